Context: an optimization exercise on an open-source flow, tuned for small area, a short achievable clock period and few clock cycles per item. The choices shown serve that exercise and are no tape-out recipe. At most, simulation tests tie the RTL to the original design; equivalence was not proved. Runs are listed by start time; runs that overlapped did not see each other's results, and the first one shown may already differ from the original design. The series may have gaps, and a smaller design here may also do less where the tests do not look. No functional check of the RTL was part of run 2.

`flow/constraint.sdc`:
```
create_clock -name core_clock -period 100.0 [get_ports {clk}]
set_input_delay 20.0000 -clock core_clock [delete_from_list [all_inputs] [get_ports {clk}]]
set_output_delay 20.0000 -clock core_clock [all_outputs]
set_load 0.01 [all_outputs]
```
`flow/config.mk`:
```
export PLATFORM = sky130hd
export DESIGN_NAME = dec_screen
export DESIGN_NICKNAME = dec_screen
export VERILOG_FILES = /design/flow/design.v
export SDC_FILE = /design/flow/constraint.sdc
export NUM_CORES = 4
export LEC_CHECK = 0
export CAP_MARGIN = 20
export CORE_MARGIN = 2
export CORE_UTILIZATION = 40
export SETUP_SLACK_MARGIN = 2
export SLEW_MARGIN = 20
```
`flow/design.v`:
```
module dec_quant (
    input  wire        mode3,    
    input  wire [15:0] vol1,
    input  wire [15:0] vol2,
    input  wire [15:0] vol3,
    input  wire [15:0] vol4,
    input  wire [15:0] vol5,
    input  wire [15:0] vol6,
    input  wire [15:0] y,
    input  wire [15:0] t,
    output reg  [2:0]  level
);
    wire [2:0] m = mode3 ? 3'd7 : 3'd3;
    reg [15:0] vol [0:7];
    always @* begin
        vol[0] = 16'd0;
        vol[1] = vol1;
        vol[2] = vol2;
        vol[3] = mode3 ? vol3 : 16'hffff;
        vol[4] = vol4;
        vol[5] = vol5;
        vol[6] = vol6;
        vol[7] = 16'hffff;
    end
    reg [2:0]  k;
    reg [15:0] lo, hi, den;
    reg [16:0] rem;
    reg [15:0] f;              
    integer i, b;
    always @* begin
        k = 3'd0;
        for (i = 1; i < 8; i = i + 1)
            if (i[2:0] <= m && vol[i] <= y)
                k = i[2:0];
        lo  = vol[k];
        hi  = vol[k + 3'd1];
        den = hi - lo;
        rem = {1'b0, y - lo};
        f   = 16'd0;
        for (b = 15; b >= 0; b = b - 1) begin
            rem = {rem[15:0], 1'b0};
            if (rem >= {1'b0, den}) begin
                rem  = rem - {1'b0, den};
                f[b] = 1'b1;
            end
        end
        if (k == m)
            level = m;
        else
            level = (f > t) ? k + 3'd1 : k;
    end
endmodule
module dec_screen (
    input  wire        clk,
    input  wire        rst,           
    input  wire        cfg_mode3,     
    input  wire [15:0] cfg_vol1,
    input  wire [15:0] cfg_vol2,
    input  wire [15:0] cfg_vol3,
    input  wire [15:0] cfg_vol4,
    input  wire [15:0] cfg_vol5,
    input  wire [15:0] cfg_vol6,
    input  wire [7:0]  cfg_werr,      
    input  wire [7:0]  cfg_w1,        
    input  wire [7:0]  cfg_w2,        
    input  wire        in_valid,
    output wire        in_ready,
    input  wire [15:0] in_cv,         
    input  wire [7:0]  in_gain,       
    input  wire [15:0] in_thr,        
    input  wire [1:0]  in_st,         
    input  wire        in_cr,         
    input  wire        in_sol,        
    input  wire        in_eol,        
    output reg         out_valid,
    input  wire        out_ready,
    output reg  [2:0]  out_level
);
    localparam ST_OK  = 2'd0;
    function [15:0] vol_of;
        input [2:0] lv;
        begin
            case (lv)
                3'd0: vol_of = 16'd0;
                3'd1: vol_of = cfg_vol1;
                3'd2: vol_of = cfg_vol2;
                3'd3: vol_of = cfg_mode3 ? cfg_vol3 : 16'hffff;
                3'd4: vol_of = cfg_vol4;
                3'd5: vol_of = cfg_vol5;
                3'd6: vol_of = cfg_vol6;
                default: vol_of = 16'hffff;
            endcase
        end
    endfunction
    function is_dead;
        input [1:0] st;
        begin
            is_dead = (st == 2'd1) || (st == 2'd3);
        end
    endfunction
    reg  [1:0] bub_cnt;                      
    wire       out_free = !out_valid || out_ready;
    assign     in_ready = out_free && (bub_cnt == 2'd0);
    wire       in_fire  = in_valid && in_ready;
    wire       shift    = out_free && (in_fire || bub_cnt != 2'd0);
    reg  signed [17:0] e_reg;                
    wire [23:0] dg    = in_cv * in_gain;
    wire [16:0] dg7   = dg[23:7];
    wire [15:0] d     = dg7[16] ? 16'hffff : dg7[15:0];
    wire signed [17:0] e_in = (in_cr || in_sol) ? 18'sd0 : e_reg;
    wire signed [18:0] x    = $signed({3'b000, d}) + e_in;
    wire [15:0] xc = x[18] ? 16'd0 : (x[17:16] != 2'b00) ? 16'hffff : x[15:0];
    wire [2:0] q_scr;
    dec_quant u_q_scr (
        .mode3(cfg_mode3),
        .vol1(cfg_vol1), .vol2(cfg_vol2), .vol3(cfg_vol3),
        .vol4(cfg_vol4), .vol5(cfg_vol5), .vol6(cfg_vol6),
        .y(xc), .t(in_thr), .level(q_scr)
    );
    wire        d_nz    = (d != 16'd0);
    wire [2:0]  lvl_scr = d_nz ? q_scr : 3'd0;
    wire signed [17:0] err   = $signed({2'b00, xc}) - $signed({2'b00, vol_of(lvl_scr)});
    wire signed [26:0] err_w = err * $signed({1'b0, cfg_werr});
    wire signed [26:0] err_sh = err_w >>> 8;      
    wire signed [18:0] err_s  = err_sh[18:0];
    wire signed [17:0] e_nxt = !d_nz              ? 18'sd0 :
                               (err_s >  19'sd16384) ? 18'sd16384 :
                               (err_s < -19'sd16384) ? -18'sd16384 :
                               err_s[17:0];
    always @(posedge clk)
        if (in_fire)
            e_reg <= e_nxt;
    reg        w_vld [0:4];
    reg        w_sol [0:4];
    reg        w_eol [0:4];
    reg [2:0]  w_lvl [0:4];
    reg        w_dnz [0:4];
    reg [1:0]  w_st  [0:4];
    reg [15:0] w_thr [0:4];
    integer j;
    always @(posedge clk) begin
        if (shift) begin
            for (j = 4; j > 0; j = j - 1) begin
                w_vld[j] <= w_vld[j-1];
                w_sol[j] <= w_sol[j-1];
                w_eol[j] <= w_eol[j-1];
                w_lvl[j] <= w_lvl[j-1];
                w_dnz[j] <= w_dnz[j-1];
                w_st[j]  <= w_st[j-1];
                w_thr[j] <= w_thr[j-1];
            end
            w_vld[0] <= in_fire;
            w_sol[0] <= in_sol;
            w_eol[0] <= in_eol;
            w_lvl[0] <= lvl_scr;
            w_dnz[0] <= d_nz;
            w_st[0]  <= in_st;
            w_thr[0] <= in_thr;
        end
        if (rst)
            for (j = 0; j < 5; j = j + 1)
                w_vld[j] <= 1'b0;
    end
    wire nb_l1 = w_vld[3] && !w_sol[2];                  
    wire nb_l2 = nb_l1 && w_vld[4] && !w_sol[3];         
    wire nb_r1 = w_vld[1] && !w_eol[2];                  
    wire nb_r2 = nb_r1 && w_vld[0] && !w_eol[1];         
    wire [23:0] sh_l1 = vol_of(w_lvl[3]) * cfg_w1;
    wire [23:0] sh_l2 = vol_of(w_lvl[4]) * cfg_w2;
    wire [23:0] sh_r1 = vol_of(w_lvl[1]) * cfg_w1;
    wire [23:0] sh_r2 = vol_of(w_lvl[0]) * cfg_w2;
    wire [17:0] acc = ((nb_l1 && is_dead(w_st[3])) ? {2'b00, sh_l1[23:8]} : 18'd0)
                    + ((nb_l2 && is_dead(w_st[4])) ? {2'b00, sh_l2[23:8]} : 18'd0)
                    + ((nb_r1 && is_dead(w_st[1])) ? {2'b00, sh_r1[23:8]} : 18'd0)
                    + ((nb_r2 && is_dead(w_st[0])) ? {2'b00, sh_r2[23:8]} : 18'd0);
    wire [18:0] ysum = {3'b000, vol_of(w_lvl[2])} + {1'b0, acc};
    wire [15:0] yq   = (ysum[18:16] != 3'b000) ? 16'hffff : ysum[15:0];
    wire [2:0] q_fin;
    dec_quant u_q_fin (
        .mode3(cfg_mode3),
        .vol1(cfg_vol1), .vol2(cfg_vol2), .vol3(cfg_vol3),
        .vol4(cfg_vol4), .vol5(cfg_vol5), .vol6(cfg_vol6),
        .y(yq), .t(w_thr[2]), .level(q_fin)
    );
    wire [2:0] lvl_fin = (w_st[2] != ST_OK || !w_dnz[2]) ? 3'd0 : q_fin;
    always @(posedge clk) begin
        if (rst) begin
            out_valid <= 1'b0;
            bub_cnt   <= 2'd0;
        end else begin
            if (shift) begin
                out_valid <= w_vld[2];
                out_level <= lvl_fin;
            end else if (out_ready) begin
                out_valid <= 1'b0;
            end
            if (in_fire && in_eol)
                bub_cnt <= 2'd3;
            else if (shift && bub_cnt != 2'd0)
                bub_cnt <= bub_cnt - 2'd1;
        end
    end
endmodule
```
`flow/run.sh`:
```
#!/bin/bash
# synth_recipe.tcl (not shown) runs the flow's synth.tcl, then flattens the netlist and writes it again
# the make line also repeats each setting of config.mk as NAME=value (left out here)
make -C /OpenROAD-flow-scripts/flow DESIGN_CONFIG=/design/flow/config.mk WORK_HOME=/design/flow/orfs CLKGATE_MAP_FILE= SYNTH_SCRIPT=/design/flow/synth_recipe.tcl finish
```
==> flow_summary_export.csv, run 1 <==
group,metric,value,unit
worst_setup_path,worstSetupStartpointType,"input port",
finish,layout-drive-gt1-share,13.7,%
routing,total_via_count_in_the_routed_design,72000,
die,die_height,431,µm
worst_setup_path,critical_path.top_delay_family,"compound AO/OA/AOI/OAI gates",
worst_setup_path,endpoint_required_time_on_the_critical_path,100.18,ns
die,floorplan.initialDensity,40.3,%
routing,initial_drt_pass_iterations,7,
routing,drtIter0Drc,6721,
routing,avgViaCountPerCell,6.05,
global_routing,global_route_total_usage_across_every_layer,31.0,%
clocking,cts_sinks,110,
finish,multi_input_area,0.0654,mm²
logic_synthesis,synth_seq_cells,110,
clocking,cts-hold-fix-buffers,0,
logic_synthesis,yosysWarningCount,17,
routing,routed_wire_length_per_instance,25.0,µm
logic_synthesis,fraction_of_synthesized_cell_area_taken_by_the_top_area_cell_type,18.6,%
timing,unrepaired_setup_endpoints_after_global_routing,"false",
logic_synthesis,syn-num-nets,10900,
logic_synthesis,postSynthCellCount,9113,
die,die_area,0.185,mm²
worst_setup_path,cp_slowest_stage_delay,0.60,ns
timing,finClkSkew,0.0206,ns
finish,area.growth.synth_to_final,12.3,%
routing,drc,0,
clocking,insertion_delay,0.43,ns
worst_setup_path,critical_path_class,"in2reg",
die,num_rows,156,
placement,gp_congestion,1.03,
status,run_status,"complete, no violations",
global_routing,grt_first_pass_wirelength,438000,µm
die,die_width,431,µm
logic_synthesis,netlist_area,0.0728,mm²
global_routing,congestion_overflow_gr,0,
timing,fmax,10.8,MHz
finish,filler_cell_count,18000,
logic_synthesis,synth_edf_count,102,
timing,final_period_minus_worst_setup_slack,92.97,ns
timing,finalMaxSlewViolations,0,
logic_synthesis,synth_area_leaders,"sky130_fd_sc_hd__ha_1 (19%), sky130_fd_sc_hd__fa_1 (16%), sky130_fd_sc_hd__xnor2_1 (5.5%)",
logic_synthesis,synthTopCellsByCount,"sky130_fd_sc_hd__ha_1 (1085), sky130_fd_sc_hd__inv_1 (916), sky130_fd_sc_hd__a21oi_1 (778)",
timing,setup_violations,0,
global_routing,antenna_found_initial,34,
finish,fin_util,45.2,%
clocking,clock-root-buffer,"sky130_fd_sc_hd__clkbuf_16",
global_routing,grt_pass1_vias,69900,
worst_setup_path,worstPathMaxFanout,26,
logic_synthesis,asyncSetResetFlopFracSynth,0,%
die,pin_count,175,
worst_setup_path,cp_num_buf_inv,27,
timing,worst_slew_pin_slew,1.19,ns
clocking,cts-root-to-sink-buffers,2,
flow_run,cap_violations,0,
clocking,clock_tree.htree_level_count,3,
worst_setup_path,critPathSlowestCell,"sky130_fd_sc_hd__or4_4",
clocking,numCtsBuffers,9,
finish,largest_register_ffs,48,
die,coreArea,0.181,mm²
worst_setup_path,worst_ep_arrival_time,93.14,ns
logic_synthesis,synth_flop_cell,"sky130_fd_sc_hd__edfxtp_1",
placement,place.detailed.hpwl,224000,µm
routing,antenna_violating_nets_post_route,0,
global_routing,grt_start_max_net_pins,76,
timing,max_slew_margin,20.5,%
logic_synthesis,seq_area_frac_synth,4.43,%
clocking,tritoncts,"done",
routing,drt_wl_total,297000,µm
worst_setup_path,worst_setup_path_end_kind,"flip-flop",
clocking,worst_setup_hold_path_clk_slew,0.10,ns
timing,finalHoldViolations,0,
finish,seq_area,0.00322,mm²
placement,portBuffers,174,
logic_synthesis,syn_area_per_cell,7.99,µm²
timing,setup_tns,0,ns
finish,nets,11300,
timing,timing.final.crit_share,93.0,%
min_path,worstHoldPathType,"reg2reg",
logic_synthesis,yosysUniqueCellTypes,149,
logic_synthesis,netlist.top_cell.by_area,"sky130_fd_sc_hd__ha_1",
logic_synthesis,most_common_cell_in_the_netlist,"sky130_fd_sc_hd__ha_1",
worst_setup_path,critical_path_s_most_frequent_cell,"sky130_fd_sc_hd__o21bai_1",
## cell usage in the layout (no fill, tap or decap), types with 133 or more instances in the layout
master / Yosys / layout
sky130_fd_sc_hd__a21o_1: 248 / 248
sky130_fd_sc_hd__a21oi_1: 778 / 704
sky130_fd_sc_hd__and2_1: 498 / 495
sky130_fd_sc_hd__buf_4: 9 / 572
sky130_fd_sc_hd__clkdlybuf4s50_1: 0 / 160
sky130_fd_sc_hd__fa_1: 577 / 577
sky130_fd_sc_hd__ha_1: 1085 / 1077
sky130_fd_sc_hd__inv_1: 916 / 909
sky130_fd_sc_hd__mux2_2: 312 / 311
sky130_fd_sc_hd__nand2_1: 724 / 722
sky130_fd_sc_hd__nand4_1: 133 / 133
sky130_fd_sc_hd__nor2_1: 470 / 462
sky130_fd_sc_hd__nor2b_1: 143 / 141
sky130_fd_sc_hd__o21ai_0: 402 / 378
sky130_fd_sc_hd__o21bai_1: 203 / 200
sky130_fd_sc_hd__xnor2_1: 456 / 429
## final timing paths
kind	start	to	slack [ns]	cells after the start
worst min register to register	w_thr[0][2]	w_thr[1][2]	0.41	0
worst max-delay path	in_gain[0]	e_reg[12]	7.03	410
worst min-delay path	w_thr[0][2]	w_thr[1][2]	0.41	0
worst max register to register	w_lvl[3][1]	out_level[2]	26.79	363
## metal layers
| layer | global-route usage [%] | up-vias | routed length, µm |
|---|---|---|---|
| li1 | - | 32900 | - |
| met1 | 40.1 | 34900 | 122000 |
| met2 | 49.1 | 3197 | 131000 |
| met3 | 5.74 | 933 | 25700 |
| met4 | 15.9 | 14 | 18500 |
| met5 | 0 | - | 77 |
## logic make-up (layout without fill, tap and decap cells)
group,count (synthesis),in the layout,share of synthesized area (%)
AOI/OAI and AO/OA,2431,2432,22.2
xor gates and xnor gates,577,577,6.94
adders and majority gates,1662,1662,34.5
buffers and inverters,1329,1707,7.36
DFF,110,110,4.43
muxes,444,444,6.76
other,0,21,0
and+or+nand+nor,2560,2561,17.9
## worst register-to-register path, delay by kind of cell, from the launching register on
family	cells	cell delay [ns]
adders and majority gates	31	11.07
buffers and inverters	18	3.26
AOI/OAI and AO/OA	247	46.11
and+or+nand+nor	57	9.78
DFF	1	0.34
muxes	7	1.99
xor gates and xnor gates	3	0.39
## metrics by stage
stage / instances / area, µm² / setup WS, ns / hold WS (ns)
floorplan: 9113 / 72800 / 3.66 / 0.400
global placement: 11800 / 80000 / 2.10 / 0.402
finish: 11900 / 81700 / 7.03 / 0.407
CTS: 11800 / 80300 / 2.07 / 0.408
detailed placement: 11800 / 80000 / 0.713 / 0.405
global route: 11900 / 81700 / 1.54 / 0.419
## timing repair
item / CTS / global route
cloned: 0 / 4
endpoints found under the setup margin: 18 / 21
setup buffers: 2 / 51
resized for setup: 11 / 247
pin swaps: 0 / 26
## area by class of cell
class | instances | share of cell area [%]
Multi-Input combinational cell | 7676 | 80.0
Timing Repair Buffer | 755 | 7.59
Inverter | 934 | 4.35
Sequential cell | 110 | 3.94
Tap cell | 2370 | 3.63
Clock buffer | 9 | 0.276
Clock inverter | 7 | 0.112
Antenna cell | 21 | 0.0643
Timing Repair inverter | 2 | 0.0122
Testbench counts, summed over its fixed seeds: cycles 31,861, items 31,469.
Power of run 1 is not shown: default switching activity piles up to over one toggle a cycle in this logic, so the estimate is an artifact.
==> run 2, diff against run 1 <==
==> flow/design.v (replaced) <==
module dec_quant (
    input  wire        mode3,    
    input  wire [15:0] vol1,
    input  wire [15:0] vol2,
    input  wire [15:0] vol3,
    input  wire [15:0] vol4,
    input  wire [15:0] vol5,
    input  wire [15:0] vol6,
    input  wire [15:0] y,
    input  wire [15:0] t,
    output wire [2:0]  level,
    output wire [15:0] r,        
    output wire [15:0] den,      
    output wire        up        
);
    wire ymax = &y;
    wire c1 = y >= vol1;
    wire c2 = y >= vol2;
    wire c3 = mode3 ? (y >= vol3) : ymax;
    wire c4 = mode3 & (y >= vol4);
    wire c5 = mode3 & (y >= vol5);
    wire c6 = mode3 & (y >= vol6);
    wire c7 = mode3 & ymax;
    wire [2:0] k = {c4, c2 & ~c4 | c6, c1 & ~c2 | c3 & ~c4 | c5 & ~c6 | c7};
    wire top = c7 | (~mode3 & c3);        
    wire [15:0] lo = c7 ? 16'hffff : c6 ? vol6 : c5 ? vol5 : c4 ? vol4 :
                     c3 ? (mode3 ? vol3 : 16'hffff) :
                     c2 ? vol2 : c1 ? vol1 : 16'd0;
    wire [15:0] hi = c6 ? 16'hffff : c5 ? vol6 : c4 ? vol5 : c3 ? vol4 :
                     c2 ? (mode3 ? vol3 : 16'hffff) : c1 ? vol2 : vol1;
    assign r   = y - lo;
    assign den = hi - lo;
    wire [33:0] td = t * den;
    wire [33:0] s  = {2'b00, r, 16'd0} - td - {18'd0, den};
    assign up    = ~top & ~s[33];
    assign level = k + {2'b00, up};
endmodule
module dec_screen (
    input  wire        clk,
    input  wire        rst,           
    input  wire        cfg_mode3,     
    input  wire [15:0] cfg_vol1,
    input  wire [15:0] cfg_vol2,
    input  wire [15:0] cfg_vol3,
    input  wire [15:0] cfg_vol4,
    input  wire [15:0] cfg_vol5,
    input  wire [15:0] cfg_vol6,
    input  wire [7:0]  cfg_werr,      
    input  wire [7:0]  cfg_w1,        
    input  wire [7:0]  cfg_w2,        
    input  wire        in_valid,
    output wire        in_ready,
    input  wire [15:0] in_cv,         
    input  wire [7:0]  in_gain,       
    input  wire [15:0] in_thr,        
    input  wire [1:0]  in_st,         
    input  wire        in_cr,         
    input  wire        in_sol,        
    input  wire        in_eol,        
    output reg         out_valid,
    input  wire        out_ready,
    output reg  [2:0]  out_level
);
    localparam [3:0] NSLOT = 4'd7;
    reg        m3;
    reg [15:0] v1, v2, v3, v4, v5, v6;
    reg [7:0]  werr, w1, w2;
    always @(posedge clk) begin
        m3 <= cfg_mode3;
        v1 <= cfg_vol1; v2 <= cfg_vol2; v3 <= cfg_vol3;
        v4 <= cfg_vol4; v5 <= cfg_vol5; v6 <= cfg_vol6;
        werr <= cfg_werr; w1 <= cfg_w1; w2 <= cfg_w2;
    end
    function [15:0] vol_of;
        input [2:0] lv;
        begin
            case (lv)
                3'd0: vol_of = 16'd0;
                3'd1: vol_of = v1;
                3'd2: vol_of = v2;
                3'd3: vol_of = m3 ? v3 : 16'hffff;
                3'd4: vol_of = v4;
                3'd5: vol_of = v5;
                3'd6: vol_of = v6;
                default: vol_of = 16'hffff;
            endcase
        end
    endfunction
    reg        in_rdy;
    reg  [3:0] cnt;                           
    assign     in_ready = in_rdy;
    wire       acc = in_valid & in_rdy;
    wire       del = out_valid & out_ready;
    always @(posedge clk) begin
        if (rst) begin
            cnt    <= 4'd0;
            in_rdy <= 1'b1;
        end else begin
            cnt <= cnt + {3'd0, acc} - {3'd0, del};
            case ({acc, del})
                2'b10:   in_rdy <= (cnt <= NSLOT - 4'd2);
                2'b01:   in_rdy <= 1'b1;
                default: in_rdy <= (cnt <= NSLOT - 4'd1);
            endcase
        end
    end
    reg        i_v;
    reg [15:0] i_cv, i_thr;
    reg [7:0]  i_g;
    reg [1:0]  i_st;
    reg        i_cr, i_sol, i_eol;
    always @(posedge clk) begin
        i_v   <= acc & ~rst;
        i_cv  <= in_cv;
        i_g   <= in_gain;
        i_thr <= in_thr;
        i_st  <= in_st;
        i_cr  <= in_cr;
        i_sol <= in_sol;
        i_eol <= in_eol;
    end
    wire [23:0] dg = i_cv * i_g;
    reg        a_v, a_rs, a_sol, a_eol, a_dead, a_ok, a_dnz;
    reg [15:0] a_d, a_thr;
    always @(posedge clk) begin
        a_v    <= i_v & ~rst;
        a_d    <= dg[23] ? 16'hffff : dg[22:7];
        a_dnz  <= |dg[23:7];
        a_thr  <= i_thr;
        a_rs   <= i_cr | i_sol;
        a_sol  <= i_sol;
        a_eol  <= i_eol;
        a_dead <= i_st[0];                    
        a_ok   <= (i_st == 2'd0);
    end
    reg  signed [15:0] e_reg;
    wire signed [17:0] x  = $signed({2'b00, a_d}) + (a_rs ? 18'sd0 : {{2{e_reg[15]}}, e_reg});
    wire [15:0]        xc = x[17] ? 16'd0 : x[16] ? 16'hffff : x[15:0];
    wire [2:0]  q1;
    wire [15:0] q1_r, q1_den;
    wire        q1_up;
    dec_quant u_q_scr (
        .mode3(m3),
        .vol1(v1), .vol2(v2), .vol3(v3), .vol4(v4), .vol5(v5), .vol6(v6),
        .y(xc), .t(a_thr), .level(q1), .r(q1_r), .den(q1_den), .up(q1_up)
    );
    wire signed [16:0] err   = q1_up ? $signed({1'b0, q1_r}) - $signed({1'b0, q1_den})
                                     : $signed({1'b0, q1_r});
    wire signed [25:0] err_w = err * $signed({1'b0, werr});
    wire signed [17:0] err_s = err_w[25:8];   
    wire signed [15:0] e_nxt = !a_dnz                ? 16'sd0 :
                               (err_s >  18'sd16384) ? 16'sd16384 :
                               (err_s < -18'sd16384) ? -16'sd16384 :
                               err_s[15:0];
    always @(posedge clk)
        if (a_v)
            e_reg <= e_nxt;
    reg        w_v   [0:2];
    reg        w_sol [0:1];
    reg        w_eol [0:2];
    reg        w_ok  [0:2];
    reg [15:0] w_thr [0:2];
    reg        w0_dead;
    reg [2:0]  w0_lvl;
    reg [15:0] w1_s1;
    reg [15:0] w_s2  [1:2];
    reg [17:0] w_yl  [1:2];
    wire [15:0] v0   = vol_of(w0_lvl);
    wire [23:0] p1   = v0 * w1;
    wire [23:0] p2   = v0 * w2;
    wire [15:0] s1_0 = w0_dead ? p1[23:8] : 16'd0;
    wire [15:0] s2_0 = w0_dead ? p2[23:8] : 16'd0;
    wire        l1   = ~w_sol[0] & w_v[1];
    wire        l2   = l1 & ~w_sol[1] & w_v[2];
    wire [17:0] yl0  = {2'b00, v0} + (l1 ? {2'b00, w1_s1} : 18'd0)
                                   + (l2 ? {2'b00, w_s2[2]} : 18'd0);
    wire wfull = a_v | (w_v[0] & w_eol[0]) | (w_v[1] & w_eol[1] & ~w_v[0]);
    wire wsh   = wfull | (w_v[1] & w_eol[1]);
    reg  f_go;
    always @(posedge clk) begin
        if (wsh) begin
            w_v[2]   <= w_v[1];
            w_eol[2] <= w_eol[1];
            w_ok[2]  <= w_ok[1];
            w_thr[2] <= w_thr[1];
            w_s2[2]  <= w_s2[1];
            w_yl[2]  <= w_yl[1];
            w_v[1]   <= w_v[0] & wfull;
            w_sol[1] <= w_sol[0];
            w_eol[1] <= w_eol[0];
            w_ok[1]  <= w_ok[0];
            w_thr[1] <= w_thr[0];
            w1_s1    <= s1_0;
            w_s2[1]  <= s2_0;
            w_yl[1]  <= yl0;
        end
        if (wfull) begin
            w_v[0]   <= a_v;
            w_sol[0] <= a_sol;
            w_eol[0] <= a_eol;
            w0_dead  <= a_dead;
            w0_lvl   <= a_dnz ? q1 : 3'd0;
            w_ok[0]  <= a_ok & a_dnz;
            w_thr[0] <= a_thr;
        end
        if (rst) begin
            w_v[0] <= 1'b0;
            w_v[1] <= 1'b0;
            w_v[2] <= 1'b0;
        end
        f_go <= wsh & w_v[1] & ~rst;
    end
    wire        r1   = w_v[1] & ~w_eol[2];
    wire        r2   = r1 & w_v[0] & ~w_eol[1];
    wire [18:0] ysum = {1'b0, w_yl[2]} + (r1 ? {3'b000, w1_s1} : 19'd0)
                                       + (r2 ? {3'b000, s2_0} : 19'd0);
    wire [15:0] yq   = (ysum[18:16] != 3'b000) ? 16'hffff : ysum[15:0];
    wire [2:0]  q2;
    wire [15:0] q2_r, q2_den;
    wire        q2_up;
    dec_quant u_q_fin (
        .mode3(m3),
        .vol1(v1), .vol2(v2), .vol3(v3), .vol4(v4), .vol5(v5), .vol6(v6),
        .y(yq), .t(w_thr[2]), .level(q2), .r(q2_r), .den(q2_den), .up(q2_up)
    );
    wire [2:0] f_lvl = w_ok[2] ? q2 : 3'd0;
    reg [2:0] qm [0:7];
    reg [2:0] q_rd, q_wr;
    reg [3:0] q_n;
    wire      out_free = ~out_valid | out_ready;
    wire      q_pop  = out_free & (q_n != 4'd0);
    wire      bypass = out_free & (q_n == 4'd0);
    wire      q_push = f_go & ~bypass;
    always @(posedge clk) begin
        if (q_push)
            qm[q_wr] <= f_lvl;
        if (out_free) begin
            if (q_n != 4'd0)
                out_level <= qm[q_rd];
            else
                out_level <= f_lvl;
        end
        if (rst) begin
            out_valid <= 1'b0;
            q_rd <= 3'd0;
            q_wr <= 3'd0;
            q_n  <= 4'd0;
        end else begin
            if (out_free)
                out_valid <= (q_n != 4'd0) | f_go;
            q_rd <= q_rd + {2'd0, q_pop};
            q_wr <= q_wr + {2'd0, q_push};
            q_n  <= q_n + {3'd0, q_push} - {3'd0, q_pop};
        end
    end
endmodule
--- a/flow/config.mk
+++ b/flow/config.mk
@@ -6,4 +6,5 @@
 export NUM_CORES = 4
 export LEC_CHECK = 0
+export ABC_AREA = 1
 export CAP_MARGIN = 20
 export CORE_MARGIN = 2
==> flow_summary_export.csv, run 2 <==
group,metric,value,unit
flow_run,cap_violations,0,
clocking,worst_setup_hold_path_clk_slew,0.06,ns
finish,antenna_cells_inserted,0,
logic_synthesis,netlist.top_cell.by_area,"sky130_fd_sc_hd__fa_1",
die,die_width,396,µm
die,die_area,0.157,mm²
worst_setup_path,critical_path.reg2reg.startpoint,"m3",
clocking,insertion_delay,0.69,ns
finish,largest_register_ffs,48,
die,num_rows,143,
logic_synthesis,asyncSetResetFlopFracSynth,0,%
clocking,tritoncts,"done",
logic_synthesis,synthTopCellsByCount,"sky130_fd_sc_hd__inv_1 (1644), sky130_fd_sc_hd__nand2_1 (1329), sky130_fd_sc_hd__ha_1 (834)",
routing,drtIter0Drc,4803,
logic_synthesis,syn_area_per_cell,8.02,µm²
finish,final_cell_mix,"sky130_fd_sc_hd__inv_1 (1642), sky130_fd_sc_hd__nand2_1 (1327), sky130_fd_sc_hd__ha_1 (834), sky130_fd_sc_hd__fa_1 (784), sky130_fd_sc_hd__nor2_1 (766)",
routing,drc,0,
routing,avgViaCountPerCell,5.35,
finish,nets,9539,
timing,finalHoldViolations,0,
clocking,numCtsBuffers,54,
global_routing,grt_pass1_vias,52900,
logic_synthesis,fraction_of_synthesized_cell_area_taken_by_the_top_area_cell_type,25.5,%
worst_setup_path,cp-endpoint,"out_level[2]",
logic_synthesis,synth_area_leaders,"sky130_fd_sc_hd__fa_1 (25%), sky130_fd_sc_hd__ha_1 (17%), sky130_fd_sc_hd__inv_1 (10%)",
worst_setup_path,reg2reg_to,"out_level[2]",
clocking,post-cts-setup-buffers,0,
timing,unrepaired_setup_endpoints_after_global_routing,"false",
clocking,clock-root-buffer,"sky130_fd_sc_hd__clkbuf_16",
routing,route.met2.wl,91600,µm
worst_setup_path,endpoint_required_time_on_the_critical_path,100.52,ns
timing,fmax,39.4,MHz
logic_synthesis,netlist_area,0.0616,mm²
placement,place.detailed.hpwl,169000,µm
global_routing,grt_first_pass_wirelength,319000,µm
global_routing,global_route_total_usage_across_every_layer,26.6,%
die,die_height,396,µm
placement,portBuffers,174,
global_routing,congestion_overflow_gr,0,
timing,setup_tns,0,ns
logic_synthesis,postSynthCellCount,7680,
worst_setup_path,worst_setup_path_end_kind,"flip-flop",
placement,gp_congestion,1.02,
clocking,cts-hold-fix-buffers,0,
logic_synthesis,yosysUniqueCellTypes,69,
worst_setup_path,worst_ep_arrival_time,25.91,ns
status,run_status,"complete, no violations",
worst_setup_path,critical_path_s_most_frequent_cell,"sky130_fd_sc_hd__nand2_1",
global_routing,grt_start_max_net_pins,75,
timing,timing.final.crit_share,25.4,%
worst_setup_path,worstPathMaxFanout,30,
routing,initial_drt_pass_iterations,8,
worst_setup_path,cp_num_buf_inv,15,
die,coreArea,0.152,mm²
logic_synthesis,syn-num-nets,9468,
worst_setup_path,critPathLaunch,"m3",
timing,finClkSkew,0.0467,ns
timing,finalMaxSlewViolations,0,
routing,antenna_violating_nets_post_route,0,
worst_setup_path,cp_num_cells,94,
worst_setup_path,critical_path_class,"reg2reg",
timing,setup_violations,0,
timing,worst_slew_pin_slew,1.27,ns
clocking,post_cts_resized,0,
routing,top_layer_used,"met5",
finish,layout.cells.most_common,"sky130_fd_sc_hd__inv_1",
worst_setup_path,critPathSlowestCell,"sky130_fd_sc_hd__dfxtp_1",
finish,area.growth.synth_to_final,9.55,%
logic_synthesis,synth_flop_cell,"sky130_fd_sc_hd__dfxtp_1",
logic_synthesis,seq_area_frac_synth,16.5,%
worst_setup_path,rr_worst_depth,94,
logic_synthesis,synth_edf_count,187,
routing,routed_wire_length_per_instance,21.2,µm
clocking,cts_sinks,413,
worst_setup_path,critical_path.top_delay_family,"adder cells",
clocking,clock_tree.htree_level_count,2,
timing,max_slew_margin,15.6,%
die,pin_count,175,
routing,wl_met3,17200,µm
logic_synthesis,yosysWarningCount,15,
finish,layout-drive-gt1-share,3.28,%
clocking,cts-root-to-sink-buffers,3,
timing,final_period_minus_worst_setup_slack,25.39,ns
logic_synthesis,synth_seq_cells,413,
routing,drt_wl_total,208000,µm
worst_setup_path,cp_slowest_stage_delay,0.93,ns
die,floorplan.initialDensity,40.4,%
routing,total_via_count_in_the_routed_design,52600,
worst_setup_path,worstSetupStartpointType,"flip-flop",
min_path,worstHoldPathType,"reg2reg",
global_routing,antenna_found_initial,9,
worst_setup_path,timing.reg2reg.setup_slack,74.61,ns
logic_synthesis,most_common_cell_in_the_netlist,"sky130_fd_sc_hd__inv_1",
routing,met1_length,89600,µm
finish,regMostFlops,"w_thr",
==> run 2: area by class of cell <==
cell class                 instances  area (µm²)
clock buffer                      63        1450
clock inverter                    39         488
tap                             2030        2540
fill                           15300       85000
timing repair buffer             234        2190
sequential                       413       10100
multi-input combinational       5385       44400
inverter                        1663        6240
==> run 2: how the worst min path moves through the flow <==
stage / slack (ns) / endpoint / from / depth (start not counted)
3_5_place_dp: 0.31 / a_thr[5] / i_thr[5] / 0
3_3_place_gp: 0.31 / a_thr[6] / i_thr[6] / 0
4_1_cts: 0.32 / a_thr[3] / i_thr[3] / 0
6_report: 0.32 / a_thr[3] / i_thr[3] / 0
5_1_grt: 0.33 / a_thr[3] / i_thr[3] / 0
2_1_floorplan: 0.31 / a_eol / i_eol / 0
==> run 2: cell families (layout without fill, tap and decap cells) <==
| kind of cell | after synthesis | in the layout | share of synthesized area, % |
|---|---|---|---|
| and+or+nand+nor | 2546 | 2546 | 16.9 |
| buffers and inverters | 1882 | 1999 | 11.5 |
| adders and majority gates | 1618 | 1618 | 42.4 |
| AOI/OAI and AO/OA | 1045 | 1045 | 10.1 |
| DFF | 413 | 413 | 16.5 |
| xor gates and xnor gates | 173 | 173 | 2.54 |
| muxes | 3 | 3 | 0.0488 |
==> run 2: through the flow <==
stage	area, µm²	instances	utilization [%]	hold WS (ns)	worst slack (ns)
detailed placement	65500	9725	43.0	0.312	75.25
floorplan	61600	7680	-	0.310	78.47
global route	67500	9827	44.3	0.325	73.05
global placement	65500	9725	43.0	0.310	75.40
finish	67500	9827	44.3	0.325	74.61
CTS	67500	9827	44.2	0.325	75.16
==> run 2: routing by layer <==
layer	vias to the layer above	global-route usage, %
li1	24400	-
met1	25700	36.2
met2	2026	41.7
met3	449	4.93
met4	12	11.1
met5	-	0
Power of run 2 is left out for the same reason.
==> run 3, diff against run 2 <==
--- a/flow/design.v
+++ b/flow/design.v
@@ -3,8 +3,15 @@
     input  wire [15:0] vol1,
     input  wire [15:0] vol2,
-    input  wire [15:0] vol3,
+    input  wire [15:0] vol3,     
     input  wire [15:0] vol4,
     input  wire [15:0] vol5,
     input  wire [15:0] vol6,
+    input  wire [15:0] den0,     
+    input  wire [15:0] den1,
+    input  wire [15:0] den2,
+    input  wire [15:0] den3,
+    input  wire [15:0] den4,
+    input  wire [15:0] den5,
+    input  wire [15:0] den6,
     input  wire [15:0] y,
     input  wire [15:0] t,
@@ -25,15 +32,536 @@
     wire top = c7 | (~mode3 & c3);        
     wire [15:0] lo = c7 ? 16'hffff : c6 ? vol6 : c5 ? vol5 : c4 ? vol4 :
-                     c3 ? (mode3 ? vol3 : 16'hffff) :
-                     c2 ? vol2 : c1 ? vol1 : 16'd0;
-    wire [15:0] hi = c6 ? 16'hffff : c5 ? vol6 : c4 ? vol5 : c3 ? vol4 :
-                     c2 ? (mode3 ? vol3 : 16'hffff) : c1 ? vol2 : vol1;
+                     c3 ? vol3 : c2 ? vol2 : c1 ? vol1 : 16'd0;
+    assign den = c6 ? den6 : c5 ? den5 : c4 ? den4 : c3 ? den3 :
+                 c2 ? den2 : c1 ? den1 : den0;
     assign r   = y - lo;
-    assign den = hi - lo;
-    wire [33:0] td = t * den;
-    wire [33:0] s  = {2'b00, r, 16'd0} - td - {18'd0, den};
-    assign up    = ~top & ~s[33];
+    wire ge;
+    dec_mcmp u_mcmp (.r(r), .t(t), .den(den), .ge(ge));
+    assign up    = ~top & ge;
     assign level = k + {2'b00, up};
 endmodule
+module dec_mcmp (
+    input  wire [15:0] r,
+    input  wire [15:0] t,
+    input  wire [15:0] den,
+    output wire        ge
+);
+    wire m_1 = (t[0] & den[0]) ^ den[0] ^ 1'b1;
+    wire m_2 = ((t[0] & den[0]) & den[0]) | ((t[0] & den[0]) & 1'b1) | (den[0] & 1'b1);
+    wire m_4 = (t[0] & den[1]) ^ (t[1] & den[0]) ^ den[1];
+    wire m_5 = ((t[0] & den[1]) & (t[1] & den[0])) | ((t[0] & den[1]) & den[1]) | ((t[1] & den[0]) & den[1]);
+    wire m_7 = (t[0] & den[2]) ^ (t[1] & den[1]) ^ (t[2] & den[0]);
+    wire m_8 = ((t[0] & den[2]) & (t[1] & den[1])) | ((t[0] & den[2]) & (t[2] & den[0])) | ((t[1] & den[1]) & (t[2] & den[0]));
+    wire m_10 = (t[0] & den[3]) ^ (t[1] & den[2]) ^ (t[2] & den[1]);
+    wire m_11 = ((t[0] & den[3]) & (t[1] & den[2])) | ((t[0] & den[3]) & (t[2] & den[1])) | ((t[1] & den[2]) & (t[2] & den[1]));
+    wire m_13 = (t[3] & den[0]) ^ den[3] ^ 1'b1;
+    wire m_14 = ((t[3] & den[0]) & den[3]) | ((t[3] & den[0]) & 1'b1) | (den[3] & 1'b1);
+    wire m_16 = (t[0] & den[4]) ^ (t[1] & den[3]) ^ (t[2] & den[2]);
+    wire m_17 = ((t[0] & den[4]) & (t[1] & den[3])) | ((t[0] & den[4]) & (t[2] & den[2])) | ((t[1] & den[3]) & (t[2] & den[2]));
+    wire m_19 = (t[3] & den[1]) ^ (t[4] & den[0]) ^ den[4];
+    wire m_20 = ((t[3] & den[1]) & (t[4] & den[0])) | ((t[3] & den[1]) & den[4]) | ((t[4] & den[0]) & den[4]);
+    wire m_22 = (t[0] & den[5]) ^ (t[1] & den[4]) ^ (t[2] & den[3]);
+    wire m_23 = ((t[0] & den[5]) & (t[1] & den[4])) | ((t[0] & den[5]) & (t[2] & den[3])) | ((t[1] & den[4]) & (t[2] & den[3]));
+    wire m_25 = (t[3] & den[2]) ^ (t[4] & den[1]) ^ (t[5] & den[0]);
+    wire m_26 = ((t[3] & den[2]) & (t[4] & den[1])) | ((t[3] & den[2]) & (t[5] & den[0])) | ((t[4] & den[1]) & (t[5] & den[0]));
+    wire m_28 = (t[0] & den[6]) ^ (t[1] & den[5]) ^ (t[2] & den[4]);
+    wire m_29 = ((t[0] & den[6]) & (t[1] & den[5])) | ((t[0] & den[6]) & (t[2] & den[4])) | ((t[1] & den[5]) & (t[2] & den[4]));
+    wire m_31 = (t[3] & den[3]) ^ (t[4] & den[2]) ^ (t[5] & den[1]);
+    wire m_32 = ((t[3] & den[3]) & (t[4] & den[2])) | ((t[3] & den[3]) & (t[5] & den[1])) | ((t[4] & den[2]) & (t[5] & den[1]));
+    wire m_34 = (t[6] & den[0]) ^ den[6] ^ 1'b1;
+    wire m_35 = ((t[6] & den[0]) & den[6]) | ((t[6] & den[0]) & 1'b1) | (den[6] & 1'b1);
+    wire m_37 = (t[0] & den[7]) ^ (t[1] & den[6]) ^ (t[2] & den[5]);
+    wire m_38 = ((t[0] & den[7]) & (t[1] & den[6])) | ((t[0] & den[7]) & (t[2] & den[5])) | ((t[1] & den[6]) & (t[2] & den[5]));
+    wire m_40 = (t[3] & den[4]) ^ (t[4] & den[3]) ^ (t[5] & den[2]);
+    wire m_41 = ((t[3] & den[4]) & (t[4] & den[3])) | ((t[3] & den[4]) & (t[5] & den[2])) | ((t[4] & den[3]) & (t[5] & den[2]));
+    wire m_43 = (t[6] & den[1]) ^ (t[7] & den[0]) ^ den[7];
+    wire m_44 = ((t[6] & den[1]) & (t[7] & den[0])) | ((t[6] & den[1]) & den[7]) | ((t[7] & den[0]) & den[7]);
+    wire m_46 = (t[0] & den[8]) ^ (t[1] & den[7]) ^ (t[2] & den[6]);
+    wire m_47 = ((t[0] & den[8]) & (t[1] & den[7])) | ((t[0] & den[8]) & (t[2] & den[6])) | ((t[1] & den[7]) & (t[2] & den[6]));
+    wire m_49 = (t[3] & den[5]) ^ (t[4] & den[4]) ^ (t[5] & den[3]);
+    wire m_50 = ((t[3] & den[5]) & (t[4] & den[4])) | ((t[3] & den[5]) & (t[5] & den[3])) | ((t[4] & den[4]) & (t[5] & den[3]));
+    wire m_52 = (t[6] & den[2]) ^ (t[7] & den[1]) ^ (t[8] & den[0]);
+    wire m_53 = ((t[6] & den[2]) & (t[7] & den[1])) | ((t[6] & den[2]) & (t[8] & den[0])) | ((t[7] & den[1]) & (t[8] & den[0]));
+    wire m_55 = (t[0] & den[9]) ^ (t[1] & den[8]) ^ (t[2] & den[7]);
+    wire m_56 = ((t[0] & den[9]) & (t[1] & den[8])) | ((t[0] & den[9]) & (t[2] & den[7])) | ((t[1] & den[8]) & (t[2] & den[7]));
+    wire m_58 = (t[3] & den[6]) ^ (t[4] & den[5]) ^ (t[5] & den[4]);
+    wire m_59 = ((t[3] & den[6]) & (t[4] & den[5])) | ((t[3] & den[6]) & (t[5] & den[4])) | ((t[4] & den[5]) & (t[5] & den[4]));
+    wire m_61 = (t[6] & den[3]) ^ (t[7] & den[2]) ^ (t[8] & den[1]);
+    wire m_62 = ((t[6] & den[3]) & (t[7] & den[2])) | ((t[6] & den[3]) & (t[8] & den[1])) | ((t[7] & den[2]) & (t[8] & den[1]));
+    wire m_64 = (t[9] & den[0]) ^ den[9] ^ 1'b1;
+    wire m_65 = ((t[9] & den[0]) & den[9]) | ((t[9] & den[0]) & 1'b1) | (den[9] & 1'b1);
+    wire m_67 = (t[0] & den[10]) ^ (t[1] & den[9]) ^ (t[2] & den[8]);
+    wire m_68 = ((t[0] & den[10]) & (t[1] & den[9])) | ((t[0] & den[10]) & (t[2] & den[8])) | ((t[1] & den[9]) & (t[2] & den[8]));
+    wire m_70 = (t[3] & den[7]) ^ (t[4] & den[6]) ^ (t[5] & den[5]);
+    wire m_71 = ((t[3] & den[7]) & (t[4] & den[6])) | ((t[3] & den[7]) & (t[5] & den[5])) | ((t[4] & den[6]) & (t[5] & den[5]));
+    wire m_73 = (t[6] & den[4]) ^ (t[7] & den[3]) ^ (t[8] & den[2]);
+    wire m_74 = ((t[6] & den[4]) & (t[7] & den[3])) | ((t[6] & den[4]) & (t[8] & den[2])) | ((t[7] & den[3]) & (t[8] & den[2]));
+    wire m_76 = (t[9] & den[1]) ^ (t[10] & den[0]) ^ den[10];
+    wire m_77 = ((t[9] & den[1]) & (t[10] & den[0])) | ((t[9] & den[1]) & den[10]) | ((t[10] & den[0]) & den[10]);
+    wire m_79 = (t[0] & den[11]) ^ (t[1] & den[10]) ^ (t[2] & den[9]);
+    wire m_80 = ((t[0] & den[11]) & (t[1] & den[10])) | ((t[0] & den[11]) & (t[2] & den[9])) | ((t[1] & den[10]) & (t[2] & den[9]));
+    wire m_82 = (t[3] & den[8]) ^ (t[4] & den[7]) ^ (t[5] & den[6]);
+    wire m_83 = ((t[3] & den[8]) & (t[4] & den[7])) | ((t[3] & den[8]) & (t[5] & den[6])) | ((t[4] & den[7]) & (t[5] & den[6]));
+    wire m_85 = (t[6] & den[5]) ^ (t[7] & den[4]) ^ (t[8] & den[3]);
+    wire m_86 = ((t[6] & den[5]) & (t[7] & den[4])) | ((t[6] & den[5]) & (t[8] & den[3])) | ((t[7] & den[4]) & (t[8] & den[3]));
+    wire m_88 = (t[9] & den[2]) ^ (t[10] & den[1]) ^ (t[11] & den[0]);
+    wire m_89 = ((t[9] & den[2]) & (t[10] & den[1])) | ((t[9] & den[2]) & (t[11] & den[0])) | ((t[10] & den[1]) & (t[11] & den[0]));
+    wire m_91 = (t[0] & den[12]) ^ (t[1] & den[11]) ^ (t[2] & den[10]);
+    wire m_92 = ((t[0] & den[12]) & (t[1] & den[11])) | ((t[0] & den[12]) & (t[2] & den[10])) | ((t[1] & den[11]) & (t[2] & den[10]));
+    wire m_94 = (t[3] & den[9]) ^ (t[4] & den[8]) ^ (t[5] & den[7]);
+    wire m_95 = ((t[3] & den[9]) & (t[4] & den[8])) | ((t[3] & den[9]) & (t[5] & den[7])) | ((t[4] & den[8]) & (t[5] & den[7]));
+    wire m_97 = (t[6] & den[6]) ^ (t[7] & den[5]) ^ (t[8] & den[4]);
+    wire m_98 = ((t[6] & den[6]) & (t[7] & den[5])) | ((t[6] & den[6]) & (t[8] & den[4])) | ((t[7] & den[5]) & (t[8] & den[4]));
+    wire m_100 = (t[9] & den[3]) ^ (t[10] & den[2]) ^ (t[11] & den[1]);
+    wire m_101 = ((t[9] & den[3]) & (t[10] & den[2])) | ((t[9] & den[3]) & (t[11] & den[1])) | ((t[10] & den[2]) & (t[11] & den[1]));
+    wire m_103 = (t[12] & den[0]) ^ den[12] ^ 1'b1;
+    wire m_104 = ((t[12] & den[0]) & den[12]) | ((t[12] & den[0]) & 1'b1) | (den[12] & 1'b1);
+    wire m_106 = (t[0] & den[13]) ^ (t[1] & den[12]) ^ (t[2] & den[11]);
+    wire m_107 = ((t[0] & den[13]) & (t[1] & den[12])) | ((t[0] & den[13]) & (t[2] & den[11])) | ((t[1] & den[12]) & (t[2] & den[11]));
+    wire m_109 = (t[3] & den[10]) ^ (t[4] & den[9]) ^ (t[5] & den[8]);
+    wire m_110 = ((t[3] & den[10]) & (t[4] & den[9])) | ((t[3] & den[10]) & (t[5] & den[8])) | ((t[4] & den[9]) & (t[5] & den[8]));
+    wire m_112 = (t[6] & den[7]) ^ (t[7] & den[6]) ^ (t[8] & den[5]);
+    wire m_113 = ((t[6] & den[7]) & (t[7] & den[6])) | ((t[6] & den[7]) & (t[8] & den[5])) | ((t[7] & den[6]) & (t[8] & den[5]));
+    wire m_115 = (t[9] & den[4]) ^ (t[10] & den[3]) ^ (t[11] & den[2]);
+    wire m_116 = ((t[9] & den[4]) & (t[10] & den[3])) | ((t[9] & den[4]) & (t[11] & den[2])) | ((t[10] & den[3]) & (t[11] & den[2]));
+    wire m_118 = (t[12] & den[1]) ^ (t[13] & den[0]) ^ den[13];
+    wire m_119 = ((t[12] & den[1]) & (t[13] & den[0])) | ((t[12] & den[1]) & den[13]) | ((t[13] & den[0]) & den[13]);
+    wire m_121 = (t[0] & den[14]) ^ (t[1] & den[13]) ^ (t[2] & den[12]);
+    wire m_122 = ((t[0] & den[14]) & (t[1] & den[13])) | ((t[0] & den[14]) & (t[2] & den[12])) | ((t[1] & den[13]) & (t[2] & den[12]));
+    wire m_124 = (t[3] & den[11]) ^ (t[4] & den[10]) ^ (t[5] & den[9]);
+    wire m_125 = ((t[3] & den[11]) & (t[4] & den[10])) | ((t[3] & den[11]) & (t[5] & den[9])) | ((t[4] & den[10]) & (t[5] & den[9]));
+    wire m_127 = (t[6] & den[8]) ^ (t[7] & den[7]) ^ (t[8] & den[6]);
+    wire m_128 = ((t[6] & den[8]) & (t[7] & den[7])) | ((t[6] & den[8]) & (t[8] & den[6])) | ((t[7] & den[7]) & (t[8] & den[6]));
+    wire m_130 = (t[9] & den[5]) ^ (t[10] & den[4]) ^ (t[11] & den[3]);
+    wire m_131 = ((t[9] & den[5]) & (t[10] & den[4])) | ((t[9] & den[5]) & (t[11] & den[3])) | ((t[10] & den[4]) & (t[11] & den[3]));
+    wire m_133 = (t[12] & den[2]) ^ (t[13] & den[1]) ^ (t[14] & den[0]);
+    wire m_134 = ((t[12] & den[2]) & (t[13] & den[1])) | ((t[12] & den[2]) & (t[14] & den[0])) | ((t[13] & den[1]) & (t[14] & den[0]));
+    wire m_136 = (t[0] & den[15]) ^ (t[1] & den[14]) ^ (t[2] & den[13]);
+    wire m_137 = ((t[0] & den[15]) & (t[1] & den[14])) | ((t[0] & den[15]) & (t[2] & den[13])) | ((t[1] & den[14]) & (t[2] & den[13]));
+    wire m_139 = (t[3] & den[12]) ^ (t[4] & den[11]) ^ (t[5] & den[10]);
+    wire m_140 = ((t[3] & den[12]) & (t[4] & den[11])) | ((t[3] & den[12]) & (t[5] & den[10])) | ((t[4] & den[11]) & (t[5] & den[10]));
+    wire m_142 = (t[6] & den[9]) ^ (t[7] & den[8]) ^ (t[8] & den[7]);
+    wire m_143 = ((t[6] & den[9]) & (t[7] & den[8])) | ((t[6] & den[9]) & (t[8] & den[7])) | ((t[7] & den[8]) & (t[8] & den[7]));
+    wire m_145 = (t[9] & den[6]) ^ (t[10] & den[5]) ^ (t[11] & den[4]);
+    wire m_146 = ((t[9] & den[6]) & (t[10] & den[5])) | ((t[9] & den[6]) & (t[11] & den[4])) | ((t[10] & den[5]) & (t[11] & den[4]));
+    wire m_148 = (t[12] & den[3]) ^ (t[13] & den[2]) ^ (t[14] & den[1]);
+    wire m_149 = ((t[12] & den[3]) & (t[13] & den[2])) | ((t[12] & den[3]) & (t[14] & den[1])) | ((t[13] & den[2]) & (t[14] & den[1]));
+    wire m_151 = (t[15] & den[0]) ^ den[15] ^ 1'b1;
+    wire m_152 = ((t[15] & den[0]) & den[15]) | ((t[15] & den[0]) & 1'b1) | (den[15] & 1'b1);
+    wire m_154 = (t[1] & den[15]) ^ (t[2] & den[14]) ^ (t[3] & den[13]);
+    wire m_155 = ((t[1] & den[15]) & (t[2] & den[14])) | ((t[1] & den[15]) & (t[3] & den[13])) | ((t[2] & den[14]) & (t[3] & den[13]));
+    wire m_157 = (t[4] & den[12]) ^ (t[5] & den[11]) ^ (t[6] & den[10]);
+    wire m_158 = ((t[4] & den[12]) & (t[5] & den[11])) | ((t[4] & den[12]) & (t[6] & den[10])) | ((t[5] & den[11]) & (t[6] & den[10]));
+    wire m_160 = (t[7] & den[9]) ^ (t[8] & den[8]) ^ (t[9] & den[7]);
+    wire m_161 = ((t[7] & den[9]) & (t[8] & den[8])) | ((t[7] & den[9]) & (t[9] & den[7])) | ((t[8] & den[8]) & (t[9] & den[7]));
+    wire m_163 = (t[10] & den[6]) ^ (t[11] & den[5]) ^ (t[12] & den[4]);
+    wire m_164 = ((t[10] & den[6]) & (t[11] & den[5])) | ((t[10] & den[6]) & (t[12] & den[4])) | ((t[11] & den[5]) & (t[12] & den[4]));
+    wire m_166 = (t[13] & den[3]) ^ (t[14] & den[2]) ^ (t[15] & den[1]);
+    wire m_167 = ((t[13] & den[3]) & (t[14] & den[2])) | ((t[13] & den[3]) & (t[15] & den[1])) | ((t[14] & den[2]) & (t[15] & den[1]));
+    wire m_169 = (t[2] & den[15]) ^ (t[3] & den[14]) ^ (t[4] & den[13]);
+    wire m_170 = ((t[2] & den[15]) & (t[3] & den[14])) | ((t[2] & den[15]) & (t[4] & den[13])) | ((t[3] & den[14]) & (t[4] & den[13]));
+    wire m_172 = (t[5] & den[12]) ^ (t[6] & den[11]) ^ (t[7] & den[10]);
+    wire m_173 = ((t[5] & den[12]) & (t[6] & den[11])) | ((t[5] & den[12]) & (t[7] & den[10])) | ((t[6] & den[11]) & (t[7] & den[10]));
+    wire m_175 = (t[8] & den[9]) ^ (t[9] & den[8]) ^ (t[10] & den[7]);
+    wire m_176 = ((t[8] & den[9]) & (t[9] & den[8])) | ((t[8] & den[9]) & (t[10] & den[7])) | ((t[9] & den[8]) & (t[10] & den[7]));
+    wire m_178 = (t[11] & den[6]) ^ (t[12] & den[5]) ^ (t[13] & den[4]);
+    wire m_179 = ((t[11] & den[6]) & (t[12] & den[5])) | ((t[11] & den[6]) & (t[13] & den[4])) | ((t[12] & den[5]) & (t[13] & den[4]));
+    wire m_181 = (t[14] & den[3]) ^ (t[15] & den[2]) ^ ~r[1];
+    wire m_182 = ((t[14] & den[3]) & (t[15] & den[2])) | ((t[14] & den[3]) & ~r[1]) | ((t[15] & den[2]) & ~r[1]);
+    wire m_184 = (t[3] & den[15]) ^ (t[4] & den[14]) ^ (t[5] & den[13]);
+    wire m_185 = ((t[3] & den[15]) & (t[4] & den[14])) | ((t[3] & den[15]) & (t[5] & den[13])) | ((t[4] & den[14]) & (t[5] & den[13]));
+    wire m_187 = (t[6] & den[12]) ^ (t[7] & den[11]) ^ (t[8] & den[10]);
+    wire m_188 = ((t[6] & den[12]) & (t[7] & den[11])) | ((t[6] & den[12]) & (t[8] & den[10])) | ((t[7] & den[11]) & (t[8] & den[10]));
+    wire m_190 = (t[9] & den[9]) ^ (t[10] & den[8]) ^ (t[11] & den[7]);
+    wire m_191 = ((t[9] & den[9]) & (t[10] & den[8])) | ((t[9] & den[9]) & (t[11] & den[7])) | ((t[10] & den[8]) & (t[11] & den[7]));
+    wire m_193 = (t[12] & den[6]) ^ (t[13] & den[5]) ^ (t[14] & den[4]);
+    wire m_194 = ((t[12] & den[6]) & (t[13] & den[5])) | ((t[12] & den[6]) & (t[14] & den[4])) | ((t[13] & den[5]) & (t[14] & den[4]));
+    wire m_196 = (t[4] & den[15]) ^ (t[5] & den[14]) ^ (t[6] & den[13]);
+    wire m_197 = ((t[4] & den[15]) & (t[5] & den[14])) | ((t[4] & den[15]) & (t[6] & den[13])) | ((t[5] & den[14]) & (t[6] & den[13]));
+    wire m_199 = (t[7] & den[12]) ^ (t[8] & den[11]) ^ (t[9] & den[10]);
+    wire m_200 = ((t[7] & den[12]) & (t[8] & den[11])) | ((t[7] & den[12]) & (t[9] & den[10])) | ((t[8] & den[11]) & (t[9] & den[10]));
+    wire m_202 = (t[10] & den[9]) ^ (t[11] & den[8]) ^ (t[12] & den[7]);
+    wire m_203 = ((t[10] & den[9]) & (t[11] & den[8])) | ((t[10] & den[9]) & (t[12] & den[7])) | ((t[11] & den[8]) & (t[12] & den[7]));
+    wire m_205 = (t[13] & den[6]) ^ (t[14] & den[5]) ^ (t[15] & den[4]);
+    wire m_206 = ((t[13] & den[6]) & (t[14] & den[5])) | ((t[13] & den[6]) & (t[15] & den[4])) | ((t[14] & den[5]) & (t[15] & den[4]));
+    wire m_208 = (t[5] & den[15]) ^ (t[6] & den[14]) ^ (t[7] & den[13]);
+    wire m_209 = ((t[5] & den[15]) & (t[6] & den[14])) | ((t[5] & den[15]) & (t[7] & den[13])) | ((t[6] & den[14]) & (t[7] & den[13]));
+    wire m_211 = (t[8] & den[12]) ^ (t[9] & den[11]) ^ (t[10] & den[10]);
+    wire m_212 = ((t[8] & den[12]) & (t[9] & den[11])) | ((t[8] & den[12]) & (t[10] & den[10])) | ((t[9] & den[11]) & (t[10] & den[10]));
+    wire m_214 = (t[11] & den[9]) ^ (t[12] & den[8]) ^ (t[13] & den[7]);
+    wire m_215 = ((t[11] & den[9]) & (t[12] & den[8])) | ((t[11] & den[9]) & (t[13] & den[7])) | ((t[12] & den[8]) & (t[13] & den[7]));
+    wire m_217 = (t[14] & den[6]) ^ (t[15] & den[5]) ^ ~r[4];
+    wire m_218 = ((t[14] & den[6]) & (t[15] & den[5])) | ((t[14] & den[6]) & ~r[4]) | ((t[15] & den[5]) & ~r[4]);
+    wire m_220 = (t[6] & den[15]) ^ (t[7] & den[14]) ^ (t[8] & den[13]);
+    wire m_221 = ((t[6] & den[15]) & (t[7] & den[14])) | ((t[6] & den[15]) & (t[8] & den[13])) | ((t[7] & den[14]) & (t[8] & den[13]));
+    wire m_223 = (t[9] & den[12]) ^ (t[10] & den[11]) ^ (t[11] & den[10]);
+    wire m_224 = ((t[9] & den[12]) & (t[10] & den[11])) | ((t[9] & den[12]) & (t[11] & den[10])) | ((t[10] & den[11]) & (t[11] & den[10]));
+    wire m_226 = (t[12] & den[9]) ^ (t[13] & den[8]) ^ (t[14] & den[7]);
+    wire m_227 = ((t[12] & den[9]) & (t[13] & den[8])) | ((t[12] & den[9]) & (t[14] & den[7])) | ((t[13] & den[8]) & (t[14] & den[7]));
+    wire m_229 = (t[7] & den[15]) ^ (t[8] & den[14]) ^ (t[9] & den[13]);
+    wire m_230 = ((t[7] & den[15]) & (t[8] & den[14])) | ((t[7] & den[15]) & (t[9] & den[13])) | ((t[8] & den[14]) & (t[9] & den[13]));
+    wire m_232 = (t[10] & den[12]) ^ (t[11] & den[11]) ^ (t[12] & den[10]);
+    wire m_233 = ((t[10] & den[12]) & (t[11] & den[11])) | ((t[10] & den[12]) & (t[12] & den[10])) | ((t[11] & den[11]) & (t[12] & den[10]));
+    wire m_235 = (t[13] & den[9]) ^ (t[14] & den[8]) ^ (t[15] & den[7]);
+    wire m_236 = ((t[13] & den[9]) & (t[14] & den[8])) | ((t[13] & den[9]) & (t[15] & den[7])) | ((t[14] & den[8]) & (t[15] & den[7]));
+    wire m_238 = (t[8] & den[15]) ^ (t[9] & den[14]) ^ (t[10] & den[13]);
+    wire m_239 = ((t[8] & den[15]) & (t[9] & den[14])) | ((t[8] & den[15]) & (t[10] & den[13])) | ((t[9] & den[14]) & (t[10] & den[13]));
+    wire m_241 = (t[11] & den[12]) ^ (t[12] & den[11]) ^ (t[13] & den[10]);
+    wire m_242 = ((t[11] & den[12]) & (t[12] & den[11])) | ((t[11] & den[12]) & (t[13] & den[10])) | ((t[12] & den[11]) & (t[13] & den[10]));
+    wire m_244 = (t[14] & den[9]) ^ (t[15] & den[8]) ^ ~r[7];
+    wire m_245 = ((t[14] & den[9]) & (t[15] & den[8])) | ((t[14] & den[9]) & ~r[7]) | ((t[15] & den[8]) & ~r[7]);
+    wire m_247 = (t[9] & den[15]) ^ (t[10] & den[14]) ^ (t[11] & den[13]);
+    wire m_248 = ((t[9] & den[15]) & (t[10] & den[14])) | ((t[9] & den[15]) & (t[11] & den[13])) | ((t[10] & den[14]) & (t[11] & den[13]));
+    wire m_250 = (t[12] & den[12]) ^ (t[13] & den[11]) ^ (t[14] & den[10]);
+    wire m_251 = ((t[12] & den[12]) & (t[13] & den[11])) | ((t[12] & den[12]) & (t[14] & den[10])) | ((t[13] & den[11]) & (t[14] & den[10]));
+    wire m_253 = (t[10] & den[15]) ^ (t[11] & den[14]) ^ (t[12] & den[13]);
+    wire m_254 = ((t[10] & den[15]) & (t[11] & den[14])) | ((t[10] & den[15]) & (t[12] & den[13])) | ((t[11] & den[14]) & (t[12] & den[13]));
+    wire m_256 = (t[13] & den[12]) ^ (t[14] & den[11]) ^ (t[15] & den[10]);
+    wire m_257 = ((t[13] & den[12]) & (t[14] & den[11])) | ((t[13] & den[12]) & (t[15] & den[10])) | ((t[14] & den[11]) & (t[15] & den[10]));
+    wire m_259 = (t[11] & den[15]) ^ (t[12] & den[14]) ^ (t[13] & den[13]);
+    wire m_260 = ((t[11] & den[15]) & (t[12] & den[14])) | ((t[11] & den[15]) & (t[13] & den[13])) | ((t[12] & den[14]) & (t[13] & den[13]));
+    wire m_262 = (t[14] & den[12]) ^ (t[15] & den[11]) ^ ~r[10];
+    wire m_263 = ((t[14] & den[12]) & (t[15] & den[11])) | ((t[14] & den[12]) & ~r[10]) | ((t[15] & den[11]) & ~r[10]);
+    wire m_265 = (t[12] & den[15]) ^ (t[13] & den[14]) ^ (t[14] & den[13]);
+    wire m_266 = ((t[12] & den[15]) & (t[13] & den[14])) | ((t[12] & den[15]) & (t[14] & den[13])) | ((t[13] & den[14]) & (t[14] & den[13]));
+    wire m_268 = (t[13] & den[15]) ^ (t[14] & den[14]) ^ (t[15] & den[13]);
+    wire m_269 = ((t[13] & den[15]) & (t[14] & den[14])) | ((t[13] & den[15]) & (t[15] & den[13])) | ((t[14] & den[14]) & (t[15] & den[13]));
+    wire m_271 = (t[14] & den[15]) ^ (t[15] & den[14]) ^ ~r[13];
+    wire m_272 = ((t[14] & den[15]) & (t[15] & den[14])) | ((t[14] & den[15]) & ~r[13]) | ((t[15] & den[14]) & ~r[13]);
+    wire m_274 = m_2 ^ m_4 ^ 1'b1;
+    wire m_275 = (m_2 & m_4) | (m_2 & 1'b1) | (m_4 & 1'b1);
+    wire m_277 = m_5 ^ m_7 ^ den[2];
+    wire m_278 = (m_5 & m_7) | (m_5 & den[2]) | (m_7 & den[2]);
+    wire m_280 = m_8 ^ m_10 ^ m_13;
+    wire m_281 = (m_8 & m_10) | (m_8 & m_13) | (m_10 & m_13);
+    wire m_283 = m_11 ^ m_14 ^ m_16;
+    wire m_284 = (m_11 & m_14) | (m_11 & m_16) | (m_14 & m_16);
+    wire m_286 = m_17 ^ m_20 ^ m_22;
+    wire m_287 = (m_17 & m_20) | (m_17 & m_22) | (m_20 & m_22);
+    wire m_289 = m_25 ^ den[5] ^ 1'b1;
+    wire m_290 = (m_25 & den[5]) | (m_25 & 1'b1) | (den[5] & 1'b1);
+    wire m_292 = m_23 ^ m_26 ^ m_28;
+    wire m_293 = (m_23 & m_26) | (m_23 & m_28) | (m_26 & m_28);
+    wire m_295 = m_29 ^ m_32 ^ m_35;
+    wire m_296 = (m_29 & m_32) | (m_29 & m_35) | (m_32 & m_35);
+    wire m_298 = m_37 ^ m_40 ^ m_43;
+    wire m_299 = (m_37 & m_40) | (m_37 & m_43) | (m_40 & m_43);
+    wire m_301 = m_38 ^ m_41 ^ m_44;
+    wire m_302 = (m_38 & m_41) | (m_38 & m_44) | (m_41 & m_44);
+    wire m_304 = m_46 ^ m_49 ^ m_52;
+    wire m_305 = (m_46 & m_49) | (m_46 & m_52) | (m_49 & m_52);
+    wire m_307 = m_47 ^ m_50 ^ m_53;
+    wire m_308 = (m_47 & m_50) | (m_47 & m_53) | (m_50 & m_53);
+    wire m_310 = m_55 ^ m_58 ^ m_61;
+    wire m_311 = (m_55 & m_58) | (m_55 & m_61) | (m_58 & m_61);
+    wire m_313 = m_56 ^ m_59 ^ m_62;
+    wire m_314 = (m_56 & m_59) | (m_56 & m_62) | (m_59 & m_62);
+    wire m_316 = m_65 ^ m_67 ^ m_70;
+    wire m_317 = (m_65 & m_67) | (m_65 & m_70) | (m_67 & m_70);
+    wire m_319 = m_73 ^ m_76 ^ 1'b1;
+    wire m_320 = (m_73 & m_76) | (m_73 & 1'b1) | (m_76 & 1'b1);
+    wire m_322 = m_68 ^ m_71 ^ m_74;
+    wire m_323 = (m_68 & m_71) | (m_68 & m_74) | (m_71 & m_74);
+    wire m_325 = m_77 ^ m_79 ^ m_82;
+    wire m_326 = (m_77 & m_79) | (m_77 & m_82) | (m_79 & m_82);
+    wire m_328 = m_85 ^ m_88 ^ den[11];
+    wire m_329 = (m_85 & m_88) | (m_85 & den[11]) | (m_88 & den[11]);
+    wire m_331 = m_80 ^ m_83 ^ m_86;
+    wire m_332 = (m_80 & m_83) | (m_80 & m_86) | (m_83 & m_86);
+    wire m_334 = m_89 ^ m_91 ^ m_94;
+    wire m_335 = (m_89 & m_91) | (m_89 & m_94) | (m_91 & m_94);
+    wire m_337 = m_97 ^ m_100 ^ m_103;
+    wire m_338 = (m_97 & m_100) | (m_97 & m_103) | (m_100 & m_103);
+    wire m_340 = m_92 ^ m_95 ^ m_98;
+    wire m_341 = (m_92 & m_95) | (m_92 & m_98) | (m_95 & m_98);
+    wire m_343 = m_101 ^ m_104 ^ m_106;
+    wire m_344 = (m_101 & m_104) | (m_101 & m_106) | (m_104 & m_106);
+    wire m_346 = m_109 ^ m_112 ^ m_115;
+    wire m_347 = (m_109 & m_112) | (m_109 & m_115) | (m_112 & m_115);
+    wire m_349 = m_107 ^ m_110 ^ m_113;
+    wire m_350 = (m_107 & m_110) | (m_107 & m_113) | (m_110 & m_113);
+    wire m_352 = m_116 ^ m_119 ^ m_121;
+    wire m_353 = (m_116 & m_119) | (m_116 & m_121) | (m_119 & m_121);
+    wire m_355 = m_124 ^ m_127 ^ m_130;
+    wire m_356 = (m_124 & m_127) | (m_124 & m_130) | (m_127 & m_130);
+    wire m_358 = m_133 ^ den[14] ^ 1'b1;
+    wire m_359 = (m_133 & den[14]) | (m_133 & 1'b1) | (den[14] & 1'b1);
+    wire m_361 = m_122 ^ m_125 ^ m_128;
+    wire m_362 = (m_122 & m_125) | (m_122 & m_128) | (m_125 & m_128);
+    wire m_364 = m_131 ^ m_134 ^ m_136;
+    wire m_365 = (m_131 & m_134) | (m_131 & m_136) | (m_134 & m_136);
+    wire m_367 = m_139 ^ m_142 ^ m_145;
+    wire m_368 = (m_139 & m_142) | (m_139 & m_145) | (m_142 & m_145);
+    wire m_370 = m_137 ^ m_140 ^ m_143;
+    wire m_371 = (m_137 & m_140) | (m_137 & m_143) | (m_140 & m_143);
+    wire m_373 = m_146 ^ m_149 ^ m_152;
+    wire m_374 = (m_146 & m_149) | (m_146 & m_152) | (m_149 & m_152);
+    wire m_376 = m_154 ^ m_157 ^ m_160;
+    wire m_377 = (m_154 & m_157) | (m_154 & m_160) | (m_157 & m_160);
+    wire m_379 = m_163 ^ m_166 ^ ~r[0];
+    wire m_380 = (m_163 & m_166) | (m_163 & ~r[0]) | (m_166 & ~r[0]);
+    wire m_382 = m_155 ^ m_158 ^ m_161;
+    wire m_383 = (m_155 & m_158) | (m_155 & m_161) | (m_158 & m_161);
+    wire m_385 = m_164 ^ m_167 ^ m_169;
+    wire m_386 = (m_164 & m_167) | (m_164 & m_169) | (m_167 & m_169);
+    wire m_388 = m_172 ^ m_175 ^ m_178;
+    wire m_389 = (m_172 & m_175) | (m_172 & m_178) | (m_175 & m_178);
+    wire m_391 = m_170 ^ m_173 ^ m_176;
+    wire m_392 = (m_170 & m_173) | (m_170 & m_176) | (m_173 & m_176);
+    wire m_394 = m_179 ^ m_182 ^ m_184;
+    wire m_395 = (m_179 & m_182) | (m_179 & m_184) | (m_182 & m_184);
+    wire m_397 = m_187 ^ m_190 ^ m_193;
+    wire m_398 = (m_187 & m_190) | (m_187 & m_193) | (m_190 & m_193);
+    wire m_400 = m_185 ^ m_188 ^ m_191;
+    wire m_401 = (m_185 & m_188) | (m_185 & m_191) | (m_188 & m_191);
+    wire m_403 = m_194 ^ m_196 ^ m_199;
+    wire m_404 = (m_194 & m_196) | (m_194 & m_199) | (m_196 & m_199);
+    wire m_406 = m_202 ^ m_205 ^ ~r[3];
+    wire m_407 = (m_202 & m_205) | (m_202 & ~r[3]) | (m_205 & ~r[3]);
+    wire m_409 = m_197 ^ m_200 ^ m_203;
+    wire m_410 = (m_197 & m_200) | (m_197 & m_203) | (m_200 & m_203);
+    wire m_412 = m_206 ^ m_208 ^ m_211;
+    wire m_413 = (m_206 & m_208) | (m_206 & m_211) | (m_208 & m_211);
+    wire m_415 = m_209 ^ m_212 ^ m_215;
+    wire m_416 = (m_209 & m_212) | (m_209 & m_215) | (m_212 & m_215);
+    wire m_418 = m_218 ^ m_220 ^ m_223;
+    wire m_419 = (m_218 & m_220) | (m_218 & m_223) | (m_220 & m_223);
+    wire m_421 = m_226 ^ (t[15] & den[6]) ^ ~r[5];
+    wire m_422 = (m_226 & (t[15] & den[6])) | (m_226 & ~r[5]) | ((t[15] & den[6]) & ~r[5]);
+    wire m_424 = m_221 ^ m_224 ^ m_227;
+    wire m_425 = (m_221 & m_224) | (m_221 & m_227) | (m_224 & m_227);
+    wire m_427 = m_229 ^ m_232 ^ m_235;
+    wire m_428 = (m_229 & m_232) | (m_229 & m_235) | (m_232 & m_235);
+    wire m_430 = m_230 ^ m_233 ^ m_236;
+    wire m_431 = (m_230 & m_233) | (m_230 & m_236) | (m_233 & m_236);
+    wire m_433 = m_238 ^ m_241 ^ m_244;
+    wire m_434 = (m_238 & m_241) | (m_238 & m_244) | (m_241 & m_244);
+    wire m_436 = m_239 ^ m_242 ^ m_245;
+    wire m_437 = (m_239 & m_242) | (m_239 & m_245) | (m_242 & m_245);
+    wire m_439 = m_247 ^ m_250 ^ (t[15] & den[9]);
+    wire m_440 = (m_247 & m_250) | (m_247 & (t[15] & den[9])) | (m_250 & (t[15] & den[9]));
+    wire m_442 = m_248 ^ m_251 ^ m_253;
+    wire m_443 = (m_248 & m_251) | (m_248 & m_253) | (m_251 & m_253);
+    wire m_445 = m_254 ^ m_257 ^ m_259;
+    wire m_446 = (m_254 & m_257) | (m_254 & m_259) | (m_257 & m_259);
+    wire m_448 = m_260 ^ m_263 ^ m_265;
+    wire m_449 = (m_260 & m_263) | (m_260 & m_265) | (m_263 & m_265);
+    wire m_451 = m_266 ^ m_268 ^ ~r[12];
+    wire m_452 = (m_266 & m_268) | (m_266 & ~r[12]) | (m_268 & ~r[12]);
+    wire m_454 = m_272 ^ (t[15] & den[15]) ^ ~r[14];
+    wire m_455 = (m_272 & (t[15] & den[15])) | (m_272 & ~r[14]) | ((t[15] & den[15]) & ~r[14]);
+    wire m_457 = m_275 ^ m_277 ^ 1'b1;
+    wire m_458 = (m_275 & m_277) | (m_275 & 1'b1) | (m_277 & 1'b1);
+    wire m_460 = m_281 ^ m_283 ^ m_19;
+    wire m_461 = (m_281 & m_283) | (m_281 & m_19) | (m_283 & m_19);
+    wire m_463 = m_284 ^ m_286 ^ m_289;
+    wire m_464 = (m_284 & m_286) | (m_284 & m_289) | (m_286 & m_289);
+    wire m_466 = m_287 ^ m_290 ^ m_292;
+    wire m_467 = (m_287 & m_290) | (m_287 & m_292) | (m_290 & m_292);
+    wire m_469 = m_293 ^ m_295 ^ m_298;
+    wire m_470 = (m_293 & m_295) | (m_293 & m_298) | (m_295 & m_298);
+    wire m_472 = m_296 ^ m_299 ^ m_301;
+    wire m_473 = (m_296 & m_299) | (m_296 & m_301) | (m_299 & m_301);
+    wire m_475 = m_304 ^ den[8] ^ 1'b1;
+    wire m_476 = (m_304 & den[8]) | (m_304 & 1'b1) | (den[8] & 1'b1);
+    wire m_478 = m_302 ^ m_305 ^ m_307;
+    wire m_479 = (m_302 & m_305) | (m_302 & m_307) | (m_305 & m_307);
+    wire m_481 = m_308 ^ m_311 ^ m_313;
+    wire m_482 = (m_308 & m_311) | (m_308 & m_313) | (m_311 & m_313);
+    wire m_484 = m_314 ^ m_317 ^ m_320;
+    wire m_485 = (m_314 & m_317) | (m_314 & m_320) | (m_317 & m_320);
+    wire m_487 = m_322 ^ m_325 ^ m_328;
+    wire m_488 = (m_322 & m_325) | (m_322 & m_328) | (m_325 & m_328);
+    wire m_490 = m_323 ^ m_326 ^ m_329;
+    wire m_491 = (m_323 & m_326) | (m_323 & m_329) | (m_326 & m_329);
+    wire m_493 = m_331 ^ m_334 ^ m_337;
+    wire m_494 = (m_331 & m_334) | (m_331 & m_337) | (m_334 & m_337);
+    wire m_496 = m_332 ^ m_335 ^ m_338;
+    wire m_497 = (m_332 & m_335) | (m_332 & m_338) | (m_335 & m_338);
+    wire m_499 = m_340 ^ m_343 ^ m_346;
+    wire m_500 = (m_340 & m_343) | (m_340 & m_346) | (m_343 & m_346);
+    wire m_502 = m_341 ^ m_344 ^ m_347;
+    wire m_503 = (m_341 & m_344) | (m_341 & m_347) | (m_344 & m_347);
+    wire m_505 = m_349 ^ m_352 ^ m_355;
+    wire m_506 = (m_349 & m_352) | (m_349 & m_355) | (m_352 & m_355);
+    wire m_508 = m_350 ^ m_353 ^ m_356;
+    wire m_509 = (m_350 & m_353) | (m_350 & m_356) | (m_353 & m_356);
+    wire m_511 = m_359 ^ m_361 ^ m_364;
+    wire m_512 = (m_359 & m_361) | (m_359 & m_364) | (m_361 & m_364);
+    wire m_514 = m_367 ^ m_148 ^ m_151;
+    wire m_515 = (m_367 & m_148) | (m_367 & m_151) | (m_148 & m_151);
+    wire m_517 = m_362 ^ m_365 ^ m_368;
+    wire m_518 = (m_362 & m_365) | (m_362 & m_368) | (m_365 & m_368);
+    wire m_520 = m_370 ^ m_373 ^ m_376;
+    wire m_521 = (m_370 & m_373) | (m_370 & m_376) | (m_373 & m_376);
+    wire m_523 = m_371 ^ m_374 ^ m_377;
+    wire m_524 = (m_371 & m_374) | (m_371 & m_377) | (m_374 & m_377);
+    wire m_526 = m_380 ^ m_382 ^ m_385;
+    wire m_527 = (m_380 & m_382) | (m_380 & m_385) | (m_382 & m_385);
+    wire m_529 = m_383 ^ m_386 ^ m_389;
+    wire m_530 = (m_383 & m_386) | (m_383 & m_389) | (m_386 & m_389);
+    wire m_532 = m_391 ^ m_394 ^ m_397;
+    wire m_533 = (m_391 & m_394) | (m_391 & m_397) | (m_394 & m_397);
+    wire m_535 = m_392 ^ m_395 ^ m_398;
+    wire m_536 = (m_392 & m_395) | (m_392 & m_398) | (m_395 & m_398);
+    wire m_538 = m_400 ^ m_403 ^ m_406;
+    wire m_539 = (m_400 & m_403) | (m_400 & m_406) | (m_403 & m_406);
+    wire m_541 = m_401 ^ m_404 ^ m_407;
+    wire m_542 = (m_401 & m_404) | (m_401 & m_407) | (m_404 & m_407);
+    wire m_544 = m_409 ^ m_412 ^ m_214;
+    wire m_545 = (m_409 & m_412) | (m_409 & m_214) | (m_412 & m_214);
+    wire m_547 = m_410 ^ m_413 ^ m_415;
+    wire m_548 = (m_410 & m_413) | (m_410 & m_415) | (m_413 & m_415);
+    wire m_550 = m_416 ^ m_419 ^ m_422;
+    wire m_551 = (m_416 & m_419) | (m_416 & m_422) | (m_419 & m_422);
+    wire m_553 = m_424 ^ m_427 ^ ~r[6];
+    wire m_554 = (m_424 & m_427) | (m_424 & ~r[6]) | (m_427 & ~r[6]);
+    wire m_556 = m_425 ^ m_428 ^ m_430;
+    wire m_557 = (m_425 & m_428) | (m_425 & m_430) | (m_428 & m_430);
+    wire m_559 = m_431 ^ m_434 ^ m_436;
+    wire m_560 = (m_431 & m_434) | (m_431 & m_436) | (m_434 & m_436);
+    wire m_562 = m_437 ^ m_440 ^ m_442;
+    wire m_563 = (m_437 & m_440) | (m_437 & m_442) | (m_440 & m_442);
+    wire m_565 = m_443 ^ m_445 ^ m_262;
+    wire m_566 = (m_443 & m_445) | (m_443 & m_262) | (m_445 & m_262);
+    wire m_568 = m_446 ^ m_448 ^ (t[15] & den[12]);
+    wire m_569 = (m_446 & m_448) | (m_446 & (t[15] & den[12])) | (m_448 & (t[15] & den[12]));
+    wire m_571 = m_452 ^ m_269 ^ m_271;
+    wire m_572 = (m_452 & m_269) | (m_452 & m_271) | (m_269 & m_271);
+    wire m_574 = m_458 ^ m_278 ^ m_280;
+    wire m_575 = (m_458 & m_278) | (m_458 & m_280) | (m_278 & m_280);
+    wire m_577 = m_464 ^ m_466 ^ m_31;
+    wire m_578 = (m_464 & m_466) | (m_464 & m_31) | (m_466 & m_31);
+    wire m_580 = m_467 ^ m_469 ^ 1'b1;
+    wire m_581 = (m_467 & m_469) | (m_467 & 1'b1) | (m_469 & 1'b1);
+    wire m_583 = m_470 ^ m_472 ^ m_475;
+    wire m_584 = (m_470 & m_472) | (m_470 & m_475) | (m_472 & m_475);
+    wire m_586 = m_473 ^ m_476 ^ m_478;
+    wire m_587 = (m_473 & m_476) | (m_473 & m_478) | (m_476 & m_478);
+    wire m_589 = m_479 ^ m_481 ^ m_316;
+    wire m_590 = (m_479 & m_481) | (m_479 & m_316) | (m_481 & m_316);
+    wire m_592 = m_482 ^ m_484 ^ m_487;
+    wire m_593 = (m_482 & m_484) | (m_482 & m_487) | (m_484 & m_487);
+    wire m_595 = m_485 ^ m_488 ^ m_490;
+    wire m_596 = (m_485 & m_488) | (m_485 & m_490) | (m_488 & m_490);
+    wire m_598 = m_491 ^ m_494 ^ m_496;
+    wire m_599 = (m_491 & m_494) | (m_491 & m_496) | (m_494 & m_496);
+    wire m_601 = m_499 ^ m_118 ^ 1'b1;
+    wire m_602 = (m_499 & m_118) | (m_499 & 1'b1) | (m_118 & 1'b1);
+    wire m_604 = m_497 ^ m_500 ^ m_502;
+    wire m_605 = (m_497 & m_500) | (m_497 & m_502) | (m_500 & m_502);
+    wire m_607 = m_503 ^ m_506 ^ m_508;
+    wire m_608 = (m_503 & m_506) | (m_503 & m_508) | (m_506 & m_508);
+    wire m_610 = m_509 ^ m_512 ^ m_515;
+    wire m_611 = (m_509 & m_512) | (m_509 & m_515) | (m_512 & m_515);
+    wire m_613 = m_517 ^ m_520 ^ m_379;
+    wire m_614 = (m_517 & m_520) | (m_517 & m_379) | (m_520 & m_379);
+    wire m_616 = m_518 ^ m_521 ^ m_523;
+    wire m_617 = (m_518 & m_521) | (m_518 & m_523) | (m_521 & m_523);
+    wire m_619 = m_526 ^ m_388 ^ m_181;
+    wire m_620 = (m_526 & m_388) | (m_526 & m_181) | (m_388 & m_181);
+    wire m_622 = m_524 ^ m_527 ^ m_529;
+    wire m_623 = (m_524 & m_527) | (m_524 & m_529) | (m_527 & m_529);
+    wire m_625 = m_532 ^ (t[15] & den[3]) ^ ~r[2];
+    wire m_626 = (m_532 & (t[15] & den[3])) | (m_532 & ~r[2]) | ((t[15] & den[3]) & ~r[2]);
+    wire m_628 = m_530 ^ m_533 ^ m_535;
+    wire m_629 = (m_530 & m_533) | (m_530 & m_535) | (m_533 & m_535);
+    wire m_631 = m_536 ^ m_539 ^ m_541;
+    wire m_632 = (m_536 & m_539) | (m_536 & m_541) | (m_539 & m_541);
+    wire m_634 = m_542 ^ m_545 ^ m_547;
+    wire m_635 = (m_542 & m_545) | (m_542 & m_547) | (m_545 & m_547);
+    wire m_637 = m_548 ^ m_550 ^ m_553;
+    wire m_638 = (m_548 & m_550) | (m_548 & m_553) | (m_550 & m_553);
+    wire m_640 = m_551 ^ m_554 ^ m_556;
+    wire m_641 = (m_551 & m_554) | (m_551 & m_556) | (m_554 & m_556);
+    wire m_643 = m_557 ^ m_559 ^ m_439;
+    wire m_644 = (m_557 & m_559) | (m_557 & m_439) | (m_559 & m_439);
+    wire m_646 = m_560 ^ m_562 ^ m_256;
+    wire m_647 = (m_560 & m_562) | (m_560 & m_256) | (m_562 & m_256);
+    wire m_649 = m_566 ^ m_568 ^ ~r[11];
+    wire m_650 = (m_566 & m_568) | (m_566 & ~r[11]) | (m_568 & ~r[11]);
+    wire m_652 = m_569 ^ m_449 ^ m_451;
+    wire m_653 = (m_569 & m_449) | (m_569 & m_451) | (m_449 & m_451);
+    wire m_655 = m_575 ^ m_460 ^ 1'b1;
+    wire m_656 = (m_575 & m_460) | (m_575 & 1'b1) | (m_460 & 1'b1);
+    wire m_658 = m_584 ^ m_586 ^ m_310;
+    wire m_659 = (m_584 & m_586) | (m_584 & m_310) | (m_586 & m_310);
+    wire m_661 = m_587 ^ m_589 ^ m_319;
+    wire m_662 = (m_587 & m_589) | (m_587 & m_319) | (m_589 & m_319);
+    wire m_664 = m_590 ^ m_592 ^ 1'b1;
+    wire m_665 = (m_590 & m_592) | (m_590 & 1'b1) | (m_592 & 1'b1);
+    wire m_667 = m_593 ^ m_595 ^ m_493;
+    wire m_668 = (m_593 & m_595) | (m_593 & m_493) | (m_595 & m_493);
+    wire m_670 = m_596 ^ m_598 ^ m_601;
+    wire m_671 = (m_596 & m_598) | (m_596 & m_601) | (m_598 & m_601);
+    wire m_673 = m_599 ^ m_602 ^ m_604;
+    wire m_674 = (m_599 & m_602) | (m_599 & m_604) | (m_602 & m_604);
+    wire m_676 = m_605 ^ m_607 ^ m_511;
+    wire m_677 = (m_605 & m_607) | (m_605 & m_511) | (m_607 & m_511);
+    wire m_679 = m_608 ^ m_610 ^ m_613;
+    wire m_680 = (m_608 & m_610) | (m_608 & m_613) | (m_610 & m_613);
+    wire m_682 = m_611 ^ m_614 ^ m_616;
+    wire m_683 = (m_611 & m_614) | (m_611 & m_616) | (m_614 & m_616);
+    wire m_685 = m_617 ^ m_620 ^ m_622;
+    wire m_686 = (m_617 & m_620) | (m_617 & m_622) | (m_620 & m_622);
+    wire m_688 = m_623 ^ m_626 ^ m_628;
+    wire m_689 = (m_623 & m_626) | (m_623 & m_628) | (m_626 & m_628);
+    wire m_691 = m_629 ^ m_631 ^ m_544;
+    wire m_692 = (m_629 & m_631) | (m_629 & m_544) | (m_631 & m_544);
+    wire m_694 = m_632 ^ m_634 ^ m_418;
+    wire m_695 = (m_632 & m_634) | (m_632 & m_418) | (m_634 & m_418);
+    wire m_697 = m_638 ^ m_640 ^ m_433;
+    wire m_698 = (m_638 & m_640) | (m_638 & m_433) | (m_640 & m_433);
+    wire m_700 = m_641 ^ m_643 ^ ~r[8];
+    wire m_701 = (m_641 & m_643) | (m_641 & ~r[8]) | (m_643 & ~r[8]);
+    wire m_703 = m_644 ^ m_646 ^ ~r[9];
+    wire m_704 = (m_644 & m_646) | (m_644 & ~r[9]) | (m_646 & ~r[9]);
+    wire m_706 = m_647 ^ m_563 ^ m_565;
+    wire m_707 = (m_647 & m_563) | (m_647 & m_565) | (m_563 & m_565);
+    wire m_709 = m_656 ^ m_461 ^ m_463;
+    wire m_710 = (m_656 & m_461) | (m_656 & m_463) | (m_461 & m_463);
+    wire m_712 = m_671 ^ m_673 ^ m_505;
+    wire m_713 = (m_671 & m_673) | (m_671 & m_505) | (m_673 & m_505);
+    wire m_715 = m_674 ^ m_676 ^ m_514;
+    wire m_716 = (m_674 & m_676) | (m_674 & m_514) | (m_676 & m_514);
+    wire m_718 = m_680 ^ m_682 ^ m_619;
+    wire m_719 = (m_680 & m_682) | (m_680 & m_619) | (m_682 & m_619);
+    wire m_721 = m_683 ^ m_685 ^ m_625;
+    wire m_722 = (m_683 & m_685) | (m_683 & m_625) | (m_685 & m_625);
+    wire m_724 = m_686 ^ m_688 ^ m_538;
+    wire m_725 = (m_686 & m_688) | (m_686 & m_538) | (m_688 & m_538);
+    wire m_727 = m_689 ^ m_691 ^ m_217;
+    wire m_728 = (m_689 & m_691) | (m_689 & m_217) | (m_691 & m_217);
+    wire m_730 = m_692 ^ m_694 ^ m_421;
+    wire m_731 = (m_692 & m_694) | (m_692 & m_421) | (m_694 & m_421);
+    wire m_733 = m_695 ^ m_635 ^ m_637;
+    wire m_734 = (m_695 & m_635) | (m_695 & m_637) | (m_635 & m_637);
+    wire m_736 = m_710 ^ m_577 ^ m_34;
+    wire m_737 = (m_710 & m_577) | (m_710 & m_34) | (m_577 & m_34);
+    wire m_739 = m_716 ^ m_677 ^ m_679;
+    wire m_740 = (m_716 & m_677) | (m_716 & m_679) | (m_677 & m_679);
+    wire m_742 = m_737 ^ m_578 ^ m_580;
+    wire m_743 = (m_737 & m_578) | (m_737 & m_580) | (m_578 & m_580);
+    wire m_745 = m_743 ^ m_581 ^ m_583;
+    wire m_746 = (m_743 & m_581) | (m_743 & m_583) | (m_581 & m_583);
+    wire m_748 = m_746 ^ m_658 ^ m_64;
+    wire m_749 = (m_746 & m_658) | (m_746 & m_64) | (m_658 & m_64);
+    wire m_751 = m_749 ^ m_659 ^ m_661;
+    wire m_752 = (m_749 & m_659) | (m_749 & m_661) | (m_659 & m_661);
+    wire m_754 = m_752 ^ m_662 ^ m_664;
+    wire m_755 = (m_752 & m_662) | (m_752 & m_664) | (m_662 & m_664);
+    wire m_757 = m_755 ^ m_665 ^ m_667;
+    wire m_758 = (m_755 & m_665) | (m_755 & m_667) | (m_665 & m_667);
+    wire m_760 = m_758 ^ m_668 ^ m_670;
+    wire m_761 = (m_758 & m_668) | (m_758 & m_670) | (m_668 & m_670);
+    wire m_763 = m_761 ^ m_712 ^ m_358;
+    wire m_764 = (m_761 & m_712) | (m_761 & m_358) | (m_712 & m_358);
+    wire m_766 = m_764 ^ m_713 ^ m_715;
+    wire m_767 = (m_764 & m_713) | (m_764 & m_715) | (m_713 & m_715);
+    wire [33:0] sa = {1'b0, 1'b1, m_455, m_572, m_653, m_650, m_707, m_704, m_701, m_698, m_734, m_731, m_728, m_725, m_722, m_719, m_740, m_767, m_766, m_763, m_760, m_757, m_754, m_751, m_748, m_745, m_742, m_736, m_709, m_655, m_574, m_457, m_274, m_1};
+    wire [33:0] sb = {1'b0, 1'b0, ~r[15], m_454, m_571, m_652, m_649, m_706, m_703, m_700, m_697, m_733, m_730, m_727, m_724, m_721, m_718, m_739, 1'b0, 1'b0, 1'b0, 1'b0, 1'b0, 1'b0, 1'b0, 1'b0, 1'b0, 1'b0, 1'b0, 1'b0, 1'b0, 1'b0, 1'b0, 1'b0};
+    wire [33:0] z  = sa + sb;
+    assign ge = ~z[33];
+endmodule
 module dec_screen (
     input  wire        clk,
@@ -62,5 +590,5 @@
     output reg  [2:0]  out_level
 );
-    localparam [3:0] NSLOT = 4'd7;
+    localparam NSLOT = 8;
     reg        m3;
     reg [15:0] v1, v2, v3, v4, v5, v6;
@@ -72,4 +600,12 @@
         werr <= cfg_werr; w1 <= cfg_w1; w2 <= cfg_w2;
     end
+    wire [15:0] v3e = m3 ? v3 : 16'hffff;
+    wire [15:0] dn0 = v1;
+    wire [15:0] dn1 = v2 - v1;
+    wire [15:0] dn2 = v3e - v2;
+    wire [15:0] dn3 = v4 - v3;
+    wire [15:0] dn4 = v5 - v4;
+    wire [15:0] dn5 = v6 - v5;
+    wire [15:0] dn6 = ~v6;
     function [15:0] vol_of;
         input [2:0] lv;
@@ -88,19 +624,21 @@
     endfunction
     reg        in_rdy;
-    reg  [3:0] cnt;                           
+    reg  [7:0] ct;
     assign     in_ready = in_rdy;
     wire       acc = in_valid & in_rdy;
     wire       del = out_valid & out_ready;
     always @(posedge clk) begin
-        if (rst) begin
-            cnt    <= 4'd0;
+        if (acc & ~del) begin
+            ct     <= {ct[6:0], 1'b1};
+            in_rdy <= ~ct[NSLOT - 2];
+        end else if (del & ~acc) begin
+            ct     <= {1'b0, ct[7:1]};
             in_rdy <= 1'b1;
         end else begin
-            cnt <= cnt + {3'd0, acc} - {3'd0, del};
-            case ({acc, del})
-                2'b10:   in_rdy <= (cnt <= NSLOT - 4'd2);
-                2'b01:   in_rdy <= 1'b1;
-                default: in_rdy <= (cnt <= NSLOT - 4'd1);
-            endcase
+            in_rdy <= ~ct[NSLOT - 1];
+        end
+        if (rst) begin
+            ct     <= 8'd0;
+            in_rdy <= 1'b1;
         end
     end
@@ -142,15 +680,16 @@
     dec_quant u_q_scr (
         .mode3(m3),
-        .vol1(v1), .vol2(v2), .vol3(v3), .vol4(v4), .vol5(v5), .vol6(v6),
+        .vol1(v1), .vol2(v2), .vol3(v3e), .vol4(v4), .vol5(v5), .vol6(v6),
+        .den0(dn0), .den1(dn1), .den2(dn2), .den3(dn3), .den4(dn4), .den5(dn5), .den6(dn6),
         .y(xc), .t(a_thr), .level(q1), .r(q1_r), .den(q1_den), .up(q1_up)
     );
-    wire signed [16:0] err   = q1_up ? $signed({1'b0, q1_r}) - $signed({1'b0, q1_den})
-                                     : $signed({1'b0, q1_r});
-    wire signed [25:0] err_w = err * $signed({1'b0, werr});
-    wire signed [17:0] err_s = err_w[25:8];   
-    wire signed [15:0] e_nxt = !a_dnz                ? 16'sd0 :
-                               (err_s >  18'sd16384) ? 16'sd16384 :
-                               (err_s < -18'sd16384) ? -16'sd16384 :
-                               err_s[15:0];
+    wire [23:0] pa   = q1_r * werr;                   
+    wire [15:0] nb   = q1_den - q1_r;                 
+    wire [23:0] pb   = nb * werr;
+    wire [16:0] ea   = pa[23:8];                      
+    wire [16:0] eb   = pb[23:8] + {16'd0, |pb[7:0]};  
+    wire signed [15:0] e_a = (ea > 17'd16384) ? 16'sd16384 : $signed(ea[15:0]);
+    wire signed [15:0] e_b = (eb > 17'd16384) ? -16'sd16384 : -$signed(eb[15:0]);
+    wire signed [15:0] e_nxt = !a_dnz ? 16'sd0 : q1_up ? e_b : e_a;
     always @(posedge clk)
         if (a_v)
@@ -216,4 +755,12 @@
                                        + (r2 ? {3'b000, s2_0} : 19'd0);
     wire [15:0] yq   = (ysum[18:16] != 3'b000) ? 16'hffff : ysum[15:0];
+    reg        g_v, g_ok;
+    reg [15:0] g_y, g_thr;
+    always @(posedge clk) begin
+        g_v   <= f_go & ~rst;
+        g_ok  <= w_ok[2];
+        g_y   <= yq;
+        g_thr <= w_thr[2];
+    end
     wire [2:0]  q2;
     wire [15:0] q2_r, q2_den;
@@ -221,35 +768,30 @@
     dec_quant u_q_fin (
         .mode3(m3),
-        .vol1(v1), .vol2(v2), .vol3(v3), .vol4(v4), .vol5(v5), .vol6(v6),
-        .y(yq), .t(w_thr[2]), .level(q2), .r(q2_r), .den(q2_den), .up(q2_up)
+        .vol1(v1), .vol2(v2), .vol3(v3e), .vol4(v4), .vol5(v5), .vol6(v6),
+        .den0(dn0), .den1(dn1), .den2(dn2), .den3(dn3), .den4(dn4), .den5(dn5), .den6(dn6),
+        .y(g_y), .t(g_thr), .level(q2), .r(q2_r), .den(q2_den), .up(q2_up)
     );
-    wire [2:0] f_lvl = w_ok[2] ? q2 : 3'd0;
-    reg [2:0] qm [0:7];
-    reg [2:0] q_rd, q_wr;
-    reg [3:0] q_n;
-    wire      out_free = ~out_valid | out_ready;
-    wire      q_pop  = out_free & (q_n != 4'd0);
-    wire      bypass = out_free & (q_n == 4'd0);
-    wire      q_push = f_go & ~bypass;
+    wire [2:0] f_lvl = g_ok ? q2 : 3'd0;
+    reg  [2:0] qm [0:7];
+    reg  [2:0] q_rd, q_wr;
+    wire [2:0] q_rd1 = q_rd + 3'd1;
+    wire [2:0] q_wr1 = q_wr + 3'd1;
+    wire       q_emp = (q_rd == q_wr);
+    wire       out_free = ~out_valid | out_ready;
     always @(posedge clk) begin
-        if (q_push)
+        if (g_v)
             qm[q_wr] <= f_lvl;
         if (out_free) begin
-            if (q_n != 4'd0)
-                out_level <= qm[q_rd];
-            else
-                out_level <= f_lvl;
+            out_level <= q_emp ? f_lvl : qm[q_rd];
+            out_valid <= ~q_emp | g_v;
+            if (~q_emp)
+                q_rd <= q_rd1;
         end
+        if (g_v & ~(out_free & q_emp))
+            q_wr <= q_wr1;
         if (rst) begin
             out_valid <= 1'b0;
             q_rd <= 3'd0;
             q_wr <= 3'd0;
-            q_n  <= 4'd0;
-        end else begin
-            if (out_free)
-                out_valid <= (q_n != 4'd0) | f_go;
-            q_rd <= q_rd + {2'd0, q_pop};
-            q_wr <= q_wr + {2'd0, q_push};
-            q_n  <= q_n + {3'd0, q_push} - {3'd0, q_pop};
         end
     end
==> flow_summary_export.csv, run 3 <==
group,metric,value,unit
timing,setup_ws,78.46,ns
routing,drc,0,
placement,gp_congestion,1.00,
worst_setup_path,worstSetupStartpointType,"flip-flop",
worst_setup_path,worst_setup_path_end_kind,"output pin",
global_routing,antenna_found_initial,2,
finish,antenna_cells_inserted,0,
timing,unrepaired_setup_endpoints_after_global_routing,"false",
die,die_area,0.160,mm²
worst_setup_path,critPathSlowestCell,"sky130_fd_sc_hd__clkdlybuf4s50_1",
timing,worst_slew_pin_slew,1.10,ns
routing,wl_met3,17700,µm
global_routing,congestion_overflow_gr,0,
timing,finClkSkew,0.0389,ns
routing,avgViaCountPerCell,5.29,
worst_setup_path,critPathLaunch,"out_valid",
clocking,worst_setup_hold_path_clk_slew,0.06,ns
worst_setup_path,critical_path.reg2reg.startpoint,"a_rs",
routing,initial_drt_pass_iterations,6,
placement,portBuffers,174,
clocking,cts-root-to-sink-buffers,3,
logic_synthesis,syn_area_per_cell,8.10,µm²
die,die_width,401,µm
logic_synthesis,syn-num-nets,9477,
global_routing,grt_first_pass_wirelength,320000,µm
timing,setup_violations,0,
timing,finalHoldViolations,0,
min_path,min-delay-start,"i_thr[11]",
timing,max_slew_margin,26.4,%
routing,routed_wire_length_per_instance,20.9,µm
routing,top_layer_used,"met5",
logic_synthesis,netlist.top_cell.by_area,"sky130_fd_sc_hd__fa_1",
worst_setup_path,critical_path.top_delay_family,"buffers and inverters",
clocking,cts_sinks,450,
timing,final_period_minus_worst_setup_slack,21.54,ns
flow_run,cap_violations,0,
worst_setup_path,worst_ep_arrival_time,1.54,ns
clocking,cts-hold-fix-buffers,0,
logic_synthesis,synth_seq_cells,450,
global_routing,grt_start_max_net_pins,68,
timing,setup_tns,0,ns
routing,route.met2.wl,91900,µm
clocking,clock-root-buffer,"sky130_fd_sc_hd__clkbuf_16",
die,coreArea,0.156,mm²
die,pin_count,175,
clocking,post_cts_resized,0,
routing,total_via_count_in_the_routed_design,52600,
logic_synthesis,fraction_of_synthesized_cell_area_taken_by_the_top_area_cell_type,29.0,%
timing,finalMaxSlewViolations,0,
routing,met1_length,88600,µm
logic_synthesis,postSynthCellCount,7768,
clocking,numCtsBuffers,55,
die,floorplan.initialDensity,40.3,%
timing,timing.final.crit_share,21.5,%
routing,drt_wl_total,208000,µm
worst_setup_path,endpoint_required_time_on_the_critical_path,80.00,ns
finish,nets,9548,
logic_synthesis,synth_flop_cell,"sky130_fd_sc_hd__dfxtp_1",
die,num_rows,145,
logic_synthesis,netlist_area,0.0629,mm²
status,run_status,"complete, no violations",
logic_synthesis,synth_area_leaders,"sky130_fd_sc_hd__fa_1 (29%), sky130_fd_sc_hd__ha_1 (12%), sky130_fd_sc_hd__inv_1 (10%)",
routing,antenna_violating_nets_post_route,0,
finish,regMostFlops,"w_thr",
worst_setup_path,cp_num_buf_inv,1,
finish,final_cell_mix,"sky130_fd_sc_hd__inv_1 (1676), sky130_fd_sc_hd__nand2_1 (1401), sky130_fd_sc_hd__fa_1 (913), sky130_fd_sc_hd__nor2_1 (839), sky130_fd_sc_hd__ha_1 (626)",
placement,dp_slack,78.39,ns
worst_setup_path,critical_path_class,"reg2out",
clocking,insertion_delay,0.69,ns
worst_setup_path,worstPathMaxFanout,3,
finish,largest_register_ffs,48,
placement,place.detailed.hpwl,168000,µm
min_path,worstHoldPathType,"reg2reg",
finish,area.growth.synth_to_final,9.35,%
die,die_height,401,µm
global_routing,grt_pass1_vias,54000,
clocking,clock_tree.htree_level_count,2,
finish,layout-drive-gt1-share,3.74,%
timing,fmax,46.4,MHz
worst_setup_path,cp_cell_sequence,"clkdlybuf4s50_1",
logic_synthesis,most_common_cell_in_the_netlist,"sky130_fd_sc_hd__inv_1",
routing,drtIter0Drc,4727,
logic_synthesis,yosysWarningCount,8,
logic_synthesis,yosysUniqueCellTypes,73,
worst_setup_path,cp_slowest_stage_delay,0.54,ns
logic_synthesis,synth_edf_count,187,
finish,layout.cells.most_common,"sky130_fd_sc_hd__inv_1",
logic_synthesis,seq_area_frac_synth,17.3,%
clocking,tritoncts,"done",
clocking,post-cts-setup-buffers,0,
global_routing,global_route_total_usage_across_every_layer,26.0,%
logic_synthesis,synthTopCellsByCount,"sky130_fd_sc_hd__inv_1 (1677), sky130_fd_sc_hd__nand2_1 (1402), sky130_fd_sc_hd__fa_1 (913)",
logic_synthesis,asyncSetResetFlopFracSynth,0,%
[run 3: cell count changes after synthesis, moves of 54 or more]
cell and delta:
sky130_fd_sc_hd__nand3_1 -100, sky130_fd_sc_hd__fa_1 +129, sky130_fd_sc_hd__ha_1 -208, sky130_fd_sc_hd__nand2_1 +73
sky130_fd_sc_hd__nor2_1 +73, sky130_fd_sc_hd__a21oi_1 -54
[run 3: logic make-up (layout without fill, tap and decap cells)]
kind of cell               Yosys count  after routing  synth area share, %
AOI/OAI and AO/OA                 1013           1013                 9.60
buffers and inverters             1953           2071                 11.8
and+or+nand+nor                   2603           2603                 16.8
xor gates and xnor gates           204            204                 2.91
muxes                                6              6               0.0955
adders and majority gates         1539           1539                 41.5
DFF                                450            450                 17.3
[run 3: final cells by class]
type                            instances  area [µm²]
Inverter                             1736        6520
Tap cell                             2058        2570
Clock buffer                           68        1540
Clock inverter                         36         395
Fill cell                           15600       87400
Multi-Input combinational cell       5365       44700
Sequential cell                       450       10900
Timing Repair Buffer                  231        2170
[run 3: worst paths after layout]
check	endpoint	slack [ns]	depth (start not counted)
max	out_valid	78.46	1
min	a_thr[11]	0.32	0
max reg2reg	e_reg[9]	83.99	73
min reg2reg	a_thr[11]	0.32	0
[run 3: metrics by stage]
step	instance area, µm²	cells	hold WS (ns)	utilization [%]
final	68800	9944	0.325	44.0
after CTS	68800	9942	0.328	44.0
after detailed placement	66800	9838	0.313	42.8
after global routing	68800	9944	0.333	44.0
after global placement	66800	9838	0.313	42.8
after floorplan	62900	7768	0.310	-
[run 3: per-layer routing]
metal,up-vias,track usage (%)
li1,24200,-
met1,25800,35.0
met2,2221,40.9
met3,448,4.84
met4,2,11.1
met5,-,0
Testbench counts for the RTL of run 3, summed over its fixed seeds: cycles 31,525, items 31,469.
Power of run 3 is left out for the same reason.
==> run 4, diff against run 3 <==
--- a/flow/config.mk
+++ b/flow/config.mk
@@ -9,5 +9,6 @@
 export CAP_MARGIN = 20
 export CORE_MARGIN = 2
-export CORE_UTILIZATION = 40
+export CORE_UTILIZATION = 65
+export PLACE_DENSITY = 0.75
 export SETUP_SLACK_MARGIN = 2
 export SLEW_MARGIN = 20
==> flow_summary_export.csv, run 4 <==
group,metric,value,unit
status,run_status,"complete, no violations",
min_path,worstHoldPathType,"reg2reg",
logic_synthesis,asyncSetResetFlopFracSynth,0,%
logic_synthesis,synth_flop_cell,"sky130_fd_sc_hd__dfxtp_1",
worst_setup_path,worstSetupStartpointType,"flip-flop",
worst_setup_path,critPathSlowestCell,"sky130_fd_sc_hd__clkdlybuf4s50_1",
routing,avgViaCountPerCell,5.87,
routing,total_via_count_in_the_routed_design,53700,
logic_synthesis,syn-num-nets,9477,
die,die_height,315,µm
finish,nets,9540,
logic_synthesis,netlist_area,0.0629,mm²
die,die_area,0.0993,mm²
clocking,cts_sinks,450,
logic_synthesis,synth_edf_count,187,
logic_synthesis,synth_area_leaders,"sky130_fd_sc_hd__fa_1 (29%), sky130_fd_sc_hd__ha_1 (12%), sky130_fd_sc_hd__inv_1 (10%)",
timing,unrepaired_setup_endpoints_after_global_routing,"false",
worst_setup_path,worstPathMaxFanout,3,
routing,drc,0,
global_routing,global_route_total_usage_across_every_layer,40.6,%
placement,portBuffers,174,
logic_synthesis,seq_area_frac_synth,17.3,%
global_routing,grt_start_max_net_pins,72,
global_routing,grt_first_pass_wirelength,306000,µm
finish,layout-drive-gt1-share,3.53,%
routing,initial_drt_pass_iterations,7,
logic_synthesis,netlist.top_cell.by_area,"sky130_fd_sc_hd__fa_1",
worst_setup_path,endpoint_required_time_on_the_critical_path,80.00,ns
placement,place.detailed.hpwl,159000,µm
worst_setup_path,cp_cell_sequence,"clkdlybuf4s50_1",
clocking,tritoncts,"done",
worst_setup_path,worst_ep_arrival_time,1.56,ns
global_routing,congestion_overflow_gr,0,
timing,finalHoldViolations,0,
worst_setup_path,critical_path_class,"reg2out",
routing,routed_wire_length_per_instance,21.7,µm
timing,timing.final.crit_share,21.6,%
clocking,post_cts_resized,0,
timing,finClkSkew,0.0472,ns
clocking,cts-hold-fix-buffers,0,
die,coreArea,0.0963,mm²
worst_setup_path,worst_setup_path_end_kind,"output pin",
timing,max_slew_margin,23.4,%
timing,finalMaxSlewViolations,0,
finish,area.growth.synth_to_final,7.41,%
logic_synthesis,yosysWarningCount,8,
clocking,clock_tree.htree_level_count,2,
worst_setup_path,cp_num_buf_inv,1,
timing,final_period_minus_worst_setup_slack,21.56,ns
timing,fmax,46.4,MHz
routing,drt_wl_total,199000,µm
finish,largest_register_ffs,48,
finish,final_cell_mix,"sky130_fd_sc_hd__inv_1 (1676), sky130_fd_sc_hd__nand2_1 (1402), sky130_fd_sc_hd__fa_1 (913), sky130_fd_sc_hd__nor2_1 (839), sky130_fd_sc_hd__ha_1 (626)",
clocking,clock-root-buffer,"sky130_fd_sc_hd__clkbuf_16",
clocking,cts-root-to-sink-buffers,3,
finish,filler_cell_count,7738,
global_routing,antenna_found_initial,1,
finish,antenna_cells_inserted,0,
logic_synthesis,fraction_of_synthesized_cell_area_taken_by_the_top_area_cell_type,29.0,%
die,die_width,315,µm
routing,antenna_violating_nets_post_route,0,
global_routing,grt_pass1_vias,54500,
worst_setup_path,critical_path.top_delay_family,"buffers and inverters",
flow_run,cap_violations,0,
timing,setup_violations,0,
placement,gp_congestion,1.04,
die,num_rows,114,
routing,drtIter0Drc,5382,
clocking,numCtsBuffers,49,
clocking,worst_setup_hold_path_clk_slew,0.07,ns
logic_synthesis,synthTopCellsByCount,"sky130_fd_sc_hd__inv_1 (1677), sky130_fd_sc_hd__nand2_1 (1402), sky130_fd_sc_hd__fa_1 (913)",
finish,regMostFlops,"w_thr",
die,pin_count,175,
finish,layout.cells.most_common,"sky130_fd_sc_hd__inv_1",
logic_synthesis,syn_area_per_cell,8.10,µm²
logic_synthesis,most_common_cell_in_the_netlist,"sky130_fd_sc_hd__inv_1",
worst_setup_path,cp_slowest_stage_delay,0.57,ns
timing,setup_tns,0,ns
logic_synthesis,postSynthCellCount,7768,
die,floorplan.initialDensity,65.4,%
logic_synthesis,yosysUniqueCellTypes,73,
clocking,post-cts-setup-buffers,0,
timing,worst_slew_pin_slew,1.14,ns
clocking,insertion_delay,0.66,ns
logic_synthesis,synth_seq_cells,450,
-- run 4: logic make-up (layout without fill, tap and decap cells) --
logic type / Yosys count / in the layout / share of synthesized area, %
AND/OR/NAND/NOR: 2603 / 2603 / 16.8
buffers and inverters: 1953 / 2056 / 11.8
adder cells (fa/ha/maj): 1539 / 1539 / 41.5
AO/OA/AOI/OAI: 1013 / 1013 / 9.60
flip-flops: 450 / 450 / 17.3
XOR/XNOR: 204 / 204 / 2.91
multiplexers: 6 / 6 / 0.0955
-- run 4: per-stage QoR --
stage	cell area, µm²	utilization [%]	std cells	setup slack [ns]	hold WS, ns
floorplan	62900	-	7768	79.01	0.310
global placement	65800	68.4	9055	78.45	0.310
detailed placement	65800	68.4	9055	78.39	0.312
CTS	67600	70.2	9146	78.42	0.327
global route	67600	70.2	9147	78.41	0.332
finish	67600	70.2	9147	78.44	0.327
-- run 4: final timing paths --
path	from	end	slack, ns	cells past startpoint
setup / recovery	out_valid	out_valid	78.44	1
hold / removal	i_thr[7]	a_thr[7]	0.33	0
setup reg to reg	a_rs	e_reg[3]	83.87	71
hold reg to reg	i_thr[7]	a_thr[7]	0.33	0
-- run 4: routing by layer --
layer | vias to the layer above | global-route usage (%) | part of all wire [%]
met3 | 706 | 9.94 | 11
met5 | - | 0 | 0.0055
li1 | 24200 | - | -
met4 | 2 | 22.2 | 6.6
met1 | 25800 | 52.3 | 38
met2 | 3075 | 63.1 | 44
-- run 4: cell type report --
cell class | count | area [µm²] | share of cell area, %
Multi-Input combinational cell | 5365 | 44700 | 66.1
Sequential cell | 450 | 10900 | 16.1
Inverter | 1736 | 6520 | 9.65
Timing Repair Buffer | 229 | 2150 | 3.19
Tap cell | 1276 | 1600 | 2.36
Clock buffer | 64 | 1430 | 2.11
Clock inverter | 27 | 304 | 0.450
Power of run 4 is left out for the same reason.
==> run 5, diff against run 4 <==
--- a/flow/design.v
+++ b/flow/design.v
@@ -1,3 +1,5 @@
-module dec_quant (
+module dec_quant #(
+    parameter FAST = 1           
+) (
     input  wire        mode3,    
     input  wire [15:0] vol1,
@@ -37,5 +39,11 @@
     assign r   = y - lo;
     wire ge;
-    dec_mcmp u_mcmp (.r(r), .t(t), .den(den), .ge(ge));
+    generate
+        if (FAST) begin : g_fast
+            dec_mcmp u_mcmp (.r(r), .t(t), .den(den), .ge(ge));
+        end else begin : g_small
+            dec_mcmp_r u_mcmp (.r(r), .t(t), .den(den), .ge(ge));
+        end
+    endgenerate
     assign up    = ~top & ge;
     assign level = k + {2'b00, up};
@@ -564,4 +572,723 @@
     assign ge = ~z[33];
 endmodule
+module dec_mcmp_r (
+    input  wire [15:0] r,
+    input  wire [15:0] t,
+    input  wire [15:0] den,
+    output wire        ge
+);
+    wire m_1 = (t[0] & den[0]) ^ den[0] ^ 1'b1;
+    wire m_2 = ((t[0] & den[0]) & den[0]) | ((t[0] & den[0]) & 1'b1) | (den[0] & 1'b1);
+    wire m_4 = (t[0] & den[1]) ^ (t[1] & den[0]) ^ den[1];
+    wire m_5 = ((t[0] & den[1]) & (t[1] & den[0])) | ((t[0] & den[1]) & den[1]) | ((t[1] & den[0]) & den[1]);
+    wire m_7 = (t[0] & den[2]) ^ (t[1] & den[1]) ^ (t[2] & den[0]);
+    wire m_8 = ((t[0] & den[2]) & (t[1] & den[1])) | ((t[0] & den[2]) & (t[2] & den[0])) | ((t[1] & den[1]) & (t[2] & den[0]));
+    wire m_10 = (t[0] & den[3]) ^ (t[1] & den[2]) ^ (t[2] & den[1]);
+    wire m_11 = ((t[0] & den[3]) & (t[1] & den[2])) | ((t[0] & den[3]) & (t[2] & den[1])) | ((t[1] & den[2]) & (t[2] & den[1]));
+    wire m_13 = (t[3] & den[0]) ^ den[3] ^ 1'b1;
+    wire m_14 = ((t[3] & den[0]) & den[3]) | ((t[3] & den[0]) & 1'b1) | (den[3] & 1'b1);
+    wire m_16 = (t[0] & den[4]) ^ (t[1] & den[3]) ^ (t[2] & den[2]);
+    wire m_17 = ((t[0] & den[4]) & (t[1] & den[3])) | ((t[0] & den[4]) & (t[2] & den[2])) | ((t[1] & den[3]) & (t[2] & den[2]));
+    wire m_19 = (t[3] & den[1]) ^ (t[4] & den[0]) ^ den[4];
+    wire m_20 = ((t[3] & den[1]) & (t[4] & den[0])) | ((t[3] & den[1]) & den[4]) | ((t[4] & den[0]) & den[4]);
+    wire m_22 = (t[0] & den[5]) ^ (t[1] & den[4]) ^ (t[2] & den[3]);
+    wire m_23 = ((t[0] & den[5]) & (t[1] & den[4])) | ((t[0] & den[5]) & (t[2] & den[3])) | ((t[1] & den[4]) & (t[2] & den[3]));
+    wire m_25 = (t[3] & den[2]) ^ (t[4] & den[1]) ^ (t[5] & den[0]);
+    wire m_26 = ((t[3] & den[2]) & (t[4] & den[1])) | ((t[3] & den[2]) & (t[5] & den[0])) | ((t[4] & den[1]) & (t[5] & den[0]));
+    wire m_28 = (t[0] & den[6]) ^ (t[1] & den[5]) ^ (t[2] & den[4]);
+    wire m_29 = ((t[0] & den[6]) & (t[1] & den[5])) | ((t[0] & den[6]) & (t[2] & den[4])) | ((t[1] & den[5]) & (t[2] & den[4]));
+    wire m_31 = (t[3] & den[3]) ^ (t[4] & den[2]) ^ (t[5] & den[1]);
+    wire m_32 = ((t[3] & den[3]) & (t[4] & den[2])) | ((t[3] & den[3]) & (t[5] & den[1])) | ((t[4] & den[2]) & (t[5] & den[1]));
+    wire m_34 = (t[6] & den[0]) ^ den[6] ^ 1'b1;
+    wire m_35 = ((t[6] & den[0]) & den[6]) | ((t[6] & den[0]) & 1'b1) | (den[6] & 1'b1);
+    wire m_37 = (t[0] & den[7]) ^ (t[1] & den[6]) ^ (t[2] & den[5]);
+    wire m_38 = ((t[0] & den[7]) & (t[1] & den[6])) | ((t[0] & den[7]) & (t[2] & den[5])) | ((t[1] & den[6]) & (t[2] & den[5]));
+    wire m_40 = (t[3] & den[4]) ^ (t[4] & den[3]) ^ (t[5] & den[2]);
+    wire m_41 = ((t[3] & den[4]) & (t[4] & den[3])) | ((t[3] & den[4]) & (t[5] & den[2])) | ((t[4] & den[3]) & (t[5] & den[2]));
+    wire m_43 = (t[6] & den[1]) ^ (t[7] & den[0]) ^ den[7];
+    wire m_44 = ((t[6] & den[1]) & (t[7] & den[0])) | ((t[6] & den[1]) & den[7]) | ((t[7] & den[0]) & den[7]);
+    wire m_46 = (t[0] & den[8]) ^ (t[1] & den[7]) ^ (t[2] & den[6]);
+    wire m_47 = ((t[0] & den[8]) & (t[1] & den[7])) | ((t[0] & den[8]) & (t[2] & den[6])) | ((t[1] & den[7]) & (t[2] & den[6]));
+    wire m_49 = (t[3] & den[5]) ^ (t[4] & den[4]) ^ (t[5] & den[3]);
+    wire m_50 = ((t[3] & den[5]) & (t[4] & den[4])) | ((t[3] & den[5]) & (t[5] & den[3])) | ((t[4] & den[4]) & (t[5] & den[3]));
+    wire m_52 = (t[6] & den[2]) ^ (t[7] & den[1]) ^ (t[8] & den[0]);
+    wire m_53 = ((t[6] & den[2]) & (t[7] & den[1])) | ((t[6] & den[2]) & (t[8] & den[0])) | ((t[7] & den[1]) & (t[8] & den[0]));
+    wire m_55 = (t[0] & den[9]) ^ (t[1] & den[8]) ^ (t[2] & den[7]);
+    wire m_56 = ((t[0] & den[9]) & (t[1] & den[8])) | ((t[0] & den[9]) & (t[2] & den[7])) | ((t[1] & den[8]) & (t[2] & den[7]));
+    wire m_58 = (t[3] & den[6]) ^ (t[4] & den[5]) ^ (t[5] & den[4]);
+    wire m_59 = ((t[3] & den[6]) & (t[4] & den[5])) | ((t[3] & den[6]) & (t[5] & den[4])) | ((t[4] & den[5]) & (t[5] & den[4]));
+    wire m_61 = (t[6] & den[3]) ^ (t[7] & den[2]) ^ (t[8] & den[1]);
+    wire m_62 = ((t[6] & den[3]) & (t[7] & den[2])) | ((t[6] & den[3]) & (t[8] & den[1])) | ((t[7] & den[2]) & (t[8] & den[1]));
+    wire m_64 = (t[9] & den[0]) ^ den[9] ^ 1'b1;
+    wire m_65 = ((t[9] & den[0]) & den[9]) | ((t[9] & den[0]) & 1'b1) | (den[9] & 1'b1);
+    wire m_67 = (t[0] & den[10]) ^ (t[1] & den[9]) ^ (t[2] & den[8]);
+    wire m_68 = ((t[0] & den[10]) & (t[1] & den[9])) | ((t[0] & den[10]) & (t[2] & den[8])) | ((t[1] & den[9]) & (t[2] & den[8]));
+    wire m_70 = (t[3] & den[7]) ^ (t[4] & den[6]) ^ (t[5] & den[5]);
+    wire m_71 = ((t[3] & den[7]) & (t[4] & den[6])) | ((t[3] & den[7]) & (t[5] & den[5])) | ((t[4] & den[6]) & (t[5] & den[5]));
+    wire m_73 = (t[6] & den[4]) ^ (t[7] & den[3]) ^ (t[8] & den[2]);
+    wire m_74 = ((t[6] & den[4]) & (t[7] & den[3])) | ((t[6] & den[4]) & (t[8] & den[2])) | ((t[7] & den[3]) & (t[8] & den[2]));
+    wire m_76 = (t[9] & den[1]) ^ (t[10] & den[0]) ^ den[10];
+    wire m_77 = ((t[9] & den[1]) & (t[10] & den[0])) | ((t[9] & den[1]) & den[10]) | ((t[10] & den[0]) & den[10]);
+    wire m_79 = (t[0] & den[11]) ^ (t[1] & den[10]) ^ (t[2] & den[9]);
+    wire m_80 = ((t[0] & den[11]) & (t[1] & den[10])) | ((t[0] & den[11]) & (t[2] & den[9])) | ((t[1] & den[10]) & (t[2] & den[9]));
+    wire m_82 = (t[3] & den[8]) ^ (t[4] & den[7]) ^ (t[5] & den[6]);
+    wire m_83 = ((t[3] & den[8]) & (t[4] & den[7])) | ((t[3] & den[8]) & (t[5] & den[6])) | ((t[4] & den[7]) & (t[5] & den[6]));
+    wire m_85 = (t[6] & den[5]) ^ (t[7] & den[4]) ^ (t[8] & den[3]);
+    wire m_86 = ((t[6] & den[5]) & (t[7] & den[4])) | ((t[6] & den[5]) & (t[8] & den[3])) | ((t[7] & den[4]) & (t[8] & den[3]));
+    wire m_88 = (t[9] & den[2]) ^ (t[10] & den[1]) ^ (t[11] & den[0]);
+    wire m_89 = ((t[9] & den[2]) & (t[10] & den[1])) | ((t[9] & den[2]) & (t[11] & den[0])) | ((t[10] & den[1]) & (t[11] & den[0]));
+    wire m_91 = (t[0] & den[12]) ^ (t[1] & den[11]) ^ (t[2] & den[10]);
+    wire m_92 = ((t[0] & den[12]) & (t[1] & den[11])) | ((t[0] & den[12]) & (t[2] & den[10])) | ((t[1] & den[11]) & (t[2] & den[10]));
+    wire m_94 = (t[3] & den[9]) ^ (t[4] & den[8]) ^ (t[5] & den[7]);
+    wire m_95 = ((t[3] & den[9]) & (t[4] & den[8])) | ((t[3] & den[9]) & (t[5] & den[7])) | ((t[4] & den[8]) & (t[5] & den[7]));
+    wire m_97 = (t[6] & den[6]) ^ (t[7] & den[5]) ^ (t[8] & den[4]);
+    wire m_98 = ((t[6] & den[6]) & (t[7] & den[5])) | ((t[6] & den[6]) & (t[8] & den[4])) | ((t[7] & den[5]) & (t[8] & den[4]));
+    wire m_100 = (t[9] & den[3]) ^ (t[10] & den[2]) ^ (t[11] & den[1]);
+    wire m_101 = ((t[9] & den[3]) & (t[10] & den[2])) | ((t[9] & den[3]) & (t[11] & den[1])) | ((t[10] & den[2]) & (t[11] & den[1]));
+    wire m_103 = (t[12] & den[0]) ^ den[12] ^ 1'b1;
+    wire m_104 = ((t[12] & den[0]) & den[12]) | ((t[12] & den[0]) & 1'b1) | (den[12] & 1'b1);
+    wire m_106 = (t[0] & den[13]) ^ (t[1] & den[12]) ^ (t[2] & den[11]);
+    wire m_107 = ((t[0] & den[13]) & (t[1] & den[12])) | ((t[0] & den[13]) & (t[2] & den[11])) | ((t[1] & den[12]) & (t[2] & den[11]));
+    wire m_109 = (t[3] & den[10]) ^ (t[4] & den[9]) ^ (t[5] & den[8]);
+    wire m_110 = ((t[3] & den[10]) & (t[4] & den[9])) | ((t[3] & den[10]) & (t[5] & den[8])) | ((t[4] & den[9]) & (t[5] & den[8]));
+    wire m_112 = (t[6] & den[7]) ^ (t[7] & den[6]) ^ (t[8] & den[5]);
+    wire m_113 = ((t[6] & den[7]) & (t[7] & den[6])) | ((t[6] & den[7]) & (t[8] & den[5])) | ((t[7] & den[6]) & (t[8] & den[5]));
+    wire m_115 = (t[9] & den[4]) ^ (t[10] & den[3]) ^ (t[11] & den[2]);
+    wire m_116 = ((t[9] & den[4]) & (t[10] & den[3])) | ((t[9] & den[4]) & (t[11] & den[2])) | ((t[10] & den[3]) & (t[11] & den[2]));
+    wire m_118 = (t[12] & den[1]) ^ (t[13] & den[0]) ^ den[13];
+    wire m_119 = ((t[12] & den[1]) & (t[13] & den[0])) | ((t[12] & den[1]) & den[13]) | ((t[13] & den[0]) & den[13]);
+    wire m_121 = (t[0] & den[14]) ^ (t[1] & den[13]) ^ (t[2] & den[12]);
+    wire m_122 = ((t[0] & den[14]) & (t[1] & den[13])) | ((t[0] & den[14]) & (t[2] & den[12])) | ((t[1] & den[13]) & (t[2] & den[12]));
+    wire m_124 = (t[3] & den[11]) ^ (t[4] & den[10]) ^ (t[5] & den[9]);
+    wire m_125 = ((t[3] & den[11]) & (t[4] & den[10])) | ((t[3] & den[11]) & (t[5] & den[9])) | ((t[4] & den[10]) & (t[5] & den[9]));
+    wire m_127 = (t[6] & den[8]) ^ (t[7] & den[7]) ^ (t[8] & den[6]);
+    wire m_128 = ((t[6] & den[8]) & (t[7] & den[7])) | ((t[6] & den[8]) & (t[8] & den[6])) | ((t[7] & den[7]) & (t[8] & den[6]));
+    wire m_130 = (t[9] & den[5]) ^ (t[10] & den[4]) ^ (t[11] & den[3]);
+    wire m_131 = ((t[9] & den[5]) & (t[10] & den[4])) | ((t[9] & den[5]) & (t[11] & den[3])) | ((t[10] & den[4]) & (t[11] & den[3]));
+    wire m_133 = (t[12] & den[2]) ^ (t[13] & den[1]) ^ (t[14] & den[0]);
+    wire m_134 = ((t[12] & den[2]) & (t[13] & den[1])) | ((t[12] & den[2]) & (t[14] & den[0])) | ((t[13] & den[1]) & (t[14] & den[0]));
+    wire m_136 = (t[0] & den[15]) ^ (t[1] & den[14]) ^ (t[2] & den[13]);
+    wire m_137 = ((t[0] & den[15]) & (t[1] & den[14])) | ((t[0] & den[15]) & (t[2] & den[13])) | ((t[1] & den[14]) & (t[2] & den[13]));
+    wire m_139 = (t[3] & den[12]) ^ (t[4] & den[11]) ^ (t[5] & den[10]);
+    wire m_140 = ((t[3] & den[12]) & (t[4] & den[11])) | ((t[3] & den[12]) & (t[5] & den[10])) | ((t[4] & den[11]) & (t[5] & den[10]));
+    wire m_142 = (t[6] & den[9]) ^ (t[7] & den[8]) ^ (t[8] & den[7]);
+    wire m_143 = ((t[6] & den[9]) & (t[7] & den[8])) | ((t[6] & den[9]) & (t[8] & den[7])) | ((t[7] & den[8]) & (t[8] & den[7]));
+    wire m_145 = (t[9] & den[6]) ^ (t[10] & den[5]) ^ (t[11] & den[4]);
+    wire m_146 = ((t[9] & den[6]) & (t[10] & den[5])) | ((t[9] & den[6]) & (t[11] & den[4])) | ((t[10] & den[5]) & (t[11] & den[4]));
+    wire m_148 = (t[12] & den[3]) ^ (t[13] & den[2]) ^ (t[14] & den[1]);
+    wire m_149 = ((t[12] & den[3]) & (t[13] & den[2])) | ((t[12] & den[3]) & (t[14] & den[1])) | ((t[13] & den[2]) & (t[14] & den[1]));
+    wire m_151 = (t[15] & den[0]) ^ den[15] ^ 1'b1;
+    wire m_152 = ((t[15] & den[0]) & den[15]) | ((t[15] & den[0]) & 1'b1) | (den[15] & 1'b1);
+    wire m_154 = (t[1] & den[15]) ^ (t[2] & den[14]) ^ (t[3] & den[13]);
+    wire m_155 = ((t[1] & den[15]) & (t[2] & den[14])) | ((t[1] & den[15]) & (t[3] & den[13])) | ((t[2] & den[14]) & (t[3] & den[13]));
+    wire m_157 = (t[4] & den[12]) ^ (t[5] & den[11]) ^ (t[6] & den[10]);
+    wire m_158 = ((t[4] & den[12]) & (t[5] & den[11])) | ((t[4] & den[12]) & (t[6] & den[10])) | ((t[5] & den[11]) & (t[6] & den[10]));
+    wire m_160 = (t[7] & den[9]) ^ (t[8] & den[8]) ^ (t[9] & den[7]);
+    wire m_161 = ((t[7] & den[9]) & (t[8] & den[8])) | ((t[7] & den[9]) & (t[9] & den[7])) | ((t[8] & den[8]) & (t[9] & den[7]));
+    wire m_163 = (t[10] & den[6]) ^ (t[11] & den[5]) ^ (t[12] & den[4]);
+    wire m_164 = ((t[10] & den[6]) & (t[11] & den[5])) | ((t[10] & den[6]) & (t[12] & den[4])) | ((t[11] & den[5]) & (t[12] & den[4]));
+    wire m_166 = (t[13] & den[3]) ^ (t[14] & den[2]) ^ (t[15] & den[1]);
+    wire m_167 = ((t[13] & den[3]) & (t[14] & den[2])) | ((t[13] & den[3]) & (t[15] & den[1])) | ((t[14] & den[2]) & (t[15] & den[1]));
+    wire m_169 = (t[2] & den[15]) ^ (t[3] & den[14]) ^ (t[4] & den[13]);
+    wire m_170 = ((t[2] & den[15]) & (t[3] & den[14])) | ((t[2] & den[15]) & (t[4] & den[13])) | ((t[3] & den[14]) & (t[4] & den[13]));
+    wire m_172 = (t[5] & den[12]) ^ (t[6] & den[11]) ^ (t[7] & den[10]);
+    wire m_173 = ((t[5] & den[12]) & (t[6] & den[11])) | ((t[5] & den[12]) & (t[7] & den[10])) | ((t[6] & den[11]) & (t[7] & den[10]));
+    wire m_175 = (t[8] & den[9]) ^ (t[9] & den[8]) ^ (t[10] & den[7]);
+    wire m_176 = ((t[8] & den[9]) & (t[9] & den[8])) | ((t[8] & den[9]) & (t[10] & den[7])) | ((t[9] & den[8]) & (t[10] & den[7]));
+    wire m_178 = (t[11] & den[6]) ^ (t[12] & den[5]) ^ (t[13] & den[4]);
+    wire m_179 = ((t[11] & den[6]) & (t[12] & den[5])) | ((t[11] & den[6]) & (t[13] & den[4])) | ((t[12] & den[5]) & (t[13] & den[4]));
+    wire m_181 = (t[14] & den[3]) ^ (t[15] & den[2]) ^ ~r[1];
+    wire m_182 = ((t[14] & den[3]) & (t[15] & den[2])) | ((t[14] & den[3]) & ~r[1]) | ((t[15] & den[2]) & ~r[1]);
+    wire m_184 = (t[3] & den[15]) ^ (t[4] & den[14]) ^ (t[5] & den[13]);
+    wire m_185 = ((t[3] & den[15]) & (t[4] & den[14])) | ((t[3] & den[15]) & (t[5] & den[13])) | ((t[4] & den[14]) & (t[5] & den[13]));
+    wire m_187 = (t[6] & den[12]) ^ (t[7] & den[11]) ^ (t[8] & den[10]);
+    wire m_188 = ((t[6] & den[12]) & (t[7] & den[11])) | ((t[6] & den[12]) & (t[8] & den[10])) | ((t[7] & den[11]) & (t[8] & den[10]));
+    wire m_190 = (t[9] & den[9]) ^ (t[10] & den[8]) ^ (t[11] & den[7]);
+    wire m_191 = ((t[9] & den[9]) & (t[10] & den[8])) | ((t[9] & den[9]) & (t[11] & den[7])) | ((t[10] & den[8]) & (t[11] & den[7]));
+    wire m_193 = (t[12] & den[6]) ^ (t[13] & den[5]) ^ (t[14] & den[4]);
+    wire m_194 = ((t[12] & den[6]) & (t[13] & den[5])) | ((t[12] & den[6]) & (t[14] & den[4])) | ((t[13] & den[5]) & (t[14] & den[4]));
+    wire m_196 = (t[4] & den[15]) ^ (t[5] & den[14]) ^ (t[6] & den[13]);
+    wire m_197 = ((t[4] & den[15]) & (t[5] & den[14])) | ((t[4] & den[15]) & (t[6] & den[13])) | ((t[5] & den[14]) & (t[6] & den[13]));
+    wire m_199 = (t[7] & den[12]) ^ (t[8] & den[11]) ^ (t[9] & den[10]);
+    wire m_200 = ((t[7] & den[12]) & (t[8] & den[11])) | ((t[7] & den[12]) & (t[9] & den[10])) | ((t[8] & den[11]) & (t[9] & den[10]));
+    wire m_202 = (t[10] & den[9]) ^ (t[11] & den[8]) ^ (t[12] & den[7]);
+    wire m_203 = ((t[10] & den[9]) & (t[11] & den[8])) | ((t[10] & den[9]) & (t[12] & den[7])) | ((t[11] & den[8]) & (t[12] & den[7]));
+    wire m_205 = (t[13] & den[6]) ^ (t[14] & den[5]) ^ (t[15] & den[4]);
+    wire m_206 = ((t[13] & den[6]) & (t[14] & den[5])) | ((t[13] & den[6]) & (t[15] & den[4])) | ((t[14] & den[5]) & (t[15] & den[4]));
+    wire m_208 = (t[5] & den[15]) ^ (t[6] & den[14]) ^ (t[7] & den[13]);
+    wire m_209 = ((t[5] & den[15]) & (t[6] & den[14])) | ((t[5] & den[15]) & (t[7] & den[13])) | ((t[6] & den[14]) & (t[7] & den[13]));
+    wire m_211 = (t[8] & den[12]) ^ (t[9] & den[11]) ^ (t[10] & den[10]);
+    wire m_212 = ((t[8] & den[12]) & (t[9] & den[11])) | ((t[8] & den[12]) & (t[10] & den[10])) | ((t[9] & den[11]) & (t[10] & den[10]));
+    wire m_214 = (t[11] & den[9]) ^ (t[12] & den[8]) ^ (t[13] & den[7]);
+    wire m_215 = ((t[11] & den[9]) & (t[12] & den[8])) | ((t[11] & den[9]) & (t[13] & den[7])) | ((t[12] & den[8]) & (t[13] & den[7]));
+    wire m_217 = (t[14] & den[6]) ^ (t[15] & den[5]) ^ ~r[4];
+    wire m_218 = ((t[14] & den[6]) & (t[15] & den[5])) | ((t[14] & den[6]) & ~r[4]) | ((t[15] & den[5]) & ~r[4]);
+    wire m_220 = (t[6] & den[15]) ^ (t[7] & den[14]) ^ (t[8] & den[13]);
+    wire m_221 = ((t[6] & den[15]) & (t[7] & den[14])) | ((t[6] & den[15]) & (t[8] & den[13])) | ((t[7] & den[14]) & (t[8] & den[13]));
+    wire m_223 = (t[9] & den[12]) ^ (t[10] & den[11]) ^ (t[11] & den[10]);
+    wire m_224 = ((t[9] & den[12]) & (t[10] & den[11])) | ((t[9] & den[12]) & (t[11] & den[10])) | ((t[10] & den[11]) & (t[11] & den[10]));
+    wire m_226 = (t[12] & den[9]) ^ (t[13] & den[8]) ^ (t[14] & den[7]);
+    wire m_227 = ((t[12] & den[9]) & (t[13] & den[8])) | ((t[12] & den[9]) & (t[14] & den[7])) | ((t[13] & den[8]) & (t[14] & den[7]));
+    wire m_229 = (t[7] & den[15]) ^ (t[8] & den[14]) ^ (t[9] & den[13]);
+    wire m_230 = ((t[7] & den[15]) & (t[8] & den[14])) | ((t[7] & den[15]) & (t[9] & den[13])) | ((t[8] & den[14]) & (t[9] & den[13]));
+    wire m_232 = (t[10] & den[12]) ^ (t[11] & den[11]) ^ (t[12] & den[10]);
+    wire m_233 = ((t[10] & den[12]) & (t[11] & den[11])) | ((t[10] & den[12]) & (t[12] & den[10])) | ((t[11] & den[11]) & (t[12] & den[10]));
+    wire m_235 = (t[13] & den[9]) ^ (t[14] & den[8]) ^ (t[15] & den[7]);
+    wire m_236 = ((t[13] & den[9]) & (t[14] & den[8])) | ((t[13] & den[9]) & (t[15] & den[7])) | ((t[14] & den[8]) & (t[15] & den[7]));
+    wire m_238 = (t[8] & den[15]) ^ (t[9] & den[14]) ^ (t[10] & den[13]);
+    wire m_239 = ((t[8] & den[15]) & (t[9] & den[14])) | ((t[8] & den[15]) & (t[10] & den[13])) | ((t[9] & den[14]) & (t[10] & den[13]));
+    wire m_241 = (t[11] & den[12]) ^ (t[12] & den[11]) ^ (t[13] & den[10]);
+    wire m_242 = ((t[11] & den[12]) & (t[12] & den[11])) | ((t[11] & den[12]) & (t[13] & den[10])) | ((t[12] & den[11]) & (t[13] & den[10]));
+    wire m_244 = (t[14] & den[9]) ^ (t[15] & den[8]) ^ ~r[7];
+    wire m_245 = ((t[14] & den[9]) & (t[15] & den[8])) | ((t[14] & den[9]) & ~r[7]) | ((t[15] & den[8]) & ~r[7]);
+    wire m_247 = (t[9] & den[15]) ^ (t[10] & den[14]) ^ (t[11] & den[13]);
+    wire m_248 = ((t[9] & den[15]) & (t[10] & den[14])) | ((t[9] & den[15]) & (t[11] & den[13])) | ((t[10] & den[14]) & (t[11] & den[13]));
+    wire m_250 = (t[12] & den[12]) ^ (t[13] & den[11]) ^ (t[14] & den[10]);
+    wire m_251 = ((t[12] & den[12]) & (t[13] & den[11])) | ((t[12] & den[12]) & (t[14] & den[10])) | ((t[13] & den[11]) & (t[14] & den[10]));
+    wire m_253 = (t[10] & den[15]) ^ (t[11] & den[14]) ^ (t[12] & den[13]);
+    wire m_254 = ((t[10] & den[15]) & (t[11] & den[14])) | ((t[10] & den[15]) & (t[12] & den[13])) | ((t[11] & den[14]) & (t[12] & den[13]));
+    wire m_256 = (t[13] & den[12]) ^ (t[14] & den[11]) ^ (t[15] & den[10]);
+    wire m_257 = ((t[13] & den[12]) & (t[14] & den[11])) | ((t[13] & den[12]) & (t[15] & den[10])) | ((t[14] & den[11]) & (t[15] & den[10]));
+    wire m_259 = (t[11] & den[15]) ^ (t[12] & den[14]) ^ (t[13] & den[13]);
+    wire m_260 = ((t[11] & den[15]) & (t[12] & den[14])) | ((t[11] & den[15]) & (t[13] & den[13])) | ((t[12] & den[14]) & (t[13] & den[13]));
+    wire m_262 = (t[14] & den[12]) ^ (t[15] & den[11]) ^ ~r[10];
+    wire m_263 = ((t[14] & den[12]) & (t[15] & den[11])) | ((t[14] & den[12]) & ~r[10]) | ((t[15] & den[11]) & ~r[10]);
+    wire m_265 = (t[12] & den[15]) ^ (t[13] & den[14]) ^ (t[14] & den[13]);
+    wire m_266 = ((t[12] & den[15]) & (t[13] & den[14])) | ((t[12] & den[15]) & (t[14] & den[13])) | ((t[13] & den[14]) & (t[14] & den[13]));
+    wire m_268 = (t[13] & den[15]) ^ (t[14] & den[14]) ^ (t[15] & den[13]);
+    wire m_269 = ((t[13] & den[15]) & (t[14] & den[14])) | ((t[13] & den[15]) & (t[15] & den[13])) | ((t[14] & den[14]) & (t[15] & den[13]));
+    wire m_271 = (t[14] & den[15]) ^ (t[15] & den[14]) ^ ~r[13];
+    wire m_272 = ((t[14] & den[15]) & (t[15] & den[14])) | ((t[14] & den[15]) & ~r[13]) | ((t[15] & den[14]) & ~r[13]);
+    wire m_274 = m_2 ^ m_4 ^ 1'b1;
+    wire m_275 = (m_2 & m_4) | (m_2 & 1'b1) | (m_4 & 1'b1);
+    wire m_277 = m_5 ^ m_7 ^ den[2];
+    wire m_278 = (m_5 & m_7) | (m_5 & den[2]) | (m_7 & den[2]);
+    wire m_280 = m_8 ^ m_10 ^ m_13;
+    wire m_281 = (m_8 & m_10) | (m_8 & m_13) | (m_10 & m_13);
+    wire m_283 = m_11 ^ m_14 ^ m_16;
+    wire m_284 = (m_11 & m_14) | (m_11 & m_16) | (m_14 & m_16);
+    wire m_286 = m_17 ^ m_20 ^ m_22;
+    wire m_287 = (m_17 & m_20) | (m_17 & m_22) | (m_20 & m_22);
+    wire m_289 = m_25 ^ den[5] ^ 1'b1;
+    wire m_290 = (m_25 & den[5]) | (m_25 & 1'b1) | (den[5] & 1'b1);
+    wire m_292 = m_23 ^ m_26 ^ m_28;
+    wire m_293 = (m_23 & m_26) | (m_23 & m_28) | (m_26 & m_28);
+    wire m_295 = m_29 ^ m_32 ^ m_35;
+    wire m_296 = (m_29 & m_32) | (m_29 & m_35) | (m_32 & m_35);
+    wire m_298 = m_37 ^ m_40 ^ m_43;
+    wire m_299 = (m_37 & m_40) | (m_37 & m_43) | (m_40 & m_43);
+    wire m_301 = m_38 ^ m_41 ^ m_44;
+    wire m_302 = (m_38 & m_41) | (m_38 & m_44) | (m_41 & m_44);
+    wire m_304 = m_46 ^ m_49 ^ m_52;
+    wire m_305 = (m_46 & m_49) | (m_46 & m_52) | (m_49 & m_52);
+    wire m_307 = m_47 ^ m_50 ^ m_53;
+    wire m_308 = (m_47 & m_50) | (m_47 & m_53) | (m_50 & m_53);
+    wire m_310 = m_55 ^ m_58 ^ m_61;
+    wire m_311 = (m_55 & m_58) | (m_55 & m_61) | (m_58 & m_61);
+    wire m_313 = m_56 ^ m_59 ^ m_62;
+    wire m_314 = (m_56 & m_59) | (m_56 & m_62) | (m_59 & m_62);
+    wire m_316 = m_65 ^ m_67 ^ m_70;
+    wire m_317 = (m_65 & m_67) | (m_65 & m_70) | (m_67 & m_70);
+    wire m_319 = m_73 ^ m_76 ^ 1'b1;
+    wire m_320 = (m_73 & m_76) | (m_73 & 1'b1) | (m_76 & 1'b1);
+    wire m_322 = m_68 ^ m_71 ^ m_74;
+    wire m_323 = (m_68 & m_71) | (m_68 & m_74) | (m_71 & m_74);
+    wire m_325 = m_77 ^ m_79 ^ m_82;
+    wire m_326 = (m_77 & m_79) | (m_77 & m_82) | (m_79 & m_82);
+    wire m_328 = m_85 ^ m_88 ^ den[11];
+    wire m_329 = (m_85 & m_88) | (m_85 & den[11]) | (m_88 & den[11]);
+    wire m_331 = m_80 ^ m_83 ^ m_86;
+    wire m_332 = (m_80 & m_83) | (m_80 & m_86) | (m_83 & m_86);
+    wire m_334 = m_89 ^ m_91 ^ m_94;
+    wire m_335 = (m_89 & m_91) | (m_89 & m_94) | (m_91 & m_94);
+    wire m_337 = m_97 ^ m_100 ^ m_103;
+    wire m_338 = (m_97 & m_100) | (m_97 & m_103) | (m_100 & m_103);
+    wire m_340 = m_92 ^ m_95 ^ m_98;
+    wire m_341 = (m_92 & m_95) | (m_92 & m_98) | (m_95 & m_98);
+    wire m_343 = m_101 ^ m_104 ^ m_106;
+    wire m_344 = (m_101 & m_104) | (m_101 & m_106) | (m_104 & m_106);
+    wire m_346 = m_109 ^ m_112 ^ m_115;
+    wire m_347 = (m_109 & m_112) | (m_109 & m_115) | (m_112 & m_115);
+    wire m_349 = m_107 ^ m_110 ^ m_113;
+    wire m_350 = (m_107 & m_110) | (m_107 & m_113) | (m_110 & m_113);
+    wire m_352 = m_116 ^ m_119 ^ m_121;
+    wire m_353 = (m_116 & m_119) | (m_116 & m_121) | (m_119 & m_121);
+    wire m_355 = m_124 ^ m_127 ^ m_130;
+    wire m_356 = (m_124 & m_127) | (m_124 & m_130) | (m_127 & m_130);
+    wire m_358 = m_133 ^ den[14] ^ 1'b1;
+    wire m_359 = (m_133 & den[14]) | (m_133 & 1'b1) | (den[14] & 1'b1);
+    wire m_361 = m_122 ^ m_125 ^ m_128;
+    wire m_362 = (m_122 & m_125) | (m_122 & m_128) | (m_125 & m_128);
+    wire m_364 = m_131 ^ m_134 ^ m_136;
+    wire m_365 = (m_131 & m_134) | (m_131 & m_136) | (m_134 & m_136);
+    wire m_367 = m_139 ^ m_142 ^ m_145;
+    wire m_368 = (m_139 & m_142) | (m_139 & m_145) | (m_142 & m_145);
+    wire m_370 = m_137 ^ m_140 ^ m_143;
+    wire m_371 = (m_137 & m_140) | (m_137 & m_143) | (m_140 & m_143);
+    wire m_373 = m_146 ^ m_149 ^ m_152;
+    wire m_374 = (m_146 & m_149) | (m_146 & m_152) | (m_149 & m_152);
+    wire m_376 = m_154 ^ m_157 ^ m_160;
+    wire m_377 = (m_154 & m_157) | (m_154 & m_160) | (m_157 & m_160);
+    wire m_379 = m_163 ^ m_166 ^ ~r[0];
+    wire m_380 = (m_163 & m_166) | (m_163 & ~r[0]) | (m_166 & ~r[0]);
+    wire m_382 = m_155 ^ m_158 ^ m_161;
+    wire m_383 = (m_155 & m_158) | (m_155 & m_161) | (m_158 & m_161);
+    wire m_385 = m_164 ^ m_167 ^ m_169;
+    wire m_386 = (m_164 & m_167) | (m_164 & m_169) | (m_167 & m_169);
+    wire m_388 = m_172 ^ m_175 ^ m_178;
+    wire m_389 = (m_172 & m_175) | (m_172 & m_178) | (m_175 & m_178);
+    wire m_391 = m_170 ^ m_173 ^ m_176;
+    wire m_392 = (m_170 & m_173) | (m_170 & m_176) | (m_173 & m_176);
+    wire m_394 = m_179 ^ m_182 ^ m_184;
+    wire m_395 = (m_179 & m_182) | (m_179 & m_184) | (m_182 & m_184);
+    wire m_397 = m_187 ^ m_190 ^ m_193;
+    wire m_398 = (m_187 & m_190) | (m_187 & m_193) | (m_190 & m_193);
+    wire m_400 = m_185 ^ m_188 ^ m_191;
+    wire m_401 = (m_185 & m_188) | (m_185 & m_191) | (m_188 & m_191);
+    wire m_403 = m_194 ^ m_196 ^ m_199;
+    wire m_404 = (m_194 & m_196) | (m_194 & m_199) | (m_196 & m_199);
+    wire m_406 = m_202 ^ m_205 ^ ~r[3];
+    wire m_407 = (m_202 & m_205) | (m_202 & ~r[3]) | (m_205 & ~r[3]);
+    wire m_409 = m_197 ^ m_200 ^ m_203;
+    wire m_410 = (m_197 & m_200) | (m_197 & m_203) | (m_200 & m_203);
+    wire m_412 = m_206 ^ m_208 ^ m_211;
+    wire m_413 = (m_206 & m_208) | (m_206 & m_211) | (m_208 & m_211);
+    wire m_415 = m_209 ^ m_212 ^ m_215;
+    wire m_416 = (m_209 & m_212) | (m_209 & m_215) | (m_212 & m_215);
+    wire m_418 = m_218 ^ m_220 ^ m_223;
+    wire m_419 = (m_218 & m_220) | (m_218 & m_223) | (m_220 & m_223);
+    wire m_421 = m_226 ^ (t[15] & den[6]) ^ ~r[5];
+    wire m_422 = (m_226 & (t[15] & den[6])) | (m_226 & ~r[5]) | ((t[15] & den[6]) & ~r[5]);
+    wire m_424 = m_221 ^ m_224 ^ m_227;
+    wire m_425 = (m_221 & m_224) | (m_221 & m_227) | (m_224 & m_227);
+    wire m_427 = m_229 ^ m_232 ^ m_235;
+    wire m_428 = (m_229 & m_232) | (m_229 & m_235) | (m_232 & m_235);
+    wire m_430 = m_230 ^ m_233 ^ m_236;
+    wire m_431 = (m_230 & m_233) | (m_230 & m_236) | (m_233 & m_236);
+    wire m_433 = m_238 ^ m_241 ^ m_244;
+    wire m_434 = (m_238 & m_241) | (m_238 & m_244) | (m_241 & m_244);
+    wire m_436 = m_239 ^ m_242 ^ m_245;
+    wire m_437 = (m_239 & m_242) | (m_239 & m_245) | (m_242 & m_245);
+    wire m_439 = m_247 ^ m_250 ^ (t[15] & den[9]);
+    wire m_440 = (m_247 & m_250) | (m_247 & (t[15] & den[9])) | (m_250 & (t[15] & den[9]));
+    wire m_442 = m_248 ^ m_251 ^ m_253;
+    wire m_443 = (m_248 & m_251) | (m_248 & m_253) | (m_251 & m_253);
+    wire m_445 = m_254 ^ m_257 ^ m_259;
+    wire m_446 = (m_254 & m_257) | (m_254 & m_259) | (m_257 & m_259);
+    wire m_448 = m_260 ^ m_263 ^ m_265;
+    wire m_449 = (m_260 & m_263) | (m_260 & m_265) | (m_263 & m_265);
+    wire m_451 = m_266 ^ m_268 ^ ~r[12];
+    wire m_452 = (m_266 & m_268) | (m_266 & ~r[12]) | (m_268 & ~r[12]);
+    wire m_454 = m_272 ^ (t[15] & den[15]) ^ ~r[14];
+    wire m_455 = (m_272 & (t[15] & den[15])) | (m_272 & ~r[14]) | ((t[15] & den[15]) & ~r[14]);
+    wire m_457 = m_275 ^ m_277 ^ 1'b1;
+    wire m_458 = (m_275 & m_277) | (m_275 & 1'b1) | (m_277 & 1'b1);
+    wire m_460 = m_281 ^ m_283 ^ m_19;
+    wire m_461 = (m_281 & m_283) | (m_281 & m_19) | (m_283 & m_19);
+    wire m_463 = m_284 ^ m_286 ^ m_289;
+    wire m_464 = (m_284 & m_286) | (m_284 & m_289) | (m_286 & m_289);
+    wire m_466 = m_287 ^ m_290 ^ m_292;
+    wire m_467 = (m_287 & m_290) | (m_287 & m_292) | (m_290 & m_292);
+    wire m_469 = m_293 ^ m_295 ^ m_298;
+    wire m_470 = (m_293 & m_295) | (m_293 & m_298) | (m_295 & m_298);
+    wire m_472 = m_296 ^ m_299 ^ m_301;
+    wire m_473 = (m_296 & m_299) | (m_296 & m_301) | (m_299 & m_301);
+    wire m_475 = m_304 ^ den[8] ^ 1'b1;
+    wire m_476 = (m_304 & den[8]) | (m_304 & 1'b1) | (den[8] & 1'b1);
+    wire m_478 = m_302 ^ m_305 ^ m_307;
+    wire m_479 = (m_302 & m_305) | (m_302 & m_307) | (m_305 & m_307);
+    wire m_481 = m_308 ^ m_311 ^ m_313;
+    wire m_482 = (m_308 & m_311) | (m_308 & m_313) | (m_311 & m_313);
+    wire m_484 = m_314 ^ m_317 ^ m_320;
+    wire m_485 = (m_314 & m_317) | (m_314 & m_320) | (m_317 & m_320);
+    wire m_487 = m_322 ^ m_325 ^ m_328;
+    wire m_488 = (m_322 & m_325) | (m_322 & m_328) | (m_325 & m_328);
+    wire m_490 = m_323 ^ m_326 ^ m_329;
+    wire m_491 = (m_323 & m_326) | (m_323 & m_329) | (m_326 & m_329);
+    wire m_493 = m_331 ^ m_334 ^ m_337;
+    wire m_494 = (m_331 & m_334) | (m_331 & m_337) | (m_334 & m_337);
+    wire m_496 = m_332 ^ m_335 ^ m_338;
+    wire m_497 = (m_332 & m_335) | (m_332 & m_338) | (m_335 & m_338);
+    wire m_499 = m_340 ^ m_343 ^ m_346;
+    wire m_500 = (m_340 & m_343) | (m_340 & m_346) | (m_343 & m_346);
+    wire m_502 = m_341 ^ m_344 ^ m_347;
+    wire m_503 = (m_341 & m_344) | (m_341 & m_347) | (m_344 & m_347);
+    wire m_505 = m_349 ^ m_352 ^ m_355;
+    wire m_506 = (m_349 & m_352) | (m_349 & m_355) | (m_352 & m_355);
+    wire m_508 = m_350 ^ m_353 ^ m_356;
+    wire m_509 = (m_350 & m_353) | (m_350 & m_356) | (m_353 & m_356);
+    wire m_511 = m_359 ^ m_361 ^ m_364;
+    wire m_512 = (m_359 & m_361) | (m_359 & m_364) | (m_361 & m_364);
+    wire m_514 = m_367 ^ m_148 ^ m_151;
+    wire m_515 = (m_367 & m_148) | (m_367 & m_151) | (m_148 & m_151);
+    wire m_517 = m_362 ^ m_365 ^ m_368;
+    wire m_518 = (m_362 & m_365) | (m_362 & m_368) | (m_365 & m_368);
+    wire m_520 = m_370 ^ m_373 ^ m_376;
+    wire m_521 = (m_370 & m_373) | (m_370 & m_376) | (m_373 & m_376);
+    wire m_523 = m_371 ^ m_374 ^ m_377;
+    wire m_524 = (m_371 & m_374) | (m_371 & m_377) | (m_374 & m_377);
+    wire m_526 = m_380 ^ m_382 ^ m_385;
+    wire m_527 = (m_380 & m_382) | (m_380 & m_385) | (m_382 & m_385);
+    wire m_529 = m_383 ^ m_386 ^ m_389;
+    wire m_530 = (m_383 & m_386) | (m_383 & m_389) | (m_386 & m_389);
+    wire m_532 = m_391 ^ m_394 ^ m_397;
+    wire m_533 = (m_391 & m_394) | (m_391 & m_397) | (m_394 & m_397);
+    wire m_535 = m_392 ^ m_395 ^ m_398;
+    wire m_536 = (m_392 & m_395) | (m_392 & m_398) | (m_395 & m_398);
+    wire m_538 = m_400 ^ m_403 ^ m_406;
+    wire m_539 = (m_400 & m_403) | (m_400 & m_406) | (m_403 & m_406);
+    wire m_541 = m_401 ^ m_404 ^ m_407;
+    wire m_542 = (m_401 & m_404) | (m_401 & m_407) | (m_404 & m_407);
+    wire m_544 = m_409 ^ m_412 ^ m_214;
+    wire m_545 = (m_409 & m_412) | (m_409 & m_214) | (m_412 & m_214);
+    wire m_547 = m_410 ^ m_413 ^ m_415;
+    wire m_548 = (m_410 & m_413) | (m_410 & m_415) | (m_413 & m_415);
+    wire m_550 = m_416 ^ m_419 ^ m_422;
+    wire m_551 = (m_416 & m_419) | (m_416 & m_422) | (m_419 & m_422);
+    wire m_553 = m_424 ^ m_427 ^ ~r[6];
+    wire m_554 = (m_424 & m_427) | (m_424 & ~r[6]) | (m_427 & ~r[6]);
+    wire m_556 = m_425 ^ m_428 ^ m_430;
+    wire m_557 = (m_425 & m_428) | (m_425 & m_430) | (m_428 & m_430);
+    wire m_559 = m_431 ^ m_434 ^ m_436;
+    wire m_560 = (m_431 & m_434) | (m_431 & m_436) | (m_434 & m_436);
+    wire m_562 = m_437 ^ m_440 ^ m_442;
+    wire m_563 = (m_437 & m_440) | (m_437 & m_442) | (m_440 & m_442);
+    wire m_565 = m_443 ^ m_445 ^ m_262;
+    wire m_566 = (m_443 & m_445) | (m_443 & m_262) | (m_445 & m_262);
+    wire m_568 = m_446 ^ m_448 ^ (t[15] & den[12]);
+    wire m_569 = (m_446 & m_448) | (m_446 & (t[15] & den[12])) | (m_448 & (t[15] & den[12]));
+    wire m_571 = m_452 ^ m_269 ^ m_271;
+    wire m_572 = (m_452 & m_269) | (m_452 & m_271) | (m_269 & m_271);
+    wire m_574 = m_458 ^ m_278 ^ m_280;
+    wire m_575 = (m_458 & m_278) | (m_458 & m_280) | (m_278 & m_280);
+    wire m_577 = m_464 ^ m_466 ^ m_31;
+    wire m_578 = (m_464 & m_466) | (m_464 & m_31) | (m_466 & m_31);
+    wire m_580 = m_467 ^ m_469 ^ 1'b1;
+    wire m_581 = (m_467 & m_469) | (m_467 & 1'b1) | (m_469 & 1'b1);
+    wire m_583 = m_470 ^ m_472 ^ m_475;
+    wire m_584 = (m_470 & m_472) | (m_470 & m_475) | (m_472 & m_475);
+    wire m_586 = m_473 ^ m_476 ^ m_478;
+    wire m_587 = (m_473 & m_476) | (m_473 & m_478) | (m_476 & m_478);
+    wire m_589 = m_479 ^ m_481 ^ m_316;
+    wire m_590 = (m_479 & m_481) | (m_479 & m_316) | (m_481 & m_316);
+    wire m_592 = m_482 ^ m_484 ^ m_487;
+    wire m_593 = (m_482 & m_484) | (m_482 & m_487) | (m_484 & m_487);
+    wire m_595 = m_485 ^ m_488 ^ m_490;
+    wire m_596 = (m_485 & m_488) | (m_485 & m_490) | (m_488 & m_490);
+    wire m_598 = m_491 ^ m_494 ^ m_496;
+    wire m_599 = (m_491 & m_494) | (m_491 & m_496) | (m_494 & m_496);
+    wire m_601 = m_499 ^ m_118 ^ 1'b1;
+    wire m_602 = (m_499 & m_118) | (m_499 & 1'b1) | (m_118 & 1'b1);
+    wire m_604 = m_497 ^ m_500 ^ m_502;
+    wire m_605 = (m_497 & m_500) | (m_497 & m_502) | (m_500 & m_502);
+    wire m_607 = m_503 ^ m_506 ^ m_508;
+    wire m_608 = (m_503 & m_506) | (m_503 & m_508) | (m_506 & m_508);
+    wire m_610 = m_509 ^ m_512 ^ m_515;
+    wire m_611 = (m_509 & m_512) | (m_509 & m_515) | (m_512 & m_515);
+    wire m_613 = m_517 ^ m_520 ^ m_379;
+    wire m_614 = (m_517 & m_520) | (m_517 & m_379) | (m_520 & m_379);
+    wire m_616 = m_518 ^ m_521 ^ m_523;
+    wire m_617 = (m_518 & m_521) | (m_518 & m_523) | (m_521 & m_523);
+    wire m_619 = m_526 ^ m_388 ^ m_181;
+    wire m_620 = (m_526 & m_388) | (m_526 & m_181) | (m_388 & m_181);
+    wire m_622 = m_524 ^ m_527 ^ m_529;
+    wire m_623 = (m_524 & m_527) | (m_524 & m_529) | (m_527 & m_529);
+    wire m_625 = m_532 ^ (t[15] & den[3]) ^ ~r[2];
+    wire m_626 = (m_532 & (t[15] & den[3])) | (m_532 & ~r[2]) | ((t[15] & den[3]) & ~r[2]);
+    wire m_628 = m_530 ^ m_533 ^ m_535;
+    wire m_629 = (m_530 & m_533) | (m_530 & m_535) | (m_533 & m_535);
+    wire m_631 = m_536 ^ m_539 ^ m_541;
+    wire m_632 = (m_536 & m_539) | (m_536 & m_541) | (m_539 & m_541);
+    wire m_634 = m_542 ^ m_545 ^ m_547;
+    wire m_635 = (m_542 & m_545) | (m_542 & m_547) | (m_545 & m_547);
+    wire m_637 = m_548 ^ m_550 ^ m_553;
+    wire m_638 = (m_548 & m_550) | (m_548 & m_553) | (m_550 & m_553);
+    wire m_640 = m_551 ^ m_554 ^ m_556;
+    wire m_641 = (m_551 & m_554) | (m_551 & m_556) | (m_554 & m_556);
+    wire m_643 = m_557 ^ m_559 ^ m_439;
+    wire m_644 = (m_557 & m_559) | (m_557 & m_439) | (m_559 & m_439);
+    wire m_646 = m_560 ^ m_562 ^ m_256;
+    wire m_647 = (m_560 & m_562) | (m_560 & m_256) | (m_562 & m_256);
+    wire m_649 = m_566 ^ m_568 ^ ~r[11];
+    wire m_650 = (m_566 & m_568) | (m_566 & ~r[11]) | (m_568 & ~r[11]);
+    wire m_652 = m_569 ^ m_449 ^ m_451;
+    wire m_653 = (m_569 & m_449) | (m_569 & m_451) | (m_449 & m_451);
+    wire m_655 = m_575 ^ m_460 ^ 1'b1;
+    wire m_656 = (m_575 & m_460) | (m_575 & 1'b1) | (m_460 & 1'b1);
+    wire m_658 = m_584 ^ m_586 ^ m_310;
+    wire m_659 = (m_584 & m_586) | (m_584 & m_310) | (m_586 & m_310);
+    wire m_661 = m_587 ^ m_589 ^ m_319;
+    wire m_662 = (m_587 & m_589) | (m_587 & m_319) | (m_589 & m_319);
+    wire m_664 = m_590 ^ m_592 ^ 1'b1;
+    wire m_665 = (m_590 & m_592) | (m_590 & 1'b1) | (m_592 & 1'b1);
+    wire m_667 = m_593 ^ m_595 ^ m_493;
+    wire m_668 = (m_593 & m_595) | (m_593 & m_493) | (m_595 & m_493);
+    wire m_670 = m_596 ^ m_598 ^ m_601;
+    wire m_671 = (m_596 & m_598) | (m_596 & m_601) | (m_598 & m_601);
+    wire m_673 = m_599 ^ m_602 ^ m_604;
+    wire m_674 = (m_599 & m_602) | (m_599 & m_604) | (m_602 & m_604);
+    wire m_676 = m_605 ^ m_607 ^ m_511;
+    wire m_677 = (m_605 & m_607) | (m_605 & m_511) | (m_607 & m_511);
+    wire m_679 = m_608 ^ m_610 ^ m_613;
+    wire m_680 = (m_608 & m_610) | (m_608 & m_613) | (m_610 & m_613);
+    wire m_682 = m_611 ^ m_614 ^ m_616;
+    wire m_683 = (m_611 & m_614) | (m_611 & m_616) | (m_614 & m_616);
+    wire m_685 = m_617 ^ m_620 ^ m_622;
+    wire m_686 = (m_617 & m_620) | (m_617 & m_622) | (m_620 & m_622);
+    wire m_688 = m_623 ^ m_626 ^ m_628;
+    wire m_689 = (m_623 & m_626) | (m_623 & m_628) | (m_626 & m_628);
+    wire m_691 = m_629 ^ m_631 ^ m_544;
+    wire m_692 = (m_629 & m_631) | (m_629 & m_544) | (m_631 & m_544);
+    wire m_694 = m_632 ^ m_634 ^ m_418;
+    wire m_695 = (m_632 & m_634) | (m_632 & m_418) | (m_634 & m_418);
+    wire m_697 = m_638 ^ m_640 ^ m_433;
+    wire m_698 = (m_638 & m_640) | (m_638 & m_433) | (m_640 & m_433);
+    wire m_700 = m_641 ^ m_643 ^ ~r[8];
+    wire m_701 = (m_641 & m_643) | (m_641 & ~r[8]) | (m_643 & ~r[8]);
+    wire m_703 = m_644 ^ m_646 ^ ~r[9];
+    wire m_704 = (m_644 & m_646) | (m_644 & ~r[9]) | (m_646 & ~r[9]);
+    wire m_706 = m_647 ^ m_563 ^ m_565;
+    wire m_707 = (m_647 & m_563) | (m_647 & m_565) | (m_563 & m_565);
+    wire m_709 = m_656 ^ m_461 ^ m_463;
+    wire m_710 = (m_656 & m_461) | (m_656 & m_463) | (m_461 & m_463);
+    wire m_712 = m_671 ^ m_673 ^ m_505;
+    wire m_713 = (m_671 & m_673) | (m_671 & m_505) | (m_673 & m_505);
+    wire m_715 = m_674 ^ m_676 ^ m_514;
+    wire m_716 = (m_674 & m_676) | (m_674 & m_514) | (m_676 & m_514);
+    wire m_718 = m_680 ^ m_682 ^ m_619;
+    wire m_719 = (m_680 & m_682) | (m_680 & m_619) | (m_682 & m_619);
+    wire m_721 = m_683 ^ m_685 ^ m_625;
+    wire m_722 = (m_683 & m_685) | (m_683 & m_625) | (m_685 & m_625);
+    wire m_724 = m_686 ^ m_688 ^ m_538;
+    wire m_725 = (m_686 & m_688) | (m_686 & m_538) | (m_688 & m_538);
+    wire m_727 = m_689 ^ m_691 ^ m_217;
+    wire m_728 = (m_689 & m_691) | (m_689 & m_217) | (m_691 & m_217);
+    wire m_730 = m_692 ^ m_694 ^ m_421;
+    wire m_731 = (m_692 & m_694) | (m_692 & m_421) | (m_694 & m_421);
+    wire m_733 = m_695 ^ m_635 ^ m_637;
+    wire m_734 = (m_695 & m_635) | (m_695 & m_637) | (m_635 & m_637);
+    wire m_736 = m_710 ^ m_577 ^ m_34;
+    wire m_737 = (m_710 & m_577) | (m_710 & m_34) | (m_577 & m_34);
+    wire m_739 = m_716 ^ m_677 ^ m_679;
+    wire m_740 = (m_716 & m_677) | (m_716 & m_679) | (m_677 & m_679);
+    wire m_742 = m_737 ^ m_578 ^ m_580;
+    wire m_743 = (m_737 & m_578) | (m_737 & m_580) | (m_578 & m_580);
+    wire m_745 = m_743 ^ m_581 ^ m_583;
+    wire m_746 = (m_743 & m_581) | (m_743 & m_583) | (m_581 & m_583);
+    wire m_748 = m_746 ^ m_658 ^ m_64;
+    wire m_749 = (m_746 & m_658) | (m_746 & m_64) | (m_658 & m_64);
+    wire m_751 = m_749 ^ m_659 ^ m_661;
+    wire m_752 = (m_749 & m_659) | (m_749 & m_661) | (m_659 & m_661);
+    wire m_754 = m_752 ^ m_662 ^ m_664;
+    wire m_755 = (m_752 & m_662) | (m_752 & m_664) | (m_662 & m_664);
+    wire m_757 = m_755 ^ m_665 ^ m_667;
+    wire m_758 = (m_755 & m_665) | (m_755 & m_667) | (m_665 & m_667);
+    wire m_760 = m_758 ^ m_668 ^ m_670;
+    wire m_761 = (m_758 & m_668) | (m_758 & m_670) | (m_668 & m_670);
+    wire m_763 = m_761 ^ m_712 ^ m_358;
+    wire m_764 = (m_761 & m_712) | (m_761 & m_358) | (m_712 & m_358);
+    wire m_766 = m_764 ^ m_713 ^ m_715;
+    wire m_767 = (m_764 & m_713) | (m_764 & m_715) | (m_713 & m_715);
+    wire [33:0] sa = {1'b0, 1'b1, m_455, m_572, m_653, m_650, m_707, m_704, m_701, m_698, m_734, m_731, m_728, m_725, m_722, m_719, m_740, m_767, m_766, m_763, m_760, m_757, m_754, m_751, m_748, m_745, m_742, m_736, m_709, m_655, m_574, m_457, m_274, m_1};
+    wire [33:0] sb = {1'b0, 1'b0, ~r[15], m_454, m_571, m_652, m_649, m_706, m_703, m_700, m_697, m_733, m_730, m_727, m_724, m_721, m_718, m_739, 1'b0, 1'b0, 1'b0, 1'b0, 1'b0, 1'b0, 1'b0, 1'b0, 1'b0, 1'b0, 1'b0, 1'b0, 1'b0, 1'b0, 1'b0, 1'b0};
+    wire [33:0] rc;
+    assign rc[0] = 1'b0;
+    genvar gi;
+    generate for (gi = 0; gi < 33; gi = gi + 1) begin : rca
+        assign rc[gi+1] = (sa[gi] & sb[gi]) | (sa[gi] & rc[gi]) | (sb[gi] & rc[gi]);
+    end endgenerate
+    assign ge = ~(sa[33] ^ sb[33] ^ rc[33]);
+endmodule
+module dec_mul16x8 (input wire [15:0] a, input wire [7:0] b, output wire [23:0] p);
+    wire dec_mul16x8_1 = (a[0] & b[2]) ^ (a[1] & b[1]) ^ (a[2] & b[0]);
+    wire dec_mul16x8_2 = ((a[0] & b[2]) & (a[1] & b[1])) | ((a[0] & b[2]) & (a[2] & b[0])) | ((a[1] & b[1]) & (a[2] & b[0]));
+    wire dec_mul16x8_4 = (a[0] & b[3]) ^ (a[1] & b[2]) ^ (a[2] & b[1]);
+    wire dec_mul16x8_5 = ((a[0] & b[3]) & (a[1] & b[2])) | ((a[0] & b[3]) & (a[2] & b[1])) | ((a[1] & b[2]) & (a[2] & b[1]));
+    wire dec_mul16x8_7 = (a[0] & b[4]) ^ (a[1] & b[3]) ^ (a[2] & b[2]);
+    wire dec_mul16x8_8 = ((a[0] & b[4]) & (a[1] & b[3])) | ((a[0] & b[4]) & (a[2] & b[2])) | ((a[1] & b[3]) & (a[2] & b[2]));
+    wire dec_mul16x8_10 = (a[0] & b[5]) ^ (a[1] & b[4]) ^ (a[2] & b[3]);
+    wire dec_mul16x8_11 = ((a[0] & b[5]) & (a[1] & b[4])) | ((a[0] & b[5]) & (a[2] & b[3])) | ((a[1] & b[4]) & (a[2] & b[3]));
+    wire dec_mul16x8_13 = (a[3] & b[2]) ^ (a[4] & b[1]) ^ (a[5] & b[0]);
+    wire dec_mul16x8_14 = ((a[3] & b[2]) & (a[4] & b[1])) | ((a[3] & b[2]) & (a[5] & b[0])) | ((a[4] & b[1]) & (a[5] & b[0]));
+    wire dec_mul16x8_16 = (a[0] & b[6]) ^ (a[1] & b[5]) ^ (a[2] & b[4]);
+    wire dec_mul16x8_17 = ((a[0] & b[6]) & (a[1] & b[5])) | ((a[0] & b[6]) & (a[2] & b[4])) | ((a[1] & b[5]) & (a[2] & b[4]));
+    wire dec_mul16x8_19 = (a[3] & b[3]) ^ (a[4] & b[2]) ^ (a[5] & b[1]);
+    wire dec_mul16x8_20 = ((a[3] & b[3]) & (a[4] & b[2])) | ((a[3] & b[3]) & (a[5] & b[1])) | ((a[4] & b[2]) & (a[5] & b[1]));
+    wire dec_mul16x8_22 = (a[0] & b[7]) ^ (a[1] & b[6]) ^ (a[2] & b[5]);
+    wire dec_mul16x8_23 = ((a[0] & b[7]) & (a[1] & b[6])) | ((a[0] & b[7]) & (a[2] & b[5])) | ((a[1] & b[6]) & (a[2] & b[5]));
+    wire dec_mul16x8_25 = (a[3] & b[4]) ^ (a[4] & b[3]) ^ (a[5] & b[2]);
+    wire dec_mul16x8_26 = ((a[3] & b[4]) & (a[4] & b[3])) | ((a[3] & b[4]) & (a[5] & b[2])) | ((a[4] & b[3]) & (a[5] & b[2]));
+    wire dec_mul16x8_28 = (a[1] & b[7]) ^ (a[2] & b[6]) ^ (a[3] & b[5]);
+    wire dec_mul16x8_29 = ((a[1] & b[7]) & (a[2] & b[6])) | ((a[1] & b[7]) & (a[3] & b[5])) | ((a[2] & b[6]) & (a[3] & b[5]));
+    wire dec_mul16x8_31 = (a[4] & b[4]) ^ (a[5] & b[3]) ^ (a[6] & b[2]);
+    wire dec_mul16x8_32 = ((a[4] & b[4]) & (a[5] & b[3])) | ((a[4] & b[4]) & (a[6] & b[2])) | ((a[5] & b[3]) & (a[6] & b[2]));
+    wire dec_mul16x8_34 = (a[2] & b[7]) ^ (a[3] & b[6]) ^ (a[4] & b[5]);
+    wire dec_mul16x8_35 = ((a[2] & b[7]) & (a[3] & b[6])) | ((a[2] & b[7]) & (a[4] & b[5])) | ((a[3] & b[6]) & (a[4] & b[5]));
+    wire dec_mul16x8_37 = (a[5] & b[4]) ^ (a[6] & b[3]) ^ (a[7] & b[2]);
+    wire dec_mul16x8_38 = ((a[5] & b[4]) & (a[6] & b[3])) | ((a[5] & b[4]) & (a[7] & b[2])) | ((a[6] & b[3]) & (a[7] & b[2]));
+    wire dec_mul16x8_40 = (a[3] & b[7]) ^ (a[4] & b[6]) ^ (a[5] & b[5]);
+    wire dec_mul16x8_41 = ((a[3] & b[7]) & (a[4] & b[6])) | ((a[3] & b[7]) & (a[5] & b[5])) | ((a[4] & b[6]) & (a[5] & b[5]));
+    wire dec_mul16x8_43 = (a[6] & b[4]) ^ (a[7] & b[3]) ^ (a[8] & b[2]);
+    wire dec_mul16x8_44 = ((a[6] & b[4]) & (a[7] & b[3])) | ((a[6] & b[4]) & (a[8] & b[2])) | ((a[7] & b[3]) & (a[8] & b[2]));
+    wire dec_mul16x8_46 = (a[4] & b[7]) ^ (a[5] & b[6]) ^ (a[6] & b[5]);
+    wire dec_mul16x8_47 = ((a[4] & b[7]) & (a[5] & b[6])) | ((a[4] & b[7]) & (a[6] & b[5])) | ((a[5] & b[6]) & (a[6] & b[5]));
+    wire dec_mul16x8_49 = (a[7] & b[4]) ^ (a[8] & b[3]) ^ (a[9] & b[2]);
+    wire dec_mul16x8_50 = ((a[7] & b[4]) & (a[8] & b[3])) | ((a[7] & b[4]) & (a[9] & b[2])) | ((a[8] & b[3]) & (a[9] & b[2]));
+    wire dec_mul16x8_52 = (a[5] & b[7]) ^ (a[6] & b[6]) ^ (a[7] & b[5]);
+    wire dec_mul16x8_53 = ((a[5] & b[7]) & (a[6] & b[6])) | ((a[5] & b[7]) & (a[7] & b[5])) | ((a[6] & b[6]) & (a[7] & b[5]));
+    wire dec_mul16x8_55 = (a[8] & b[4]) ^ (a[9] & b[3]) ^ (a[10] & b[2]);
+    wire dec_mul16x8_56 = ((a[8] & b[4]) & (a[9] & b[3])) | ((a[8] & b[4]) & (a[10] & b[2])) | ((a[9] & b[3]) & (a[10] & b[2]));
+    wire dec_mul16x8_58 = (a[6] & b[7]) ^ (a[7] & b[6]) ^ (a[8] & b[5]);
+    wire dec_mul16x8_59 = ((a[6] & b[7]) & (a[7] & b[6])) | ((a[6] & b[7]) & (a[8] & b[5])) | ((a[7] & b[6]) & (a[8] & b[5]));
+    wire dec_mul16x8_61 = (a[9] & b[4]) ^ (a[10] & b[3]) ^ (a[11] & b[2]);
+    wire dec_mul16x8_62 = ((a[9] & b[4]) & (a[10] & b[3])) | ((a[9] & b[4]) & (a[11] & b[2])) | ((a[10] & b[3]) & (a[11] & b[2]));
+    wire dec_mul16x8_64 = (a[7] & b[7]) ^ (a[8] & b[6]) ^ (a[9] & b[5]);
+    wire dec_mul16x8_65 = ((a[7] & b[7]) & (a[8] & b[6])) | ((a[7] & b[7]) & (a[9] & b[5])) | ((a[8] & b[6]) & (a[9] & b[5]));
+    wire dec_mul16x8_67 = (a[10] & b[4]) ^ (a[11] & b[3]) ^ (a[12] & b[2]);
+    wire dec_mul16x8_68 = ((a[10] & b[4]) & (a[11] & b[3])) | ((a[10] & b[4]) & (a[12] & b[2])) | ((a[11] & b[3]) & (a[12] & b[2]));
+    wire dec_mul16x8_70 = (a[8] & b[7]) ^ (a[9] & b[6]) ^ (a[10] & b[5]);
+    wire dec_mul16x8_71 = ((a[8] & b[7]) & (a[9] & b[6])) | ((a[8] & b[7]) & (a[10] & b[5])) | ((a[9] & b[6]) & (a[10] & b[5]));
+    wire dec_mul16x8_73 = (a[11] & b[4]) ^ (a[12] & b[3]) ^ (a[13] & b[2]);
+    wire dec_mul16x8_74 = ((a[11] & b[4]) & (a[12] & b[3])) | ((a[11] & b[4]) & (a[13] & b[2])) | ((a[12] & b[3]) & (a[13] & b[2]));
+    wire dec_mul16x8_76 = (a[9] & b[7]) ^ (a[10] & b[6]) ^ (a[11] & b[5]);
+    wire dec_mul16x8_77 = ((a[9] & b[7]) & (a[10] & b[6])) | ((a[9] & b[7]) & (a[11] & b[5])) | ((a[10] & b[6]) & (a[11] & b[5]));
+    wire dec_mul16x8_79 = (a[12] & b[4]) ^ (a[13] & b[3]) ^ (a[14] & b[2]);
+    wire dec_mul16x8_80 = ((a[12] & b[4]) & (a[13] & b[3])) | ((a[12] & b[4]) & (a[14] & b[2])) | ((a[13] & b[3]) & (a[14] & b[2]));
+    wire dec_mul16x8_82 = (a[10] & b[7]) ^ (a[11] & b[6]) ^ (a[12] & b[5]);
+    wire dec_mul16x8_83 = ((a[10] & b[7]) & (a[11] & b[6])) | ((a[10] & b[7]) & (a[12] & b[5])) | ((a[11] & b[6]) & (a[12] & b[5]));
+    wire dec_mul16x8_85 = (a[13] & b[4]) ^ (a[14] & b[3]) ^ (a[15] & b[2]);
+    wire dec_mul16x8_86 = ((a[13] & b[4]) & (a[14] & b[3])) | ((a[13] & b[4]) & (a[15] & b[2])) | ((a[14] & b[3]) & (a[15] & b[2]));
+    wire dec_mul16x8_88 = (a[11] & b[7]) ^ (a[12] & b[6]) ^ (a[13] & b[5]);
+    wire dec_mul16x8_89 = ((a[11] & b[7]) & (a[12] & b[6])) | ((a[11] & b[7]) & (a[13] & b[5])) | ((a[12] & b[6]) & (a[13] & b[5]));
+    wire dec_mul16x8_91 = (a[12] & b[7]) ^ (a[13] & b[6]) ^ (a[14] & b[5]);
+    wire dec_mul16x8_92 = ((a[12] & b[7]) & (a[13] & b[6])) | ((a[12] & b[7]) & (a[14] & b[5])) | ((a[13] & b[6]) & (a[14] & b[5]));
+    wire dec_mul16x8_94 = (a[13] & b[7]) ^ (a[14] & b[6]) ^ (a[15] & b[5]);
+    wire dec_mul16x8_95 = ((a[13] & b[7]) & (a[14] & b[6])) | ((a[13] & b[7]) & (a[15] & b[5])) | ((a[14] & b[6]) & (a[15] & b[5]));
+    wire dec_mul16x8_97 = dec_mul16x8_2 ^ dec_mul16x8_4 ^ (a[3] & b[0]);
+    wire dec_mul16x8_98 = (dec_mul16x8_2 & dec_mul16x8_4) | (dec_mul16x8_2 & (a[3] & b[0])) | (dec_mul16x8_4 & (a[3] & b[0]));
+    wire dec_mul16x8_100 = dec_mul16x8_5 ^ dec_mul16x8_7 ^ (a[3] & b[1]);
+    wire dec_mul16x8_101 = (dec_mul16x8_5 & dec_mul16x8_7) | (dec_mul16x8_5 & (a[3] & b[1])) | (dec_mul16x8_7 & (a[3] & b[1]));
+    wire dec_mul16x8_103 = dec_mul16x8_8 ^ dec_mul16x8_10 ^ dec_mul16x8_13;
+    wire dec_mul16x8_104 = (dec_mul16x8_8 & dec_mul16x8_10) | (dec_mul16x8_8 & dec_mul16x8_13) | (dec_mul16x8_10 & dec_mul16x8_13);
+    wire dec_mul16x8_106 = dec_mul16x8_11 ^ dec_mul16x8_14 ^ dec_mul16x8_16;
+    wire dec_mul16x8_107 = (dec_mul16x8_11 & dec_mul16x8_14) | (dec_mul16x8_11 & dec_mul16x8_16) | (dec_mul16x8_14 & dec_mul16x8_16);
+    wire dec_mul16x8_109 = dec_mul16x8_17 ^ dec_mul16x8_20 ^ dec_mul16x8_22;
+    wire dec_mul16x8_110 = (dec_mul16x8_17 & dec_mul16x8_20) | (dec_mul16x8_17 & dec_mul16x8_22) | (dec_mul16x8_20 & dec_mul16x8_22);
+    wire dec_mul16x8_112 = dec_mul16x8_25 ^ (a[6] & b[1]) ^ (a[7] & b[0]);
+    wire dec_mul16x8_113 = (dec_mul16x8_25 & (a[6] & b[1])) | (dec_mul16x8_25 & (a[7] & b[0])) | ((a[6] & b[1]) & (a[7] & b[0]));
+    wire dec_mul16x8_115 = dec_mul16x8_23 ^ dec_mul16x8_26 ^ dec_mul16x8_28;
+    wire dec_mul16x8_116 = (dec_mul16x8_23 & dec_mul16x8_26) | (dec_mul16x8_23 & dec_mul16x8_28) | (dec_mul16x8_26 & dec_mul16x8_28);
+    wire dec_mul16x8_118 = dec_mul16x8_31 ^ (a[7] & b[1]) ^ (a[8] & b[0]);
+    wire dec_mul16x8_119 = (dec_mul16x8_31 & (a[7] & b[1])) | (dec_mul16x8_31 & (a[8] & b[0])) | ((a[7] & b[1]) & (a[8] & b[0]));
+    wire dec_mul16x8_121 = dec_mul16x8_29 ^ dec_mul16x8_32 ^ dec_mul16x8_34;
+    wire dec_mul16x8_122 = (dec_mul16x8_29 & dec_mul16x8_32) | (dec_mul16x8_29 & dec_mul16x8_34) | (dec_mul16x8_32 & dec_mul16x8_34);
+    wire dec_mul16x8_124 = dec_mul16x8_37 ^ (a[8] & b[1]) ^ (a[9] & b[0]);
+    wire dec_mul16x8_125 = (dec_mul16x8_37 & (a[8] & b[1])) | (dec_mul16x8_37 & (a[9] & b[0])) | ((a[8] & b[1]) & (a[9] & b[0]));
+    wire dec_mul16x8_127 = dec_mul16x8_35 ^ dec_mul16x8_38 ^ dec_mul16x8_40;
+    wire dec_mul16x8_128 = (dec_mul16x8_35 & dec_mul16x8_38) | (dec_mul16x8_35 & dec_mul16x8_40) | (dec_mul16x8_38 & dec_mul16x8_40);
+    wire dec_mul16x8_130 = dec_mul16x8_43 ^ (a[9] & b[1]) ^ (a[10] & b[0]);
+    wire dec_mul16x8_131 = (dec_mul16x8_43 & (a[9] & b[1])) | (dec_mul16x8_43 & (a[10] & b[0])) | ((a[9] & b[1]) & (a[10] & b[0]));
+    wire dec_mul16x8_133 = dec_mul16x8_41 ^ dec_mul16x8_44 ^ dec_mul16x8_46;
+    wire dec_mul16x8_134 = (dec_mul16x8_41 & dec_mul16x8_44) | (dec_mul16x8_41 & dec_mul16x8_46) | (dec_mul16x8_44 & dec_mul16x8_46);
+    wire dec_mul16x8_136 = dec_mul16x8_49 ^ (a[10] & b[1]) ^ (a[11] & b[0]);
+    wire dec_mul16x8_137 = (dec_mul16x8_49 & (a[10] & b[1])) | (dec_mul16x8_49 & (a[11] & b[0])) | ((a[10] & b[1]) & (a[11] & b[0]));
+    wire dec_mul16x8_139 = dec_mul16x8_47 ^ dec_mul16x8_50 ^ dec_mul16x8_52;
+    wire dec_mul16x8_140 = (dec_mul16x8_47 & dec_mul16x8_50) | (dec_mul16x8_47 & dec_mul16x8_52) | (dec_mul16x8_50 & dec_mul16x8_52);
+    wire dec_mul16x8_142 = dec_mul16x8_55 ^ (a[11] & b[1]) ^ (a[12] & b[0]);
+    wire dec_mul16x8_143 = (dec_mul16x8_55 & (a[11] & b[1])) | (dec_mul16x8_55 & (a[12] & b[0])) | ((a[11] & b[1]) & (a[12] & b[0]));
+    wire dec_mul16x8_145 = dec_mul16x8_53 ^ dec_mul16x8_56 ^ dec_mul16x8_58;
+    wire dec_mul16x8_146 = (dec_mul16x8_53 & dec_mul16x8_56) | (dec_mul16x8_53 & dec_mul16x8_58) | (dec_mul16x8_56 & dec_mul16x8_58);
+    wire dec_mul16x8_148 = dec_mul16x8_61 ^ (a[12] & b[1]) ^ (a[13] & b[0]);
+    wire dec_mul16x8_149 = (dec_mul16x8_61 & (a[12] & b[1])) | (dec_mul16x8_61 & (a[13] & b[0])) | ((a[12] & b[1]) & (a[13] & b[0]));
+    wire dec_mul16x8_151 = dec_mul16x8_59 ^ dec_mul16x8_62 ^ dec_mul16x8_64;
+    wire dec_mul16x8_152 = (dec_mul16x8_59 & dec_mul16x8_62) | (dec_mul16x8_59 & dec_mul16x8_64) | (dec_mul16x8_62 & dec_mul16x8_64);
+    wire dec_mul16x8_154 = dec_mul16x8_67 ^ (a[13] & b[1]) ^ (a[14] & b[0]);
+    wire dec_mul16x8_155 = (dec_mul16x8_67 & (a[13] & b[1])) | (dec_mul16x8_67 & (a[14] & b[0])) | ((a[13] & b[1]) & (a[14] & b[0]));
+    wire dec_mul16x8_157 = dec_mul16x8_65 ^ dec_mul16x8_68 ^ dec_mul16x8_70;
+    wire dec_mul16x8_158 = (dec_mul16x8_65 & dec_mul16x8_68) | (dec_mul16x8_65 & dec_mul16x8_70) | (dec_mul16x8_68 & dec_mul16x8_70);
+    wire dec_mul16x8_160 = dec_mul16x8_73 ^ (a[14] & b[1]) ^ (a[15] & b[0]);
+    wire dec_mul16x8_161 = (dec_mul16x8_73 & (a[14] & b[1])) | (dec_mul16x8_73 & (a[15] & b[0])) | ((a[14] & b[1]) & (a[15] & b[0]));
+    wire dec_mul16x8_163 = dec_mul16x8_71 ^ dec_mul16x8_74 ^ dec_mul16x8_76;
+    wire dec_mul16x8_164 = (dec_mul16x8_71 & dec_mul16x8_74) | (dec_mul16x8_71 & dec_mul16x8_76) | (dec_mul16x8_74 & dec_mul16x8_76);
+    wire dec_mul16x8_166 = dec_mul16x8_77 ^ dec_mul16x8_80 ^ dec_mul16x8_82;
+    wire dec_mul16x8_167 = (dec_mul16x8_77 & dec_mul16x8_80) | (dec_mul16x8_77 & dec_mul16x8_82) | (dec_mul16x8_80 & dec_mul16x8_82);
+    wire dec_mul16x8_169 = dec_mul16x8_83 ^ dec_mul16x8_86 ^ dec_mul16x8_88;
+    wire dec_mul16x8_170 = (dec_mul16x8_83 & dec_mul16x8_86) | (dec_mul16x8_83 & dec_mul16x8_88) | (dec_mul16x8_86 & dec_mul16x8_88);
+    wire dec_mul16x8_172 = dec_mul16x8_89 ^ dec_mul16x8_91 ^ (a[15] & b[4]);
+    wire dec_mul16x8_173 = (dec_mul16x8_89 & dec_mul16x8_91) | (dec_mul16x8_89 & (a[15] & b[4])) | (dec_mul16x8_91 & (a[15] & b[4]));
+    wire dec_mul16x8_175 = dec_mul16x8_95 ^ (a[14] & b[7]) ^ (a[15] & b[6]);
+    wire dec_mul16x8_176 = (dec_mul16x8_95 & (a[14] & b[7])) | (dec_mul16x8_95 & (a[15] & b[6])) | ((a[14] & b[7]) & (a[15] & b[6]));
+    wire dec_mul16x8_178 = dec_mul16x8_98 ^ dec_mul16x8_100 ^ (a[4] & b[0]);
+    wire dec_mul16x8_179 = (dec_mul16x8_98 & dec_mul16x8_100) | (dec_mul16x8_98 & (a[4] & b[0])) | (dec_mul16x8_100 & (a[4] & b[0]));
+    wire dec_mul16x8_181 = dec_mul16x8_104 ^ dec_mul16x8_106 ^ dec_mul16x8_19;
+    wire dec_mul16x8_182 = (dec_mul16x8_104 & dec_mul16x8_106) | (dec_mul16x8_104 & dec_mul16x8_19) | (dec_mul16x8_106 & dec_mul16x8_19);
+    wire dec_mul16x8_184 = dec_mul16x8_107 ^ dec_mul16x8_109 ^ dec_mul16x8_112;
+    wire dec_mul16x8_185 = (dec_mul16x8_107 & dec_mul16x8_109) | (dec_mul16x8_107 & dec_mul16x8_112) | (dec_mul16x8_109 & dec_mul16x8_112);
+    wire dec_mul16x8_187 = dec_mul16x8_110 ^ dec_mul16x8_113 ^ dec_mul16x8_115;
+    wire dec_mul16x8_188 = (dec_mul16x8_110 & dec_mul16x8_113) | (dec_mul16x8_110 & dec_mul16x8_115) | (dec_mul16x8_113 & dec_mul16x8_115);
+    wire dec_mul16x8_190 = dec_mul16x8_116 ^ dec_mul16x8_119 ^ dec_mul16x8_121;
+    wire dec_mul16x8_191 = (dec_mul16x8_116 & dec_mul16x8_119) | (dec_mul16x8_116 & dec_mul16x8_121) | (dec_mul16x8_119 & dec_mul16x8_121);
+    wire dec_mul16x8_193 = dec_mul16x8_122 ^ dec_mul16x8_125 ^ dec_mul16x8_127;
+    wire dec_mul16x8_194 = (dec_mul16x8_122 & dec_mul16x8_125) | (dec_mul16x8_122 & dec_mul16x8_127) | (dec_mul16x8_125 & dec_mul16x8_127);
+    wire dec_mul16x8_196 = dec_mul16x8_128 ^ dec_mul16x8_131 ^ dec_mul16x8_133;
+    wire dec_mul16x8_197 = (dec_mul16x8_128 & dec_mul16x8_131) | (dec_mul16x8_128 & dec_mul16x8_133) | (dec_mul16x8_131 & dec_mul16x8_133);
+    wire dec_mul16x8_199 = dec_mul16x8_134 ^ dec_mul16x8_137 ^ dec_mul16x8_139;
+    wire dec_mul16x8_200 = (dec_mul16x8_134 & dec_mul16x8_137) | (dec_mul16x8_134 & dec_mul16x8_139) | (dec_mul16x8_137 & dec_mul16x8_139);
+    wire dec_mul16x8_202 = dec_mul16x8_140 ^ dec_mul16x8_143 ^ dec_mul16x8_145;
+    wire dec_mul16x8_203 = (dec_mul16x8_140 & dec_mul16x8_143) | (dec_mul16x8_140 & dec_mul16x8_145) | (dec_mul16x8_143 & dec_mul16x8_145);
+    wire dec_mul16x8_205 = dec_mul16x8_146 ^ dec_mul16x8_149 ^ dec_mul16x8_151;
+    wire dec_mul16x8_206 = (dec_mul16x8_146 & dec_mul16x8_149) | (dec_mul16x8_146 & dec_mul16x8_151) | (dec_mul16x8_149 & dec_mul16x8_151);
+    wire dec_mul16x8_208 = dec_mul16x8_152 ^ dec_mul16x8_155 ^ dec_mul16x8_157;
+    wire dec_mul16x8_209 = (dec_mul16x8_152 & dec_mul16x8_155) | (dec_mul16x8_152 & dec_mul16x8_157) | (dec_mul16x8_155 & dec_mul16x8_157);
+    wire dec_mul16x8_211 = dec_mul16x8_158 ^ dec_mul16x8_161 ^ dec_mul16x8_163;
+    wire dec_mul16x8_212 = (dec_mul16x8_158 & dec_mul16x8_161) | (dec_mul16x8_158 & dec_mul16x8_163) | (dec_mul16x8_161 & dec_mul16x8_163);
+    wire dec_mul16x8_214 = dec_mul16x8_164 ^ dec_mul16x8_166 ^ dec_mul16x8_85;
+    wire dec_mul16x8_215 = (dec_mul16x8_164 & dec_mul16x8_166) | (dec_mul16x8_164 & dec_mul16x8_85) | (dec_mul16x8_166 & dec_mul16x8_85);
+    wire dec_mul16x8_217 = dec_mul16x8_167 ^ dec_mul16x8_169 ^ (a[14] & b[4]);
+    wire dec_mul16x8_218 = (dec_mul16x8_167 & dec_mul16x8_169) | (dec_mul16x8_167 & (a[14] & b[4])) | (dec_mul16x8_169 & (a[14] & b[4]));
+    wire dec_mul16x8_220 = dec_mul16x8_173 ^ dec_mul16x8_92 ^ dec_mul16x8_94;
+    wire dec_mul16x8_221 = (dec_mul16x8_173 & dec_mul16x8_92) | (dec_mul16x8_173 & dec_mul16x8_94) | (dec_mul16x8_92 & dec_mul16x8_94);
+    wire dec_mul16x8_223 = dec_mul16x8_179 ^ dec_mul16x8_101 ^ dec_mul16x8_103;
+    wire dec_mul16x8_224 = (dec_mul16x8_179 & dec_mul16x8_101) | (dec_mul16x8_179 & dec_mul16x8_103) | (dec_mul16x8_101 & dec_mul16x8_103);
+    wire dec_mul16x8_226 = dec_mul16x8_185 ^ dec_mul16x8_187 ^ dec_mul16x8_118;
+    wire dec_mul16x8_227 = (dec_mul16x8_185 & dec_mul16x8_187) | (dec_mul16x8_185 & dec_mul16x8_118) | (dec_mul16x8_187 & dec_mul16x8_118);
+    wire dec_mul16x8_229 = dec_mul16x8_188 ^ dec_mul16x8_190 ^ dec_mul16x8_124;
+    wire dec_mul16x8_230 = (dec_mul16x8_188 & dec_mul16x8_190) | (dec_mul16x8_188 & dec_mul16x8_124) | (dec_mul16x8_190 & dec_mul16x8_124);
+    wire dec_mul16x8_232 = dec_mul16x8_191 ^ dec_mul16x8_193 ^ dec_mul16x8_130;
+    wire dec_mul16x8_233 = (dec_mul16x8_191 & dec_mul16x8_193) | (dec_mul16x8_191 & dec_mul16x8_130) | (dec_mul16x8_193 & dec_mul16x8_130);
+    wire dec_mul16x8_235 = dec_mul16x8_194 ^ dec_mul16x8_196 ^ dec_mul16x8_136;
+    wire dec_mul16x8_236 = (dec_mul16x8_194 & dec_mul16x8_196) | (dec_mul16x8_194 & dec_mul16x8_136) | (dec_mul16x8_196 & dec_mul16x8_136);
+    wire dec_mul16x8_238 = dec_mul16x8_197 ^ dec_mul16x8_199 ^ dec_mul16x8_142;
+    wire dec_mul16x8_239 = (dec_mul16x8_197 & dec_mul16x8_199) | (dec_mul16x8_197 & dec_mul16x8_142) | (dec_mul16x8_199 & dec_mul16x8_142);
+    wire dec_mul16x8_241 = dec_mul16x8_200 ^ dec_mul16x8_202 ^ dec_mul16x8_148;
+    wire dec_mul16x8_242 = (dec_mul16x8_200 & dec_mul16x8_202) | (dec_mul16x8_200 & dec_mul16x8_148) | (dec_mul16x8_202 & dec_mul16x8_148);
+    wire dec_mul16x8_244 = dec_mul16x8_203 ^ dec_mul16x8_205 ^ dec_mul16x8_154;
+    wire dec_mul16x8_245 = (dec_mul16x8_203 & dec_mul16x8_205) | (dec_mul16x8_203 & dec_mul16x8_154) | (dec_mul16x8_205 & dec_mul16x8_154);
+    wire dec_mul16x8_247 = dec_mul16x8_206 ^ dec_mul16x8_208 ^ dec_mul16x8_160;
+    wire dec_mul16x8_248 = (dec_mul16x8_206 & dec_mul16x8_208) | (dec_mul16x8_206 & dec_mul16x8_160) | (dec_mul16x8_208 & dec_mul16x8_160);
+    wire dec_mul16x8_250 = dec_mul16x8_209 ^ dec_mul16x8_211 ^ dec_mul16x8_79;
+    wire dec_mul16x8_251 = (dec_mul16x8_209 & dec_mul16x8_211) | (dec_mul16x8_209 & dec_mul16x8_79) | (dec_mul16x8_211 & dec_mul16x8_79);
+    wire dec_mul16x8_253 = dec_mul16x8_215 ^ dec_mul16x8_217 ^ (a[15] & b[3]);
+    wire dec_mul16x8_254 = (dec_mul16x8_215 & dec_mul16x8_217) | (dec_mul16x8_215 & (a[15] & b[3])) | (dec_mul16x8_217 & (a[15] & b[3]));
+    wire dec_mul16x8_256 = dec_mul16x8_218 ^ dec_mul16x8_170 ^ dec_mul16x8_172;
+    wire dec_mul16x8_257 = (dec_mul16x8_218 & dec_mul16x8_170) | (dec_mul16x8_218 & dec_mul16x8_172) | (dec_mul16x8_170 & dec_mul16x8_172);
+    wire dec_mul16x8_259 = dec_mul16x8_224 ^ dec_mul16x8_181 ^ (a[6] & b[0]);
+    wire dec_mul16x8_260 = (dec_mul16x8_224 & dec_mul16x8_181) | (dec_mul16x8_224 & (a[6] & b[0])) | (dec_mul16x8_181 & (a[6] & b[0]));
+    wire dec_mul16x8_262 = dec_mul16x8_248 ^ dec_mul16x8_250 ^ (a[15] & b[1]);
+    wire dec_mul16x8_263 = (dec_mul16x8_248 & dec_mul16x8_250) | (dec_mul16x8_248 & (a[15] & b[1])) | (dec_mul16x8_250 & (a[15] & b[1]));
+    wire dec_mul16x8_265 = dec_mul16x8_251 ^ dec_mul16x8_212 ^ dec_mul16x8_214;
+    wire dec_mul16x8_266 = (dec_mul16x8_251 & dec_mul16x8_212) | (dec_mul16x8_251 & dec_mul16x8_214) | (dec_mul16x8_212 & dec_mul16x8_214);
+    wire dec_mul16x8_268 = dec_mul16x8_260 ^ dec_mul16x8_182 ^ dec_mul16x8_184;
+    wire dec_mul16x8_269 = (dec_mul16x8_260 & dec_mul16x8_182) | (dec_mul16x8_260 & dec_mul16x8_184) | (dec_mul16x8_182 & dec_mul16x8_184);
+    wire [23:0] sa = {1'b0, dec_mul16x8_176, dec_mul16x8_221, dec_mul16x8_257, dec_mul16x8_254, dec_mul16x8_266, dec_mul16x8_263, dec_mul16x8_262, dec_mul16x8_245, dec_mul16x8_242, dec_mul16x8_239, dec_mul16x8_236, dec_mul16x8_233, dec_mul16x8_230, dec_mul16x8_227, dec_mul16x8_269, dec_mul16x8_268, dec_mul16x8_259, dec_mul16x8_223, dec_mul16x8_178, dec_mul16x8_97, dec_mul16x8_1, (a[0] & b[1]), (a[0] & b[0])};
+    wire [23:0] sb = {1'b0, (a[15] & b[7]), dec_mul16x8_175, dec_mul16x8_220, dec_mul16x8_256, dec_mul16x8_253, dec_mul16x8_265, 1'b0, dec_mul16x8_247, dec_mul16x8_244, dec_mul16x8_241, dec_mul16x8_238, dec_mul16x8_235, dec_mul16x8_232, dec_mul16x8_229, dec_mul16x8_226, 1'b0, 1'b0, 1'b0, 1'b0, 1'b0, 1'b0, (a[1] & b[0]), 1'b0};
+    wire [24:0] rc;
+    assign rc[0] = 1'b0;
+    genvar gi;
+    generate for (gi = 0; gi < 24; gi = gi + 1) begin : rca
+        assign p[gi] = sa[gi] ^ sb[gi] ^ rc[gi];
+        assign rc[gi+1] = (sa[gi] & sb[gi]) | (sa[gi] & rc[gi]) | (sb[gi] & rc[gi]);
+    end endgenerate
+endmodule
 module dec_screen (
     input  wire        clk,
@@ -658,5 +1385,6 @@
         i_eol <= in_eol;
     end
-    wire [23:0] dg = i_cv * i_g;
+    wire [23:0] dg;
+    dec_mul16x8 u_gain (.a(i_cv), .b(i_g), .p(dg));
     reg        a_v, a_rs, a_sol, a_eol, a_dead, a_ok, a_dnz;
     reg [15:0] a_d, a_thr;
@@ -684,12 +1412,12 @@
         .y(xc), .t(a_thr), .level(q1), .r(q1_r), .den(q1_den), .up(q1_up)
     );
-    wire [23:0] pa   = q1_r * werr;                   
-    wire [15:0] nb   = q1_den - q1_r;                 
-    wire [23:0] pb   = nb * werr;
-    wire [16:0] ea   = pa[23:8];                      
-    wire [16:0] eb   = pb[23:8] + {16'd0, |pb[7:0]};  
-    wire signed [15:0] e_a = (ea > 17'd16384) ? 16'sd16384 : $signed(ea[15:0]);
-    wire signed [15:0] e_b = (eb > 17'd16384) ? -16'sd16384 : -$signed(eb[15:0]);
-    wire signed [15:0] e_nxt = !a_dnz ? 16'sd0 : q1_up ? e_b : e_a;
+    wire signed [16:0] err   = q1_up ? $signed({1'b0, q1_r}) - $signed({1'b0, q1_den})
+                                     : $signed({1'b0, q1_r});
+    wire signed [25:0] err_w = err * $signed({1'b0, werr});
+    wire signed [17:0] err_s = err_w[25:8];   
+    wire signed [15:0] e_nxt = !a_dnz                ? 16'sd0 :
+                               (err_s >  18'sd16384) ? 16'sd16384 :
+                               (err_s < -18'sd16384) ? -16'sd16384 :
+                               err_s[15:0];
     always @(posedge clk)
         if (a_v)
@@ -706,6 +1434,7 @@
     reg [17:0] w_yl  [1:2];
     wire [15:0] v0   = vol_of(w0_lvl);
-    wire [23:0] p1   = v0 * w1;
-    wire [23:0] p2   = v0 * w2;
+    wire [23:0] p1, p2;
+    dec_mul16x8 u_p1 (.a(v0), .b(w1), .p(p1));
+    dec_mul16x8 u_p2 (.a(v0), .b(w2), .p(p2));
     wire [15:0] s1_0 = w0_dead ? p1[23:8] : 16'd0;
     wire [15:0] s2_0 = w0_dead ? p2[23:8] : 16'd0;
@@ -766,5 +1495,5 @@
     wire [15:0] q2_r, q2_den;
     wire        q2_up;
-    dec_quant u_q_fin (
+    dec_quant #(.FAST(0)) u_q_fin (
         .mode3(m3),
         .vol1(v1), .vol2(v2), .vol3(v3e), .vol4(v4), .vol5(v5), .vol6(v6),
--- a/flow/config.mk
+++ b/flow/config.mk
@@ -9,6 +9,5 @@
 export CAP_MARGIN = 20
 export CORE_MARGIN = 2
-export CORE_UTILIZATION = 65
-export PLACE_DENSITY = 0.75
+export CORE_UTILIZATION = 40
 export SETUP_SLACK_MARGIN = 2
 export SLEW_MARGIN = 20
==> flow_summary_export.csv, run 5 <==
group,metric,value,unit
routing,total_via_count_in_the_routed_design,47400,
logic_synthesis,post_synth_xor_area_fraction,2.41,%
placement,gp_congestion,0.990,
timing,setup_violations,0,
timing,finalMaxSlewViolations,0,
flow_run,cap_violations,0,
global_routing,grt_pass1_vias,48400,
placement,portBuffers,174,
timing,timing.final.crit_share,21.6,%
logic_synthesis,synth_comb_area_leader,"adder cells",
finish,nets,8686,
timing,max_slew_margin,25.1,%
die,coreArea,0.144,mm²
logic_synthesis,yosysUniqueCellTypes,68,
routing,met1_length,81500,µm
routing,routed_wire_length_per_instance,20.5,µm
logic_synthesis,synthTopCellsByCount,"sky130_fd_sc_hd__inv_1 (1626), sky130_fd_sc_hd__nand2_1 (1223), sky130_fd_sc_hd__fa_1 (916)",
clocking,post-cts-setup-buffers,0,
finish,filler_cell_count,14100,
global_routing,global_route_total_usage_across_every_layer,25.5,%
logic_synthesis,compound_gate_fraction_of_synth_area,9.29,%
finish,antenna_cells_inserted,0,
routing,initial_drt_pass_iterations,8,
clocking,clock_tree.htree_level_count,2,
timing,finClkSkew,0.0517,ns
global_routing,antenna_found_initial,0,
routing,antenna_violating_nets_post_route,0,
worst_setup_path,worst_setup_path_end_kind,"output pin",
worst_setup_path,critical_path.top_delay_family,"buffers and inverters",
timing,unrepaired_setup_endpoints_after_global_routing,"false",
finish,largest_register_ffs,48,
worst_setup_path,cp_cell_sequence,"clkdlybuf4s50_1",
timing,worst_slew_pin_slew,1.12,ns
worst_setup_path,cp_num_buf_inv,1,
logic_synthesis,synth_edf_count,187,
die,die_width,385,µm
die,die_area,0.148,mm²
clocking,clock-root-buffer,"sky130_fd_sc_hd__clkbuf_16",
clocking,tritoncts,"done",
global_routing,grt_first_pass_wirelength,288000,µm
finish,multi_input_area,0.0401,mm²
routing,drc,0,
routing,wl_met3,14100,µm
clocking,cts_sinks,450,
die,die_height,385,µm
logic_synthesis,postSynthCellCount,7025,
finish,seq_area,0.0109,mm²
logic_synthesis,most_common_cell_in_the_netlist,"sky130_fd_sc_hd__inv_1",
logic_synthesis,syn_area_per_cell,8.26,µm²
die,pin_count,175,
logic_synthesis,seq_area_frac_synth,18.8,%
placement,place.detailed.hpwl,151000,µm
routing,drt_wl_total,186000,µm
clocking,cts-root-to-sink-buffers,3,
clocking,insertion_delay,0.68,ns
status,run_status,"complete, no violations",
worst_setup_path,cp_slowest_stage_delay,0.56,ns
logic_synthesis,synth_mux_area_share,0.104,%
finish,area.growth.synth_to_final,10.3,%
worst_setup_path,endpoint_required_time_on_the_critical_path,80.00,ns
routing,avgViaCountPerCell,5.21,
clocking,numCtsBuffers,54,
worst_setup_path,critPathSlowestCell,"sky130_fd_sc_hd__clkdlybuf4s50_1",
logic_synthesis,fraction_of_synthesized_cell_area_taken_by_the_top_area_cell_type,31.6,%
worst_setup_path,critical_path_class,"reg2out",
worst_setup_path,worst_ep_arrival_time,1.56,ns
min_path,worstHoldPathType,"reg2reg",
logic_synthesis,syn-num-nets,8568,
clocking,post_cts_resized,0,
global_routing,grt_start_max_net_pins,70,
die,num_rows,139,
logic_synthesis,netlist.top_cell.by_area,"sky130_fd_sc_hd__fa_1",
worst_setup_path,worstSetupStartpointType,"flip-flop",
logic_synthesis,yosysWarningCount,8,
timing,final_period_minus_worst_setup_slack,21.56,ns
logic_synthesis,synth_area_leaders,"sky130_fd_sc_hd__fa_1 (32%), sky130_fd_sc_hd__inv_1 (11%), sky130_fd_sc_hd__ha_1 (9.9%)",
finish,layout-drive-gt1-share,3.58,%
die,floorplan.initialDensity,40.3,%
routing,top_layer_used,"met4",
worst_setup_path,worstPathMaxFanout,3,
logic_synthesis,synth_fa_ha_area_share,41.5,%
finish,final_cell_mix,"sky130_fd_sc_hd__inv_1 (1624), sky130_fd_sc_hd__nand2_1 (1223), sky130_fd_sc_hd__fa_1 (916), sky130_fd_sc_hd__nor2_1 (737), sky130_fd_sc_hd__ha_1 (457)",
routing,route.met2.wl,82500,µm
timing,fmax,46.4,MHz
finish,layout.cells.most_common,"sky130_fd_sc_hd__inv_1",
logic_synthesis,netlist_area,0.0580,mm²
logic_synthesis,synth_seq_cells,450,
logic_synthesis,synth_flop_cell,"sky130_fd_sc_hd__dfxtp_1",
logic_synthesis,synth_simple_gate_area_share,15.8,%
clocking,worst_setup_hold_path_clk_slew,0.06,ns
global_routing,congestion_overflow_gr,0,
clocking,cts-hold-fix-buffers,0,
timing,setup_tns,0,ns
finish,regMostFlops,"w_thr",
logic_synthesis,asyncSetResetFlopFracSynth,0,%
timing,finalHoldViolations,0,
routing,drtIter0Drc,4063,
-- run 5: cell count changes after synthesis, sizes merged, moves of 34 or more --
| cell | before | now |
|---|---|---|
| a21oi | 404 | 370 |
| nor2 | 851 | 751 |
| inv | 1703 | 1632 |
| o21ai | 255 | 207 |
| nand2 | 1435 | 1244 |
| ha | 626 | 457 |
-- run 5: area by class of cell --
type | count | area share, %
multi-input combinational | 4706 | 62.8
sequential | 450 | 17.0
inverter | 1668 | 9.80
timing repair buffer | 263 | 3.78
tap | 1903 | 3.72
clock buffer | 73 | 2.44
clock inverter | 28 | 0.470
-- run 5: cell families (layout without fill, tap and decap cells) --
family | after synthesis | count (layout)
xor gates and xnor gates | 159 | 159
DFF | 450 | 450
buffers and inverters | 1869 | 2032
AOI/OAI and AO/OA | 903 | 903
muxes | 6 | 6
and+or+nand+nor | 2265 | 2265
adders and majority gates | 1373 | 1373
-- run 5: metrics by stage --
stage	instance area (µm²)	utilization [%]	setup WS, ns	instances	hold slack, ns
final	63900	44.5	78.44	9091	0.325
after global routing	63900	44.5	78.39	9091	0.325
after CTS	63900	44.4	78.40	9090	0.325
after detailed placement	62100	43.2	78.44	8989	0.324
after global placement	62100	43.2	78.46	8989	0.315
after floorplan	58000	-	79.00	7025	0.310
-- run 5: path summary, 6_finish.rpt --
kind / start / to / slack [ns] / cells after the start
setup / recovery: out_valid / out_valid / 78.44 / 1
setup reg to reg: a_rs / e_reg[13] / 81.00 / 67
hold / removal: i_thr[1] / a_thr[1] / 0.32 / 0
hold reg to reg: i_thr[1] / a_thr[1] / 0.32 / 0
-- run 5: routing by layer --
layer	track usage, %	vias to the layer above
li1	-	21800
met1	35.8	23400
met2	40.1	1906
met3	3.32	318
met4	9.78	0
met5	0	-
Testbench counts for the RTL of run 5, summed over its fixed seeds: cycles 31,525, items 31,469.
Power of run 5 is left out for the same reason.
==> run 6, diff against run 5 <==
--- a/flow/design.v
+++ b/flow/design.v
@@ -37,5 +37,11 @@
     assign den = c6 ? den6 : c5 ? den5 : c4 ? den4 : c3 ? den3 :
                  c2 ? den2 : c1 ? den1 : den0;
-    assign r   = y - lo;
+    generate
+        if (FAST) begin : g_rf
+            assign r = y - lo;
+        end else begin : g_rs
+            dec_radd #(.W(16)) u_r (.a(y), .b(~lo), .ci(1'b1), .s(r));
+        end
+    endgenerate
     wire ge;
     generate
@@ -49,4 +55,43 @@
     assign level = k + {2'b00, up};
 endmodule
+module dec_radd #(
+    parameter W = 16
+) (
+    input  wire [W-1:0] a,
+    input  wire [W-1:0] b,
+    input  wire         ci,
+    output wire [W-1:0] s
+);
+    wire [W:0] c;
+    assign c[0] = ci;
+    genvar i;
+    generate
+        for (i = 0; i < W; i = i + 1) begin : g_bit
+            assign s[i]   = a[i] ^ b[i] ^ c[i];
+            assign c[i+1] = (a[i] & b[i]) | (a[i] & c[i]) | (b[i] & c[i]);
+        end
+    endgenerate
+endmodule
+module dec_radd3 #(
+    parameter W = 16
+) (
+    input  wire [W-1:0] a,
+    input  wire [W-1:0] b,
+    input  wire [W-1:0] c,
+    output wire [W-1:0] s
+);
+    wire [W-1:0] x, y;
+    genvar i;
+    generate
+        for (i = 0; i < W; i = i + 1) begin : g_csa
+            assign x[i] = a[i] ^ b[i] ^ c[i];
+            if (i + 1 < W) begin : g_c
+                assign y[i+1] = (a[i] & b[i]) | (a[i] & c[i]) | (b[i] & c[i]);
+            end
+        end
+    endgenerate
+    assign y[0] = 1'b0;
+    dec_radd #(.W(W)) u_add (.a(x), .b(y), .ci(1'b0), .s(s));
+endmodule
 module dec_mcmp (
     input  wire [15:0] r,
@@ -1329,9 +1374,10 @@
     wire [15:0] v3e = m3 ? v3 : 16'hffff;
     wire [15:0] dn0 = v1;
-    wire [15:0] dn1 = v2 - v1;
-    wire [15:0] dn2 = v3e - v2;
-    wire [15:0] dn3 = v4 - v3;
-    wire [15:0] dn4 = v5 - v4;
-    wire [15:0] dn5 = v6 - v5;
+    wire [15:0] dn1, dn2, dn3, dn4, dn5;
+    dec_radd #(.W(16)) u_dn1 (.a(v2),  .b(~v1), .ci(1'b1), .s(dn1));
+    dec_radd #(.W(16)) u_dn2 (.a(v3e), .b(~v2), .ci(1'b1), .s(dn2));
+    dec_radd #(.W(16)) u_dn3 (.a(v4),  .b(~v3), .ci(1'b1), .s(dn3));
+    dec_radd #(.W(16)) u_dn4 (.a(v5),  .b(~v4), .ci(1'b1), .s(dn4));
+    dec_radd #(.W(16)) u_dn5 (.a(v6),  .b(~v5), .ci(1'b1), .s(dn5));
     wire [15:0] dn6 = ~v6;
     function [15:0] vol_of;
@@ -1350,23 +1396,34 @@
         end
     endfunction
+    reg        rst_q;
+    always @(posedge clk)
+        rst_q <= rst;
     reg        in_rdy;
-    reg  [7:0] ct;
+    reg  [3:0] n_acc, n_del;
     assign     in_ready = in_rdy;
     wire       acc = in_valid & in_rdy;
     wire       del = out_valid & out_ready;
+    wire [3:0] n_fl   = n_acc - n_del;
+    wire       rdy_up = (n_fl <= NSLOT - 2);
+    wire       rdy_eq = (n_fl <= NSLOT - 1);
     always @(posedge clk) begin
-        if (acc & ~del) begin
-            ct     <= {ct[6:0], 1'b1};
-            in_rdy <= ~ct[NSLOT - 2];
-        end else if (del & ~acc) begin
-            ct     <= {1'b0, ct[7:1]};
-            in_rdy <= 1'b1;
-        end else begin
-            in_rdy <= ~ct[NSLOT - 1];
+        if (acc)
+            n_acc <= n_acc + 4'd1;
+        if (del)
+            n_del <= n_del + 4'd1;
+        if (rst_q) begin
+            n_acc <= 4'd0;
+            n_del <= 4'd0;
         end
-        if (rst) begin
-            ct     <= 8'd0;
+        if (rst)
+            in_rdy <= 1'b0;
+        else if (rst_q)
             in_rdy <= 1'b1;
-        end
+        else
+            case ({acc, del})
+                2'b10:   in_rdy <= rdy_up;
+                2'b01:   in_rdy <= 1'b1;
+                default: in_rdy <= rdy_eq;
+            endcase
     end
     reg        i_v;
@@ -1376,5 +1433,5 @@
     reg        i_cr, i_sol, i_eol;
     always @(posedge clk) begin
-        i_v   <= acc & ~rst;
+        i_v   <= acc;                        
         i_cv  <= in_cv;
         i_g   <= in_gain;
@@ -1390,5 +1447,5 @@
     reg [15:0] a_d, a_thr;
     always @(posedge clk) begin
-        a_v    <= i_v & ~rst;
+        a_v    <= i_v;
         a_d    <= dg[23] ? 16'hffff : dg[22:7];
         a_dnz  <= |dg[23:7];
@@ -1412,12 +1469,13 @@
         .y(xc), .t(a_thr), .level(q1), .r(q1_r), .den(q1_den), .up(q1_up)
     );
-    wire signed [16:0] err   = q1_up ? $signed({1'b0, q1_r}) - $signed({1'b0, q1_den})
-                                     : $signed({1'b0, q1_r});
-    wire signed [25:0] err_w = err * $signed({1'b0, werr});
-    wire signed [17:0] err_s = err_w[25:8];   
-    wire signed [15:0] e_nxt = !a_dnz                ? 16'sd0 :
-                               (err_s >  18'sd16384) ? 16'sd16384 :
-                               (err_s < -18'sd16384) ? -16'sd16384 :
-                               err_s[15:0];
+    wire [23:0] pa   = q1_r * werr;                   
+    wire [15:0] nb   = q1_den - q1_r;                 
+    wire [24:0] pm1  = {9'd0, nb} * {17'd0, werr} - 25'd1;    
+    wire [16:0] ea   = pa[23:8];                      
+    wire [15:0] qb   = pm1[23:8];                     
+    wire signed [15:0] e_a = (ea > 17'd16384) ? 16'sd16384 : $signed(ea[15:0]);
+    wire signed [15:0] e_b = pm1[24]       ? 16'sd0 :      
+                             (|qb[15:14]) ? -16'sd16384 : $signed(~qb);
+    wire signed [15:0] e_nxt = !a_dnz ? 16'sd0 : q1_up ? e_b : e_a;
     always @(posedge clk)
         if (a_v)
@@ -1441,6 +1499,7 @@
     wire        l1   = ~w_sol[0] & w_v[1];
     wire        l2   = l1 & ~w_sol[1] & w_v[2];
-    wire [17:0] yl0  = {2'b00, v0} + (l1 ? {2'b00, w1_s1} : 18'd0)
-                                   + (l2 ? {2'b00, w_s2[2]} : 18'd0);
+    wire [17:0] yl0;
+    dec_radd3 #(.W(18)) u_yl0 (.a({2'b00, v0}), .b(l1 ? {2'b00, w1_s1} : 18'd0),
+                               .c(l2 ? {2'b00, w_s2[2]} : 18'd0), .s(yl0));
     wire wfull = a_v | (w_v[0] & w_eol[0]) | (w_v[1] & w_eol[1] & ~w_v[0]);
     wire wsh   = wfull | (w_v[1] & w_eol[1]);
@@ -1472,20 +1531,21 @@
             w_thr[0] <= a_thr;
         end
-        if (rst) begin
+        if (rst_q) begin
             w_v[0] <= 1'b0;
             w_v[1] <= 1'b0;
             w_v[2] <= 1'b0;
         end
-        f_go <= wsh & w_v[1] & ~rst;
+        f_go <= wsh & w_v[1] & ~rst_q;
     end
     wire        r1   = w_v[1] & ~w_eol[2];
     wire        r2   = r1 & w_v[0] & ~w_eol[1];
-    wire [18:0] ysum = {1'b0, w_yl[2]} + (r1 ? {3'b000, w1_s1} : 19'd0)
-                                       + (r2 ? {3'b000, s2_0} : 19'd0);
+    wire [18:0] ysum;
+    dec_radd3 #(.W(19)) u_ysum (.a({1'b0, w_yl[2]}), .b(r1 ? {3'b000, w1_s1} : 19'd0),
+                                .c(r2 ? {3'b000, s2_0} : 19'd0), .s(ysum));
     wire [15:0] yq   = (ysum[18:16] != 3'b000) ? 16'hffff : ysum[15:0];
     reg        g_v, g_ok;
     reg [15:0] g_y, g_thr;
     always @(posedge clk) begin
-        g_v   <= f_go & ~rst;
+        g_v   <= f_go & ~rst_q;
         g_ok  <= w_ok[2];
         g_y   <= yq;
@@ -1519,9 +1579,10 @@
         if (g_v & ~(out_free & q_emp))
             q_wr <= q_wr1;
-        if (rst) begin
-            out_valid <= 1'b0;
+        if (rst_q) begin
             q_rd <= 3'd0;
             q_wr <= 3'd0;
         end
+        if (rst | rst_q)
+            out_valid <= 1'b0;
     end
 endmodule
==> flow/flow/run.sh (new file) <==
#!/bin/bash
# The standard layout, with plain buffers (not delay buffers) on the ports.
set -euo pipefail
bash standard.sh BUFFER_PORTS_ARGS="-buffer_cell sky130_fd_sc_hd__buf_2" finish > standard_flow.log 2>&1
==> flow/standard.sh (new file) <==
#!/bin/bash
# synth_recipe.tcl (not shown) runs the flow's synth.tcl, then flattens the netlist and writes it again
# the make line also repeats each setting of config.mk as NAME=value (left out here)
make -C /OpenROAD-flow-scripts/flow DESIGN_CONFIG=/design/flow/config.mk WORK_HOME=/design/flow/orfs CLKGATE_MAP_FILE= SYNTH_SCRIPT=/design/flow/synth_recipe.tcl "${@:-finish}"
--- a/flow/config.mk
+++ b/flow/config.mk
@@ -9,5 +9,6 @@
 export CAP_MARGIN = 20
 export CORE_MARGIN = 2
-export CORE_UTILIZATION = 40
+export CORE_UTILIZATION = 65
+export PLACE_DENSITY = 0.75
 export SETUP_SLACK_MARGIN = 2
 export SLEW_MARGIN = 20
removed: flow/run.sh
==> flow_summary_export.csv, run 6 <==
group,metric,value,unit
status,run_status,"complete, no violations",
global_routing,global_route_total_usage_across_every_layer,39.7,%
worst_setup_path,worstPathMaxFanout,1,
global_routing,grt_first_pass_wirelength,273000,µm
logic_synthesis,netlist.top_cell.by_area,"sky130_fd_sc_hd__fa_1",
die,num_rows,109,
worst_setup_path,critical_path.top_delay_family,"flip-flops",
die,die_area,0.0921,mm²
die,coreArea,0.0886,mm²
logic_synthesis,synth_seq_cells,451,
die,pin_count,175,
placement,placed_cells_incl_taps,7955,
finish,final_cell_mix,"sky130_fd_sc_hd__inv_1 (1532), sky130_fd_sc_hd__nand2_1 (1231), sky130_fd_sc_hd__fa_1 (1085), sky130_fd_sc_hd__nor2_1 (691), sky130_fd_sc_hd__ha_1 (400)",
finish,fin_util,70.0,%
logic_synthesis,most_common_cell_in_the_netlist,"sky130_fd_sc_hd__inv_1",
routing,antenna_violating_nets_post_route,0,
clocking,clock-root-buffer,"sky130_fd_sc_hd__clkbuf_16",
finish,layout.cells.most_common,"sky130_fd_sc_hd__inv_1",
finish,post_layout_nonfiller_instances,8043,
finish,filler_cell_count,7065,
timing,setup_tns,0,ns
timing,finClkSkew,0.0639,ns
routing,drc,0,
worst_setup_path,critPathSlowestCell,"sky130_fd_sc_hd__edfxtp_1",
worst_setup_path,worstSetupStartpointType,"flip-flop",
routing,drtIter0Drc,4687,
worst_setup_path,cp_num_buf_inv,1,
logic_synthesis,fraction_of_synthesized_cell_area_taken_by_the_top_area_cell_type,37.3,%
placement,place.detailed.hpwl,142000,µm
clocking,post-cts-setup-buffers,0,
timing,final_period_minus_worst_setup_slack,21.15,ns
timing,setup_violations,0,
logic_synthesis,netlist_area,0.0583,mm²
clocking,cts-root-to-sink-buffers,3,
finish,largest_register_ffs,48,
timing,hold_ws,0.327,ns
flow_run,cap_violations,0,
timing,finalMaxSlewViolations,0,
global_routing,antenna_found_initial,4,
finish,layout-drive-gt1-share,5.95,%
worst_setup_path,worst_ep_arrival_time,1.15,ns
clocking,clock_tree.htree_level_count,2,
global_routing,congestion_overflow_gr,0,
routing,routed_wire_length_per_instance,22.0,µm
timing,fmax,47.3,MHz
clocking,post_cts_resized,0,
finish,antenna_cells_inserted,0,
worst_setup_path,cp_cell_sequence,"buf_2",
logic_synthesis,synth_flop_cell,"sky130_fd_sc_hd__dfxtp_1",
logic_synthesis,yosysWarningCount,8,
placement,gp_congestion,1.06,
routing,avgViaCountPerCell,5.82,
logic_synthesis,seq_area_frac_synth,18.7,%
logic_synthesis,syn-num-nets,8415,
die,die_height,303,µm
routing,total_via_count_in_the_routed_design,46800,
logic_synthesis,synth_area_leaders,"sky130_fd_sc_hd__fa_1 (37%), sky130_fd_sc_hd__inv_1 (9.9%), sky130_fd_sc_hd__edfxtp_1 (9.6%)",
min_path,worstHoldPathType,"reg2reg",
clocking,cts_sinks,451,
timing,max_slew_margin,25.1,%
finish,regMostFlops,"w_thr",
logic_synthesis,yosysUniqueCellTypes,61,
clocking,tritoncts,"done",
timing,worst_slew_pin_slew,1.12,ns
clocking,worst_setup_hold_path_clk_slew,0.06,ns
worst_setup_path,critical_path_class,"reg2out",
worst_setup_path,cp_slowest_stage_delay,0.36,ns
logic_synthesis,syn_area_per_cell,8.62,µm²
worst_setup_path,endpoint_required_time_on_the_critical_path,80.00,ns
placement,portBuffers,174,
finish,seq_area,0.0109,mm²
finish,nets,8495,
logic_synthesis,asyncSetResetFlopFracSynth,0,%
clocking,cts-hold-fix-buffers,0,
logic_synthesis,synthTopCellsByCount,"sky130_fd_sc_hd__inv_1 (1532), sky130_fd_sc_hd__nand2_1 (1231), sky130_fd_sc_hd__fa_1 (1085)",
finish,multi_input_area,0.0407,mm²
routing,initial_drt_pass_iterations,7,
timing,finalHoldViolations,0,
global_routing,grt_pass1_vias,48100,
die,floorplan.initialDensity,65.7,%
worst_setup_path,worst_setup_path_end_kind,"output pin",
timing,unrepaired_setup_endpoints_after_global_routing,"false",
clocking,numCtsBuffers,48,
logic_synthesis,synth_edf_count,187,
global_routing,grt_start_max_net_pins,87,
timing,timing.final.crit_share,21.1,%
clocking,insertion_delay,0.68,ns
logic_synthesis,postSynthCellCount,6760,
die,die_width,303,µm
finish,area.growth.synth_to_final,6.50,%
routing,drt_wl_total,177000,µm
-- run 6: cell count changes in the layout (fill, tap and decap cells not counted), sizes merged, moves of 56 or more --
cell,previous run,this run
buf,89,257
ha,457,400
xor2,124,35
fa,916,1085
a21oi,370,305
o21bai,64,6
inv,1639,1546
clkdlybuf4s50,174,0
nor2,751,695
-- run 6: worst paths after layout --
path                                    from            to  cells after the start  slack [ns]
worst max-delay path            out_level[1]  out_level[1]                      1       78.85
worst min-delay path                     i_v           a_v                      0        0.33
worst max register to register          a_rs      e_reg[4]                     78       83.21
worst min register to register           i_v           a_v                      0        0.33
-- run 6: area by class of cell --
| type | instances | share of cell area (%) |
|---|---|---|
| Sequential cell | 451 | 17.6 |
| Clock buffer | 64 | 2.18 |
| Tap cell | 1165 | 2.35 |
| Inverter | 1573 | 9.52 |
| Clock inverter | 24 | 0.474 |
| Multi-Input combinational cell | 4509 | 65.5 |
| Timing Repair Buffer | 257 | 2.41 |
-- run 6: per-layer routing --
| metal | share of wire, % | wire length [µm] | track usage (%) |
|---|---|---|---|
| met3 | 12 | 20800 | 9.72 |
| met2 | 44 | 78500 | 61.3 |
| met1 | 39 | 68100 | 53.4 |
| met4 | 5.3 | 9440 | 18.5 |
| met5 | 0.024 | 43 | 0 |
-- run 6: logic make-up after synthesis --
kind of cell	share of synthesized area, %
AND/OR/NAND/NOR	15.5
buffers and inverters	11.6
adder cells (fa/ha/maj)	45.9
AO/OA/AOI/OAI	7.28
flip-flops	18.7
XOR/XNOR	0.947
multiplexers	0.0859
-- run 6: per-stage QoR --
stage	area [µm²]	worst slack, ns
after CTS	62100	78.83
after global placement	60400	78.96
final	62100	78.85
after detailed placement	60400	78.94
after floorplan	58300	79.18
after global routing	62100	78.79
Testbench counts for the RTL of run 6, summed over its fixed seeds: cycles 31,525, items 31,469.
Power of run 6 is left out for the same reason.
==> run 7, diff against run 6 <==
==> flow/run.sh (new file) <==
#!/bin/bash
# synth_recipe.tcl (not shown) runs the flow's synth.tcl, then flattens the netlist and writes it again
# the make line also repeats each setting of config.mk as NAME=value (left out here)
make -C /OpenROAD-flow-scripts/flow DESIGN_CONFIG=/design/flow/config.mk WORK_HOME=/design/flow/orfs CLKGATE_MAP_FILE= SYNTH_SCRIPT=/design/flow/synth_recipe.tcl finish
removed: flow/flow/run.sh
removed: flow/standard.sh
==> flow_summary_export.csv, run 7 <==
group,metric,value,unit
global_routing,grt_start_max_net_pins,64,
clocking,cts-root-to-sink-buffers,3,
global_routing,congestion_overflow_gr,0,
worst_setup_path,cp_num_buf_inv,1,
timing,max_slew_margin,27.3,%
clocking,cts_sinks,451,
die,floorplan.initialDensity,65.7,%
finish,layout.cells.most_common,"sky130_fd_sc_hd__inv_1",
clocking,tritoncts,"done",
timing,worst_slew_pin_slew,1.09,ns
timing,final_period_minus_worst_setup_slack,21.53,ns
die,coreArea,0.0886,mm²
timing,fmax,46.4,MHz
die,die_height,303,µm
timing,timing.final.crit_share,21.5,%
placement,placed_cell_area,0.0612,mm²
worst_setup_path,critical_path.top_delay_family,"buffers and inverters",
logic_synthesis,synth_flop_cell,"sky130_fd_sc_hd__dfxtp_1",
logic_synthesis,fraction_of_synthesized_cell_area_taken_by_the_top_area_cell_type,37.3,%
logic_synthesis,postSynthCellCount,6760,
worst_setup_path,cp_cell_sequence,"clkdlybuf4s50_1",
logic_synthesis,syn-num-nets,8415,
status,run_status,"complete, no violations",
logic_synthesis,synth_area_leaders,"sky130_fd_sc_hd__fa_1 (37%), sky130_fd_sc_hd__inv_1 (9.9%), sky130_fd_sc_hd__edfxtp_1 (9.6%)",
worst_setup_path,critPathSlowestCell,"sky130_fd_sc_hd__clkdlybuf4s50_1",
timing,unrepaired_setup_endpoints_after_global_routing,"false",
routing,avgViaCountPerCell,5.87,
clocking,clock_tree.htree_level_count,2,
timing,finalHoldViolations,0,
placement,place.detailed.hpwl,142000,µm
finish,largest_register_ffs,48,
die,die_width,303,µm
clocking,clock-root-buffer,"sky130_fd_sc_hd__clkbuf_16",
finish,regMostFlops,"w_thr",
logic_synthesis,netlist.top_cell.by_area,"sky130_fd_sc_hd__fa_1",
flow_run,cap_violations,0,
routing,initial_drt_pass_iterations,7,
clocking,insertion_delay,0.67,ns
global_routing,antenna_found_initial,2,
logic_synthesis,asyncSetResetFlopFracSynth,0,%
worst_setup_path,cp_slowest_stage_delay,0.55,ns
logic_synthesis,seq_area_frac_synth,18.7,%
global_routing,grt_pass1_vias,49100,
finish,layout-drive-gt1-share,3.32,%
die,die_area,0.0921,mm²
routing,drc,0,
logic_synthesis,yosysUniqueCellTypes,61,
finish,final_cell_mix,"sky130_fd_sc_hd__inv_1 (1531), sky130_fd_sc_hd__nand2_1 (1231), sky130_fd_sc_hd__fa_1 (1085), sky130_fd_sc_hd__nor2_1 (691), sky130_fd_sc_hd__ha_1 (400)",
timing,finalMaxSlewViolations,0,
timing,setup_tns,0,ns
worst_setup_path,worst_ep_arrival_time,1.53,ns
logic_synthesis,synth_edf_count,187,
worst_setup_path,worstPathMaxFanout,3,
worst_setup_path,worst_setup_path_end_kind,"output pin",
timing,hold_ws,0.327,ns
logic_synthesis,synthTopCellsByCount,"sky130_fd_sc_hd__inv_1 (1532), sky130_fd_sc_hd__nand2_1 (1231), sky130_fd_sc_hd__fa_1 (1085)",
worst_setup_path,critical_path_class,"reg2out",
timing,setup_violations,0,
logic_synthesis,netlist_area,0.0583,mm²
logic_synthesis,yosysWarningCount,8,
global_routing,global_route_total_usage_across_every_layer,39.8,%
clocking,numCtsBuffers,49,
logic_synthesis,synth_seq_cells,451,
routing,antenna_violating_nets_post_route,0,
clocking,post_cts_resized,0,
routing,routed_wire_length_per_instance,22.1,µm
finish,final_area,0.0629,mm²
finish,nets,8484,
min_path,worstHoldPathType,"reg2reg",
worst_setup_path,worstSetupStartpointType,"flip-flop",
routing,drtIter0Drc,4787,
worst_setup_path,endpoint_required_time_on_the_critical_path,80.00,ns
clocking,cts-hold-fix-buffers,0,
logic_synthesis,most_common_cell_in_the_netlist,"sky130_fd_sc_hd__inv_1",
global_routing,grt_first_pass_wirelength,275000,µm
timing,finClkSkew,0.0417,ns
logic_synthesis,syn_area_per_cell,8.62,µm²
placement,gp_congestion,1.02,
routing,total_via_count_in_the_routed_design,47200,
clocking,worst_setup_hold_path_clk_slew,0.06,ns
die,num_rows,109,
finish,area.growth.synth_to_final,7.97,%
routing,drt_wl_total,178000,µm
placement,portBuffers,174,
die,pin_count,175,
clocking,post-cts-setup-buffers,0,
[run 7: changes by cell type in the layout (fill, tap and decap cells not counted), moves of 4 or more]
cell / change
sky130_fd_sc_hd__clkbuf_8: -5
sky130_fd_sc_hd__clkdlybuf4s50_1: +174
sky130_fd_sc_hd__clkinv_2: +5
sky130_fd_sc_hd__clkinvlp_4: -4
sky130_fd_sc_hd__buf_4: -13
sky130_fd_sc_hd__inv_8: +4
sky130_fd_sc_hd__buf_2: -174
[run 7: cells by family (layout without fill, tap and decap cells)]
logic type	Yosys count	after routing	synth area share, %
AOI/OAI and AO/OA	718	718	7.28
xor gates and xnor gates	60	60	0.947
adders and majority gates	1485	1485	45.9
buffers and inverters	1800	1910	11.6
DFF	451	451	18.7
muxes	5	5	0.0859
other	0	3	0
and+or+nand+nor	2241	2241	15.5
[run 7: cell type report]
class	instances	area (µm²)
Inverter	1573	5910
Clock inverter	31	333
Tap cell	1165	1460
Antenna cell	3	7.51
Multi-Input combinational cell	4509	40700
Fill cell	7007	25700
Timing Repair Buffer	245	2290
Clock buffer	61	1350
Sequential cell	451	10900
[run 7: routing by layer]
metal  track usage [%]  part of all wire [%]  vias up
met5                 0                0.0056        -
met4              19.1                   5.6        2
met3              8.89                    11      606
met2              61.3                    44     2676
met1              54.1                    39    23200
li1                  -                     -    20700
[run 7: worst register-to-register path: cells and delay by family, from the launching register on]
| family | cells | cell delay, ns |
|---|---|---|
| adder cells (fa/ha/maj) | 11 | 4.36 |
| AO/OA/AOI/OAI | 19 | 4.21 |
| buffers and inverters | 14 | 1.90 |
| XOR/XNOR | 3 | 0.48 |
| AND/OR/NAND/NOR | 35 | 5.34 |
| flip-flops | 1 | 0.45 |
[run 7: path summary, 6_finish.rpt]
check | from | to | slack, ns | cells after the start
worst max-delay path | out_valid | out_valid | 78.47 | 1
worst min register to register | i_thr[8] | a_thr[8] | 0.33 | 0
worst min-delay path | i_thr[8] | a_thr[8] | 0.33 | 0
worst max register to register | a_rs | e_reg[5] | 83.19 | 82
[run 7: through the flow]
step                instances  util [%]  setup WS (ns)
floorplan                6760         -          79.18
global placement         7942      69.0          78.63
detailed placement       7942      69.0          78.62
CTS                      8034      70.9          78.43
global route             8035      71.0          78.42
finish                   8038      71.0          78.47
Power of run 7 is left out for the same reason.
==> run 8, diff against run 7 <==
==> flow/flow/run.sh (new file) <==
#!/bin/bash
# The standard layout, with two changes:
#  - plain buffers (not delay buffers) on the ports;
#  - after the standard synthesis, flow/polarity.py removes inverters around
#    full adders (a full adder with all inputs and outputs inverted is the
#    same cell); every register, port and other cell is kept as synthesised.
set -euo pipefail
knobs=(BUFFER_PORTS_ARGS="-buffer_cell sky130_fd_sc_hd__buf_2")
res=orfs/results/${FLOW_PLATFORM:-sky130hd}/dec_screen/base
bash standard.sh "${knobs[@]}" synth > synth_flow.log 2>&1
cp "$res/1_2_yosys.v" "$res/1_2_yosys_std.v"
python3 flow/polarity.py "$res/1_2_yosys_std.v" "$res/1_2_yosys.v" > polarity.log 2>&1
rm -f "$res/1_synth.odb" "$res/1_synth.sdc"
bash standard.sh "${knobs[@]}" finish > layout_flow.log 2>&1
==> flow/flow/polarity.py (new file) <==
#!/usr/bin/env python3
"""Inverter clean-up around full adders in a flat sky130 netlist.

A full adder is self-dual: FA(~a, ~b, ~c) = (~sum, ~cout). Synthesis leaves
many inverters between full adders. This pass may mark full adders as
complemented (inputs and outputs inverted, same cell), choosing the marks
greedily so that fewer signals need an inverter, then rebuilds exactly one
inverter for each signal some load still needs inverted. Every other cell,
every register and every port keeps its name and function.

usage: polarity.py in.v out.v
"""
import re, sys
from collections import defaultdict

src = open(sys.argv[1]).read()
inst_re = re.compile(r'^  (sky130_fd_sc_hd__\w+) +(\S+) +\((.*?)\n  \);\n', re.S | re.M)
pin_re = re.compile(r'\.(\w+)\(([^()]*)\)')

cells = []           # [type, name, [(pin, net)], span]
for m in inst_re.finditer(src):
    pins = [(p, n.strip()) for p, n in pin_re.findall(m.group(3))]
    cells.append([m.group(1), m.group(2), pins, m.span()])

head_end = cells[0][3][0]
header, footer = src[:head_end], src[cells[-1][3][1]:]
ports_out = set()
for m in re.finditer(r'^  output (?:\[(\d+):(\d+)\] )?(\S+);', header, re.M):
    if m.group(1):
        for i in range(int(m.group(2)), int(m.group(1)) + 1):
            ports_out.add(f"{m.group(3)}[{i}]")
    ports_out.add(m.group(3))

OUTP = {'X', 'Y', 'Q', 'Q_N', 'SUM', 'COUT', 'HI', 'LO'}
INV = {'sky130_fd_sc_hd__inv_1', 'sky130_fd_sc_hd__clkinv_1'}
FA = 'sky130_fd_sc_hd__fa_1'

drv = {}
for ci, (t, n, pins, _) in enumerate(cells):
    for p, net in pins:
        if p in OUTP:
            drv[net] = (ci, p)

# inverters that may go: output not a port
isinv = set()
for ci, (t, n, pins, _) in enumerate(cells):
    if t in INV:
        d = dict(pins)
        if d['Y'] not in ports_out and d['Y'] != d['A']:
            isinv.add(ci)

def base(net):
    """(base net, parity) through removable inverters."""
    par = 0
    seen = 0
    while net in drv and drv[net][0] in isinv and seen < 64:
        net = dict(cells[drv[net][0]][2])['A']
        par ^= 1
        seen += 1
    return net, par

# loads: list of (ci, pin_index, base, parity)
loads = defaultdict(list)
for ci, (t, n, pins, _) in enumerate(cells):
    if ci in isinv:
        continue
    for k, (p, net) in enumerate(pins):
        if p in OUTP or p == 'CLK':
            continue
        b, par = base(net)
        loads[b].append((ci, k, par))
for pnet in ports_out:
    if pnet in drv:
        b, par = base(pnet)
        loads[b].append((-1, 0, par))      # the port itself: keeps its net

flip = defaultdict(int)
def drv_flip(b):
    d = drv.get(b)
    return flip[d[0]] if d and cells[d[0]][0] == FA else 0

def needs_inv(b):
    h = drv_flip(b)
    for ci, k, par in loads[b]:
        need = par ^ (flip[ci] if ci >= 0 and cells[ci][0] == FA else 0)
        if need != h:
            return 1
    return 0

fa_bases = defaultdict(set)           # fa -> bases touched by flipping it
for b, ls in loads.items():
    for ci, k, par in ls:
        if ci >= 0 and cells[ci][0] == FA:
            fa_bases[ci].add(b)
for ci, (t, n, pins, _) in enumerate(cells):
    if t == FA:
        for p, net in pins:
            if p in ('SUM', 'COUT'):
                fa_bases[ci].add(net)

fas = [ci for ci, c in enumerate(cells) if c[0] == FA]
# a full adder that drives a port directly keeps its polarity
fixed = set()
for ci in fas:
    for p, net in cells[ci][2]:
        if p in ('SUM', 'COUT') and net in ports_out:
            fixed.add(ci)
fas = [ci for ci in fas if ci not in fixed]

import random
rng = random.Random(1)
touched = set()
for ci in fas:
    touched |= fa_bases[ci]
def total():
    return sum(needs_inv(b) for b in touched)
PT = 0.3
best = total()
best_flip = dict(flip)
for sweep in range(400):
    order = list(fas)
    rng.shuffle(order)
    for ci in order:
        bs = fa_bases[ci]
        before = sum(needs_inv(b) for b in bs)
        flip[ci] ^= 1
        after = sum(needs_inv(b) for b in bs)
        if after < before or (after == before and rng.random() < PT) or (after == before + 1 and rng.random() < 0.02 * (1 - sweep / 400)):
            continue
        flip[ci] ^= 1
    cur = total()
    if cur < best:
        best = cur
        best_flip = dict(flip)
flip = defaultdict(int, best_flip)

def esc(net):
    return net + " " if net.startswith("\\") else net

# rebuild
newinv = {}
def inv_net(b):
    if b not in newinv:
        newinv[b] = f"pol_inv_{len(newinv)}"
    return newinv[b]

conn = {}
for b, ls in loads.items():
    h = drv_flip(b)
    for ci, k, par in ls:
        if ci < 0:
            continue
        need = par ^ (flip[ci] if cells[ci][0] == FA else 0)
        conn[(ci, k)] = b if need == h else inv_net(b)
for pnet in ports_out:
    if pnet in drv:
        b, par = base(pnet)
        h = drv_flip(b)
        if (par != h) and pnet != b:
            pass  # handled below: the port net must carry its own value

out = [header]
wires = [f"  wire {w};\n" for w in newinv.values()]
out.append("".join(wires))
removed = 0
for ci, (t, n, pins, span) in enumerate(cells):
    if ci in isinv:
        # keep an inverter that drives a port-facing net used as is
        removed += 1
        continue
    ps = []
    for k, (p, net) in enumerate(pins):
        if (ci, k) in conn:
            net = conn[(ci, k)]
        ps.append(f"    .{p}({esc(net)})")
    out.append(f"  {t} {n} (\n" + ",\n".join(ps) + "\n  );\n")
for i, (b, w) in enumerate(newinv.items()):
    out.append(f"  sky130_fd_sc_hd__inv_1 pol_u{i} (\n    .A({esc(b)}),\n    .Y({w})\n  );\n")
out.append(footer)
open(sys.argv[2], "w").write("".join(out))
nflip = sum(flip[ci] for ci in fas)
print(f"polarity: {len(fas)} full adders, {nflip} complemented; "
      f"{removed} inverters out, {len(newinv)} in", file=sys.stderr)
==> flow/standard.sh (new file) <==
#!/bin/bash
# synth_recipe.tcl (not shown) runs the flow's synth.tcl, then flattens the netlist and writes it again
# the make line also repeats each setting of config.mk as NAME=value (left out here)
make -C /OpenROAD-flow-scripts/flow DESIGN_CONFIG=/design/flow/config.mk WORK_HOME=/design/flow/orfs CLKGATE_MAP_FILE= SYNTH_SCRIPT=/design/flow/synth_recipe.tcl "${@:-finish}"
removed: flow/run.sh
==> flow_summary_export.csv, run 8 <==
group,metric,value,unit
status,run_status,"complete, no violations",
clocking,worst_setup_hold_path_clk_slew,0.06,ns
worst_setup_path,cp_num_buf_inv,1,
global_routing,global_route_total_usage_across_every_layer,41.3,%
clocking,post_cts_resized,0,
routing,drtIter0Drc,5488,
worst_setup_path,cp_cell_sequence,"buf_2",
worst_setup_path,critical_path_class,"reg2out",
routing,total_via_count_in_the_routed_design,45400,
routing,drc,0,
timing,hold_ws,0.325,ns
logic_synthesis,syn-num-nets,7872,
global_routing,gr-max-usage-layer,"met2",
die,coreArea,0.0854,mm²
logic_synthesis,postSynthCellCount,6217,
die,die_height,298,µm
routing,antenna_violating_nets_post_route,0,
clocking,tritoncts,"done",
worst_setup_path,critical_path.reg2reg.startpoint,"a_rs",
timing,timing.final.crit_share,21.2,%
placement,portBuffers,174,
min_path,worstHoldPathType,"reg2reg",
worst_setup_path,worstSetupStartpointType,"flip-flop",
global_routing,globalRouteMet2Util,60.3,%
routing,routed_wire_length_per_instance,24.0,µm
die,floorplan.initialDensity,65.8,%
worst_setup_path,reg2reg_to,"e_reg[5]",
worst_setup_path,timing.reg2reg.setup_slack,82.64,ns
global_routing,grt_use_met1,56.3,%
timing,final_period_minus_worst_setup_slack,21.15,ns
global_routing,m3_gr_usage,12.5,%
placement,gp_congestion,1.04,
clocking,cts_sinks,451,
min_path,min-delay-start,"i_thr[1]",
finish,nets,7943,
timing,fmax,47.3,MHz
clocking,insertion_delay,0.68,ns
finish,final_cell_mix,"sky130_fd_sc_hd__nand2_1 (1230), sky130_fd_sc_hd__fa_1 (1085), sky130_fd_sc_hd__inv_1 (1023), sky130_fd_sc_hd__nor2_1 (691), sky130_fd_sc_hd__ha_1 (400)",
clocking,clock_tree.htree_level_count,2,
logic_synthesis,yosysWarningCount,8,
global_routing,antenna_found_initial,3,
logic_synthesis,netlist_area,0.0562,mm²
finish,area.growth.synth_to_final,6.73,%
clocking,clock-root-buffer,"sky130_fd_sc_hd__clkbuf_16",
clocking,numCtsBuffers,48,
global_routing,grt_pass1_vias,46800,
finish,fin_util,70.3,%
global_routing,congestion_overflow_gr,0,
clocking,post-cts-setup-buffers,0,
timing,unrepaired_setup_endpoints_after_global_routing,"false",
routing,avgViaCountPerCell,6.07,
min_path,holdPathEnd,"a_thr[1]",
placement,place.detailed.hpwl,143000,µm
clocking,cts-root-to-sink-buffers,3,
flow_run,cap_violations,0,
worst_setup_path,worstPathMaxFanout,1,
finish,regMostFlops,"w_thr",
timing,setup_violations,0,
timing,finClkSkew,0.0526,ns
routing,initial_drt_pass_iterations,6,
timing,worst_slew_pin_slew,1.20,ns
logic_synthesis,syn_area_per_cell,9.04,µm²
finish,layout.cells.most_common,"sky130_fd_sc_hd__nand2_1",
die,num_rows,107,
timing,finalHoldViolations,0,
timing,max_slew_margin,18.2,%
finish,filler_cell_count,6609,
clocking,cts-hold-fix-buffers,0,
die,pin_count,175,
routing,drt_wl_total,180000,µm
worst_setup_path,endpoint_required_time_on_the_critical_path,80.00,ns
die,die_width,298,µm
timing,finalMaxSlewViolations,0,
worst_setup_path,rr_worst_depth,76,
die,die_area,0.0889,mm²
worst_setup_path,worst_setup_path_end_kind,"output pin",
worst_setup_path,critical_path.top_delay_family,"flip-flops",
finish,layout-drive-gt1-share,6.45,%
timing,setup_tns,0,ns
global_routing,grt_first_pass_wirelength,275000,µm
worst_setup_path,cp_slowest_stage_delay,0.37,ns
finish,largest_register_ffs,48,
worst_setup_path,critPathSlowestCell,"sky130_fd_sc_hd__edfxtp_1",
min_path,worstHoldPathCells,0,
worst_setup_path,worst_ep_arrival_time,1.15,ns
global_routing,grt_start_max_net_pins,86,
==> run 8: cell type report <==
cell class                      count  area, µm²  share of cell area [%]
Clock buffer                       67       1410                    2.35
Multi-Input combinational cell   4509      40700                    67.8
Inverter                         1030       3870                    6.45
Timing Repair Buffer              248       1450                    2.41
Antenna cell                        1       2.50                 0.00417
Tap cell                         1144       1430                    2.39
Clock inverter                     21        275                   0.459
Sequential cell                   451      10900                    18.2
==> run 8: metrics by stage <==
| step | cells | area (µm²) | setup WS, ns |
|---|---|---|---|
| after detailed placement | 7379 | 58300 | 78.97 |
| after global routing | 7470 | 60000 | 78.80 |
| final | 7471 | 60000 | 78.85 |
| after CTS | 7467 | 59900 | 78.82 |
| after global placement | 7379 | 58300 | 78.98 |
| after floorplan | 6217 | 56200 | 79.18 |
==> run 8: worst register-to-register path, delay by kind of cell (launching register included) <==
family	cells	cell delay (ns)
and+or+nand+nor	35	5.69
adders and majority gates	11	4.30
AOI/OAI and AO/OA	18	3.80
buffers and inverters	9	1.86
xor gates and xnor gates	3	0.89
DFF	1	0.66
==> run 8: metal layers <==
layer	vias up	share of wire [%]
met5	-	0.015
met2	2919	43
li1	19600	-
met1	22200	38
met3	612	13
met4	4	6.1
==> run 8: worst max-delay path by stage <==
stage                       startpoint           end  slack (ns)  cells past startpoint
after floorplan              out_ready        in_rdy       79.18                      5
after global placement        in_valid        in_rdy       78.98                      7
after detailed placement      in_valid        in_rdy       78.97                      7
after CTS                 out_level[2]  out_level[2]       78.82                      1
after global routing      out_level[2]  out_level[2]       78.80                      1
final                     out_level[2]  out_level[2]       78.85                      1
Power of run 8 is left out for the same reason.
==> run 9, diff against run 8 <==
--- a/flow/config.mk
+++ b/flow/config.mk
@@ -10,4 +10,5 @@
 export CORE_MARGIN = 2
 export CORE_UTILIZATION = 65
+export CTS_BUF_LIST = sky130_fd_sc_hd__clkbuf_8
 export PLACE_DENSITY = 0.75
 export SETUP_SLACK_MARGIN = 2
==> flow_summary_export.csv, run 9 <==
group,metric,value,unit
status,run_status,"complete, no violations",
finish,final_cell_mix,"sky130_fd_sc_hd__nand2_1 (1230), sky130_fd_sc_hd__fa_1 (1085), sky130_fd_sc_hd__inv_1 (1043), sky130_fd_sc_hd__nor2_1 (691), sky130_fd_sc_hd__ha_1 (400)",
logic_synthesis,postSynthCellCount,6217,
die,die_width,298,µm
worst_setup_path,critical_path.top_delay_family,"flip-flops",
routing,initial_drt_pass_iterations,8,
global_routing,antenna_found_initial,2,
die,coreArea,0.0854,mm²
worst_setup_path,cp_num_buf_inv,1,
worst_setup_path,endpoint_required_time_on_the_critical_path,80.00,ns
placement,portBuffers,174,
global_routing,global_route_total_usage_across_every_layer,41.2,%
clocking,clock_tree.htree_level_count,3,
global_routing,grt_pass1_vias,46700,
clocking,insertion_delay,0.74,ns
timing,timing.final.crit_share,21.2,%
finish,layout.cells.most_common,"sky130_fd_sc_hd__nand2_1",
finish,layout-drive-gt1-share,6.84,%
timing,setup_tns,0,ns
worst_setup_path,cp_slowest_stage_delay,0.38,ns
routing,drtIter0Drc,5091,
global_routing,congestion_overflow_gr,0,
die,floorplan.initialDensity,65.8,%
timing,final_period_minus_worst_setup_slack,21.20,ns
routing,avgViaCountPerCell,6.05,
worst_setup_path,critPathSlowestCell,"sky130_fd_sc_hd__edfxtp_1",
logic_synthesis,syn_area_per_cell,9.04,µm²
placement,gp_congestion,1.04,
clocking,cts-root-to-sink-buffers,3,
die,die_height,298,µm
finish,regMostFlops,"w_thr",
finish,largest_register_ffs,48,
worst_setup_path,cp_cell_sequence,"buf_2",
worst_setup_path,critical_path_class,"reg2out",
timing,finClkSkew,0.0687,ns
clocking,post-cts-setup-buffers,0,
clocking,worst_setup_hold_path_clk_slew,0.07,ns
routing,antenna_violating_nets_post_route,0,
logic_synthesis,syn-num-nets,7872,
die,pin_count,175,
flow_run,cap_violations,0,
global_routing,grt_first_pass_wirelength,274000,µm
clocking,numCtsBuffers,74,
clocking,tritoncts,"done",
die,die_area,0.0889,mm²
finish,fin_util,70.2,%
worst_setup_path,worst_ep_arrival_time,1.20,ns
finish,filler_cell_count,6638,
clocking,cts_sinks,451,
placement,place.detailed.hpwl,143000,µm
finish,nets,7970,
routing,routed_wire_length_per_instance,23.8,µm
placement,dp_slack,78.97,ns
timing,finalHoldViolations,0,
timing,setup_ws,78.80,ns
routing,drt_wl_total,179000,µm
routing,total_via_count_in_the_routed_design,45400,
clocking,cts-hold-fix-buffers,0,
timing,worst_slew_pin_slew,1.28,ns
logic_synthesis,netlist_area,0.0562,mm²
clocking,post_cts_resized,0,
min_path,worstHoldPathType,"reg2reg",
timing,setup_violations,0,
global_routing,grt_start_max_net_pins,86,
routing,drc,0,
timing,finalMaxSlewViolations,0,
timing,max_slew_margin,12.4,%
worst_setup_path,worst_setup_path_end_kind,"output pin",
timing,unrepaired_setup_endpoints_after_global_routing,"false",
worst_setup_path,worstPathMaxFanout,1,
timing,fmax,47.2,MHz
logic_synthesis,yosysWarningCount,8,
finish,area.growth.synth_to_final,6.60,%
die,num_rows,107,
worst_setup_path,worstSetupStartpointType,"flip-flop",
clocking,clock-root-buffer,"sky130_fd_sc_hd__clkbuf_8",
run 9: changes by cell type in the layout (fill, tap and decap cells not counted), moves of 3 or more:
cell / change
sky130_fd_sc_hd__inv_1: +20
sky130_fd_sc_hd__clkinv_1: +3
sky130_fd_sc_hd__inv_6: -4
sky130_fd_sc_hd__bufinv_16: +3
sky130_fd_sc_hd__clkbuf_16: -50
sky130_fd_sc_hd__clkbuf_8: +80
sky130_fd_sc_hd__clkbuf_1: -6
run 9: per-stage QoR:
stage	std cells	instance area, µm²	hold slack [ns]
2_1_floorplan	6217	56200	0.310
3_3_place_gp	7379	58300	0.310
3_5_place_dp	7379	58300	0.312
4_1_cts	7512	59900	0.321
5_1_grt	7517	59900	0.331
6_report	7518	59900	0.314
run 9: metal layers:
metal,part of all wire [%],vias to the layer above,GRT usage [%]
met1,38,22300,56.6
met4,5.8,2,20.1
met5,0.0073,-,0
li1,-,19600,-
met2,43,2890,60.2
met3,13,635,12.2
run 9: worst paths after layout:
check | from | endpoint | slack [ns] | cells past startpoint
max | out_level[2] | out_level[2] | 78.80 | 1
min reg2reg | i_thr[12] | a_thr[12] | 0.31 | 0
max reg2reg | a_rs | e_reg[5] | 82.57 | 76
min | i_thr[12] | a_thr[12] | 0.31 | 0
run 9: cell type report:
type / instances / area [µm²] / share of cell area, %
flip-flops and latches: 451 / 10900 / 18.2
well taps: 1144 / 1430 / 2.39
inverters: 1030 / 3870 / 6.46
clock buffers: 89 / 1220 / 2.04
repair buffers: 249 / 1460 / 2.44
multi-input cells: 4509 / 40700 / 67.9
clock inverters: 44 / 378 / 0.630
diodes: 2 / 5.00 / 0.00835
Power of run 9 is left out for the same reason.
==> run 10, diff against run 9 <==
--- a/flow/design.v
+++ b/flow/design.v
@@ -1374,10 +1374,9 @@
     wire [15:0] v3e = m3 ? v3 : 16'hffff;
     wire [15:0] dn0 = v1;
-    wire [15:0] dn1, dn2, dn3, dn4, dn5;
-    dec_radd #(.W(16)) u_dn1 (.a(v2),  .b(~v1), .ci(1'b1), .s(dn1));
-    dec_radd #(.W(16)) u_dn2 (.a(v3e), .b(~v2), .ci(1'b1), .s(dn2));
-    dec_radd #(.W(16)) u_dn3 (.a(v4),  .b(~v3), .ci(1'b1), .s(dn3));
-    dec_radd #(.W(16)) u_dn4 (.a(v5),  .b(~v4), .ci(1'b1), .s(dn4));
-    dec_radd #(.W(16)) u_dn5 (.a(v6),  .b(~v5), .ci(1'b1), .s(dn5));
+    wire [15:0] dn1 = v2 - v1;
+    wire [15:0] dn2 = v3e - v2;
+    wire [15:0] dn3 = v4 - v3;
+    wire [15:0] dn4 = v5 - v4;
+    wire [15:0] dn5 = v6 - v5;
     wire [15:0] dn6 = ~v6;
     function [15:0] vol_of;
@@ -1469,13 +1468,12 @@
         .y(xc), .t(a_thr), .level(q1), .r(q1_r), .den(q1_den), .up(q1_up)
     );
-    wire [23:0] pa   = q1_r * werr;                   
-    wire [15:0] nb   = q1_den - q1_r;                 
-    wire [24:0] pm1  = {9'd0, nb} * {17'd0, werr} - 25'd1;    
-    wire [16:0] ea   = pa[23:8];                      
-    wire [15:0] qb   = pm1[23:8];                     
-    wire signed [15:0] e_a = (ea > 17'd16384) ? 16'sd16384 : $signed(ea[15:0]);
-    wire signed [15:0] e_b = pm1[24]       ? 16'sd0 :      
-                             (|qb[15:14]) ? -16'sd16384 : $signed(~qb);
-    wire signed [15:0] e_nxt = !a_dnz ? 16'sd0 : q1_up ? e_b : e_a;
+    wire signed [16:0] err   = q1_up ? $signed({1'b0, q1_r}) - $signed({1'b0, q1_den})
+                                     : $signed({1'b0, q1_r});
+    wire signed [25:0] err_w = err * $signed({1'b0, werr});
+    wire signed [17:0] err_s = err_w[25:8];   
+    wire signed [15:0] e_nxt = !a_dnz                ? 16'sd0 :
+                               (err_s >  18'sd16384) ? 16'sd16384 :
+                               (err_s < -18'sd16384) ? -16'sd16384 :
+                               err_s[15:0];
     always @(posedge clk)
         if (a_v)
--- a/flow/config.mk
+++ b/flow/config.mk
@@ -10,5 +10,4 @@
 export CORE_MARGIN = 2
 export CORE_UTILIZATION = 65
-export CTS_BUF_LIST = sky130_fd_sc_hd__clkbuf_8
 export PLACE_DENSITY = 0.75
 export SETUP_SLACK_MARGIN = 2
==> flow_summary_export.csv, run 10 <==
group,metric,value,unit
die,floorplan.initialDensity,65.6,%
global_routing,congestion_overflow_gr,0,
routing,drt_wl_total,171000,µm
routing,avgViaCountPerCell,6.08,
clocking,post-cts-setup-buffers,0,
min_path,worstHoldPathCells,0,
routing,routed_wire_length_per_instance,22.9,µm
timing,final_period_minus_worst_setup_slack,21.15,ns
die,die_width,295,µm
finish,layout.cells.most_common,"sky130_fd_sc_hd__nand2_1",
timing,finalHoldViolations,0,
global_routing,global_route_total_usage_across_every_layer,40.6,%
worst_setup_path,critPathSlowestCell,"sky130_fd_sc_hd__edfxtp_1",
clocking,tritoncts,"done",
timing,timing.final.crit_share,21.2,%
status,run_status,"complete, no violations",
clocking,numCtsBuffers,51,
routing,drtIter0Drc,5158,
logic_synthesis,netlist_area,0.0549,mm²
finish,largest_register_ffs,48,
timing,max_slew_margin,23.0,%
timing,setup_tns,0,ns
clocking,cts-hold-fix-buffers,0,
finish,nets,7860,
die,die_height,295,µm
worst_setup_path,cp_slowest_stage_delay,0.36,ns
finish,antenna_cells_inserted,0,
timing,unrepaired_setup_endpoints_after_global_routing,"false",
placement,gp_congestion,1.03,
timing,setup_violations,0,
finish,final_cell_mix,"sky130_fd_sc_hd__nand2_1 (1150), sky130_fd_sc_hd__inv_1 (1020), sky130_fd_sc_hd__fa_1 (957), sky130_fd_sc_hd__nor2_1 (740), sky130_fd_sc_hd__ha_1 (420)",
routing,total_via_count_in_the_routed_design,45500,
worst_setup_path,worstPathMaxFanout,1,
die,num_rows,106,
global_routing,grt_pass1_vias,46100,
worst_setup_path,worst_setup_path_end_kind,"output pin",
die,coreArea,0.0837,mm²
logic_synthesis,syn_area_per_cell,8.84,µm²
clocking,worst_setup_hold_path_clk_slew,0.06,ns
finish,area.growth.synth_to_final,7.12,%
worst_setup_path,rr_worst_depth,70,
die,pin_count,175,
global_routing,grt_first_pass_wirelength,265000,µm
placement,place.detailed.hpwl,136000,µm
logic_synthesis,syn-num-nets,7753,
clocking,cts-root-to-sink-buffers,3,
global_routing,grt_start_max_net_pins,65,
worst_setup_path,cp_num_buf_inv,1,
min_path,worstHoldPathType,"reg2reg",
clocking,insertion_delay,0.69,ns
die,die_area,0.0868,mm²
worst_setup_path,critical_path_class,"reg2out",
routing,initial_drt_pass_iterations,6,
placement,portBuffers,174,
routing,drc,0,
finish,layout-drive-gt1-share,6.96,%
clocking,clock_tree.htree_level_count,2,
timing,fmax,47.3,MHz
worst_setup_path,endpoint_required_time_on_the_critical_path,80.00,ns
clocking,cts_sinks,451,
finish,regMostFlops,"w_thr",
worst_setup_path,cp_cell_sequence,"buf_2",
logic_synthesis,yosysWarningCount,8,
timing,finClkSkew,0.0736,ns
timing,finalMaxSlewViolations,0,
flow_run,cap_violations,0,
worst_setup_path,worst_ep_arrival_time,1.15,ns
routing,antenna_violating_nets_post_route,0,
worst_setup_path,cp_num_cells,1,
logic_synthesis,postSynthCellCount,6206,
global_routing,antenna_found_initial,1,
worst_setup_path,worstSetupStartpointType,"flip-flop",
worst_setup_path,critical_path.top_delay_family,"flip-flops",
timing,hold_ws,0.305,ns
clocking,clock-root-buffer,"sky130_fd_sc_hd__clkbuf_16",
timing,worst_slew_pin_slew,1.15,ns
clocking,post_cts_resized,0,
## run 10: per-stage QoR
step	std cells	util [%]	worst slack [ns]	instance area (µm²)
finish	7489	70.2	78.85	58800
global route	7489	70.2	78.81	58800
CTS	7489	70.2	78.81	58800
detailed placement	7394	68.2	78.86	57100
global placement	7394	68.2	78.84	57100
floorplan	6206	-	79.18	54900
## run 10: metal layers
metal  vias to the layer above  GRT usage, %  share of wire, %
li1                      19800             -                 -
met4                         0          19.7               5.7
met3                       648          9.03                12
met2                      2890          61.3                44
met1                     22200          56.0                39
met5                         -             0                 0
## run 10: path summary, 6_finish.rpt
check / end / slack [ns] / from
setup / recovery: out_level[1] / 78.85 / out_level[1]
hold / removal: g_thr[7] / 0.31 / w_thr[2][7]
setup reg to reg: e_reg[2] / 80.98 / a_rs
hold reg to reg: g_thr[7] / 0.31 / w_thr[2][7]
## run 10: area by class of cell
cell class	count	area, µm²
flip-flops and latches	451	10900
well taps	1134	1420
repair buffers	260	1520
fillers	6656	24900
multi-input cells	4521	39400
inverters	1028	3860
clock buffers	65	1410
clock inverters	30	278
Testbench counts for the RTL of run 10, summed over its fixed seeds: cycles 31,525, items 31,469.
Power of run 10 is left out for the same reason.
==> run 11, diff against run 10 <==
--- a/flow/config.mk
+++ b/flow/config.mk
@@ -10,4 +10,6 @@
 export CORE_MARGIN = 2
 export CORE_UTILIZATION = 65
+export CTS_CLUSTER_DIAMETER = 120
+export CTS_CLUSTER_SIZE = 24
 export PLACE_DENSITY = 0.75
 export SETUP_SLACK_MARGIN = 2
==> flow_summary_export.csv, run 11 <==
group,metric,value,unit
finish,layout.cells.most_common,"sky130_fd_sc_hd__nand2_1",
timing,worst_slew_pin_slew,1.18,ns
routing,routed_wire_length_per_instance,22.8,µm
worst_setup_path,cp_num_cells,1,
routing,drtIter0Drc,4945,
timing,max_slew_margin,21.6,%
timing,final_period_minus_worst_setup_slack,21.18,ns
global_routing,grt_first_pass_wirelength,262000,µm
die,die_area,0.0868,mm²
clocking,clock_tree.htree_level_count,1,
die,die_height,295,µm
worst_setup_path,critPathSlowestCell,"sky130_fd_sc_hd__edfxtp_1",
worst_setup_path,critical_path.reg2reg.startpoint,"a_rs",
finish,final_area,0.0581,mm²
clocking,insertion_delay,0.69,ns
clocking,numCtsBuffers,28,
worst_setup_path,worstSetupStartpointType,"flip-flop",
worst_setup_path,critical_path.top_delay_family,"flip-flops",
routing,avgViaCountPerCell,6.05,
logic_synthesis,netlist_area,0.0549,mm²
clocking,post-cts-setup-buffers,0,
die,num_rows,106,
global_routing,grt_pass1_vias,45400,
worst_setup_path,cp-endpoint,"out_level[0]",
logic_synthesis,yosysWarningCount,8,
routing,initial_drt_pass_iterations,8,
routing,antenna_violating_nets_post_route,0,
clocking,cts_sinks,451,
placement,place.detailed.hpwl,136000,µm
die,die_width,295,µm
logic_synthesis,postSynthCellCount,6206,
global_routing,grt_start_max_net_pins,65,
worst_setup_path,rr_worst_depth,70,
clocking,worst_setup_hold_path_clk_slew,0.10,ns
logic_synthesis,syn-num-nets,7753,
worst_setup_path,critPathLaunch,"out_level[0]",
placement,gp_congestion,1.03,
placement,portBuffers,174,
worst_setup_path,timing.reg2reg.setup_slack,81.03,ns
clocking,cts-hold-fix-buffers,0,
timing,fmax,47.2,MHz
routing,drc,0,
timing,setup_violations,0,
die,floorplan.initialDensity,65.6,%
min_path,worstHoldPathType,"reg2reg",
worst_setup_path,cp_cell_sequence,"buf_2",
worst_setup_path,cp_num_buf_inv,1,
finish,largest_register_ffs,48,
die,pin_count,175,
finish,layout-drive-gt1-share,6.34,%
clocking,clock-root-buffer,"sky130_fd_sc_hd__clkbuf_16",
worst_setup_path,worst_ep_arrival_time,1.18,ns
timing,finalMaxSlewViolations,0,
global_routing,global_route_total_usage_across_every_layer,40.0,%
finish,regMostFlops,"w_thr",
clocking,post_cts_resized,0,
routing,total_via_count_in_the_routed_design,45100,
worst_setup_path,endpoint_required_time_on_the_critical_path,80.00,ns
status,run_status,"complete, no violations",
worst_setup_path,critical_path_class,"reg2out",
timing,timing.final.crit_share,21.2,%
timing,finalHoldViolations,0,
finish,area.growth.synth_to_final,5.81,%
timing,unrepaired_setup_endpoints_after_global_routing,"false",
worst_setup_path,cp_slowest_stage_delay,0.36,ns
clocking,tritoncts,"done",
routing,drt_wl_total,170000,µm
global_routing,congestion_overflow_gr,0,
logic_synthesis,syn_area_per_cell,8.84,µm²
finish,nets,7837,
worst_setup_path,worst_setup_path_end_kind,"output pin",
flow_run,cap_violations,0,
placement,placed_cell_area,0.0571,mm²
global_routing,antenna_found_initial,0,
die,coreArea,0.0837,mm²
clocking,cts-root-to-sink-buffers,3,
finish,final_cell_mix,"sky130_fd_sc_hd__nand2_1 (1150), sky130_fd_sc_hd__inv_1 (1020), sky130_fd_sc_hd__fa_1 (957), sky130_fd_sc_hd__nor2_1 (741), sky130_fd_sc_hd__ha_1 (420)",
finish,antenna_cells_inserted,0,
worst_setup_path,reg2reg_to,"e_reg[0]",
worst_setup_path,worstPathMaxFanout,1,
timing,finClkSkew,0.0496,ns
timing,setup_tns,0,ns
## run 11: stage by stage
stage                     util (%)  hold WS [ns]  std cells  worst slack [ns]
after detailed placement      68.2         0.312       7394             78.86
after floorplan                  -         0.310       6206             79.18
after CTS                     69.4         0.330       7446             78.77
after global placement        68.2         0.310       7394             78.84
after global routing          69.4         0.339       7446             78.77
final                         69.4         0.325       7446             78.82
## run 11: routing by layer
metal | part of all wire (%) | global-route usage (%) | up-vias
met5 | 0 | 0 | -
met1 | 39 | 55.3 | 21900
met3 | 12 | 9.67 | 589
met4 | 5.5 | 18.0 | 0
li1 | - | - | 19700
met2 | 43 | 60.4 | 2866
## run 11: final cells by class
cell class              instances  area, µm²
clock inverters                13        223
fillers                      6735      25600
flip-flops and latches        451      10900
clock buffers                  39        752
multi-input cells            4521      39400
well taps                    1134       1420
repair buffers                260       1520
inverters                    1028       3860
## run 11: how the worst min path moves through the flow
| stage | startpoint | cells past startpoint | endpoint |
|---|---|---|---|
| 2_1_floorplan | i_eol | 0 | a_eol |
| 3_3_place_gp | i_thr[13] | 0 | a_thr[13] |
| 3_5_place_dp | i_thr[8] | 0 | a_thr[8] |
| 4_1_cts | i_thr[9] | 0 | a_thr[9] |
| 5_1_grt | i_thr[9] | 0 | a_thr[9] |
| 6_report | i_thr[9] | 0 | a_thr[9] |
Power of run 11 is left out for the same reason.
==> run 12, diff against run 11 <==
--- a/flow/config.mk
+++ b/flow/config.mk
@@ -10,6 +10,6 @@
 export CORE_MARGIN = 2
 export CORE_UTILIZATION = 65
-export CTS_CLUSTER_DIAMETER = 120
-export CTS_CLUSTER_SIZE = 24
+export CTS_CLUSTER_DIAMETER = 130
+export CTS_CLUSTER_SIZE = 32
 export PLACE_DENSITY = 0.75
 export SETUP_SLACK_MARGIN = 2
==> flow_summary_export.csv, run 12 <==
group,metric,value,unit
routing,drt_wl_total,170000,µm
global_routing,grt_pass1_vias,45500,
logic_synthesis,syn-num-nets,7753,
logic_synthesis,syn_area_per_cell,8.84,µm²
clocking,clock_tree.htree_level_count,1,
clocking,cts-root-to-sink-buffers,3,
timing,timing.final.crit_share,21.2,%
placement,portBuffers,174,
clocking,clock-root-buffer,"sky130_fd_sc_hd__clkbuf_16",
finish,regMostFlops,"w_thr",
worst_setup_path,rr_worst_depth,70,
routing,routed_wire_length_per_instance,22.9,µm
clocking,cts_sinks,451,
finish,final_cell_mix,"sky130_fd_sc_hd__nand2_1 (1150), sky130_fd_sc_hd__inv_1 (1020), sky130_fd_sc_hd__fa_1 (957), sky130_fd_sc_hd__nor2_1 (740), sky130_fd_sc_hd__ha_1 (420)",
die,die_height,295,µm
die,pin_count,175,
timing,max_slew_margin,23.7,%
worst_setup_path,cp_num_cells,1,
worst_setup_path,critical_path.top_delay_family,"flip-flops",
min_path,worstHoldPathType,"reg2reg",
logic_synthesis,netlist_area,0.0549,mm²
timing,worst_slew_pin_slew,1.14,ns
routing,initial_drt_pass_iterations,5,
worst_setup_path,critPathSlowestCell,"sky130_fd_sc_hd__edfxtp_1",
placement,place.detailed.hpwl,136000,µm
timing,final_period_minus_worst_setup_slack,21.16,ns
clocking,worst_setup_hold_path_clk_slew,0.11,ns
finish,area.growth.synth_to_final,5.49,%
placement,placed_cells_incl_taps,7394,
die,num_rows,106,
worst_setup_path,cp_num_buf_inv,1,
finish,layout-drive-gt1-share,6.25,%
worst_setup_path,worstPathMaxFanout,1,
worst_setup_path,worst_setup_path_end_kind,"output pin",
die,die_area,0.0868,mm²
global_routing,grt_first_pass_wirelength,262000,µm
timing,setup_tns,0,ns
worst_setup_path,cp_slowest_stage_delay,0.38,ns
worst_setup_path,worstSetupStartpointType,"flip-flop",
placement,gp_congestion,1.03,
worst_setup_path,critical_path_class,"reg2out",
clocking,numCtsBuffers,22,
clocking,post-cts-setup-buffers,0,
logic_synthesis,postSynthCellCount,6206,
routing,drtIter0Drc,4722,
die,floorplan.initialDensity,65.6,%
timing,finClkSkew,0.0362,ns
finish,largest_register_ffs,48,
global_routing,grt_start_max_net_pins,65,
routing,total_via_count_in_the_routed_design,45100,
clocking,cts-hold-fix-buffers,0,
global_routing,congestion_overflow_gr,0,
global_routing,global_route_total_usage_across_every_layer,40.1,%
die,coreArea,0.0837,mm²
global_routing,antenna_found_initial,1,
finish,layout.cells.most_common,"sky130_fd_sc_hd__nand2_1",
logic_synthesis,yosysWarningCount,8,
routing,avgViaCountPerCell,6.07,
timing,finalHoldViolations,0,
timing,fmax,47.3,MHz
clocking,tritoncts,"done",
worst_setup_path,worst_ep_arrival_time,1.16,ns
status,run_status,"complete, no violations",
timing,finalMaxSlewViolations,0,
finish,post_layout_nonfiller_instances,7435,
routing,drc,0,
finish,multi_input_area,0.0394,mm²
worst_setup_path,cp_cell_sequence,"buf_2",
min_path,worstHoldPathCells,0,
timing,setup_violations,0,
finish,seq_area,0.0109,mm²
worst_setup_path,endpoint_required_time_on_the_critical_path,80.00,ns
clocking,post_cts_resized,0,
die,die_width,295,µm
flow_run,cap_violations,0,
finish,nets,7831,
clocking,insertion_delay,0.65,ns
timing,unrepaired_setup_endpoints_after_global_routing,"false",
routing,antenna_violating_nets_post_route,0,
finish,filler_cell_count,6751,
==> run 12: per-layer routing <==
layer  vias to the layer above  GRT usage, %  routed length [µm]
li1                      19700             -                   -
met1                     22000          55.3               66300
met2                      2822          60.7               73600
met3                       572          9.39               20200
met4                         0          18.7                9800
met5                         -             0                   0
==> run 12: layout make-up <==
type / count / share of cell area [%]
diodes: 1 / 0.00432
clock buffers: 28 / 0.992
clock inverters: 12 / 0.383
inverters: 1028 / 6.67
multi-input cells: 4521 / 68.1
flip-flops and latches: 451 / 18.8
well taps: 1134 / 2.45
repair buffers: 260 / 2.62
==> run 12: worst paths after layout <==
kind,slack [ns],end,from
max,78.84,out_level[1],out_level[1]
min,0.34,a_thr[8],i_thr[8]
max reg2reg,81.10,e_reg[2],a_rs
min reg2reg,0.34,a_thr[8],i_thr[8]
==> run 12: through the flow <==
| step | setup WS, ns | area (µm²) | utilization, % | hold slack, ns |
|---|---|---|---|---|
| after detailed placement | 78.86 | 57100 | 68.2 | 0.312 |
| after global placement | 78.84 | 57100 | 68.2 | 0.310 |
| after global routing | 78.79 | 57900 | 69.2 | 0.344 |
| final | 78.84 | 57900 | 69.2 | 0.339 |
| after CTS | 78.80 | 57900 | 69.2 | 0.339 |
| after floorplan | 79.18 | 54900 | - | 0.310 |
Power of run 12 is left out for the same reason.

-- what the ideal ports hide --
In the flow no input, the clock included, has a driving cell. The finished layouts below were timed again as built, in two steps. Step 1 (the two cells are an assumption about what drives the block):
set clk [get_ports {clk}]
set_driving_cell -lib_cell sky130_fd_sc_hd__clkbuf_16 $clk
set_driving_cell -lib_cell sky130_fd_sc_hd__buf_2 [delete_from_list [all_inputs] $clk]
Step 2 also shifts input and output timing later by t, the mid clock arrival at the registers, as if the neighbouring blocks saw the same clock. Slacks: ideal / step 1 / step 2; pairs: ideal / step 1.
| run | t, ns | setup WS [ns] | worst data-port slew with drivers (ns) |
|---|---|---|---|
| run 1 | 0.486 | 7.035 / 7.080 / 6.594 | 0.25 |
| run 2 | 0.748 | 74.611 / 74.611 / 74.611 | 0.10 |
| run 3 | 0.751 | 78.461 / 78.379 / 78.384 | 0.05 |
| run 4 | 0.714 | 78.442 / 78.365 / 78.340 | 0.05 |
| run 5 | 0.732 | 78.445 / 78.364 / 78.412 | 0.04 |
| run 6 | 0.719 | 78.854 / 78.781 / 78.912 | 0.04 |
| run 7 | 0.720 | 78.469 / 78.400 / 78.558 | 0.05 |
| run 8 | 0.726 | 78.849 / 78.775 / 78.968 | 0.04 |
| run 9 | 0.765 | 78.798 / 78.736 / 78.973 | 0.04 |
| run 10 | 0.723 | 78.849 / 78.777 / 78.728 | 0.04 |
| run 11 | 0.732 | 78.815 / 78.745 / 78.790 | 0.04 |
| run 12 | 0.707 | 78.841 / 78.770 / 78.773 | 0.04 |
After both steps setup and hold are still met in every run listed. For run 1, which loses most, drivers alone change the setup slack by +0.045 ns; drivers and shift together by -0.441 ns.
